Context: an optimization exercise on an open-source flow, tuned for small area. The choices shown serve that exercise and are no tape-out recipe.
In this exercise RTL edits were held to simulation tests only and were not proved equivalent to the original.
Order is by start time. A run may have started before the one above it ended, and the first run may already hold edits.
Not every run is shown, and edits may drop behaviour that the tests do not exercise.
Power figures rest on the tool's default switching activity, not on a simulated workload.

### design.v
module shunt_correlator (
    input  wire               clk,
    input  wire               rst,          
    input  wire               start,        
    input  wire        [3:0]  bin,          
    input  wire        [23:0] lead,         
    input  wire        [23:0] half,         
    input  wire               s_valid,
    input  wire signed [31:0] s_data,       
    output reg                done,
    output reg  signed [63:0] a_i,
    output reg  signed [63:0] a_q,
    output reg  signed [63:0] b_i,
    output reg  signed [63:0] b_q
);
    localparam [24:0] PH_MOD = 25'd20000000;
    reg [15:0] qsin [0:1024];
    initial $readmemh("qsin.hex", qsin);
    reg        running;
    reg [3:0]  k;
    reg [23:0] lead_r, half_r;
    reg [25:0] n;           
    reg [24:0] ph;          
    wire [25:0] end_a = {2'b00, lead_r} + {2'b00, half_r};
    wire [25:0] end_b = end_a + {2'b00, half_r};
    wire        in_a  = (n >= {2'b00, lead_r}) && (n < end_a);
    wire        in_b  = (n >= end_a) && (n < end_b);
    wire        last  = (n == end_b - 26'd1);
    wire [25:0] ph_step = {1'b0, ph} + (26'd1 << k);
    wire [24:0] ph_next = (ph_step >= {1'b0, PH_MOD}) ? 25'(ph_step - {1'b0, PH_MOD}) : ph_step[24:0];
    wire [36:0] ph_scaled = {12'd0, ph} * 37'd4096;
    wire [11:0] ang = 12'(ph_scaled / 37'd20000000);
    reg               v1, a1, l1;
    reg signed [31:0] x1;
    reg [11:0]        ang1;
    always @(posedge clk) begin
        if (rst) begin
            running <= 1'b0;
            k       <= 4'd0;
            lead_r  <= 24'd0;
            half_r  <= 24'd0;
            n       <= 26'd0;
            ph      <= 25'd0;
            v1      <= 1'b0;
            a1      <= 1'b0;
            l1      <= 1'b0;
            x1      <= 32'sd0;
            ang1    <= 12'd0;
        end else begin
            v1 <= 1'b0;
            if (start) begin
                running <= 1'b1;
                k       <= bin;
                lead_r  <= lead;
                half_r  <= half;
                n       <= 26'd0;
                ph      <= 25'd0;
            end else if (running && s_valid) begin
                n    <= n + 26'd1;
                ph   <= ph_next;
                v1   <= in_a || in_b;
                a1   <= in_a;
                l1   <= last;
                x1   <= s_data;
                ang1 <= ang;
                if (last)
                    running <= 1'b0;
            end
        end
    end
    function automatic signed [16:0] sin_of(input [11:0] a);
        reg [15:0] m;
        begin
            case (a[11:10])
                2'd0: m = qsin[{1'b0, a[9:0]}];
                2'd1: m = qsin[11'd1024 - {1'b0, a[9:0]}];
                2'd2: m = qsin[{1'b0, a[9:0]}];
                default: m = qsin[11'd1024 - {1'b0, a[9:0]}];
            endcase
            sin_of = a[11] ? -$signed({1'b0, m}) : $signed({1'b0, m});
        end
    endfunction
    wire signed [16:0] cos_v = sin_of(ang1 + 12'd1024);
    wire signed [16:0] sin_v = sin_of(ang1);
    wire signed [48:0] p_i   = x1 * cos_v;
    wire signed [48:0] p_q   = -(x1 * sin_v);
    reg               v2, a2, l2;
    reg signed [48:0] pi2, pq2;
    always @(posedge clk) begin
        if (rst) begin
            v2  <= 1'b0;
            a2  <= 1'b0;
            l2  <= 1'b0;
            pi2 <= 49'sd0;
            pq2 <= 49'sd0;
        end else begin
            v2 <= v1 && !start;    
            if (v1) begin
                a2  <= a1;
                l2  <= l1;
                pi2 <= p_i;
                pq2 <= p_q;
            end
        end
    end
    reg signed [63:0] acc_ai, acc_aq, acc_bi, acc_bq;
    always @(posedge clk) begin
        if (rst) begin
            acc_ai <= 64'sd0;
            acc_aq <= 64'sd0;
            acc_bi <= 64'sd0;
            acc_bq <= 64'sd0;
            a_i    <= 64'sd0;
            a_q    <= 64'sd0;
            b_i    <= 64'sd0;
            b_q    <= 64'sd0;
            done   <= 1'b0;
        end else begin
            done <= 1'b0;
            if (start) begin
                acc_ai <= 64'sd0;
                acc_aq <= 64'sd0;
                acc_bi <= 64'sd0;
                acc_bq <= 64'sd0;
            end else if (v2) begin
                if (a2) begin
                    acc_ai <= acc_ai + 64'(pi2);
                    acc_aq <= acc_aq + 64'(pq2);
                end else begin
                    acc_bi <= acc_bi + 64'(pi2);
                    acc_bq <= acc_bq + 64'(pq2);
                    if (l2) begin
                        a_i  <= acc_ai;
                        a_q  <= acc_aq;
                        b_i  <= acc_bi + 64'(pi2);
                        b_q  <= acc_bq + 64'(pq2);
                        done <= 1'b1;
                    end
                end
            end
        end
    end
endmodule
### qsin.hex
0000
0032
0065
0097
00c9
00fb
012e
0160
0192
01c4
01f7
0229
025b
028d
02c0
02f2
0324
0356
0389
03bb
03ed
041f
0452
0484
04b6
04e8
051b
054d
057f
05b1
05e3
0616
0648
067a
06ac
06de
0711
0743
0775
07a7
07d9
080b
083e
0870
08a2
08d4
0906
0938
096a
099d
09cf
0a01
0a33
0a65
0a97
0ac9
0afb
0b2d
0b5f
0b92
0bc4
0bf6
0c28
0c5a
0c8c
0cbe
0cf0
0d22
0d54
0d86
0db8
0dea
0e1c
0e4e
0e80
0eb1
0ee3
0f15
0f47
0f79
0fab
0fdd
100f
1041
1072
10a4
10d6
1108
113a
116c
119d
11cf
1201
1233
1264
1296
12c8
12fa
132b
135d
138f
13c0
13f2
1424
1455
1487
14b9
14ea
151c
154d
157f
15b0
15e2
1613
1645
1676
16a8
16d9
170b
173c
176e
179f
17d0
1802
1833
1865
1896
18c7
18f9
192a
195b
198c
19be
19ef
1a20
1a51
1a82
1ab4
1ae5
1b16
1b47
1b78
1ba9
1bda
1c0b
1c3c
1c6d
1c9e
1ccf
1d00
1d31
1d62
1d93
1dc4
1df5
1e26
1e57
1e87
1eb8
1ee9
1f1a
1f4a
1f7b
1fac
1fdd
200d
203e
206f
209f
20d0
2100
2131
2161
2192
21c2
21f3
2223
2254
2284
22b5
22e5
2315
2346
2376
23a6
23d7
2407
2437
2467
2497
24c8
24f8
2528
2558
2588
25b8
25e8
2618
2648
2678
26a8
26d8
2708
2737
2767
2797
27c7
27f7
2826
2856
2886
28b5
28e5
2915
2944
2974
29a3
29d3
2a02
2a32
2a61
2a91
2ac0
2af0
2b1f
2b4e
2b7d
2bad
2bdc
2c0b
2c3a
2c6a
2c99
2cc8
2cf7
2d26
2d55
2d84
2db3
2de2
2e11
2e40
2e6e
2e9d
2ecc
2efb
2f2a
2f58
2f87
2fb6
2fe4
3013
3041
3070
309e
30cd
30fb
312a
3158
3187
31b5
31e3
3211
3240
326e
329c
32ca
32f8
3326
3355
3383
33b1
33df
340c
343a
3468
3496
34c4
34f2
351f
354d
357b
35a8
35d6
3604
3631
365f
368c
36ba
36e7
3715
3742
376f
379c
37ca
37f7
3824
3851
387e
38ab
38d9
3906
3933
3960
398c
39b9
39e6
3a13
3a40
3a6c
3a99
3ac6
3af2
3b1f
3b4c
3b78
3ba5
3bd1
3bfe
3c2a
3c56
3c83
3caf
3cdb
3d07
3d33
3d60
3d8c
3db8
3de4
3e10
3e3c
3e68
3e93
3ebf
3eeb
3f17
3f43
3f6e
3f9a
3fc5
3ff1
401d
4048
4073
409f
40ca
40f6
4121
414c
4177
41a2
41ce
41f9
4224
424f
427a
42a5
42d0
42fa
4325
4350
437b
43a5
43d0
43fb
4425
4450
447a
44a5
44cf
44f9
4524
454e
4578
45a3
45cd
45f7
4621
464b
4675
469f
46c9
46f3
471c
4746
4770
479a
47c3
47ed
4816
4840
4869
4893
48bc
48e5
490f
4938
4961
498a
49b4
49dd
4a06
4a2f
4a58
4a80
4aa9
4ad2
4afb
4b24
4b4c
4b75
4b9d
4bc6
4bee
4c17
4c3f
4c68
4c90
4cb8
4ce0
4d09
4d31
4d59
4d81
4da9
4dd1
4df9
4e20
4e48
4e70
4e98
4ebf
4ee7
4f0e
4f36
4f5d
4f85
4fac
4fd4
4ffb
5022
5049
5070
5097
50be
50e5
510c
5133
515a
5181
51a8
51ce
51f5
521b
5242
5268
528f
52b5
52dc
5302
5328
534e
5374
539b
53c1
53e7
540c
5432
5458
547e
54a4
54c9
54ef
5515
553a
5560
5585
55aa
55d0
55f5
561a
563f
5664
568a
56af
56d3
56f8
571d
5742
5767
578b
57b0
57d5
57f9
581e
5842
5867
588b
58af
58d3
58f8
591c
5940
5964
5988
59ac
59cf
59f3
5a17
5a3b
5a5e
5a82
5aa5
5ac9
5aec
5b0f
5b33
5b56
5b79
5b9c
5bbf
5be2
5c05
5c28
5c4b
5c6e
5c91
5cb3
5cd6
5cf9
5d1b
5d3e
5d60
5d82
5da5
5dc7
5de9
5e0b
5e2d
5e4f
5e71
5e93
5eb5
5ed7
5ef8
5f1a
5f3c
5f5d
5f7f
5fa0
5fc2
5fe3
6004
6025
6047
6068
6089
60aa
60cb
60eb
610c
612d
614e
616e
618f
61af
61d0
61f0
6211
6231
6251
6271
6291
62b1
62d1
62f1
6311
6331
6351
6370
6390
63af
63cf
63ee
640e
642d
644c
646c
648b
64aa
64c9
64e8
6507
6525
6544
6563
6582
65a0
65bf
65dd
65fc
661a
6638
6656
6675
6693
66b1
66cf
66ed
670a
6728
6746
6764
6781
679f
67bc
67da
67f7
6814
6832
684f
686c
6889
68a6
68c3
68e0
68fc
6919
6936
6952
696f
698b
69a8
69c4
69e0
69fd
6a19
6a35
6a51
6a6d
6a89
6aa4
6ac0
6adc
6af8
6b13
6b2f
6b4a
6b65
6b81
6b9c
6bb7
6bd2
6bed
6c08
6c23
6c3e
6c59
6c74
6c8e
6ca9
6cc3
6cde
6cf8
6d13
6d2d
6d47
6d61
6d7b
6d95
6daf
6dc9
6de3
6dfd
6e16
6e30
6e4a
6e63
6e7c
6e96
6eaf
6ec8
6ee1
6efb
6f14
6f2c
6f45
6f5e
6f77
6f90
6fa8
6fc1
6fd9
6ff2
700a
7022
703a
7053
706b
7083
709b
70b2
70ca
70e2
70fa
7111
7129
7140
7158
716f
7186
719d
71b4
71cb
71e2
71f9
7210
7227
723e
7254
726b
7281
7298
72ae
72c4
72db
72f1
7307
731d
7333
7349
735e
7374
738a
739f
73b5
73ca
73e0
73f5
740a
7420
7435
744a
745f
7474
7488
749d
74b2
74c6
74db
74f0
7504
7518
752d
7541
7555
7569
757d
7591
75a5
75b8
75cc
75e0
75f3
7607
761a
762d
7641
7654
7667
767a
768d
76a0
76b3
76c6
76d8
76eb
76fe
7710
7722
7735
7747
7759
776b
777d
778f
77a1
77b3
77c5
77d7
77e8
77fa
780b
781d
782e
783f
7850
7862
7873
7884
7894
78a5
78b6
78c7
78d7
78e8
78f8
7909
7919
7929
7939
794a
795a
796a
7979
7989
7999
79a9
79b8
79c8
79d7
79e6
79f6
7a05
7a14
7a23
7a32
7a41
7a50
7a5f
7a6d
7a7c
7a8b
7a99
7aa8
7ab6
7ac4
7ad2
7ae0
7aee
7afc
7b0a
7b18
7b26
7b33
7b41
7b4f
7b5c
7b69
7b77
7b84
7b91
7b9e
7bab
7bb8
7bc5
7bd2
7bde
7beb
7bf8
7c04
7c10
7c1d
7c29
7c35
7c41
7c4d
7c59
7c65
7c71
7c7d
7c88
7c94
7c9f
7cab
7cb6
7cc1
7ccd
7cd8
7ce3
7cee
7cf9
7d04
7d0e
7d19
7d24
7d2e
7d39
7d43
7d4d
7d57
7d62
7d6c
7d76
7d80
7d89
7d93
7d9d
7da6
7db0
7db9
7dc3
7dcc
7dd5
7ddf
7de8
7df1
7dfa
7e02
7e0b
7e14
7e1d
7e25
7e2e
7e36
7e3e
7e47
7e4f
7e57
7e5f
7e67
7e6f
7e77
7e7e
7e86
7e8d
7e95
7e9c
7ea4
7eab
7eb2
7eb9
7ec0
7ec7
7ece
7ed5
7edc
7ee2
7ee9
7eef
7ef6
7efc
7f02
7f09
7f0f
7f15
7f1b
7f21
7f26
7f2c
7f32
7f37
7f3d
7f42
7f48
7f4d
7f52
7f57
7f5c
7f61
7f66
7f6b
7f70
7f74
7f79
7f7d
7f82
7f86
7f8a
7f8f
7f93
7f97
7f9b
7f9f
7fa2
7fa6
7faa
7fad
7fb1
7fb4
7fb8
7fbb
7fbe
7fc1
7fc4
7fc7
7fca
7fcd
7fd0
7fd2
7fd5
7fd8
7fda
7fdc
7fdf
7fe1
7fe3
7fe5
7fe7
7fe9
7feb
7fec
7fee
7ff0
7ff1
7ff3
7ff4
7ff5
7ff6
7ff7
7ff8
7ff9
7ffa
7ffb
7ffc
7ffd
7ffd
7ffe
7ffe
7ffe
7fff
7fff
7fff
7fff
### run.sh
#!/bin/bash
# synth_recipe.tcl (not shown) runs the flow's synth.tcl, then flattens the netlist and writes it again
# the make line also repeats each setting of config.mk as NAME=value (left out here)
make -C /OpenROAD-flow-scripts/flow DESIGN_CONFIG=/design/flow/config.mk WORK_HOME=/design/flow/orfs CLKGATE_MAP_FILE= SYNTH_SCRIPT=/design/flow/synth_recipe.tcl finish
### config.mk
export PLATFORM = sky130hd
export DESIGN_NAME = shunt_correlator
export DESIGN_NICKNAME = shunt_correlator
export VERILOG_FILES = /design/flow/design.v
export SDC_FILE = /design/flow/constraint.sdc
export NUM_CORES = 4
export LEC_CHECK = 0
export CAP_MARGIN = 20
export CORE_MARGIN = 2
export CORE_UTILIZATION = 40
export PLACE_DENSITY = 0.6
export SLEW_MARGIN = 20
export SYNTH_MEMORY_MAX_BITS = 32768
### constraint.sdc
create_clock -name core_clock -period 100.0 [get_ports {clk}]
set_input_delay 20.0000 -clock core_clock [delete_from_list [all_inputs] [get_ports {clk}]]
set_output_delay 20.0000 -clock core_clock [all_outputs]
set_load 0.01 [all_outputs]
==> summary.txt, run 1 <==
hpwl dp=419900 µm; Post-Synthesis Cells=16.53k; CP cell instances=clkdlybuf4s50_1 > nand2_1 > buf_4 > nor2_4 > buf_4 > nand3_1 > a31oi_1 > o31ai_1 > a2111o_1 > o21ai_4 > buf_4 > inv_4 > ha_1 > buf_4 > nand2_1 > o21ai_0 > nand2_1 > o21ai_0 > a2111oi_0 > o311ai_0 > o32ai_1 > a32oi_1; # clock sinks=780; most numerous cell on the critical path=buf_4; Die W=550.7 µm; I/O pin count=345; Post-Syn Area=119600 µm²; Max FO, Critical Path=42; initial DRC count=16.07k; Leakage=53.09 nW; Routed WL=578700 µm; Rows=200; met1 Usage GRT=0.5025; clock latency on the worst-skew pair=0.88 ns; number of global-route vias before repair=121.1k; Num CTS Buffers=100; Post-CTS Setup Inserts=0; GRT Util Overall=0.3716; pwr dens=8.221 nW/µm²; IO Port Bufs=344; Placed Instance Area=126800 µm²; Clock Skew=0.1106 ns; CP max stage cell=a2111oi_0; outcome=timing/DRC/antenna clean; worst vdd ir=0.01304 mV; DRC violation count after routing=0; main flop type after synthesis=dfxtp_1; crit share post-route=0.2624; r2r setup slk=73.85 ns; GRT Residual Overflow=0; grt met3 use=0.09354; DIE AREA=303300 µm²; GRT busiest layer=met2; Root Driver=clkbuf_16; RSZ-0062 raised after global routing=false; initial antenna violation count=40; CP Launch Type=input port; Initial DRT Pass Iterations=11; Worst Path Arrival=26.95 ns; DR vias/cell=6.296; largest net degree at the start of global routing=163; Slew @ Worst Pin=1.309 ns; r2r worst-path depth=71; antenna-violating nets left=0; Worst EP required=100.71 ns; async set-reset flop share out of synthesis=0; Syn Area/Cell=7.231 µm²; final instance area=130300 µm²; Reg clk slew, reported paths=0.07 ns; Initial Util=0.4025; reg2reg start=ph[16]; GPL Wtd Cong=1.081; post-synthesis sequential area ratio=0.1306; synth unique cells=129; setup TNS=0 ns; CTS hold repair buffers=0; Max Cap Viol=0; critical path class=input port to flop; global-route wire length before repair=845600 µm; final setup violation count=0; Synth Register Bits=780; Highest Clock Rate=38.11 MHz; met2 GRT Util=0.5435; via count=127.0k; Final min period=26.24 ns; post-cts resize count=0; max-slew violations=0; Max H-tree Level=3; Max Root-Sink Buffers=4; Hold Crit Class=flop to flop; die height=550.7 µm; Worst Setup End Kind=flop; TritonCTS clock tree=done; share of post-route cells with drive strength above 1=0.05713; core box area=297000 µm²; Post-synth EDFFs=0; YS warnings=1; NumNets Final=18.02k; Avg WL per Cell=28.70 µm; delay of the slowest cell on the worst path=0.84 ns; Max-Slew Margin vs Limit=0.1181; Fin Hold WS=0.4312 ns; Hold Fails Final Rpt=0; hold path cells=2; Area Overhead vs Synth=8.985%; Critical Path Start=s_valid
## through the flow
step                      std cells  worst slack (ns)  utilization  total power, mW
after floorplan               16530             76.04            -           0.5561
final                         20160             73.76       0.4387            1.071
after global placement        19970             73.32       0.4268           0.6720
after detailed placement      19970             73.36       0.4268           0.6714
after CTS                     20150             74.28       0.4384            1.069
after global routing          20150             72.63       0.4386            1.119
## cells in the mapped netlist (all sizes together), types with 212 or more instances
library cell | number | area [µm²]
buf | 305 | 1470
nor2 | 1410 | 5323
inv | 1261 | 4736
nand3 | 263 | 1316
o211ai | 212 | 1602
clkbuf | 954 | 3582
nand2 | 2551 | 9578
and2 | 493 | 3084
a21oi | 1708 | 8582
dfxtp | 780 | 15610
nor3 | 391 | 1967
ha | 756 | 9459
o21ai | 1088 | 5483
fa | 1047 | 20960
xnor2 | 430 | 3804
## cells by family (layout without fill, tap and decap cells)
family | after synthesis | after routing | share of synthesized area
XOR/XNOR | 576 | 576 | 0.04263
buffers and inverters | 2531 | 2208 | 0.08222
flip-flops | 780 | 780 | 0.1306
multiplexers | 202 | 202 | 0.01898
AO/OA/AOI/OAI | 4856 | 4856 | 0.2562
other | 0 | 15 | 0
adder cells (fa/ha/maj) | 1805 | 1805 | 0.2546
AND/OR/NAND/NOR | 5783 | 5783 | 0.2147
## placed cells by master, fill, tap and decap left out, types with 47 or more instances in the layout
| cell type | n |
|---|---|
| a21oi_1 | 1697 |
| ha_1 | 747 |
| a31oi_1 | 195 |
| a21boi_0 | 86 |
| dfxtp_1 | 768 |
| a221oi_1 | 95 |
| clkdlybuf4s50_1 | 342 |
| nor2b_1 | 154 |
| o21bai_1 | 99 |
| fa_1 | 1047 |
| o21a_1 | 104 |
| o311ai_0 | 108 |
| a311oi_1 | 120 |
| xnor2_1 | 401 |
| o21ai_0 | 1008 |
| nand4_1 | 53 |
| nand3_1 | 263 |
| and3_1 | 65 |
| or2_2 | 74 |
| nand2_1 | 2537 |
| o22ai_1 | 97 |
| or3_1 | 79 |
| a211oi_1 | 189 |
| a2111oi_0 | 50 |
| nor3_1 | 387 |
| mux2i_1 | 167 |
| and2_1 | 490 |
| nor4_1 | 47 |
| o221ai_1 | 84 |
| xor2_1 | 134 |
| o2111ai_1 | 51 |
| buf_4 | 401 |
| clkbuf_16 | 100 |
| nand2b_1 | 90 |
| a21o_1 | 103 |
| o211ai_1 | 210 |
| inv_1 | 1247 |
| o31ai_1 | 63 |
| nor2_1 | 1372 |
| o21ai_1 | 68 |
## routing by layer
metal | vias to the layer above | wire (µm)
li1 | 56220 | -
met1 | 61850 | 240500
met2 | 7181 | 239600
met3 | 1691 | 62150
met5 | - | 139
met4 | 22 | 36270
## critical path, delay by kind of cell
| kind | cells | cell delay, ns |
|---|---|---|
| AO/OA/AOI/OAI | 10 | 3.30 |
| adder cells (fa/ha/maj) | 1 | 0.40 |
| buffers and inverters | 6 | 2.39 |
| AND/OR/NAND/NOR | 5 | 0.74 |
## flip-flops by register name, summed over array words and instances, names as in the netlist, 4 cells and up, named ones only
| register | flops |
|---|---|
| lead_r | 24 |
| acc_ai | 64 |
| b_i | 64 |
| half_r | 24 |
| acc_bi | 64 |
| n | 26 |
| pq2 | 49 |
| acc_aq | 64 |
| ang1 | 12 |
| a_i | 64 |
| acc_bq | 64 |
| pi2 | 49 |
| k | 4 |
| x1 | 32 |
| ph | 25 |
| a_q | 64 |
| b_q | 64 |
## worst min path at each step
stage                    from  endpoint  slack, ns
global placement       a_q[8]    a_q[8]       0.44
detailed placement    a_i[40]   a_i[40]       0.45
global route        acc_ai[2]    a_i[2]       0.47
finish              acc_ai[2]    a_i[2]       0.43
floorplan                  a1        a1       0.44
CTS                 acc_ai[2]    a_i[2]       0.43
## cell type report
cell class	instances	area, µm²
fill	30860	166700
multi-input combinational	13220	94770
sequential	780	15650
timing repair buffer	756	6689
tap	3939	4928
inverter	1272	4795
clock buffer	129	2751
clock inverter	51	683.2
antenna	15	37.54
## power by group
part / switching [mW] / internal, mW / total, mW
logic: 0.239 / 0.123 / 0.362
clock network: 0.163 / 0.231 / 0.393
registers: 0.00348 / 0.313 / 0.316
==> inputs of run 2 (changes only) <==
==> design.v (replaced) <==
module shunt_correlator (
    input  wire               clk,
    input  wire               rst,          
    input  wire               start,        
    input  wire        [3:0]  bin,          
    input  wire        [23:0] lead,         
    input  wire        [23:0] half,         
    input  wire               s_valid,
    input  wire signed [31:0] s_data,       
    output reg                done,
    output wire signed [63:0] a_i,
    output wire signed [63:0] a_q,
    output wire signed [63:0] b_i,
    output wire signed [63:0] b_q
);
    localparam integer AW = 61;    
    reg [15:0] qsin [0:1024];
    initial $readmemh("qsin.hex", qsin);
    localparam [1:0] R_LEAD = 2'd0, R_A = 2'd1, R_B = 2'd2;
    reg        running;
    reg [1:0]  rg;          
    reg [23:0] cnt;         
    reg [23:0] half_r;
    reg [3:0]  k;
    reg [11:0] j;           
    reg [16:0] u;           
    reg [3:0]  step;        
    reg        m_acc, m_first, m_bfirst, m_last;
    wire take = running && s_valid && !start;
    wire cnt_z   = (cnt == 24'd0);
    wire adv     = cnt_z && (rg != R_B);
    wire [1:0]  rg_n  = adv ? rg + 2'd1 : rg;
    wire [23:0] cnt_n = (adv ? half_r : cnt) - 24'd1;
    wire        last  = (rg_n == R_B) && (cnt_n == 24'd0);
    reg [2:0]  sj;
    reg [16:0] su;
    always @(*) begin
        case (k)
            4'd13: begin sj = 3'd1; su = 17'd52947; end
            4'd14: begin sj = 3'd3; su = 17'd27769; end
            4'd15: begin sj = 3'd6; su = 17'd55538; end
            default: begin sj = 3'd0; su = 17'd16 << k; end
        endcase
    end
    wire [17:0] u_s   = {1'b0, u} + {1'b0, su};
    wire [17:0] u_w   = u_s - 18'd78125;
    wire        wrap  = !u_w[17];
    wire [16:0] u_n   = wrap ? u_w[16:0] : u_s[16:0];
    wire [11:0] j_n   = j + {9'd0, sj} + {11'd0, wrap};
    always @(posedge clk) begin
        if (rst) begin
            running <= 1'b0;
            step    <= 4'd0;
        end else if (start) begin
            running <= 1'b1;
            step    <= 4'd0;
        end else begin
            if (take) begin
                step <= 4'd1;
                if (last) running <= 1'b0;
            end else if (step != 4'd0) begin
                step <= (step == 4'd8) ? 4'd0 : step + 4'd1;
            end
        end
    end
    always @(posedge clk) begin
        if (start) begin
            k      <= bin;
            half_r <= half;
            cnt    <= lead;
            rg     <= R_LEAD;
            j      <= 12'd0;
            u      <= 17'd0;
        end else begin
            if (take) begin
                rg       <= rg_n;
                cnt      <= cnt_n;
                m_acc    <= (rg_n != R_LEAD);
                m_first  <= adv;
                m_bfirst <= adv && (rg == R_A);
                m_last   <= last;
            end
            if (step == 4'd8) begin
                j <= j_n;
                u <= u_n;
            end
        end
    end
    wire        busy   = (step != 4'd0);
    wire [1:0]  q      = j[11:10];
    wire [9:0]  r      = j[9:0];
    wire        refl   = busy ? q[0] : !q[0];
    wire [10:0] t_addr = refl ? (11'd1024 - {1'b0, r}) : {1'b0, r};
    wire [14:0] t_val  = qsin[t_addr][14:0];
    wire        s_neg  = q[1];
    wire        c_neg  = q[1] ^ q[0];
    reg  [14:0] c_mag;
    reg         c_sgn;
    reg  [35:0] xs;         
    always @(posedge clk) begin
        if (take) begin
            c_mag <= t_val;
            c_sgn <= c_neg;
            xs    <= {{4{s_data[31]}}, s_data};
        end else begin
            xs    <= {xs[33:0], 2'b00};
        end
    end
    wire [2:0] di = step[2:0] - 3'd1;
    wire [16:0] c_ext = {1'b0, c_mag, 1'b0};
    wire [16:0] s_ext = {1'b0, t_val, 1'b0};
    wire [2:0] c_dig = c_ext[{di, 1'b0} +: 3];
    wire [2:0] s_dig = s_ext[{di, 1'b0} +: 3];
    function automatic [AW:0] pp_of(input [2:0] d, input fneg, input [35:0] x);
        reg one, two, neg;
        reg [36:0] mag;
        begin
            one = d[0] ^ d[1];
            two = (d == 3'b011) || (d == 3'b100);
            neg = (d[2] ^ fneg) && (one || two);
            mag = two ? {x, 1'b0} : (one ? {x[35], x} : 37'd0);
            pp_of = {{(AW-37){mag[36] ^ neg}}, mag ^ {37{neg}}, neg & (one | two)};
        end
    endfunction
    wire [AW:0] pp_i = pp_of(c_dig, c_sgn, xs);
    wire [AW:0] pp_q = pp_of(s_dig, !s_neg, xs);     
    reg [AW-1:0] ci, cq, ai, aq;
    wire         gate = m_first && (step == 4'd1);
    wire [AW-1:0] sum_i = (gate ? {AW{1'b0}} : ci) + pp_i[AW:1] + {{(AW-1){1'b0}}, pp_i[0]};
    wire [AW-1:0] sum_q = (gate ? {AW{1'b0}} : cq) + pp_q[AW:1] + {{(AW-1){1'b0}}, pp_q[0]};
    always @(posedge clk) begin
        if (busy && m_acc) begin
            ci <= sum_i;
            cq <= sum_q;
        end
        if (m_bfirst && step == 4'd1) begin
            ai <= ci;
            aq <= cq;
        end
    end
    always @(posedge clk) begin
        if (rst) done <= 1'b0;
        else     done <= (step == 4'd8) && m_last && !start;
    end
    assign a_i = {{(64-AW){ai[AW-1]}}, ai};
    assign a_q = {{(64-AW){aq[AW-1]}}, aq};
    assign b_i = {{(64-AW){ci[AW-1]}}, ci};
    assign b_q = {{(64-AW){cq[AW-1]}}, cq};
endmodule
--- a/config.mk
+++ b/config.mk
@@ -5,6 +5,7 @@
 export SDC_FILE = /design/flow/constraint.sdc
 export NUM_CORES = 4
 export LEC_CHECK = 0
+export ABC_AREA = 1
 export CAP_MARGIN = 20
 export CORE_MARGIN = 2
 export CORE_UTILIZATION = 40
==> run 2 against run 1 <==
  * Sequential power is 34% lower
  * Hold slack better by 0.040 ns
  * Sequential share of layout area is 15 points higher
  * Clock power is 54% lower
  * Clock skew is 0.069 ns lower
  * Design area is 69% lower
  * Clock-buffer cell count is 75 lower
==> summary.txt, run 2 <==
Num CTS Buffers=46 (-54%); Placed Instance Area=38740 µm² (-69%); synth unique cells=64 (-50%); post-synthesis compound-gate area fraction=0.1591 (-0.09708); Rows=107 (-47%); die height=296.9 µm (-46%); Worst Path Arrival=1.70 ns (-25.25 ns); Max Root-Sink Buffers=3 (-1); Highest Clock Rate=46.08 MHz (+21%); largest area contributor in the netlist=edfxtp_1; max-slew violations=0 (unchanged); Slew @ Worst Pin=1.142 ns (-0.1667 ns); Initial DRT Pass Iterations=6 (-5); Crit path max-delay family=buffers and inverters; IO Port Bufs=344 (unchanged); pwr dens=18.55 nW/µm² (+130%); metal3 WL=14620 µm (-76%); crit share post-route=0.2170 (-0.04539); most common cell in the netlist=nand2_1; Post-Syn Area=34320 µm² (-71%); commonest non-fill, non-tap cells in the layout=nand2_1 (1702), inv_1 (587), nor2_1 (387); post-cts resize count=0 (unchanged); routed wl met2=69330 µm (-71%); number of global-route vias before repair=35.64k (-71%); CP Launch Type=flop; post-synthesis sequential area ratio=0.3191 (+0.1885); initial DRC count=4390 (-73%); core box area=85150 µm² (-71%); setup TNS=0 ns (unchanged); largest net degree at the start of global routing=91 (-44%); CTS hold repair buffers=0 (unchanged); Post-synth EDFFs=316 (+316); CP cell instances=clkdlybuf4s50_1; XOR/XNOR Fraction of Synth Area=0.05002 (+0.007394); I/O pin count=345 (unchanged); Clock Skew=0.04141 ns (-0.06919 ns); Avg WL per Cell=24.32 µm (-15%); final setup violation count=0 (unchanged); Buf+Inv Stages, Crit Path=1 (-5); final core occ=0.4740 (+0.03536); final instance area=40360 µm² (-69%); GPL Wtd Cong=1.049 (-3.0%); DRC violation count after routing=0 (unchanged); global-route wire length before repair=233700 µm (-72%); mux contribution to synthesized area=0 (-0.01898); Max-Slew Margin vs Limit=0.2356 (+0.1175); delay of the slowest cell on the worst path=0.60 ns (-0.24 ns); Max H-tree Level=2 (-1); share of post-route cells with drive strength above 1=0.04100 (-0.01613); Hold Crit Class=flop to flop; Initial Util=0.4031 (+0.0005657); met1 wire length=64400 µm (-73%); GRT Util Overall=0.3487 (-0.02288); Worst EP required=80.00 ns (-20.71 ns); placed insts=6473 (-68%); outcome=timing/DRC/antenna clean; hpwl dp=117500 µm (-72%); most common cell after layout, fill and taps aside=nand2_1; DIE AREA=88160 µm² (-71%); GRT Residual Overflow=0 (unchanged); via count=37.55k (-70%); post-synthesis simple-gate area fraction=0.3103 (+0.09555); Synth top area share=0.2765 (+0.1012); main combinational cell family by area after synthesis=simple AND/OR/NAND/NOR gates; clock latency on the worst-skew pair=0.61 ns (-0.27 ns); Worst Setup End Kind=primary output; Area Overhead vs Synth=17.61%; antenna-violating nets left=0 (unchanged); Leakage=18.36 nW (-65%); DR vias/cell=5.724 (-9.1%); critical path class=flop to primary output; most frequent cells after synthesis=nand2_1 (1706), inv_1 (588), nor2_1 (397); Top Metal Used=met5; Reg clk slew, reported paths=0.06 ns (about the same); # clock sinks=389 (-50%); Post-Synthesis Cells=5131 (-69%); Root Driver=clkbuf_16; Die W=296.9 µm (-46%); Syn Area/Cell=6.689 µm² (-7.5%); initial antenna violation count=4 (-90%); synth top area cells=edfxtp_1 (28%), nand2_1 (19%), inv_1 (6.4%); async set-reset flop share out of synthesis=0 (unchanged); post-synthesis adder-cell area fraction=0.06679 (-0.1878); Routed WL=159600 µm (-72%); worst vdd ir=0.01420 mV (+8.9%); main flop type after synthesis=edfxtp_1; NumNets Final=5645 (-69%); TritonCTS clock tree=done; YS warnings=1 (unchanged); r2r setup slk=86.49 ns (+12.64 ns); Max FO, Critical Path=6 (-86%); Layout Cells excl Fill=6560 (-67%); Max Cap Viol=0 (unchanged); Hold Fails Final Rpt=0 (unchanged); CP max stage cell=clkdlybuf4s50_1; Synth Register Bits=389 (-50%); Post-CTS Setup Inserts=0 (unchanged); RSZ-0062 raised after global routing=false; Final min period=21.70 ns (-4.539 ns)
run 2: changes by cell type in the layout (fill, tap and decap cells not counted), sizes merged, moves of 342 or more:
cell   previous run  this run
a21oi          1708       372
fa             1047         7
nor2           1410       409
nand2          2551      1729
o21ai          1088       314
dfxtp           780        73
inv            1271       606
ha              756       172
and2            493         7
xnor2           430        59
buf             414        57
nor3            391        49
run 2: report_power, final:
group          switching, mW  leakage (nW)  internal, mW
sequential           0.00664          3.48         0.202
clock                 0.0723         0.777         0.107
combinational          0.238          14.1         0.124
run 2: routing by layer:
metal  up-vias  global-route usage
met3       562             0.07476
met5         -                   0
met2      2056              0.5428
met4         4              0.2057
met1     17410              0.4450
li1      17520                   -
run 2: cells by family (layout without fill, tap and decap cells):
kind of cell | after synthesis | count (layout)
adders and majority gates | 179 | 179
xor gates and xnor gates | 196 | 196
and+or+nand+nor | 2605 | 2605
other | 0 | 1
buffers and inverters | 809 | 1093
AOI/OAI and AO/OA | 953 | 953
DFF | 389 | 389
run 2: final timing paths:
| check | depth (start not counted) | to | startpoint |
|---|---|---|---|
| hold / removal | 0 | ai[49] | ci[49] |
| setup reg to reg | 50 | cq[44] | step[0] |
| hold reg to reg | 0 | ai[49] | ci[49] |
| setup / recovery | 1 | b_q[62] | cq[60] |
run 2: through the flow:
stage / hold WS [ns] / total power [mW] / setup WS, ns
6_report: 0.4708 / 0.7486 / 78.30
5_1_grt: 0.4909 / 0.8000 / 78.24
4_1_cts: 0.4724 / 0.7478 / 78.26
3_5_place_dp: 0.4586 / 0.5659 / 78.02
3_3_place_gp: 0.4622 / 0.5646 / 78.02
2_1_floorplan: 0.4549 / 0.4658 / 78.18
run 2: cell type report:
type	instances	area [µm²]
inverters	608	2285
clock buffers	54	1191
fillers	9019	44790
repair buffers	400	3874
multi-input cells	3933	20220
clock inverters	31	405.4
flip-flops and latches	389	10950
diodes	1	2.502
well taps	1144	1431
==> inputs of run 3 (changes only) <==
==> design.v (replaced) <==
module shunt_correlator (
    input  wire               clk,
    input  wire               rst,          
    input  wire               start,        
    input  wire        [3:0]  bin,          
    input  wire        [23:0] lead,         
    input  wire        [23:0] half,         
    input  wire               s_valid,
    input  wire signed [31:0] s_data,       
    output reg                done,
    output wire signed [63:0] a_i,
    output wire signed [63:0] a_q,
    output wire signed [63:0] b_i,
    output wire signed [63:0] b_q
);
    localparam integer AW = 61;    
    localparam [1:0] R_LEAD = 2'd0, R_A = 2'd1, R_B = 2'd2;
    reg        running;
    reg [1:0]  rg;          
    reg [23:0] cnt;         
    reg [23:0] half_r;
    reg [3:0]  k;
    reg [3:0]  step;        
    reg        m_acc, m_first, m_bfirst, m_last;
    wire take = running && s_valid && !start;
    wire cnt_z   = (cnt == 24'd0);
    wire adv     = cnt_z && (rg != R_B);
    wire [1:0]  rg_n  = adv ? rg + 2'd1 : rg;
    wire [23:0] cnt_n;
    rca #(24) dec_c (.a(adv ? half_r : cnt), .b(24'hffffff), .ci(1'b0), .s(cnt_n), .co());
    wire        last  = (rg_n == R_B) && (cnt_n == 24'd0);
    always @(posedge clk) begin
        if (rst) begin
            running <= 1'b0;
            step    <= 4'd0;
        end else if (start) begin
            running <= 1'b1;
            step    <= 4'd0;
        end else begin
            if (take) begin
                step <= 4'd1;
                if (last) running <= 1'b0;
            end else if (step != 4'd0) begin
                step <= (step == 4'd8) ? 4'd0 : step + 4'd1;
            end
        end
    end
    always @(posedge clk) begin
        if (start) begin
            k      <= bin;
            half_r <= half;
            cnt    <= lead;
            rg     <= R_LEAD;
        end else if (take) begin
            rg       <= rg_n;
            cnt      <= cnt_n;
            m_acc    <= (rg_n != R_LEAD);
            m_first  <= adv;
            m_bfirst <= adv && (rg == R_A);
            m_last   <= last;
        end
    end
    reg [11:0] j;           
    reg [16:0] u;           
    reg [2:0]  wcnt;        
    reg [2:0]  sj;
    reg [16:0] su;
    always @(*) begin
        case (k)
            4'd13: begin sj = 3'd1; su = 17'd52947; end
            4'd14: begin sj = 3'd3; su = 17'd27769; end
            4'd15: begin sj = 3'd6; su = 17'd55538; end
            default: begin sj = 3'd0; su = 17'd16 << k; end
        endcase
    end
    wire [16:0] u_s, u_w;
    wire        u_c, u_wc;
    rca #(17) add_u (.a(u), .b(su), .ci(1'b0), .s(u_s), .co(u_c));
    rca #(17) sub_u (.a(u_s), .b(17'd52947), .ci(1'b0), .s(u_w), .co(u_wc));
    wire        wrap  = u_c | u_wc;
    wire [16:0] u_n   = wrap ? u_w : u_s;
    wire [9:0]  r    = j[9:0];
    wire [1:0]  q    = j[11:10];
    wire [8:0]  dadr = r[9] ? ~r[8:0] : r[8:0];
    reg  [11:0] dt;
    always @(*) begin
        case (dadr)
            9'd0: dt = {6'd50, 6'd0};
            9'd1: dt = {6'd51, 6'd0};
            9'd2: dt = {6'd50, 6'd0};
            9'd3: dt = {6'd50, 6'd1};
            9'd4: dt = {6'd50, 6'd0};
            9'd5: dt = {6'd51, 6'd0};
            9'd6: dt = {6'd50, 6'd1};
            9'd7: dt = {6'd50, 6'd0};
            9'd8: dt = {6'd50, 6'd1};
            9'd9: dt = {6'd51, 6'd1};
            9'd10: dt = {6'd50, 6'd1};
            9'd11: dt = {6'd50, 6'd1};
            9'd12: dt = {6'd50, 6'd1};
            9'd13: dt = {6'd51, 6'd1};
            9'd14: dt = {6'd50, 6'd1};
            9'd15: dt = {6'd50, 6'd1};
            9'd16: dt = {6'd50, 6'd1};
            9'd17: dt = {6'd51, 6'd1};
            9'd18: dt = {6'd50, 6'd2};
            9'd19: dt = {6'd50, 6'd1};
            9'd20: dt = {6'd50, 6'd2};
            9'd21: dt = {6'd51, 6'd2};
            9'd22: dt = {6'd50, 6'd1};
            9'd23: dt = {6'd50, 6'd2};
            9'd24: dt = {6'd50, 6'd2};
            9'd25: dt = {6'd51, 6'd2};
            9'd26: dt = {6'd50, 6'd2};
            9'd27: dt = {6'd50, 6'd2};
            9'd28: dt = {6'd50, 6'd2};
            9'd29: dt = {6'd50, 6'd3};
            9'd30: dt = {6'd51, 6'd2};
            9'd31: dt = {6'd50, 6'd2};
            9'd32: dt = {6'd50, 6'd3};
            9'd33: dt = {6'd50, 6'd3};
            9'd34: dt = {6'd50, 6'd2};
            9'd35: dt = {6'd51, 6'd3};
            9'd36: dt = {6'd50, 6'd3};
            9'd37: dt = {6'd50, 6'd3};
            9'd38: dt = {6'd50, 6'd3};
            9'd39: dt = {6'd50, 6'd3};
            9'd40: dt = {6'd50, 6'd3};
            9'd41: dt = {6'd51, 6'd3};
            9'd42: dt = {6'd50, 6'd3};
            9'd43: dt = {6'd50, 6'd4};
            9'd44: dt = {6'd50, 6'd3};
            9'd45: dt = {6'd50, 6'd4};
            9'd46: dt = {6'd50, 6'd3};
            9'd47: dt = {6'd50, 6'd4};
            9'd48: dt = {6'd51, 6'd4};
            9'd49: dt = {6'd50, 6'd3};
            9'd50: dt = {6'd50, 6'd4};
            9'd51: dt = {6'd50, 6'd4};
            9'd52: dt = {6'd50, 6'd4};
            9'd53: dt = {6'd50, 6'd4};
            9'd54: dt = {6'd50, 6'd5};
            9'd55: dt = {6'd50, 6'd4};
            9'd56: dt = {6'd50, 6'd4};
            9'd57: dt = {6'd50, 6'd5};
            9'd58: dt = {6'd51, 6'd4};
            9'd59: dt = {6'd50, 6'd5};
            9'd60: dt = {6'd50, 6'd4};
            9'd61: dt = {6'd50, 6'd5};
            9'd62: dt = {6'd50, 6'd5};
            9'd63: dt = {6'd50, 6'd5};
            9'd64: dt = {6'd50, 6'd5};
            9'd65: dt = {6'd50, 6'd5};
            9'd66: dt = {6'd50, 6'd5};
            9'd67: dt = {6'd50, 6'd5};
            9'd68: dt = {6'd50, 6'd5};
            9'd69: dt = {6'd50, 6'd6};
            9'd70: dt = {6'd50, 6'd5};
            9'd71: dt = {6'd50, 6'd6};
            9'd72: dt = {6'd50, 6'd5};
            9'd73: dt = {6'd50, 6'd6};
            9'd74: dt = {6'd49, 6'd6};
            9'd75: dt = {6'd50, 6'd5};
            9'd76: dt = {6'd50, 6'd6};
            9'd77: dt = {6'd50, 6'd6};
            9'd78: dt = {6'd50, 6'd6};
            9'd79: dt = {6'd50, 6'd6};
            9'd80: dt = {6'd50, 6'd7};
            9'd81: dt = {6'd50, 6'd6};
            9'd82: dt = {6'd50, 6'd6};
            9'd83: dt = {6'd49, 6'd7};
            9'd84: dt = {6'd50, 6'd6};
            9'd85: dt = {6'd50, 6'd7};
            9'd86: dt = {6'd50, 6'd6};
            9'd87: dt = {6'd50, 6'd7};
            9'd88: dt = {6'd50, 6'd7};
            9'd89: dt = {6'd49, 6'd7};
            9'd90: dt = {6'd50, 6'd7};
            9'd91: dt = {6'd50, 6'd7};
            9'd92: dt = {6'd50, 6'd7};
            9'd93: dt = {6'd49, 6'd7};
            9'd94: dt = {6'd50, 6'd7};
            9'd95: dt = {6'd50, 6'd8};
            9'd96: dt = {6'd50, 6'd7};
            9'd97: dt = {6'd49, 6'd8};
            9'd98: dt = {6'd50, 6'd7};
            9'd99: dt = {6'd50, 6'd8};
            9'd100: dt = {6'd49, 6'd7};
            9'd101: dt = {6'd50, 6'd8};
            9'd102: dt = {6'd50, 6'd8};
            9'd103: dt = {6'd49, 6'd8};
            9'd104: dt = {6'd50, 6'd8};
            9'd105: dt = {6'd50, 6'd8};
            9'd106: dt = {6'd49, 6'd8};
            9'd107: dt = {6'd50, 6'd9};
            9'd108: dt = {6'd49, 6'd8};
            9'd109: dt = {6'd50, 6'd8};
            9'd110: dt = {6'd49, 6'd9};
            9'd111: dt = {6'd50, 6'd8};
            9'd112: dt = {6'd49, 6'd9};
            9'd113: dt = {6'd50, 6'd9};
            9'd114: dt = {6'd49, 6'd9};
            9'd115: dt = {6'd50, 6'd8};
            9'd116: dt = {6'd49, 6'd9};
            9'd117: dt = {6'd50, 6'd9};
            9'd118: dt = {6'd49, 6'd9};
            9'd119: dt = {6'd50, 6'd10};
            9'd120: dt = {6'd49, 6'd9};
            9'd121: dt = {6'd49, 6'd9};
            9'd122: dt = {6'd50, 6'd10};
            9'd123: dt = {6'd49, 6'd9};
            9'd124: dt = {6'd50, 6'd10};
            9'd125: dt = {6'd49, 6'd9};
            9'd126: dt = {6'd49, 6'd10};
            9'd127: dt = {6'd50, 6'd10};
            9'd128: dt = {6'd49, 6'd9};
            9'd129: dt = {6'd49, 6'd10};
            9'd130: dt = {6'd49, 6'd10};
            9'd131: dt = {6'd50, 6'd10};
            9'd132: dt = {6'd49, 6'd11};
            9'd133: dt = {6'd49, 6'd10};
            9'd134: dt = {6'd49, 6'd10};
            9'd135: dt = {6'd49, 6'd10};
            9'd136: dt = {6'd50, 6'd11};
            9'd137: dt = {6'd49, 6'd10};
            9'd138: dt = {6'd49, 6'd11};
            9'd139: dt = {6'd49, 6'd11};
            9'd140: dt = {6'd49, 6'd10};
            9'd141: dt = {6'd49, 6'd11};
            9'd142: dt = {6'd49, 6'd11};
            9'd143: dt = {6'd49, 6'd11};
            9'd144: dt = {6'd49, 6'd11};
            9'd145: dt = {6'd49, 6'd11};
            9'd146: dt = {6'd49, 6'd12};
            9'd147: dt = {6'd49, 6'd11};
            9'd148: dt = {6'd49, 6'd11};
            9'd149: dt = {6'd49, 6'd12};
            9'd150: dt = {6'd49, 6'd11};
            9'd151: dt = {6'd49, 6'd12};
            9'd152: dt = {6'd49, 6'd11};
            9'd153: dt = {6'd49, 6'd12};
            9'd154: dt = {6'd49, 6'd12};
            9'd155: dt = {6'd49, 6'd12};
            9'd156: dt = {6'd48, 6'd12};
            9'd157: dt = {6'd49, 6'd12};
            9'd158: dt = {6'd49, 6'd12};
            9'd159: dt = {6'd49, 6'd12};
            9'd160: dt = {6'd48, 6'd12};
            9'd161: dt = {6'd49, 6'd13};
            9'd162: dt = {6'd49, 6'd12};
            9'd163: dt = {6'd49, 6'd12};
            9'd164: dt = {6'd48, 6'd13};
            9'd165: dt = {6'd49, 6'd13};
            9'd166: dt = {6'd49, 6'd12};
            9'd167: dt = {6'd48, 6'd13};
            9'd168: dt = {6'd49, 6'd13};
            9'd169: dt = {6'd48, 6'd13};
            9'd170: dt = {6'd49, 6'd13};
            9'd171: dt = {6'd48, 6'd13};
            9'd172: dt = {6'd49, 6'd13};
            9'd173: dt = {6'd48, 6'd13};
            9'd174: dt = {6'd49, 6'd14};
            9'd175: dt = {6'd48, 6'd13};
            9'd176: dt = {6'd49, 6'd13};
            9'd177: dt = {6'd48, 6'd14};
            9'd178: dt = {6'd49, 6'd14};
            9'd179: dt = {6'd48, 6'd13};
            9'd180: dt = {6'd48, 6'd14};
            9'd181: dt = {6'd49, 6'd14};
            9'd182: dt = {6'd48, 6'd14};
            9'd183: dt = {6'd48, 6'd14};
            9'd184: dt = {6'd49, 6'd14};
            9'd185: dt = {6'd48, 6'd14};
            9'd186: dt = {6'd48, 6'd14};
            9'd187: dt = {6'd48, 6'd14};
            9'd188: dt = {6'd48, 6'd14};
            9'd189: dt = {6'd49, 6'd15};
            9'd190: dt = {6'd48, 6'd14};
            9'd191: dt = {6'd48, 6'd15};
            9'd192: dt = {6'd48, 6'd15};
            9'd193: dt = {6'd48, 6'd14};
            9'd194: dt = {6'd48, 6'd15};
            9'd195: dt = {6'd48, 6'd15};
            9'd196: dt = {6'd48, 6'd15};
            9'd197: dt = {6'd48, 6'd15};
            9'd198: dt = {6'd48, 6'd15};
            9'd199: dt = {6'd48, 6'd15};
            9'd200: dt = {6'd48, 6'd15};
            9'd201: dt = {6'd48, 6'd16};
            9'd202: dt = {6'd47, 6'd15};
            9'd203: dt = {6'd48, 6'd15};
            9'd204: dt = {6'd48, 6'd16};
            9'd205: dt = {6'd48, 6'd15};
            9'd206: dt = {6'd48, 6'd16};
            9'd207: dt = {6'd47, 6'd16};
            9'd208: dt = {6'd48, 6'd16};
            9'd209: dt = {6'd48, 6'd15};
            9'd210: dt = {6'd47, 6'd16};
            9'd211: dt = {6'd48, 6'd16};
            9'd212: dt = {6'd48, 6'd17};
            9'd213: dt = {6'd47, 6'd16};
            9'd214: dt = {6'd48, 6'd16};
            9'd215: dt = {6'd47, 6'd16};
            9'd216: dt = {6'd48, 6'd17};
            9'd217: dt = {6'd47, 6'd16};
            9'd218: dt = {6'd48, 6'd17};
            9'd219: dt = {6'd47, 6'd16};
            9'd220: dt = {6'd48, 6'd17};
            9'd221: dt = {6'd47, 6'd17};
            9'd222: dt = {6'd48, 6'd17};
            9'd223: dt = {6'd47, 6'd16};
            9'd224: dt = {6'd47, 6'd17};
            9'd225: dt = {6'd47, 6'd17};
            9'd226: dt = {6'd48, 6'd18};
            9'd227: dt = {6'd47, 6'd17};
            9'd228: dt = {6'd47, 6'd17};
            9'd229: dt = {6'd47, 6'd17};
            9'd230: dt = {6'd48, 6'd18};
            9'd231: dt = {6'd47, 6'd17};
            9'd232: dt = {6'd47, 6'd18};
            9'd233: dt = {6'd47, 6'd17};
            9'd234: dt = {6'd47, 6'd18};
            9'd235: dt = {6'd47, 6'd18};
            9'd236: dt = {6'd47, 6'd18};
            9'd237: dt = {6'd47, 6'd18};
            9'd238: dt = {6'd47, 6'd18};
            9'd239: dt = {6'd47, 6'd18};
            9'd240: dt = {6'd47, 6'd18};
            9'd241: dt = {6'd46, 6'd18};
            9'd242: dt = {6'd47, 6'd18};
            9'd243: dt = {6'd47, 6'd19};
            9'd244: dt = {6'd47, 6'd18};
            9'd245: dt = {6'd47, 6'd18};
            9'd246: dt = {6'd46, 6'd19};
            9'd247: dt = {6'd47, 6'd19};
            9'd248: dt = {6'd47, 6'd18};
            9'd249: dt = {6'd46, 6'd19};
            9'd250: dt = {6'd47, 6'd19};
            9'd251: dt = {6'd46, 6'd19};
            9'd252: dt = {6'd47, 6'd19};
            9'd253: dt = {6'd46, 6'd19};
            9'd254: dt = {6'd47, 6'd19};
            9'd255: dt = {6'd46, 6'd19};
            9'd256: dt = {6'd47, 6'd20};
            9'd257: dt = {6'd46, 6'd19};
            9'd258: dt = {6'd47, 6'd19};
            9'd259: dt = {6'd46, 6'd20};
            9'd260: dt = {6'd46, 6'd19};
            9'd261: dt = {6'd46, 6'd20};
            9'd262: dt = {6'd47, 6'd20};
            9'd263: dt = {6'd46, 6'd19};
            9'd264: dt = {6'd46, 6'd20};
            9'd265: dt = {6'd46, 6'd20};
            9'd266: dt = {6'd46, 6'd20};
            9'd267: dt = {6'd46, 6'd20};
            9'd268: dt = {6'd47, 6'd20};
            9'd269: dt = {6'd46, 6'd20};
            9'd270: dt = {6'd46, 6'd21};
            9'd271: dt = {6'd46, 6'd20};
            9'd272: dt = {6'd45, 6'd20};
            9'd273: dt = {6'd46, 6'd21};
            9'd274: dt = {6'd46, 6'd21};
            9'd275: dt = {6'd46, 6'd20};
            9'd276: dt = {6'd46, 6'd21};
            9'd277: dt = {6'd46, 6'd21};
            9'd278: dt = {6'd45, 6'd20};
            9'd279: dt = {6'd46, 6'd21};
            9'd280: dt = {6'd46, 6'd21};
            9'd281: dt = {6'd45, 6'd21};
            9'd282: dt = {6'd46, 6'd21};
            9'd283: dt = {6'd46, 6'd22};
            9'd284: dt = {6'd45, 6'd21};
            9'd285: dt = {6'd46, 6'd21};
            9'd286: dt = {6'd45, 6'd22};
            9'd287: dt = {6'd46, 6'd21};
            9'd288: dt = {6'd45, 6'd22};
            9'd289: dt = {6'd46, 6'd21};
            9'd290: dt = {6'd45, 6'd22};
            9'd291: dt = {6'd45, 6'd22};
            9'd292: dt = {6'd45, 6'd21};
            9'd293: dt = {6'd46, 6'd22};
            9'd294: dt = {6'd45, 6'd22};
            9'd295: dt = {6'd45, 6'd22};
            9'd296: dt = {6'd45, 6'd22};
            9'd297: dt = {6'd45, 6'd22};
            9'd298: dt = {6'd45, 6'd23};
            9'd299: dt = {6'd46, 6'd22};
            9'd300: dt = {6'd45, 6'd22};
            9'd301: dt = {6'd45, 6'd23};
            9'd302: dt = {6'd45, 6'd22};
            9'd303: dt = {6'd44, 6'd23};
            9'd304: dt = {6'd45, 6'd22};
            9'd305: dt = {6'd45, 6'd23};
            9'd306: dt = {6'd45, 6'd23};
            9'd307: dt = {6'd45, 6'd23};
            9'd308: dt = {6'd44, 6'd23};
            9'd309: dt = {6'd45, 6'd23};
            9'd310: dt = {6'd45, 6'd23};
            9'd311: dt = {6'd44, 6'd23};
            9'd312: dt = {6'd45, 6'd23};
            9'd313: dt = {6'd45, 6'd23};
            9'd314: dt = {6'd44, 6'd23};
            9'd315: dt = {6'd45, 6'd24};
            9'd316: dt = {6'd44, 6'd23};
            9'd317: dt = {6'd45, 6'd24};
            9'd318: dt = {6'd44, 6'd23};
            9'd319: dt = {6'd44, 6'd24};
            9'd320: dt = {6'd45, 6'd24};
            9'd321: dt = {6'd44, 6'd24};
            9'd322: dt = {6'd44, 6'd23};
            9'd323: dt = {6'd44, 6'd24};
            9'd324: dt = {6'd44, 6'd24};
            9'd325: dt = {6'd45, 6'd24};
            9'd326: dt = {6'd44, 6'd25};
            9'd327: dt = {6'd44, 6'd24};
            9'd328: dt = {6'd44, 6'd24};
            9'd329: dt = {6'd44, 6'd24};
            9'd330: dt = {6'd44, 6'd25};
            9'd331: dt = {6'd44, 6'd24};
            9'd332: dt = {6'd43, 6'd25};
            9'd333: dt = {6'd44, 6'd24};
            9'd334: dt = {6'd44, 6'd25};
            9'd335: dt = {6'd44, 6'd25};
            9'd336: dt = {6'd44, 6'd25};
            9'd337: dt = {6'd43, 6'd25};
            9'd338: dt = {6'd44, 6'd24};
            9'd339: dt = {6'd43, 6'd25};
            9'd340: dt = {6'd44, 6'd26};
            9'd341: dt = {6'd44, 6'd25};
            9'd342: dt = {6'd43, 6'd25};
            9'd343: dt = {6'd43, 6'd25};
            9'd344: dt = {6'd44, 6'd26};
            9'd345: dt = {6'd43, 6'd25};
            9'd346: dt = {6'd44, 6'd25};
            9'd347: dt = {6'd43, 6'd26};
            9'd348: dt = {6'd43, 6'd26};
            9'd349: dt = {6'd43, 6'd25};
            9'd350: dt = {6'd43, 6'd26};
            9'd351: dt = {6'd44, 6'd26};
            9'd352: dt = {6'd43, 6'd26};
            9'd353: dt = {6'd43, 6'd26};
            9'd354: dt = {6'd43, 6'd26};
            9'd355: dt = {6'd43, 6'd26};
            9'd356: dt = {6'd43, 6'd26};
            9'd357: dt = {6'd43, 6'd26};
            9'd358: dt = {6'd42, 6'd26};
            9'd359: dt = {6'd43, 6'd27};
            9'd360: dt = {6'd43, 6'd26};
            9'd361: dt = {6'd43, 6'd27};
            9'd362: dt = {6'd42, 6'd26};
            9'd363: dt = {6'd43, 6'd27};
            9'd364: dt = {6'd43, 6'd26};
            9'd365: dt = {6'd42, 6'd27};
            9'd366: dt = {6'd43, 6'd27};
            9'd367: dt = {6'd42, 6'd27};
            9'd368: dt = {6'd43, 6'd27};
            9'd369: dt = {6'd42, 6'd27};
            9'd370: dt = {6'd42, 6'd27};
            9'd371: dt = {6'd43, 6'd27};
            9'd372: dt = {6'd42, 6'd27};
            9'd373: dt = {6'd42, 6'd27};
            9'd374: dt = {6'd43, 6'd28};
            9'd375: dt = {6'd42, 6'd27};
            9'd376: dt = {6'd42, 6'd27};
            9'd377: dt = {6'd42, 6'd28};
            9'd378: dt = {6'd42, 6'd27};
            9'd379: dt = {6'd42, 6'd28};
            9'd380: dt = {6'd42, 6'd28};
            9'd381: dt = {6'd42, 6'd28};
            9'd382: dt = {6'd42, 6'd27};
            9'd383: dt = {6'd41, 6'd28};
            9'd384: dt = {6'd42, 6'd28};
            9'd385: dt = {6'd42, 6'd28};
            9'd386: dt = {6'd42, 6'd28};
            9'd387: dt = {6'd41, 6'd28};
            9'd388: dt = {6'd42, 6'd29};
            9'd389: dt = {6'd41, 6'd28};
            9'd390: dt = {6'd42, 6'd28};
            9'd391: dt = {6'd41, 6'd29};
            9'd392: dt = {6'd42, 6'd28};
            9'd393: dt = {6'd41, 6'd29};
            9'd394: dt = {6'd41, 6'd28};
            9'd395: dt = {6'd42, 6'd29};
            9'd396: dt = {6'd41, 6'd29};
            9'd397: dt = {6'd41, 6'd28};
            9'd398: dt = {6'd41, 6'd29};
            9'd399: dt = {6'd42, 6'd29};
            9'd400: dt = {6'd41, 6'd29};
            9'd401: dt = {6'd41, 6'd29};
            9'd402: dt = {6'd41, 6'd29};
            9'd403: dt = {6'd41, 6'd29};
            9'd404: dt = {6'd40, 6'd30};
            9'd405: dt = {6'd41, 6'd29};
            9'd406: dt = {6'd41, 6'd29};
            9'd407: dt = {6'd41, 6'd30};
            9'd408: dt = {6'd41, 6'd29};
            9'd409: dt = {6'd40, 6'd30};
            9'd410: dt = {6'd41, 6'd29};
            9'd411: dt = {6'd40, 6'd30};
            9'd412: dt = {6'd41, 6'd30};
            9'd413: dt = {6'd40, 6'd30};
            9'd414: dt = {6'd41, 6'd29};
            9'd415: dt = {6'd40, 6'd30};
            9'd416: dt = {6'd41, 6'd30};
            9'd417: dt = {6'd40, 6'd30};
            9'd418: dt = {6'd40, 6'd30};
            9'd419: dt = {6'd40, 6'd31};
            9'd420: dt = {6'd41, 6'd30};
            9'd421: dt = {6'd40, 6'd30};
            9'd422: dt = {6'd40, 6'd30};
            9'd423: dt = {6'd40, 6'd31};
            9'd424: dt = {6'd40, 6'd30};
            9'd425: dt = {6'd40, 6'd31};
            9'd426: dt = {6'd40, 6'd30};
            9'd427: dt = {6'd39, 6'd31};
            9'd428: dt = {6'd40, 6'd31};
            9'd429: dt = {6'd40, 6'd31};
            9'd430: dt = {6'd40, 6'd30};
            9'd431: dt = {6'd39, 6'd31};
            9'd432: dt = {6'd40, 6'd31};
            9'd433: dt = {6'd39, 6'd31};
            9'd434: dt = {6'd40, 6'd31};
            9'd435: dt = {6'd39, 6'd31};
            9'd436: dt = {6'd40, 6'd32};
            9'd437: dt = {6'd39, 6'd31};
            9'd438: dt = {6'd40, 6'd31};
            9'd439: dt = {6'd39, 6'd32};
            9'd440: dt = {6'd39, 6'd31};
            9'd441: dt = {6'd39, 6'd32};
            9'd442: dt = {6'd39, 6'd31};
            9'd443: dt = {6'd39, 6'd32};
            9'd444: dt = {6'd39, 6'd31};
            9'd445: dt = {6'd39, 6'd32};
            9'd446: dt = {6'd39, 6'd32};
            9'd447: dt = {6'd39, 6'd32};
            9'd448: dt = {6'd39, 6'd32};
            9'd449: dt = {6'd39, 6'd32};
            9'd450: dt = {6'd39, 6'd32};
            9'd451: dt = {6'd38, 6'd32};
            9'd452: dt = {6'd39, 6'd32};
            9'd453: dt = {6'd38, 6'd32};
            9'd454: dt = {6'd39, 6'd32};
            9'd455: dt = {6'd38, 6'd33};
            9'd456: dt = {6'd39, 6'd32};
            9'd457: dt = {6'd38, 6'd33};
            9'd458: dt = {6'd39, 6'd32};
            9'd459: dt = {6'd38, 6'd33};
            9'd460: dt = {6'd38, 6'd32};
            9'd461: dt = {6'd38, 6'd33};
            9'd462: dt = {6'd38, 6'd33};
            9'd463: dt = {6'd39, 6'd33};
            9'd464: dt = {6'd38, 6'd32};
            9'd465: dt = {6'd38, 6'd33};
            9'd466: dt = {6'd37, 6'd33};
            9'd467: dt = {6'd38, 6'd33};
            9'd468: dt = {6'd38, 6'd33};
            9'd469: dt = {6'd38, 6'd34};
            9'd470: dt = {6'd38, 6'd33};
            9'd471: dt = {6'd37, 6'd33};
            9'd472: dt = {6'd38, 6'd33};
            9'd473: dt = {6'd38, 6'd34};
            9'd474: dt = {6'd37, 6'd33};
            9'd475: dt = {6'd38, 6'd34};
            9'd476: dt = {6'd37, 6'd33};
            9'd477: dt = {6'd37, 6'd34};
            9'd478: dt = {6'd38, 6'd34};
            9'd479: dt = {6'd37, 6'd33};
            9'd480: dt = {6'd37, 6'd34};
            9'd481: dt = {6'd37, 6'd34};
            9'd482: dt = {6'd37, 6'd34};
            9'd483: dt = {6'd38, 6'd34};
            9'd484: dt = {6'd37, 6'd34};
            9'd485: dt = {6'd36, 6'd34};
            9'd486: dt = {6'd37, 6'd34};
            9'd487: dt = {6'd37, 6'd34};
            9'd488: dt = {6'd37, 6'd34};
            9'd489: dt = {6'd37, 6'd35};
            9'd490: dt = {6'd36, 6'd34};
            9'd491: dt = {6'd37, 6'd34};
            9'd492: dt = {6'd37, 6'd35};
            9'd493: dt = {6'd36, 6'd34};
            9'd494: dt = {6'd37, 6'd35};
            9'd495: dt = {6'd36, 6'd35};
            9'd496: dt = {6'd37, 6'd34};
            9'd497: dt = {6'd36, 6'd35};
            9'd498: dt = {6'd36, 6'd35};
            9'd499: dt = {6'd36, 6'd35};
            9'd500: dt = {6'd37, 6'd35};
            9'd501: dt = {6'd36, 6'd35};
            9'd502: dt = {6'd36, 6'd35};
            9'd503: dt = {6'd36, 6'd35};
            9'd504: dt = {6'd36, 6'd35};
            9'd505: dt = {6'd36, 6'd35};
            9'd506: dt = {6'd35, 6'd35};
            9'd507: dt = {6'd36, 6'd36};
            9'd508: dt = {6'd36, 6'd35};
            9'd509: dt = {6'd36, 6'd35};
            9'd510: dt = {6'd35, 6'd36};
            9'd511: dt = {6'd36, 6'd35};
            default: dt = 12'd0;
        endcase
    end
    wire        swp    = r[9] ^ q[0];
    wire [5:0]  ds_mag = swp ? dt[5:0] : dt[11:6];
    wire [5:0]  dc_mag = swp ? dt[11:6] : dt[5:0];
    wire        ds_neg = q[1] ^ q[0];
    wire        dc_neg = !q[1];
    reg  signed [15:0] sw, cw;    
    wire [15:0] sw_n, cw_n, j_n;
    rca #(16) add_s (.a(sw), .b({{10{ds_neg}}, ds_mag ^ {6{ds_neg}}}), .ci(ds_neg), .s(sw_n), .co());
    rca #(16) add_c (.a(cw), .b({{10{dc_neg}}, dc_mag ^ {6{dc_neg}}}), .ci(dc_neg), .s(cw_n), .co());
    always @(posedge clk) begin
        if (start) begin
            j    <= 12'd0;
            u    <= 17'd0;
            wcnt <= 3'd0;
            sw   <= 16'sd0;
            cw   <= 16'sd32767;
        end else if (take) begin
            u    <= u_n;
            wcnt <= sj + {2'b00, wrap};
        end else if (wcnt != 3'd0) begin
            j    <= j + 12'd1;
            sw   <= sw_n;
            cw   <= cw_n;
            wcnt <= wcnt - 3'd1;
        end
    end
    reg  [35:0] xs;         
    reg  [16:0] cs, ss;     
    always @(posedge clk) begin
        if (take) begin
            xs <= {{4{s_data[31]}}, s_data};
            cs <= {cw, 1'b0};
            ss <= {sw, 1'b0};
        end else begin
            xs <= {xs[33:0], 2'b00};
            cs <= {2'b00, cs[16:2]};
            ss <= {2'b00, ss[16:2]};
        end
    end
    function automatic [AW:0] pp_of(input [2:0] d, input fneg, input [35:0] x);
        reg one, two, neg;
        reg [36:0] mag;
        begin
            one = d[0] ^ d[1];
            two = (d == 3'b011) || (d == 3'b100);
            neg = (d[2] ^ fneg) && (one || two);
            mag = two ? {x, 1'b0} : (one ? {x[35], x} : 37'd0);
            pp_of = {{(AW-37){mag[36] ^ neg}}, mag ^ {37{neg}}, neg};
        end
    endfunction
    wire [AW:0] pp_i = pp_of(cs[2:0], 1'b0, xs);
    wire [AW:0] pp_q = pp_of(ss[2:0], 1'b1, xs);     
    reg [AW-1:0] ci, cq, ai, aq;
    wire         gate = m_first && (step == 4'd1);
    wire [AW-1:0] sum_i, sum_q;
    rca #(AW) add_i (.a(gate ? {AW{1'b0}} : ci), .b(pp_i[AW:1]), .ci(pp_i[0]), .s(sum_i), .co());
    rca #(AW) add_q (.a(gate ? {AW{1'b0}} : cq), .b(pp_q[AW:1]), .ci(pp_q[0]), .s(sum_q), .co());
    always @(posedge clk) begin
        if (step != 4'd0 && m_acc) begin
            ci <= sum_i;
            cq <= sum_q;
        end
        if (m_bfirst && step == 4'd1) begin
            ai <= ci;
            aq <= cq;
        end
    end
    always @(posedge clk) begin
        if (rst) done <= 1'b0;
        else     done <= (step == 4'd8) && m_last && !start;
    end
    assign a_i = {{(64-AW){ai[AW-1]}}, ai};
    assign a_q = {{(64-AW){aq[AW-1]}}, aq};
    assign b_i = {{(64-AW){ci[AW-1]}}, ci};
    assign b_q = {{(64-AW){cq[AW-1]}}, cq};
endmodule
module rca #(parameter integer W = 8) (
    input  wire [W-1:0] a,
    input  wire [W-1:0] b,
    input  wire         ci,
    output wire [W-1:0] s,
    output wire         co
);
    wire [W:0] c;
    assign c[0] = ci;
    genvar i;
    generate
        for (i = 0; i < W; i = i + 1) begin : g
            assign s[i]   = a[i] ^ b[i] ^ c[i];
            assign c[i+1] = (a[i] & b[i]) | (c[i] & (a[i] ^ b[i]));
        end
    endgenerate
    assign co = c[W];
endmodule
removed: qsin.hex
==> run 3 against run 2 <==
  * Synthesized area shrank 30%
  * Largest power group unchanged
  * Sequential share of layout area increased by 12 points
  * Hold slack got worse by 0.041 ns
  * Via count fell by 52%
  * Design area shrank 26%
  * Utilization rose by 2.5 points
  * Combinational power decreased by 32%
  * Still clean on timing, DRC and antenna
  * Fmax down 28%
  * Clock-buffer cell count rose by 7
==> summary.txt, run 3 <==
Clock power frac=0.283 (+0.044); Max Root-Sink Buffers=3 (unchanged); clock latency on the worst-skew pair=0.60 ns (about the same); internal power=0.4482 mW (+3.7%); via count=17.96k (-52%); Hold Fails Final Rpt=0 (unchanged); Max H-tree Level=2 (unchanged); Synth top area share=0.3732 (+0.09672); YS warnings=1 (unchanged); Crit path max-delay family=adder cells; NumNets Final=3037 (-46%); pwr dens=22.82 nW/µm² (+23%); Slew @ Worst Pin=1.021 ns (-0.1211 ns); largest area contributor in the netlist=edfxtp_1; largest net degree at the start of global routing=84 (-7.7%); Worst EP required=100.33 ns (+20.33 ns); placed insts=3445 (-47%); Max FO, Critical Path=71 (+65); delay of the slowest cell on the worst path=0.67 ns (+0.07 ns); GPL Wtd Cong=0.8905 (-15%); final core occ=0.4993 (+0.02525); post-cts resize count=0 (unchanged); share of post-route cells with drive strength above 1=0.05485 (+0.01385); outcome=timing/DRC/antenna clean; synth unique cells=46 (-28%); RSZ-0062 raised after global routing=false; Leakage=12.01 nW (-35%); antenna-violating nets left=0 (unchanged); Reg clk slew, reported paths=0.06 ns (about the same); Worst Path Arrival=30.48 ns (+28.78 ns); setup TNS=0 ns (unchanged); main flop type after synthesis=edfxtp_1; number of global-route vias before repair=17.64k (-50%); Clock Skew=0.02823 ns (-0.01318 ns); most common cell after layout, fill and taps aside=nand2_1; DRC violation count after routing=0 (unchanged); post-synthesis sequential area ratio=0.4910 (+0.1719); post-synthesis compound-gate area fraction=0.09429 (-0.06485); most numerous cell on the critical path=fa_1; post-synthesis simple-gate area fraction=0.1340 (-0.1762); max-slew violations=0 (unchanged); Die W=249.7 µm (-16%); # clock sinks=442 (+14%); Max Cap Viol=0 (unchanged); Synth Register Bits=442 (+14%); Layout Cells excl Fill=3535 (-46%); XOR/XNOR Fraction of Synth Area=0.03597 (-0.01405); mux contribution to synthesized area=0.0008294 (+0.0008294); Fill cells=5445 (-40%); initial antenna violation count=2 (-2); post-synthesis adder-cell area fraction=0.1719 (+0.1051); sw frac=0.3447 (-0.07803); Initial Util=0.4022 (-0.0008914); Root Driver=clkbuf_16; I/O pin count=345 (unchanged); Fin Hold WS=0.4294 ns (-0.04138 ns); commonest non-fill, non-tap cells in the layout=nand2_1 (478), clkdlybuf4s50_1 (343), edfxtp_1 (300); Seq pwr share=0.357 (+0.079); Power Total=0.6840 mW (-8.6%); Syn Area/Cell=10.00 µm² (+50%); TritonCTS clock tree=done; core box area=60020 µm² (-30%); DR vias/cell=5.080 (-11%); r2r setup slk=69.85 ns (-16.64 ns); Avg WL per Cell=17.88 µm (-26%); IO Port Bufs=344 (unchanged); GRT Util Overall=0.2006 (-0.1481); main combinational cell family by area after synthesis=adder cells; Hold Crit Class=flop to flop; critical path class=flop to flop; hpwl dp=46440 µm (-60%); global-route wire length before repair=99120 µm (-58%); ant diodes=0 (-1); combinational power share=0.360 (-0.123); initial DRC count=1363 (-69%); most common cell in the netlist=nand2_1; Area Overhead vs Synth=24.14%; switching power=0.2358 mW (-26%); worst vdd ir=0.01289 mV (-9.2%); Highest Clock Rate=33.17 MHz (-28%); synth top area cells=edfxtp_1 (37%), fa_1 (13%), dfxtp_1 (12%); CTS hold repair buffers=0 (unchanged); async set-reset flop share out of synthesis=0 (unchanged); DIE AREA=62330 µm² (-29%); CP Launch Type=flop; Post-synth EDFFs=300 (-5.1%); Max-Slew Margin vs Limit=0.3192 (+0.08355); crit share post-route=0.3015 (+0.08445); Initial DRT Pass Iterations=5 (-1); Buf+Inv Stages, Crit Path=5 (+4); most frequent cells after synthesis=nand2_1 (479), edfxtp_1 (300), inv_1 (299); die height=249.7 µm (-16%); Post-Syn Area=24140 µm² (-30%); Post-CTS Setup Inserts=0 (unchanged); Routed WL=63200 µm (-60%); final setup violation count=0 (unchanged); Worst Setup End Kind=flop; Num CTS Buffers=49 (+6.5%); CP max stage cell=nand2_2; Post-Synthesis Cells=2413 (-53%); GRT Residual Overflow=0 (unchanged); Final min period=30.15 ns (+8.445 ns); Rows=90 (-16%)
run 3: cell types whose count changed after synthesis, moves of 42 or more:
cell     before  now
nand3_1     335  137
dfxtp_1      73  142
nand2_1    1706  479
a31oi_1      51    9
xor2_1      137   48
ha_1        172   74
nor2_1      397  106
inv_1       588  299
a21oi_1     372  102
fa_1          7  161
run 3: power groups by stage:
stage	combinational, mW	clock, mW	sequential (mW)
5_1_grt	0.288	0.205	0.246
6_report	0.246	0.194	0.244
4_1_cts	0.251	0.198	0.244
3_3_place_gp	0.240	0	0.248
3_5_place_dp	0.248	0	0.248
2_1_floorplan	0.182	0	0.247
run 3: final cells by class:
cell class                 instances  area [µm²]  area share
multi-input combinational       1546       10640      0.3550
inverter                         307        1152     0.03846
sequential                       442       11850      0.3955
tap                              782       978.4     0.03265
clock inverter                    29       367.9     0.01228
clock buffer                      61        1356     0.04526
timing repair buffer             368        3621      0.1208
run 3: path summary, 6_finish.rpt:
| check | startpoint | end | cells after the start |
|---|---|---|---|
| max | cs[0] | ci[60] | 70 |
| min | ss[10] | ss[8] | 2 |
| max reg2reg | cs[0] | ci[60] | 70 |
| min reg2reg | ss[10] | ss[8] | 2 |
run 3: cell families (layout without fill, tap and decap cells):
kind of cell    count (synthesis)  count (layout)
buf+inv                       425             765
fa+ha+maj                     235             235
simple gates                  779             779
xor+xnor                       97              97
flops                         442             442
compound gates                433             433
mux                             2               2
run 3: worst min-delay path, delay by kind of cell (launching register included):
| family | cells | cell delay (ns) |
|---|---|---|
| AOI/OAI and AO/OA | 1 | 0.05 |
| DFF | 1 | 0.31 |
| and+or+nand+nor | 1 | 0.04 |
run 3: per-stage QoR:
step	area, µm²	setup WS, ns
floorplan	24140	71.41
finish	29970	69.85
detailed placement	28240	69.61
CTS	29970	69.52
global placement	28240	69.81
global route	29970	68.60
run 3: routing by layer:
layer | GRT usage | part of all wire | wire length (µm) | vias up
met5 | 0 | 0.00036 | 23 | -
met2 | 0.3351 | 0.48 | 30290 | 640
met3 | 0.03880 | 0.070 | 4407 | 106
met1 | 0.2669 | 0.43 | 26960 | 8661
met4 | 0.05456 | 0.024 | 1516 | 4
li1 | - | - | - | 8547
==> inputs of run 4 (changes only) <==
==> flow/run.sh (new file) <==
#!/bin/bash
# Standard ORFS layout (standard.sh, standard synthesis unchanged), with
# two placement/CTS choices changed:
#  - every input and output port still gets its own buffer, but a small
#    sky130_fd_sc_hd__buf_1 instead of the default delay-buffer cell;
#  - CTS does not add dummy loads.
# Each tool's full output goes to a log file in this folder.
set -euo pipefail
export BUFFER_PORTS_ARGS="-buffer_cell sky130_fd_sc_hd__buf_1"
export CTS_ARGS="-sink_clustering_enable -repair_clock_nets -dont_use_dummy_load"
bash standard.sh synth > synth.log 2>&1
bash standard.sh floorplan > floorplan.log 2>&1
bash standard.sh place > place.log 2>&1
bash standard.sh cts > cts.log 2>&1
bash standard.sh finish > finish.log 2>&1
==> standard.sh (new file) <==
#!/bin/bash
# synth_recipe.tcl (not shown) runs the flow's synth.tcl, then flattens the netlist and writes it again
# the make line also repeats each setting of config.mk as NAME=value (left out here)
make -C /OpenROAD-flow-scripts/flow DESIGN_CONFIG=/design/flow/config.mk WORK_HOME=/design/flow/orfs CLKGATE_MAP_FILE= SYNTH_SCRIPT=/design/flow/synth_recipe.tcl "${@:-finish}"
removed: run.sh
==> run 4 against run 3 <==
  * Critical endpoint unchanged
  * Sequential share of layout area increased by 3.9 points
  * Cell count down 1.3%
  * Critical path type unchanged
  * Largest cell class unchanged
  * Clock-buffer cell count is 13 lower
  * Synthesized area unchanged
  * Worst setup slack better by 0.039 ns
  * Still clean on timing, DRC and antenna
  * Flip-flop and latch count did not move
  * Wire length shrank 3.3%
  * Fmax is 0.13% higher
==> summary.txt, run 4 <==
Hold Crit Class=flop to flop; synth unique cells=46 (unchanged); Post-Synthesis Cells=2413 (unchanged); post-synthesis compound-gate area fraction=0.09429 (unchanged); GRT Util Overall=0.1923 (-0.008238); async set-reset flop share out of synthesis=0 (unchanged); GPL Wtd Cong=0.9216 (+3.5%); largest net degree at the start of global routing=84 (unchanged); hpwl dp=44760 µm (-3.6%); Power Total=0.6328 mW (-7.5%); GRT Residual Overflow=0 (unchanged); internal power=0.4085 mW (-8.9%); # clock sinks=442 (unchanged); crit share post-route=0.3011 (-0.0003880); Reg clk slew, reported paths=0.06 ns (about the same); hold path cells=2 (unchanged); CTS hold repair buffers=0 (unchanged); max-slew violations=0 (unchanged); Max-Slew Margin vs Limit=0.3554 (+0.03625); Seq pwr share=0.386 (+0.029); sw frac=0.3545 (+0.009804); Clock Skew=0.06126 ns (+0.03303 ns); die height=249.7 µm (unchanged); Worst EP required=100.32 ns (about the same); Clock power frac=0.236 (-0.047); CP Launch Type=flop; Buf+Inv Stages, Crit Path=5 (unchanged); outcome=timing/DRC/antenna clean; critical path class=flop to flop; Crit path max-delay family=adder cells; Fill cells=5738 (+5.4%); DR vias/cell=5.085 (about the same); synth top area cells=edfxtp_1 (37%), fa_1 (13%), dfxtp_1 (12%); post-synthesis simple-gate area fraction=0.1340 (unchanged); number of global-route vias before repair=17.38k (-1.5%); Worst Setup End Kind=flop; main flop type after synthesis=edfxtp_1; mux contribution to synthesized area=0.0008294 (unchanged); Routed WL=61090 µm (-3.3%); main combinational cell family by area after synthesis=adder cells; share of post-route cells with drive strength above 1=0.04247 (-0.01238); Max FO, Critical Path=71 (unchanged); clock latency on the worst-skew pair=0.58 ns (-0.02 ns); initial DRC count=1286 (-5.6%); most common cell in the netlist=nand2_1; r2r setup slk=69.89 ns (+0.04 ns); Initial DRT Pass Iterations=6 (+1); DRC violation count after routing=0 (unchanged); r2r worst-path depth=70 (unchanged); worst vdd ir=0.01445 mV (+12%); XOR/XNOR Fraction of Synth Area=0.03597 (unchanged); delay of the slowest cell on the worst path=0.65 ns (-0.02 ns); Synth top area share=0.3732 (unchanged); reg2reg start=cs[0]; commonest non-fill, non-tap cells in the layout=nand2_1 (478), buf_1 (343), edfxtp_1 (300); Hold Path Origin=ss[7]; Worst Path Arrival=30.43 ns (-0.05 ns); pwr dens=23.20 nW/µm² (+1.6%); via count=17.75k (-1.2%); Final min period=30.11 ns (-0.03880 ns); Slew @ Worst Pin=0.9656 ns (-0.05570 ns); Post-CTS Setup Inserts=0 (unchanged); RSZ-0062 raised after global routing=false; FF-to-FF End=ci[60]; combinational power share=0.378 (+0.018); Post-synth EDFFs=300 (unchanged); IO Port Bufs=344 (unchanged); final setup violation count=0 (unchanged); post-cts resize count=0 (unchanged); most numerous cell on the critical path=fa_1; Num CTS Buffers=48 (-2.0%); Syn Area/Cell=10.00 µm² (unchanged); Hold Fails Final Rpt=0 (unchanged); Avg WL per Cell=17.51 µm (-2.1%); Multi-input gate area=10650 µm² (about the same); most frequent cells after synthesis=nand2_1 (479), edfxtp_1 (300), inv_1 (299); Root Driver=clkbuf_16; ant diodes=0 (unchanged); I/O pin count=345 (unchanged); Post-Syn Area=24140 µm² (unchanged); TritonCTS clock tree=done; DIE AREA=62330 µm² (unchanged); Max Root-Sink Buffers=3 (unchanged); largest area contributor in the netlist=edfxtp_1; global-route wire length before repair=95540 µm (-3.6%); Seq. cell area=11850 µm² (unchanged); Synth Register Bits=442 (unchanged); Max H-tree Level=2 (unchanged); post-synthesis sequential area ratio=0.4910 (unchanged); antenna-violating nets left=0 (unchanged); CP max stage cell=nand2_2; Max Cap Viol=0 (unchanged); most common cell after layout, fill and taps aside=nand2_1; Die W=249.7 µm (unchanged); post-synthesis adder-cell area fraction=0.1719 (unchanged); Highest Clock Rate=33.21 MHz (+0.13%); initial antenna violation count=1 (-1); NumNets Final=3033 (-0.13%); Initial Util=0.4022 (unchanged); setup TNS=0 ns (unchanged); core box area=60020 µm² (unchanged); Critical Path Start=cs[0]; YS warnings=1 (unchanged); Leakage=10.80 nW (-10%); Area Overhead vs Synth=13.03%; hold endpoint=ss[5]; Rows=90 (unchanged); switching power=0.2243 mW (-4.8%)
-- run 4: stage by stage --
stage / hold slack (ns) / utilization / cells / area [µm²] / setup slack, ns
after detailed placement: 0.4199 / 0.4345 / 3442 / 26080 / 69.57
after CTS: 0.4247 / 0.4545 / 3490 / 27280 / 69.50
after global routing: 0.4445 / 0.4546 / 3490 / 27280 / 68.66
final: 0.4105 / 0.4546 / 3490 / 27280 / 69.89
after global placement: 0.4168 / 0.4345 / 3442 / 26080 / 69.79
after floorplan: 0.3960 / - / 2413 / 24140 / 71.41
-- run 4: how the worst max path moves through the flow --
stage	cells past startpoint	endpoint	slack, ns
3_3_place_gp	70	ci[60]	69.79
6_report	70	ci[60]	69.89
5_1_grt	70	ci[60]	68.66
4_1_cts	70	ci[60]	69.50
3_5_place_dp	70	ci[60]	69.57
2_1_floorplan	71	ci[60]	71.41
-- run 4: worst register-to-register path: cells and delay by family (launching register included) --
family,cells,cell delay (ns)
adders and majority gates,59,26.85
DFF,1,0.33
AOI/OAI and AO/OA,1,0.22
xor gates and xnor gates,3,0.62
buffers and inverters,5,0.95
and+or+nand+nor,2,0.95
-- run 4: final cells by class --
type	instances	area share
clock buffers	48	0.04403
well taps	782	0.03586
inverters	307	0.04224
multi-input cells	1546	0.3902
flip-flops and latches	442	0.4344
repair buffers	365	0.05324
-- run 4: cells by family after synthesis --
family	Yosys count
fa+ha+maj	235
xor+xnor	97
simple gates	779
flops	442
buf+inv	425
compound gates	433
mux	2
-- run 4: power by group through the flow --
stage	registers (mW)	logic, mW	clock network (mW)
4_1_cts	0.244	0.244	0.155
2_1_floorplan	0.247	0.182	0
5_1_grt	0.246	0.281	0.160
3_3_place_gp	0.247	0.235	0
3_5_place_dp	0.248	0.242	0
6_report	0.244	0.239	0.149
-- run 4: routing by layer --
layer | global-route usage | wire length, µm
met1 | 0.2571 | 26430
met2 | 0.3187 | 29170
met3 | 0.03338 | 3709
met4 | 0.06162 | 1772
met5 | 0 | 13
==> inputs of run 5 (changes only) <==
--- a/design.v
+++ b/design.v
@@ -14,20 +14,21 @@
     output wire signed [63:0] b_q
 );
     localparam integer AW = 61;    
+    reg [AW-1:0] ci, cq, ai, aq;   
     localparam [1:0] R_LEAD = 2'd0, R_A = 2'd1, R_B = 2'd2;
     reg        running;
     reg [1:0]  rg;          
     reg [23:0] cnt;         
-    reg [23:0] half_r;
     reg [3:0]  k;
     reg [3:0]  step;        
     reg        m_acc, m_first, m_bfirst, m_last;
     wire take = running && s_valid && !start;
     wire cnt_z   = (cnt == 24'd0);
     wire adv     = cnt_z && (rg != R_B);
+    wire adv_t   = adv && take;
     wire [1:0]  rg_n  = adv ? rg + 2'd1 : rg;
     wire [23:0] cnt_n;
-    rca #(24) dec_c (.a(adv ? half_r : cnt), .b(24'hffffff), .ci(1'b0), .s(cnt_n), .co());
+    decr #(24) dec_c (.a(adv_t ? ai[23:0] : cnt), .en(take), .s(cnt_n));
     wire        last  = (rg_n == R_B) && (cnt_n == 24'd0);
     always @(posedge clk) begin
         if (rst) begin
@@ -46,14 +47,12 @@
         end
     end
     always @(posedge clk) begin
+        cnt <= start ? lead : cnt_n;
         if (start) begin
             k      <= bin;
-            half_r <= half;
-            cnt    <= lead;
             rg     <= R_LEAD;
         end else if (take) begin
             rg       <= rg_n;
-            cnt      <= cnt_n;
             m_acc    <= (rg_n != R_LEAD);
             m_first  <= adv;
             m_bfirst <= adv && (rg == R_A);
@@ -61,7 +60,7 @@
         end
     end
     reg [11:0] j;           
-    reg [16:0] u;           
+    reg [16:0] w;           
     reg [2:0]  wcnt;        
     reg [2:0]  sj;
     reg [16:0] su;
@@ -73,12 +72,10 @@
             default: begin sj = 3'd0; su = 17'd16 << k; end
         endcase
     end
-    wire [16:0] u_s, u_w;
-    wire        u_c, u_wc;
-    rca #(17) add_u (.a(u), .b(su), .ci(1'b0), .s(u_s), .co(u_c));
-    rca #(17) sub_u (.a(u_s), .b(17'd52947), .ci(1'b0), .s(u_w), .co(u_wc));
-    wire        wrap  = u_c | u_wc;
-    wire [16:0] u_n   = wrap ? u_w : u_s;
+    wire [16:0] w_s, w_n;
+    wire        wrap;
+    rca #(17) add_w (.a(w), .b(su & {17{take}}), .ci(1'b0), .s(w_s), .co(wrap));
+    rca #(17) off_w (.a(w_s), .b(17'd52947 & {17{wrap}}), .ci(1'b0), .s(w_n), .co());
     wire [9:0]  r    = j[9:0];
     wire [1:0]  q    = j[11:10];
     wire [8:0]  dadr = r[9] ? ~r[8:0] : r[8:0];
@@ -603,28 +600,28 @@
     wire        swp    = r[9] ^ q[0];
     wire [5:0]  ds_mag = swp ? dt[5:0] : dt[11:6];
     wire [5:0]  dc_mag = swp ? dt[11:6] : dt[5:0];
+    wire        walk   = (wcnt != 3'd0) && !take;
     wire        ds_neg = q[1] ^ q[0];
     wire        dc_neg = !q[1];
     reg  signed [15:0] sw, cw;    
-    wire [15:0] sw_n, cw_n, j_n;
-    rca #(16) add_s (.a(sw), .b({{10{ds_neg}}, ds_mag ^ {6{ds_neg}}}), .ci(ds_neg), .s(sw_n), .co());
-    rca #(16) add_c (.a(cw), .b({{10{dc_neg}}, dc_mag ^ {6{dc_neg}}}), .ci(dc_neg), .s(cw_n), .co());
+    wire [5:0]  ds_g = ds_mag & {6{walk}};
+    wire [5:0]  dc_g = dc_mag & {6{walk}};
+    wire [15:0] sw_n, cw_n;
+    wire [11:0] j_n;
+    incr #(12) inc_j (.a(j), .en(walk), .s(j_n));
+    rca #(16) add_s (.a(sw), .b({{10{ds_neg}}, ds_g ^ {6{ds_neg}}}), .ci(ds_neg), .s(sw_n), .co());
+    rca #(16) add_c (.a(cw), .b({{10{dc_neg}}, dc_g ^ {6{dc_neg}}}), .ci(dc_neg), .s(cw_n), .co());
     always @(posedge clk) begin
-        if (start) begin
-            j    <= 12'd0;
-            u    <= 17'd0;
+        j  <= start ? 12'd0 : j_n;
+        w  <= start ? 17'd52947 : w_n;
+        sw <= start ? 16'sd0 : sw_n;
+        cw <= start ? 16'sd32767 : cw_n;
+        if (start)
             wcnt <= 3'd0;
-            sw   <= 16'sd0;
-            cw   <= 16'sd32767;
-        end else if (take) begin
-            u    <= u_n;
+        else if (take)
             wcnt <= sj + {2'b00, wrap};
-        end else if (wcnt != 3'd0) begin
-            j    <= j + 12'd1;
-            sw   <= sw_n;
-            cw   <= cw_n;
+        else if (walk)
             wcnt <= wcnt - 3'd1;
-        end
     end
     reg  [35:0] xs;         
     reg  [16:0] cs, ss;     
@@ -639,30 +636,30 @@
             ss <= {2'b00, ss[16:2]};
         end
     end
-    function automatic [AW:0] pp_of(input [2:0] d, input fneg, input [35:0] x);
+    function automatic [AW:0] pp_of(input [2:0] d, input fneg, input act, input [35:0] x);
         reg one, two, neg;
         reg [36:0] mag;
         begin
-            one = d[0] ^ d[1];
-            two = (d == 3'b011) || (d == 3'b100);
+            one = (d[0] ^ d[1]) && act;
+            two = ((d == 3'b011) || (d == 3'b100)) && act;
             neg = (d[2] ^ fneg) && (one || two);
             mag = two ? {x, 1'b0} : (one ? {x[35], x} : 37'd0);
             pp_of = {{(AW-37){mag[36] ^ neg}}, mag ^ {37{neg}}, neg};
         end
     endfunction
-    wire [AW:0] pp_i = pp_of(cs[2:0], 1'b0, xs);
-    wire [AW:0] pp_q = pp_of(ss[2:0], 1'b1, xs);     
-    reg [AW-1:0] ci, cq, ai, aq;
+    wire        act  = (step != 4'd0) && m_acc;
+    wire [AW:0] pp_i = pp_of(cs[2:0], 1'b0, act, xs);
+    wire [AW:0] pp_q = pp_of(ss[2:0], 1'b1, act, xs);     
     wire         gate = m_first && (step == 4'd1);
     wire [AW-1:0] sum_i, sum_q;
     rca #(AW) add_i (.a(gate ? {AW{1'b0}} : ci), .b(pp_i[AW:1]), .ci(pp_i[0]), .s(sum_i), .co());
     rca #(AW) add_q (.a(gate ? {AW{1'b0}} : cq), .b(pp_q[AW:1]), .ci(pp_q[0]), .s(sum_q), .co());
     always @(posedge clk) begin
-        if (step != 4'd0 && m_acc) begin
-            ci <= sum_i;
-            cq <= sum_q;
-        end
-        if (m_bfirst && step == 4'd1) begin
+        ci <= sum_i;
+        cq <= sum_q;
+        if (start) begin
+            ai[23:0] <= half;
+        end else if (m_bfirst && step == 4'd1) begin
             ai <= ci;
             aq <= cq;
         end
@@ -694,3 +691,33 @@
     endgenerate
     assign co = c[W];
 endmodule
+module incr #(parameter integer W = 8) (
+    input  wire [W-1:0] a,
+    input  wire         en,
+    output wire [W-1:0] s
+);
+    wire [W:0] c;
+    assign c[0] = en;
+    genvar i;
+    generate
+        for (i = 0; i < W; i = i + 1) begin : g
+            assign s[i]   = a[i] ^ c[i];
+            assign c[i+1] = a[i] & c[i];
+        end
+    endgenerate
+endmodule
+module decr #(parameter integer W = 8) (
+    input  wire [W-1:0] a,
+    input  wire         en,
+    output wire [W-1:0] s
+);
+    wire [W:0] b;
+    assign b[0] = en;
+    genvar i;
+    generate
+        for (i = 0; i < W; i = i + 1) begin : g
+            assign s[i]   = a[i] ^ b[i];
+            assign b[i+1] = !a[i] & b[i];
+        end
+    endgenerate
+endmodule
==> flow/run.sh (replaced) <==
#!/bin/bash
# Standard ORFS layout (standard.sh, standard synthesis unchanged), with
# placement and CTS choices changed:
#  - every input and output port still gets its own buffer, but a small
#    sky130_fd_sc_hd__buf_1 instead of the default delay-buffer cell;
#  - CTS uses smaller clock buffers, without dummy loads.
# Each tool's full output goes to a log file in this folder.
set -euo pipefail
export BUFFER_PORTS_ARGS="-buffer_cell sky130_fd_sc_hd__buf_1"
export CTS_ARGS="-sink_clustering_enable -repair_clock_nets -dont_use_dummy_load -buf_list "sky130_fd_sc_hd__clkbuf_4 sky130_fd_sc_hd__clkbuf_8""
bash standard.sh synth > synth.log 2>&1
bash standard.sh floorplan > floorplan.log 2>&1
bash standard.sh place > place.log 2>&1
bash standard.sh cts > cts.log 2>&1
bash standard.sh finish > finish.log 2>&1
==> run 5 against run 4 <==
  * Non-clock buffer count is 5 lower
  * Die area is 7.1% lower
  * Synthesized cell count is 3.4% higher
  * Critical path depth is 10 lower
  * Sequential share of layout area is 4.8 points lower
  * Clock-buffer cell count is 66 higher
  * Still clean
  * Fmax is 6.8% lower
  * Critical endpoint is now w[15]
  * Via count is 0.68% higher
  * Utilization is 0.12 points lower
  * Critical path type is now input port to flop
==> summary.txt, run 5 <==
Power Total=0.5409 mW (-15%); post-synthesis sequential area ratio=0.4318 (-0.05920); Hold Crit Class=flop to flop; Worst EP required=100.64 ns (+0.32 ns); initial antenna violation count=7 (+6); Post-CTS Setup Inserts=0 (unchanged); setup TNS=0 ns (unchanged); Routed WL=64630 µm (+5.8%); Post-Syn Area=22390 µm² (-7.2%); Die W=240.6 µm (-3.6%); outcome=timing/DRC/antenna clean; Syn Area/Cell=8.972 µm² (-10%); XOR/XNOR Fraction of Synth Area=0.02240 (-0.01357); share of post-route cells with drive strength above 1=0.07053 (+0.02806); final core occ=0.4534 (-0.001203); Clock Skew=0.1258 ns (+0.06452 ns); Slew @ Worst Pin=1.120 ns (+0.1544 ns); Final min period=32.30 ns (+2.193 ns); critical path class=input port to flop; Num CTS Buffers=114 (+140%); Max Cap Viol=0 (unchanged); DR vias/cell=4.957 (-2.5%); main combinational cell family by area after synthesis=adder cells; Hold Fails Final Rpt=0 (unchanged); largest area contributor in the netlist=dfxtp_1; max-slew violations=0 (unchanged); GRT Residual Overflow=0 (unchanged); Max H-tree Level=3 (+1); hpwl dp=48690 µm (+8.8%); Post-Synthesis Cells=2496 (+3.4%); DRC violation count after routing=0 (unchanged); Area Overhead vs Synth=11.75%; clock latency on the worst-skew pair=0.88 ns (+0.30 ns); worst vdd ir=0.009654 mV (-33%); Synth top area share=0.2575 (-0.1158); number of global-route vias before repair=17.48k (+0.60%); post-cts resize count=0 (unchanged); IO Port Bufs=344 (unchanged); post-synthesis compound-gate area fraction=0.08615 (-0.008133); Avg WL per Cell=17.93 µm (+2.4%); final setup violation count=0 (unchanged); antenna-violating nets left=0 (unchanged); GPL Wtd Cong=0.9834 (+6.7%); GRT Util Overall=0.2203 (+0.02794); via count=17.87k (+0.68%); largest net degree at the start of global routing=122 (+45%); main flop type after synthesis=dfxtp_1; YS warnings=1 (unchanged); die height=240.6 µm (-3.6%); RSZ-0062 raised after global routing=false; delay of the slowest cell on the worst path=0.58 ns (-0.07 ns); TritonCTS clock tree=done; # clock sinks=418 (-5.4%); Post-synth EDFFs=130 (-57%); pwr dens=21.61 nW/µm² (-6.8%); Layout Cells excl Fill=3604 (+3.3%); CTS hold repair buffers=0 (unchanged); synth top area cells=dfxtp_1 (26%), edfxtp_1 (17%), fa_1 (15%); most common cell in the netlist=nand2_1; I/O pin count=345 (unchanged); most common cell after layout, fill and taps aside=nand2_1; most numerous cell on the critical path=fa_1; global-route wire length before repair=97770 µm (+2.3%); initial DRC count=1333 (+3.7%); Leakage=10.73 nW (-0.65%); DIE AREA=57890 µm² (-7.1%); Root Driver=clkbuf_4; Max FO, Critical Path=75 (+5.6%); async set-reset flop share out of synthesis=0 (unchanged); Worst Setup End Kind=flop; most frequent cells after synthesis=nand2_1 (651), inv_1 (319), dfxtp_1 (288); mux contribution to synthesized area=0 (-0.0008294); Synth Register Bits=418 (-5.4%); Placed Instance Area=24150 µm² (-7.4%); Max Root-Sink Buffers=3 (unchanged); placed insts=3484 (+1.2%); Initial DRT Pass Iterations=6 (unchanged); Initial Util=0.4057 (+0.003517); Max-Slew Margin vs Limit=0.2480 (-0.1074); Reg clk slew, reported paths=0.06 ns (about the same); core box area=55200 µm² (-8.0%); Worst Path Arrival=32.94 ns (+2.51 ns); NumNets Final=3183 (+4.9%); commonest non-fill, non-tap cells in the layout=nand2_1 (651), buf_1 (343), inv_1 (319); synth unique cells=53 (+15%); post-synthesis simple-gate area fraction=0.1826 (+0.04855); crit share post-route=0.3230 (+0.02193); final instance area=25030 µm² (-8.3%); Highest Clock Rate=30.96 MHz (-6.8%); CP max stage cell=fa_1; post-synthesis adder-cell area fraction=0.1928 (+0.02087); Rows=86 (-4.4%); CP Launch Type=input port
[run 5: layout make-up]
class / instances / area, µm²
Tap cell: 748 / 935.9
Sequential cell: 418 / 9669
Multi-Input combinational cell: 1627 / 10870
Fill cell: 5524 / 30180
Timing Repair Buffer: 360 / 1428
Clock buffer: 114 / 855.8
Inverter: 331 / 1247
Antenna cell: 6 / 15.01
[run 5: worst max-delay path, delay by kind of cell]
family,cells,cell delay [ns]
fa+ha+maj,33,9.32
simple gates,4,0.72
buf+inv,23,2.82
[run 5: worst paths after layout]
| check | cells after the start | slack, ns | from | endpoint |
|---|---|---|---|---|
| worst max-delay path | 60 | 67.70 | start | w[15] |
| worst min-delay path | 0 | 0.39 | cq[42] | aq[42] |
| worst max register to register | 77 | 68.99 | step[0] | ci[60] |
| worst min register to register | 0 | 0.39 | cq[42] | aq[42] |
[run 5: cells by family after synthesis]
| kind of cell | Yosys count |
|---|---|
| flip-flops | 418 |
| AND/OR/NAND/NOR | 968 |
| buffers and inverters | 451 |
| XOR/XNOR | 53 |
| AO/OA/AOI/OAI | 363 |
| adder cells (fa/ha/maj) | 243 |
[run 5: metrics by stage]
stage	hold slack, ns	worst slack, ns
after floorplan	0.4056	68.58
after global placement	0.4210	67.00
after detailed placement	0.4187	66.84
after CTS	0.3657	67.65
after global routing	0.3847	66.82
final	0.3903	67.70
[run 5: power breakdown]
group | leakage [nW] | switching, mW | internal, mW | total, mW
combinational | 6.61 | 0.113 | 0.0626 | 0.175
clock | 0.525 | 0.0614 | 0.0510 | 0.112
sequential | 3.60 | 0.0352 | 0.218 | 0.253
[run 5: metal layers]
metal / up-vias / GRT usage / wire length (µm)
met2: 674 / 0.3525 / 29930
li1: 8636 / - / -
met4: 2 / 0.08319 / 1791
met5: - / 0 / 18
met3: 115 / 0.04758 / 4852
met1: 8438 / 0.2931 / 28040
==> inputs of run 6 (changes only) <==
--- a/flow/run.sh
+++ b/flow/run.sh
@@ -7,7 +7,7 @@
 # Each tool's full output goes to a log file in this folder.
 set -euo pipefail
 export BUFFER_PORTS_ARGS="-buffer_cell sky130_fd_sc_hd__buf_1"
-export CTS_ARGS="-sink_clustering_enable -repair_clock_nets -dont_use_dummy_load -buf_list "sky130_fd_sc_hd__clkbuf_4 sky130_fd_sc_hd__clkbuf_8""
+export CTS_ARGS="-sink_clustering_enable -repair_clock_nets -dont_use_dummy_load -buf_list sky130_fd_sc_hd__clkbuf_8 -sink_clustering_size 16 -sink_clustering_max_diameter 40"
 bash standard.sh synth > synth.log 2>&1
 bash standard.sh floorplan > floorplan.log 2>&1
 bash standard.sh place > place.log 2>&1
==> run 6 against run 5 <==
  * Power rose by 1.8%
  * Cell count fell by 1.2%
  * Die area did not move
  * Via count fell by 2.1%
  * Flip-flop and latch count did not move
  * Sequential power barely moved
  * Wire length fell by 0.64%
  * Non-clock buffer count did not move
  * Worst setup slack got worse by 0.17 ns
  * Critical path type unchanged
==> summary.txt, run 6 <==
global-route wire length before repair=96950 µm (-0.84%); synth top area cells=dfxtp_1 (26%), edfxtp_1 (17%), fa_1 (15%); CTS hold repair buffers=0 (unchanged); CP Launch Type=input port; via count=17.49k (-2.1%); Initial DRT Pass Iterations=6 (unchanged); most common cell after layout, fill and taps aside=nand2_1; antenna-violating nets left=0 (unchanged); Worst Path Arrival=32.95 ns (about the same); core box area=55200 µm² (unchanged); largest area contributor in the netlist=dfxtp_1; Max Root-Sink Buffers=3 (unchanged); r2r setup slk=68.97 ns (-0.02 ns); Post-Syn Area=22390 µm² (unchanged); GRT Residual Overflow=0 (unchanged); switching power=0.2087 mW (-0.33%); placed insts=3484 (unchanged); Syn Area/Cell=8.972 µm² (unchanged); reg2reg start=step[0]; Max FO, Critical Path=75 (unchanged); Area Overhead vs Synth=12.23%; Synth Register Bits=418 (unchanged); Post-Synthesis Cells=2496 (unchanged); Final min period=32.47 ns (+0.1689 ns); Root Driver=clkbuf_8; Clock power frac=0.223 (+0.015); async set-reset flop share out of synthesis=0 (unchanged); DRC violation count after routing=0 (unchanged); pwr dens=21.91 nW/µm² (+1.3%); Rows=86 (unchanged); Max Cap Viol=0 (unchanged); critical path class=input port to flop; Critical Path Sink=w[15]; Worst Setup End Kind=flop; clock latency on the worst-skew pair=0.66 ns (-0.22 ns); Layout Cells excl Fill=3560 (-1.2%); share of post-route cells with drive strength above 1=0.05595 (-0.01457); TritonCTS clock tree=done; sw frac=0.3790 (-0.008025); Highest Clock Rate=30.80 MHz (-0.52%); setup TNS=0 ns (unchanged); die height=240.6 µm (unchanged); initial DRC count=1395 (+4.7%); most numerous cell on the critical path=fa_1; Avg WL per Cell=18.04 µm (+0.59%); GRT Util Overall=0.2189 (-0.001386); I/O pin count=345 (unchanged); main flop type after synthesis=dfxtp_1; Routed WL=64220 µm (-0.64%); Max-Slew Margin vs Limit=0.2569 (+0.008969); # clock sinks=418 (unchanged); Seq pwr share=0.460 (-0.008); delay of the slowest cell on the worst path=0.58 ns (about the same); Post-CTS Setup Inserts=0 (unchanged); DR vias/cell=4.914 (-0.87%); Clock Skew=0.1153 ns (-0.01045 ns); commonest non-fill, non-tap cells in the layout=nand2_1 (651), buf_1 (343), inv_1 (319); IO Port Bufs=344 (unchanged); post-cts resize count=0 (unchanged); DIE AREA=57890 µm² (unchanged); max-slew violations=0 (unchanged); NumNets Final=3139 (-1.4%); combinational power share=0.318 (-0.006); Critical Path Start=start; final setup violation count=0 (unchanged); Worst EP required=100.48 ns (-0.16 ns); Die W=240.6 µm (unchanged); number of global-route vias before repair=17.18k (-1.7%); Slew @ Worst Pin=1.107 ns (-0.01336 ns); Synth top area share=0.2575 (unchanged); initial antenna violation count=5 (-2); GPL Wtd Cong=0.9834 (unchanged); worst vdd ir=0.009397 mV (-2.7%); Placed Instance Area=24150 µm² (unchanged); largest net degree at the start of global routing=122 (unchanged); CP max stage cell=fa_1; Leakage=10.71 nW (-0.20%); YS warnings=1 (unchanged); Multi-input gate area=10870 µm² (unchanged); most common cell in the netlist=nand2_1; RSZ-0062 raised after global routing=false; r2r worst-path depth=77 (unchanged); Initial Util=0.4057 (unchanged); outcome=timing/DRC/antenna clean; FF-to-FF End=ci[60]; Fin Hold WS=0.3991 ns (+0.008802 ns); Hold Crit Class=flop to flop; Post-synth EDFFs=130 (unchanged); crit share post-route=0.3247 (+0.001689); Seq. cell area=9669 µm² (unchanged); Reg clk slew, reported paths=0.07 ns (about the same); Num CTS Buffers=70 (-39%); final instance area=25130 µm² (+0.43%); Hold Fails Final Rpt=0 (unchanged); Fill cells=5463 (-1.1%); most frequent cells after synthesis=nand2_1 (651), inv_1 (319), dfxtp_1 (288); synth unique cells=53 (unchanged); internal power=0.3419 mW (+3.1%); Max H-tree Level=3 (unchanged); hpwl dp=48690 µm (unchanged); post-synthesis sequential area ratio=0.4318 (unchanged)
## run 6: cell counts after synthesis
No cell type changed its count.
## run 6: logic make-up (layout without fill, tap and decap cells)
| family | count (synthesis) | after routing | synth area share |
|---|---|---|---|
| xor+xnor | 53 | 53 | 0.02240 |
| compound gates | 363 | 363 | 0.08615 |
| flops | 418 | 418 | 0.4318 |
| fa+ha+maj | 243 | 243 | 0.1928 |
| simple gates | 968 | 968 | 0.1826 |
| buf+inv | 451 | 761 | 0.08431 |
| other cells | 0 | 6 | 0 |
## run 6: area by class of cell
class | instances | share of cell area
repair buffers | 360 | 0.05680
flip-flops and latches | 418 | 0.3847
multi-input cells | 1627 | 0.4327
well taps | 748 | 0.03724
diodes | 6 | 0.0005974
clock buffers | 70 | 0.03833
inverters | 331 | 0.04963
## run 6: worst min path at each step
stage	cells after the start	slack, ns	startpoint	to
after floorplan	2	0.41	cs[12]	cs[10]
after global placement	2	0.42	cs[16]	cs[14]
after detailed placement	2	0.42	cs[7]	cs[5]
after CTS	2	0.41	cs[7]	cs[5]
after global routing	2	0.42	ss[8]	ss[6]
final	2	0.40	ss[8]	ss[6]
## run 6: critical path: cells and delay by family
family                   cells  cell delay (ns)
adder cells (fa/ha/maj)     33             9.32
buffers and inverters       23             2.81
AND/OR/NAND/NOR              4             0.73
## run 6: power by group through the flow
stage               logic [mW]  registers (mW)  clock network [mW]
global placement         0.171           0.256                   0
detailed placement       0.176           0.257                   0
floorplan                0.107           0.253                   0
finish                   0.175           0.253               0.123
global route             0.203           0.257               0.133
CTS                      0.177           0.254               0.127
## run 6: per-layer routing
| layer | GRT usage | vias to the layer above | share of wire |
|---|---|---|---|
| met3 | 0.04609 | 114 | 0.075 |
| met2 | 0.3511 | 649 | 0.46 |
| met1 | 0.2922 | 8239 | 0.44 |
| met5 | 0 | - | 0 |
| li1 | - | 8492 | - |
| met4 | 0.08018 | 0 | 0.028 |
## run 6: stage by stage
stage	utilization	worst slack [ns]	power [mW]
floorplan	-	68.58	0.3600
global placement	0.4376	67.00	0.4268
detailed placement	0.4376	66.84	0.4327
CTS	0.4550	67.47	0.5574
global route	0.4552	66.64	0.5925
finish	0.4553	67.53	0.5506
==> inputs of run 7 (changes only) <==
==> flow/run.sh (replaced) <==
#!/bin/bash
# Standard ORFS layout (standard.sh, standard synthesis unchanged), with
# placement and CTS choices changed:
#  - every input and output port still gets its own buffer, but a small
#    sky130_fd_sc_hd__buf_1 instead of the default delay-buffer cell;
#  - CTS uses fewer clock buffers, without dummy loads.
# Each tool's full output goes to a log file in this folder.
set -euo pipefail
export BUFFER_PORTS_ARGS="-buffer_cell sky130_fd_sc_hd__buf_1"
export CTS_ARGS="-sink_clustering_enable -repair_clock_nets -dont_use_dummy_load -buf_list sky130_fd_sc_hd__clkbuf_8 -sink_clustering_size 20 -sink_clustering_max_diameter 45"
bash standard.sh synth > synth.log 2>&1
bash standard.sh floorplan > floorplan.log 2>&1
bash standard.sh place > place.log 2>&1
bash standard.sh cts > cts.log 2>&1
bash standard.sh finish > finish.log 2>&1
--- a/config.mk
+++ b/config.mk
@@ -8,7 +8,7 @@
 export ABC_AREA = 1
 export CAP_MARGIN = 20
 export CORE_MARGIN = 2
-export CORE_UTILIZATION = 40
-export PLACE_DENSITY = 0.6
+export CORE_UTILIZATION = 65
+export PLACE_DENSITY = 0.75
 export SLEW_MARGIN = 20
 export SYNTH_MEMORY_MAX_BITS = 32768
==> run 7 against run 6 <==
  * Design area decreased by 3.1%
  * Worst setup slack improved by 0.68 ns
  * Clock skew decreased by 0.060 ns
  * Critical path type unchanged
  * Combinational power increased by 3%
  * Critical endpoint unchanged
  * Wire length decreased by 5.9%
==> summary.txt, run 7 <==
Layout Cells excl Fill=3230 (-9.3%); final core occ=0.7223 (+0.2670); most common cell in the netlist=nand2_1; CP max stage cell=fa_1; DRC violation count after routing=0 (unchanged); r2r setup slk=68.80 ns (-0.17 ns); Syn Area/Cell=8.972 µm² (unchanged); # clock sinks=418 (unchanged); die height=189.6 µm (-21%); core box area=33700 µm² (-39%); final instance area=24340 µm² (-3.1%); CTS hold repair buffers=0 (unchanged); Clock Skew=0.05491 ns (-0.06042 ns); DIE AREA=35950 µm² (-38%); placed insts=3186 (-8.6%); crit share post-route=0.3179 (-0.006787); most numerous cell on the critical path=fa_1; largest area contributor in the netlist=dfxtp_1; via count=18.11k (+3.5%); Hold Crit Class=flop to flop; combinational power share=0.350 (+0.032); Root Driver=clkbuf_8; share of post-route cells with drive strength above 1=0.04644 (-0.009515); Reg clk slew, reported paths=0.11 ns (+0.04 ns); Buf+Inv Stages, Crit Path=22 (-4.3%); commonest non-fill, non-tap cells in the layout=nand2_1 (650), buf_1 (343), inv_1 (319); Rows=67 (-22%); main flop type after synthesis=dfxtp_1; initial DRC count=1596 (+14%); Final min period=31.79 ns (-0.6787 ns); NumNets Final=3111 (-0.89%); pwr dens=21.27 nW/µm² (-2.9%); number of global-route vias before repair=17.78k (+3.5%); Initial DRT Pass Iterations=6 (unchanged); Max FO, Critical Path=75 (unchanged); global-route wire length before repair=93810 µm (-3.2%); Avg WL per Cell=18.71 µm (+3.7%); TritonCTS clock tree=done; final setup violation count=0 (unchanged); Max-Slew Margin vs Limit=0.2683 (+0.01140); Leakage=10.49 nW (-2.0%); CP Launch Type=input port; clock latency on the worst-skew pair=0.61 ns (-0.05 ns); post-synthesis sequential area ratio=0.4318 (unchanged); worst vdd ir=0.01626 mV (+73%); Die W=189.6 µm (-21%); most common cell after layout, fill and taps aside=nand2_1; DR vias/cell=5.606 (+14%); Worst EP required=100.46 ns (-0.02 ns); GRT Util Overall=0.3368 (+0.1179); YS warnings=1 (unchanged); post-cts resize count=0 (unchanged); IO Port Bufs=344 (unchanged); switching power=0.1996 mW (-4.3%); synth top area cells=dfxtp_1 (26%), edfxtp_1 (17%), fa_1 (15%); GPL Wtd Cong=1.028 (+4.5%); Hold Fails Final Rpt=0 (unchanged); internal power=0.3180 mW (-7.0%); Max Root-Sink Buffers=3 (unchanged); Initial Util=0.6645 (+0.2588); GRT Residual Overflow=0 (unchanged); Post-Synthesis Cells=2496 (unchanged); initial antenna violation count=3 (-2); synth unique cells=53 (unchanged); Num CTS Buffers=40 (-43%); antenna-violating nets left=0 (unchanged); most frequent cells after synthesis=nand2_1 (651), inv_1 (319), dfxtp_1 (288); hpwl dp=46130 µm (-5.2%); Crit path max-delay family=adder cells; Highest Clock Rate=31.45 MHz (+2.1%); RSZ-0062 raised after global routing=false; Worst Setup End Kind=flop; critical path class=input port to flop; Seq pwr share=0.479 (+0.019); Post-synth EDFFs=130 (unchanged); Max Cap Viol=0 (unchanged); outcome=timing/DRC/antenna clean; Worst Path Arrival=32.25 ns (-0.70 ns); largest net degree at the start of global routing=101 (-17%); delay of the slowest cell on the worst path=0.57 ns (about the same); Area Overhead vs Synth=8.699%; Post-CTS Setup Inserts=0 (unchanged); max-slew violations=0 (unchanged); sw frac=0.3856 (+0.006679); I/O pin count=345 (unchanged); setup TNS=0 ns (unchanged); Clock power frac=0.171 (-0.052); Synth Register Bits=418 (unchanged); Routed WL=60430 µm (-5.9%); Max H-tree Level=2 (-1); Placed Instance Area=23780 µm² (-1.6%); Slew @ Worst Pin=1.093 ns (-0.01330 ns); async set-reset flop share out of synthesis=0 (unchanged); Post-Syn Area=22390 µm² (unchanged); Synth top area share=0.2575 (unchanged)
[run 7: cell type report]
cell class | instances | area [µm²]
sequential | 418 | 9669
inverter | 331 | 1247
antenna | 4 | 10.01
fill | 2451 | 9358
clock buffer | 40 | 550.5
tap | 448 | 560.5
timing repair buffer | 362 | 1430
multi-input combinational | 1627 | 10870
[run 7: cells by family (layout without fill, tap and decap cells)]
group                      count (synthesis)  in the layout  synth area share
AOI/OAI and AO/OA                        363            363           0.08615
xor gates and xnor gates                  53             53           0.02240
adders and majority gates                243            243            0.1928
buffers and inverters                    451            733           0.08431
DFF                                      418            418            0.4318
other                                      0              4                 0
and+or+nand+nor                          968            968            0.1826
[run 7: worst paths after layout]
check	startpoint	to	cells after the start
hold reg to reg	ss[10]	ss[8]	2
setup reg to reg	step[0]	ci[60]	77
setup / recovery	start	w[15]	59
hold / removal	ss[10]	ss[8]	2
[run 7: per-stage QoR]
| stage | power, mW | setup WS, ns | hold WS [ns] |
|---|---|---|---|
| global placement | 0.4185 | 67.91 | 0.4152 |
| CTS | 0.5197 | 68.15 | 0.4201 |
| floorplan | 0.3600 | 68.58 | 0.4056 |
| global route | 0.5522 | 67.34 | 0.4519 |
| finish | 0.5177 | 68.21 | 0.4144 |
| detailed placement | 0.4319 | 67.56 | 0.4224 |
[run 7: per-layer routing]
layer / vias up / share of wire / GRT usage
met2: 810 / 0.51 / 0.5920
met5: - / 0 / 0
li1: 8430 / - / -
met1: 8665 / 0.37 / 0.3977
met3: 202 / 0.063 / 0.04224
met4: 0 / 0.062 / 0.2010
[run 7: power by group through the flow]
stage | clock, mW | sequential, mW | combinational (mW)
finish | 0.0883 | 0.248 | 0.181
global route | 0.0947 | 0.252 | 0.206
CTS | 0.0892 | 0.248 | 0.183
detailed placement | 0 | 0.251 | 0.181
global placement | 0 | 0.250 | 0.168
floorplan | 0 | 0.253 | 0.107
[run 7: worst register-to-register path, delay by kind of cell, from the launching register on]
| family | cells | cell delay (ns) |
|---|---|---|
| xor gates and xnor gates | 2 | 0.29 |
| DFF | 1 | 0.41 |
| adders and majority gates | 60 | 27.47 |
| AOI/OAI and AO/OA | 2 | 0.83 |
| buffers and inverters | 7 | 1.06 |
| and+or+nand+nor | 6 | 0.99 |
==> inputs of run 8 (changes only) <==
--- a/flow/run.sh
+++ b/flow/run.sh
@@ -7,7 +7,7 @@
 # Each tool's full output goes to a log file in this folder.
 set -euo pipefail
 export BUFFER_PORTS_ARGS="-buffer_cell sky130_fd_sc_hd__buf_1"
-export CTS_ARGS="-sink_clustering_enable -repair_clock_nets -dont_use_dummy_load -buf_list sky130_fd_sc_hd__clkbuf_8 -sink_clustering_size 20 -sink_clustering_max_diameter 45"
+export CTS_ARGS="-sink_clustering_enable -repair_clock_nets -dont_use_dummy_load -buf_list sky130_fd_sc_hd__clkbuf_16 -sink_clustering_size 26 -sink_clustering_max_diameter 55"
 bash standard.sh synth > synth.log 2>&1
 bash standard.sh floorplan > floorplan.log 2>&1
 bash standard.sh place > place.log 2>&1
==> run 8 against run 7 <==
  * Clock power is about 20% higher
  * Combinational power hardly changed
  * Sequential power hardly changed
  * Wire length is 2.5% higher
  * Synthesized area stayed put
  * Critical path type unchanged
  * Highest routed layer unchanged
==> summary.txt, run 8 <==
outcome=timing/DRC/antenna clean; Slew @ Worst Pin=1.104 ns (+0.01066 ns); die height=189.6 µm (unchanged); commonest non-fill, non-tap cells in the layout=nand2_1 (650), buf_1 (343), inv_1 (319); combinational power share=0.342 (-0.008); Post-Syn Area=22390 µm² (unchanged); setup TNS=0 ns (unchanged); Highest Clock Rate=31.37 MHz (-0.27%); Routed WL=61910 µm (+2.5%); most frequent cells after synthesis=nand2_1 (651), inv_1 (319), dfxtp_1 (288); global-route wire length before repair=95620 µm (+1.9%); Top Metal Used=met4; worst vdd ir=0.01961 mV (+21%); met1 wire length=22420 µm (+0.50%); metal3 WL=3793 µm (+0.26%); synth unique cells=53 (unchanged); Max FO, Critical Path=75 (unchanged); hpwl dp=46130 µm (unchanged); Worst Setup End Kind=flop; delay of the slowest cell on the worst path=0.58 ns (about the same); antenna-violating nets left=0 (unchanged); Initial Util=0.6645 (unchanged); final instance area=24550 µm² (+0.84%); pwr dens=21.97 nW/µm² (+3.3%); Post-Synthesis Cells=2496 (unchanged); synth top area cells=dfxtp_1 (26%), edfxtp_1 (17%), fa_1 (15%); Power Total=0.5394 mW (+4.2%); max-slew violations=0 (unchanged); DR vias/cell=5.671 (+1.2%); Die W=189.6 µm (unchanged); Reg clk slew, reported paths=0.09 ns (-0.02 ns); sw frac=0.3782 (-0.007414); YS warnings=1 (unchanged); Placed Instance Area=23780 µm² (unchanged); most common cell in the netlist=nand2_1; I/O pin count=345 (unchanged); Final min period=31.88 ns (+0.08490 ns); Post-CTS Setup Inserts=0 (unchanged); Max H-tree Level=1 (-1); CP Launch Type=input port; Synth top area share=0.2575 (unchanged); Worst EP required=100.49 ns (+0.03 ns); GRT Residual Overflow=0 (unchanged); via count=18.27k (+0.91%); NumNets Final=3101 (-0.32%); initial antenna violation count=4 (+1); switching power=0.2040 mW (+2.2%); post-cts resize count=0 (unchanged); Max Cap Viol=0 (unchanged); Seq pwr share=0.461 (-0.018); Clock power frac=0.197 (+0.026); share of post-route cells with drive strength above 1=0.04299 (-0.003445); largest area contributor in the netlist=dfxtp_1; CTS hold repair buffers=0 (unchanged); Max-Slew Margin vs Limit=0.2612 (-0.007136); CP max stage cell=fa_1; Initial DRT Pass Iterations=6 (unchanged); Max Root-Sink Buffers=3 (unchanged); main flop type after synthesis=dfxtp_1; most numerous cell on the critical path=fa_1; async set-reset flop share out of synthesis=0 (unchanged); Post-synth EDFFs=130 (unchanged); DRC violation count after routing=0 (unchanged); Leakage=10.58 nW (+0.78%); Clock Skew=0.1006 ns (+0.04572 ns); IO Port Bufs=344 (unchanged); post-synthesis sequential area ratio=0.4318 (unchanged); Worst Path Arrival=32.37 ns (+0.12 ns); RSZ-0062 raised after global routing=false; number of global-route vias before repair=18.08k (+1.7%); TritonCTS clock tree=done; Hold Fails Final Rpt=0 (unchanged); core box area=33700 µm² (unchanged); initial DRC count=1587 (-0.56%); clock latency on the worst-skew pair=0.61 ns (about the same); most common cell after layout, fill and taps aside=nand2_1; internal power=0.3354 mW (+5.5%); # clock sinks=418 (unchanged); Synth Register Bits=418 (unchanged); Area Overhead vs Synth=9.616%; Avg WL per Cell=19.22 µm (+2.7%); crit share post-route=0.3188 (+0.0008490); critical path class=input port to flop; GPL Wtd Cong=1.028 (unchanged); DIE AREA=35950 µm² (unchanged); final core occ=0.7284 (+0.006089); Syn Area/Cell=8.972 µm² (unchanged); largest net degree at the start of global routing=101 (unchanged); final setup violation count=0 (unchanged); routed wl met2=31860 µm (+4.2%); Num CTS Buffers=30 (-25%); Hold Crit Class=flop to flop; Rows=67 (unchanged); GRT Util Overall=0.3424 (+0.005612); Root Driver=clkbuf_16
==> run 8: cell counts after synthesis <==
Identical to the previous run, type by type.
==> run 8: through the flow <==
step | instances | setup WS (ns) | hold slack, ns
floorplan | 2496 | 68.58 | 0.4056
global placement | 3186 | 67.91 | 0.4152
detailed placement | 3186 | 67.56 | 0.4224
CTS | 3216 | 68.05 | 0.4223
global route | 3220 | 67.25 | 0.4518
finish | 3222 | 68.12 | 0.4214
==> run 8: area by class of cell <==
| class | count | area [µm²] |
|---|---|---|
| Antenna cell | 6 | 15.01 |
| Fill cell | 2411 | 9153 |
| Clock buffer | 30 | 750.7 |
| Multi-Input combinational cell | 1627 | 10870 |
| Timing Repair Buffer | 362 | 1430 |
| Inverter | 331 | 1247 |
| Tap cell | 448 | 560.5 |
| Sequential cell | 418 | 9669 |
==> run 8: worst paths after layout <==
kind / to / startpoint / slack, ns / cells past startpoint
setup reg to reg: ci[60] / step[0] / 68.70 / 77
hold / removal: ss[8] / ss[10] / 0.42 / 2
setup / recovery: w[15] / start / 68.12 / 59
hold reg to reg: ss[8] / ss[10] / 0.42 / 2
==> run 8: metal layers <==
metal  track usage  vias up
met5             0        -
met4        0.2027        0
met3       0.03800      215
met2        0.6121      872
met1        0.3992     8756
li1              -     8428
==> run 8: logic make-up after synthesis <==
kind of cell    share of synthesized area
xor+xnor                          0.02240
simple gates                       0.1826
fa+ha+maj                          0.1928
buf+inv                           0.08431
flops                              0.4318
compound gates                    0.08615
==> run 8: worst max-delay path: cells and delay by family <==
kind,cells,cell delay (ns)
buf+inv,22,2.17
simple gates,4,0.70
fa+ha+maj,33,9.48
==> run 8: power groups by stage <==
stage,sequential (mW),combinational (mW),clock (mW)
final,0.249,0.184,0.106
after global routing,0.252,0.208,0.113
after CTS,0.249,0.185,0.107
after detailed placement,0.251,0.181,0
after global placement,0.250,0.168,0
after floorplan,0.253,0.107,0
==> inputs of run 9 (changes only) <==
==> flow/run.sh (replaced) <==
#!/bin/bash
# Standard ORFS layout (standard.sh, standard synthesis unchanged), with
# floorplan, placement and CTS choices changed:
#  - after floorplan, buffers that ABC added are removed and every logic cell
#    is swapped for the smallest cell of its family (flow/downsize.tcl); the
#    standard repair steps afterwards fix any slew, capacitance or timing need;
#  - every input and output port still gets its own buffer, but a small
#    sky130_fd_sc_hd__buf_1 instead of the default delay-buffer cell;
#  - CTS uses clkbuf_16 in sink clusters of up to 26, without dummy loads.
# Each tool's full output goes to a log file in this folder.
set -euo pipefail
here=$(pwd)
export REMOVE_ABC_BUFFERS=1
export POST_FLOORPLAN_TCL="$here/flow/downsize.tcl"
export BUFFER_PORTS_ARGS="-buffer_cell sky130_fd_sc_hd__buf_1"
export CTS_ARGS="-sink_clustering_enable -repair_clock_nets -dont_use_dummy_load -buf_list sky130_fd_sc_hd__clkbuf_16 -sink_clustering_size 26 -sink_clustering_max_diameter 55"
bash standard.sh synth > synth.log 2>&1
bash standard.sh floorplan > floorplan.log 2>&1
bash standard.sh place > place.log 2>&1
bash standard.sh cts > cts.log 2>&1
bash standard.sh finish > finish.log 2>&1
==> flow/downsize.tcl (new file) <==
# Swap every logic cell for the smallest-area cell of the same family
# (same function, e.g. nand2_2 -> nand2_1); later repair steps resize
# anything that then misses a slew, capacitance or timing limit.
set dont_use [split $::env(DONT_USE_CELLS)]
set n_swapped 0
set saved 0.0
foreach inst [get_cells *] {
  set cell [get_property $inst ref_name]
  if {![regexp {^(sky130_fd_sc_hd__[a-z0-9]+)_([0-9]+)$} $cell -> base n]} { continue }
  set lc [get_lib_cells -quiet */$cell]
  if {$lc eq ""} { continue }
  set best $cell
  set best_area [get_property $lc area]
  foreach cand [get_lib_cells */${base}_*] {
    set cname [get_name $cand]
    if {![regexp "^${base}_\[0-9\]+\$" $cname]} { continue }
    if {[lsearch -exact $dont_use $cname] >= 0} { continue }
    set a [get_property $cand area]
    if {$a < $best_area} { set best $cname; set best_area $a }
  }
  if {$best ne $cell} {
    set saved [expr {$saved + [get_property $lc area] - $best_area}]
    replace_cell $inst $best
    incr n_swapped
  }
}
puts "downsize: swapped $n_swapped cells, [format %.1f $saved] um2 less"
==> run 9 against run 8 <==
  * Still clean
  * Sequential power about the same
  * First-iteration DRC count is 17% higher
  * Die area stayed put
  * Non-clock buffer count is 7 higher
  * Synthesized area is the same
  * Synthesized cell count unchanged
  * Global-route usage grew 1.4 points
  * Clock power hardly changed
  * Critical endpoint unchanged
==> summary.txt, run 9 <==
clock latency on the worst-skew pair=0.62 ns (about the same); Max Cap Viol=0 (unchanged); Worst Setup End Kind=flop; most common cell after layout, fill and taps aside=nand2_1; largest area contributor in the netlist=dfxtp_1; NumNets Final=3108 (+0.23%); die height=189.6 µm (unchanged); Max-Slew Margin vs Limit=0.2602 (-0.0009670); async set-reset flop share out of synthesis=0 (unchanged); final setup violation count=0 (unchanged); outcome=timing/DRC/antenna clean; number of global-route vias before repair=18.11k (+0.17%); DR vias/cell=5.727 (+0.99%); GRT Residual Overflow=0 (unchanged); post-cts resize count=0 (unchanged); global-route wire length before repair=99180 µm (+3.7%); Die W=189.6 µm (unchanged); DRC violation count after routing=0 (unchanged); RSZ-0062 raised after global routing=false; CP max stage cell=fa_1; Max FO, Critical Path=75 (unchanged); Syn Area/Cell=8.972 µm² (unchanged); Avg WL per Cell=19.91 µm (+3.6%); Post-Syn Area=22390 µm² (unchanged); Crit path max-delay family=adder cells; Initial DRT Pass Iterations=8 (+2); YS warnings=1 (unchanged); pwr dens=22.22 nW/µm² (+1.1%); max-slew violations=0 (unchanged); Rows=67 (unchanged); Hold Fails Final Rpt=0 (unchanged); critical path class=input port to flop; Leakage=10.55 nW (-0.24%); Post-CTS Setup Inserts=0 (unchanged); worst vdd ir=0.02277 mV (+16%); Worst EP required=100.50 ns (about the same); Fill cells=2428 (+0.71%); Initial Util=0.6645 (unchanged); most common cell in the netlist=nand2_1; Routed WL=64240 µm (+3.8%); GPL Wtd Cong=0.9793 (-4.7%); share of post-route cells with drive strength above 1=0.03027 (-0.01272); via count=18.48k (+1.1%); setup TNS=0 ns (unchanged); Worst Path Arrival=32.85 ns (+0.48 ns); Hold Crit Class=flop to flop; Buf+Inv Stages, Crit Path=23 (+4.5%); initial DRC count=1851 (+17%); core box area=33700 µm² (unchanged); initial antenna violation count=3 (-1); Max H-tree Level=1 (unchanged); commonest non-fill, non-tap cells in the layout=nand2_1 (670), buf_1 (343), inv_1 (320); # clock sinks=418 (unchanged); Num CTS Buffers=30 (unchanged); IO Port Bufs=344 (unchanged); most numerous cell on the critical path=fa_1; main flop type after synthesis=dfxtp_1; CTS hold repair buffers=0 (unchanged); crit share post-route=0.3236 (+0.004804); TritonCTS clock tree=done; antenna-violating nets left=0 (unchanged); Highest Clock Rate=30.90 MHz (-1.5%); Slew @ Worst Pin=1.107 ns (+0.003163 ns); Synth Register Bits=418 (unchanged); delay of the slowest cell on the worst path=0.58 ns (about the same); Area Overhead vs Synth=8.806%; final core occ=0.7230 (-0.005383); hpwl dp=47760 µm (+3.5%); CP Launch Type=input port; post-synthesis sequential area ratio=0.4318 (unchanged); r2r setup slk=67.89 ns (-0.81 ns); Max Root-Sink Buffers=3 (unchanged); Reg clk slew, reported paths=0.08 ns (about the same); I/O pin count=345 (unchanged); Final min period=32.36 ns (+0.4804 ns); Post-synth EDFFs=130 (unchanged); Synth top area share=0.2575 (unchanged); most frequent cells after synthesis=nand2_1 (651), inv_1 (319), dfxtp_1 (288); Clock Skew=0.08019 ns (-0.02044 ns); DIE AREA=35950 µm² (unchanged); synth unique cells=53 (unchanged); Root Driver=clkbuf_16; largest net degree at the start of global routing=95 (-5.9%); Post-Synthesis Cells=2496 (unchanged); synth top area cells=dfxtp_1 (26%), edfxtp_1 (17%), fa_1 (15%); GRT Util Overall=0.3564 (+0.01394)
==> run 9: cell counts after synthesis <==
Identical to the previous run, type by type.
==> run 9: path summary, 6_finish.rpt <==
kind / startpoint / end / depth (start not counted)
hold reg to reg: cs[6] / cs[4] / 2
hold / removal: cs[6] / cs[4] / 2
setup reg to reg: step[0] / ci[60] / 77
setup / recovery: start / w[15] / 60
==> run 9: metal layers <==
layer | vias to the layer above | part of all wire | global-route usage | wire length (µm)
li1 | 8438 | - | - | -
met1 | 8792 | 0.39 | 0.4707 | 25100
met2 | 1050 | 0.47 | 0.5899 | 30100
met3 | 195 | 0.093 | 0.05977 | 5944
met4 | 0 | 0.048 | 0.1464 | 3096
met5 | - | 0 | 0 | 0
==> run 9: power by group <==
| group | switching (mW) | leakage (nW) | internal [mW] |
|---|---|---|---|
| Combinational | 0.119 | 6.58 | 0.0646 |
| Clock | 0.0542 | 0.370 | 0.0525 |
| Sequential | 0.0335 | 3.60 | 0.218 |
==> run 9: layout make-up <==
| class | instances | area (µm²) | area share |
|---|---|---|---|
| diodes | 3 | 7.507 | 0.0003081 |
| clock buffers | 30 | 750.7 | 0.03081 |
| inverters | 331 | 1242 | 0.05099 |
| well taps | 448 | 560.5 | 0.02301 |
| repair buffers | 369 | 1503 | 0.06167 |
| flip-flops and latches | 418 | 9669 | 0.3968 |
| multi-input cells | 1627 | 10630 | 0.4364 |
==> run 9: cells by family after synthesis <==
kind of cell / Yosys count / synth area share
AO/OA/AOI/OAI: 363 / 0.08615
XOR/XNOR: 53 / 0.02240
AND/OR/NAND/NOR: 968 / 0.1826
buffers and inverters: 451 / 0.08431
flip-flops: 418 / 0.4318
adder cells (fa/ha/maj): 243 / 0.1928
==> run 9: metrics by stage <==
stage	setup WS (ns)	area (µm²)	cells	power [mW]	hold WS [ns]
2_1_floorplan	66.91	21750	2376	0.3568	0.4056
3_3_place_gp	67.15	23580	3192	0.4178	0.4159
3_5_place_dp	66.94	23580	3192	0.4319	0.4180
4_1_cts	67.58	24330	3222	0.5408	0.4084
5_1_grt	66.68	24360	3225	0.5748	0.4417
6_report	67.64	24370	3226	0.5415	0.4027
==> run 9: tightest hold or removal path: stages, from the launching register on <==
cell     delay [ns]
dfxtp_1        0.31
nand2_1        0.04
o21ai_0        0.05
==> inputs of run 10 (changes only) <==
==> design.v (replaced) <==
module shunt_correlator (
    input  wire               clk,
    input  wire               rst,          
    input  wire               start,        
    input  wire        [3:0]  bin,          
    input  wire        [23:0] lead,         
    input  wire        [23:0] half,         
    input  wire               s_valid,
    input  wire signed [31:0] s_data,       
    output reg                done,
    output wire signed [63:0] a_i,
    output wire signed [63:0] a_q,
    output wire signed [63:0] b_i,
    output wire signed [63:0] b_q
);
    localparam integer AW = 61;    
    reg [AW-1:0] ci, cq, ai, aq;   
    localparam [1:0] R_LEAD = 2'd0, R_A = 2'd1, R_B = 2'd2;
    reg        running;
    reg [1:0]  rg;          
    reg [23:0] cnt;         
    reg [3:0]  k;
    reg [3:0]  step;        
    reg        m_acc, m_first, m_bfirst, m_last;
    wire take = running && s_valid && !start;
    wire cnt_z   = (cnt == 24'd0);
    wire adv     = cnt_z && (rg != R_B);
    wire adv_t   = adv && take;
    wire [1:0]  rg_n  = adv ? rg + 2'd1 : rg;
    wire [23:0] cnt_n;
    decr #(24) dec_c (.a(adv_t ? ai[23:0] : cnt), .en(take), .s(cnt_n));
    wire        last  = (rg_n == R_B) && (cnt_n == 24'd0);
    always @(posedge clk) begin
        if (rst) begin
            running <= 1'b0;
            step    <= 4'd0;
        end else if (start) begin
            running <= 1'b1;
            step    <= 4'd0;
        end else begin
            if (take) begin
                step <= 4'd1;
                if (last) running <= 1'b0;
            end else if (step != 4'd0) begin
                step <= (step == 4'd8) ? 4'd0 : step + 4'd1;
            end
        end
    end
    always @(posedge clk) begin
        cnt <= start ? lead : cnt_n;
        if (start) begin
            k      <= bin;
            rg     <= R_LEAD;
        end else if (take) begin
            rg       <= rg_n;
            m_acc    <= (rg_n != R_LEAD);
            m_first  <= adv;
            m_bfirst <= adv && (rg == R_A);
            m_last   <= last;
        end
    end
    reg [11:0] j;           
    reg [16:0] w;           
    reg [2:0]  wcnt;        
    reg [2:0]  sj;
    reg [16:0] su;
    always @(*) begin
        case (k)
            4'd13: begin sj = 3'd1; su = 17'd52947; end
            4'd14: begin sj = 3'd3; su = 17'd27769; end
            4'd15: begin sj = 3'd6; su = 17'd55538; end
            default: begin sj = 3'd0; su = 17'd16 << k; end
        endcase
    end
    wire [16:0] w_s, w_n;
    wire        wrap;
    rca #(17) add_w (.a(w), .b(su & {17{take}}), .ci(1'b0), .s(w_s), .co(wrap));
    rca #(17) off_w (.a(w_s), .b(17'd52947 & {17{wrap}}), .ci(1'b0), .s(w_n), .co());
    wire [9:0]  r    = j[9:0];
    wire [1:0]  q    = j[11:10];
    wire [8:0]  dadr = r[9] ? ~r[8:0] : r[8:0];
    wire [11:0] dt;
    dtab u_dt (.a(dadr), .y(dt));
    wire        swp    = r[9] ^ q[0];
    wire [5:0]  ds_mag = swp ? dt[5:0] : dt[11:6];
    wire [5:0]  dc_mag = swp ? dt[11:6] : dt[5:0];
    wire        walk   = (wcnt != 3'd0) && !take;
    wire        ds_neg = q[1] ^ q[0];
    wire        dc_neg = !q[1];
    reg  signed [15:0] sw, cw;    
    wire [5:0]  ds_g = ds_mag & {6{walk}};
    wire [5:0]  dc_g = dc_mag & {6{walk}};
    wire [15:0] sw_n, cw_n;
    wire [11:0] j_n;
    incr #(12) inc_j (.a(j), .en(walk), .s(j_n));
    rca #(16) add_s (.a(sw), .b({{10{ds_neg}}, ds_g ^ {6{ds_neg}}}), .ci(ds_neg), .s(sw_n), .co());
    rca #(16) add_c (.a(cw), .b({{10{dc_neg}}, dc_g ^ {6{dc_neg}}}), .ci(dc_neg), .s(cw_n), .co());
    always @(posedge clk) begin
        j  <= start ? 12'd0 : j_n;
        w  <= start ? 17'd52947 : w_n;
        sw <= start ? 16'sd0 : sw_n;
        cw <= start ? 16'sd32767 : cw_n;
        if (start)
            wcnt <= 3'd0;
        else if (take)
            wcnt <= sj + {2'b00, wrap};
        else if (walk)
            wcnt <= wcnt - 3'd1;
    end
    reg  [35:0] xs;         
    reg  [16:0] cs, ss;     
    always @(posedge clk) begin
        if (take) begin
            xs <= {{4{s_data[31]}}, s_data};
            cs <= {cw, 1'b0};
            ss <= {sw, 1'b0};
        end else begin
            xs <= {xs[33:0], 2'b00};
            cs <= {2'b00, cs[16:2]};
            ss <= {2'b00, ss[16:2]};
        end
    end
    function automatic [AW:0] pp_of(input [2:0] d, input fneg, input act, input [35:0] x);
        reg one, two, neg;
        reg [36:0] mag;
        begin
            one = (d[0] ^ d[1]) && act;
            two = ((d == 3'b011) || (d == 3'b100)) && act;
            neg = (d[2] ^ fneg) && (one || two);
            mag = two ? {x, 1'b0} : (one ? {x[35], x} : 37'd0);
            pp_of = {{(AW-37){mag[36] ^ neg}}, mag ^ {37{neg}}, neg};
        end
    endfunction
    wire        act  = (step != 4'd0) && m_acc;
    wire [AW:0] pp_i = pp_of(cs[2:0], 1'b0, act, xs);
    wire [AW:0] pp_q = pp_of(ss[2:0], 1'b1, act, xs);     
    wire         gate = m_first && (step == 4'd1);
    wire [AW-1:0] sum_i, sum_q;
    rca #(AW) add_i (.a(gate ? {AW{1'b0}} : ci), .b(pp_i[AW:1]), .ci(pp_i[0]), .s(sum_i), .co());
    rca #(AW) add_q (.a(gate ? {AW{1'b0}} : cq), .b(pp_q[AW:1]), .ci(pp_q[0]), .s(sum_q), .co());
    always @(posedge clk) begin
        ci <= sum_i;
        cq <= sum_q;
        if (start) begin
            ai[23:0] <= half;
        end else if (m_bfirst && step == 4'd1) begin
            ai <= ci;
            aq <= cq;
        end
    end
    always @(posedge clk) begin
        if (rst) done <= 1'b0;
        else     done <= (step == 4'd8) && m_last && !start;
    end
    assign a_i = {{(64-AW){ai[AW-1]}}, ai};
    assign a_q = {{(64-AW){aq[AW-1]}}, aq};
    assign b_i = {{(64-AW){ci[AW-1]}}, ci};
    assign b_q = {{(64-AW){cq[AW-1]}}, cq};
endmodule
module rca #(parameter integer W = 8) (
    input  wire [W-1:0] a,
    input  wire [W-1:0] b,
    input  wire         ci,
    output wire [W-1:0] s,
    output wire         co
);
    wire [W:0] c;
    assign c[0] = ci;
    genvar i;
    generate
        for (i = 0; i < W; i = i + 1) begin : g
            assign s[i]   = a[i] ^ b[i] ^ c[i];
            assign c[i+1] = (a[i] & b[i]) | (c[i] & (a[i] ^ b[i]));
        end
    endgenerate
    assign co = c[W];
endmodule
module incr #(parameter integer W = 8) (
    input  wire [W-1:0] a,
    input  wire         en,
    output wire [W-1:0] s
);
    wire [W:0] c;
    assign c[0] = en;
    genvar i;
    generate
        for (i = 0; i < W; i = i + 1) begin : g
            assign s[i]   = a[i] ^ c[i];
            assign c[i+1] = a[i] & c[i];
        end
    endgenerate
endmodule
module decr #(parameter integer W = 8) (
    input  wire [W-1:0] a,
    input  wire         en,
    output wire [W-1:0] s
);
    wire [W:0] b;
    assign b[0] = en;
    genvar i;
    generate
        for (i = 0; i < W; i = i + 1) begin : g
            assign s[i]   = a[i] ^ b[i];
            assign b[i+1] = !a[i] & b[i];
        end
    endgenerate
endmodule
module dtab (
    input  wire [8:0]  a,
    output wire [11:0] y
);
  wire new_n23, new_n24, new_n25, new_n26, new_n27, new_n28, new_n29,
    new_n30, new_n31, new_n32, new_n33, new_n34, new_n35, new_n36, new_n37,
    new_n38, new_n39, new_n40, new_n41, new_n42, new_n43, new_n44, new_n45,
    new_n46, new_n47, new_n48, new_n49, new_n50, new_n51, new_n52, new_n53,
    new_n54, new_n55, new_n56, new_n57, new_n58, new_n59, new_n60, new_n61,
    new_n62, new_n63, new_n64, new_n65, new_n66, new_n67, new_n68, new_n69,
    new_n70, new_n71, new_n72, new_n73, new_n74, new_n75, new_n76, new_n77,
    new_n78, new_n79, new_n80, new_n81, new_n82, new_n83, new_n84, new_n85,
    new_n86, new_n87, new_n88, new_n89, new_n90, new_n91, new_n92, new_n93,
    new_n94, new_n95, new_n96, new_n97, new_n98, new_n99, new_n100,
    new_n101, new_n102, new_n103, new_n104, new_n105, new_n106, new_n107,
    new_n108, new_n109, new_n110, new_n111, new_n112, new_n113, new_n114,
    new_n115, new_n116, new_n117, new_n118, new_n119, new_n120, new_n121,
    new_n122, new_n123, new_n124, new_n125, new_n126, new_n127, new_n128,
    new_n129, new_n130, new_n131, new_n132, new_n133, new_n134, new_n135,
    new_n136, new_n137, new_n138, new_n139, new_n140, new_n141, new_n142,
    new_n143, new_n144, new_n145, new_n146, new_n147, new_n148, new_n149,
    new_n150, new_n151, new_n152, new_n153, new_n154, new_n155, new_n156,
    new_n157, new_n158, new_n159, new_n160, new_n161, new_n162, new_n163,
    new_n164, new_n165, new_n166, new_n167, new_n168, new_n169, new_n170,
    new_n171, new_n172, new_n173, new_n174, new_n175, new_n176, new_n177,
    new_n178, new_n179, new_n180, new_n181, new_n182, new_n183, new_n184,
    new_n185, new_n186, new_n187, new_n188, new_n189, new_n190, new_n191,
    new_n192, new_n193, new_n194, new_n195, new_n196, new_n197, new_n198,
    new_n199, new_n200, new_n201, new_n202, new_n203, new_n204, new_n205,
    new_n206, new_n207, new_n208, new_n209, new_n210, new_n211, new_n212,
    new_n213, new_n214, new_n215, new_n216, new_n217, new_n218, new_n220,
    new_n221, new_n222, new_n223, new_n224, new_n225, new_n226, new_n227,
    new_n228, new_n229, new_n230, new_n231, new_n232, new_n233, new_n234,
    new_n235, new_n236, new_n237, new_n238, new_n239, new_n240, new_n241,
    new_n242, new_n243, new_n244, new_n245, new_n246, new_n247, new_n248,
    new_n249, new_n250, new_n251, new_n252, new_n253, new_n254, new_n255,
    new_n256, new_n257, new_n258, new_n259, new_n260, new_n262, new_n263,
    new_n264, new_n265, new_n266, new_n267, new_n268, new_n269, new_n270,
    new_n271, new_n272, new_n274, new_n275, new_n276, new_n277, new_n278,
    new_n282, new_n283, new_n284, new_n285, new_n286, new_n287, new_n288,
    new_n289, new_n290, new_n291, new_n292, new_n293, new_n294, new_n295,
    new_n296, new_n297, new_n298, new_n299, new_n300, new_n301, new_n302,
    new_n303, new_n304, new_n305, new_n306, new_n307, new_n308, new_n309,
    new_n310, new_n311, new_n312, new_n313, new_n314, new_n315, new_n316,
    new_n317, new_n318, new_n319, new_n320, new_n321, new_n322, new_n323,
    new_n324, new_n325, new_n326, new_n327, new_n328, new_n329, new_n330,
    new_n331, new_n332, new_n333, new_n334, new_n335, new_n336, new_n337,
    new_n338, new_n339, new_n340, new_n341, new_n342, new_n343, new_n344,
    new_n345, new_n346, new_n347, new_n348, new_n349, new_n350, new_n351,
    new_n352, new_n353, new_n354, new_n355, new_n356, new_n357, new_n358,
    new_n359, new_n360, new_n361, new_n362, new_n363, new_n364, new_n365,
    new_n367, new_n368, new_n369, new_n370, new_n371, new_n372, new_n373,
    new_n374, new_n375, new_n376, new_n377, new_n378, new_n379, new_n380,
    new_n381, new_n382, new_n383, new_n384, new_n385, new_n386, new_n387,
    new_n388, new_n390, new_n391, new_n392, new_n393, new_n394, new_n395,
    new_n396, new_n397, new_n398, new_n399, new_n400, new_n401, new_n402,
    new_n403, new_n404, new_n405, new_n406, new_n407, new_n408, new_n409,
    new_n410, new_n411, new_n412, new_n413, new_n415, new_n416, new_n417,
    new_n419;
  assign new_n23 = ~a[3] & a[4];
  assign new_n24 = ~a[0] & a[2];
  assign new_n25 = a[0] & a[3];
  assign new_n26 = a[1] & a[2];
  assign new_n27 = a[0] & new_n26;
  assign new_n28 = ~new_n25 & ~new_n27;
  assign new_n29 = a[2] & a[3];
  assign new_n30 = ~new_n28 & ~new_n29;
  assign new_n31 = ~new_n24 & ~new_n30;
  assign new_n32 = new_n23 & ~new_n31;
  assign new_n33 = a[3] & ~a[5];
  assign new_n34 = ~a[0] & a[1];
  assign new_n35 = a[2] & new_n34;
  assign new_n36 = ~new_n33 & new_n35;
  assign new_n37 = a[0] & ~a[1];
  assign new_n38 = a[2] & new_n37;
  assign new_n39 = new_n33 & new_n38;
  assign new_n40 = ~new_n36 & ~new_n39;
  assign new_n41 = a[3] & a[4];
  assign new_n42 = ~a[1] & a[2];
  assign new_n43 = ~a[5] & new_n42;
  assign new_n44 = new_n41 & new_n43;
  assign new_n45 = a[0] & new_n41;
  assign new_n46 = ~new_n44 & ~new_n45;
  assign new_n47 = new_n40 & new_n46;
  assign new_n48 = ~new_n32 & new_n47;
  assign new_n49 = ~a[1] & ~a[3];
  assign new_n50 = ~a[4] & a[5];
  assign new_n51 = ~a[0] & new_n50;
  assign new_n52 = new_n49 & new_n51;
  assign new_n53 = ~a[6] & ~new_n52;
  assign new_n54 = ~new_n48 & new_n53;
  assign new_n55 = ~a[0] & ~a[3];
  assign new_n56 = ~new_n53 & new_n55;
  assign new_n57 = new_n48 & new_n56;
  assign new_n58 = ~new_n24 & ~new_n50;
  assign new_n59 = ~a[4] & ~a[5];
  assign new_n60 = ~new_n34 & ~new_n59;
  assign new_n61 = new_n24 & new_n60;
  assign new_n62 = ~new_n58 & ~new_n61;
  assign new_n63 = a[0] & ~a[2];
  assign new_n64 = a[0] & ~a[5];
  assign new_n65 = ~a[1] & new_n64;
  assign new_n66 = ~new_n63 & ~new_n65;
  assign new_n67 = a[4] & ~new_n66;
  assign new_n68 = ~new_n62 & ~new_n67;
  assign new_n69 = ~a[2] & ~a[3];
  assign new_n70 = a[4] & new_n69;
  assign new_n71 = a[6] & ~new_n70;
  assign new_n72 = ~a[1] & ~a[2];
  assign new_n73 = a[5] & new_n72;
  assign new_n74 = a[3] & ~a[4];
  assign new_n75 = new_n26 & new_n74;
  assign new_n76 = ~new_n73 & ~new_n75;
  assign new_n77 = new_n71 & new_n76;
  assign new_n78 = ~new_n68 & new_n77;
  assign new_n79 = ~a[0] & ~a[2];
  assign new_n80 = ~new_n49 & ~new_n79;
  assign new_n81 = ~a[4] & ~new_n24;
  assign new_n82 = ~new_n80 & new_n81;
  assign new_n83 = ~a[4] & new_n69;
  assign new_n84 = ~a[5] & new_n83;
  assign new_n85 = ~new_n82 & ~new_n84;
  assign new_n86 = ~new_n78 & new_n85;
  assign new_n87 = ~new_n57 & new_n86;
  assign new_n88 = ~new_n54 & new_n87;
  assign new_n89 = a[7] & a[8];
  assign new_n90 = new_n23 & new_n34;
  assign new_n91 = new_n89 & ~new_n90;
  assign new_n92 = ~new_n88 & new_n91;
  assign new_n93 = new_n23 & ~new_n34;
  assign new_n94 = ~new_n24 & new_n93;
  assign new_n95 = new_n33 & new_n34;
  assign new_n96 = ~a[2] & new_n95;
  assign new_n97 = a[4] & a[5];
  assign new_n98 = ~new_n80 & new_n97;
  assign new_n99 = ~new_n96 & ~new_n98;
  assign new_n100 = ~new_n94 & new_n99;
  assign new_n101 = ~new_n28 & new_n50;
  assign new_n102 = a[4] & ~a[5];
  assign new_n103 = ~a[3] & new_n26;
  assign new_n104 = ~new_n37 & ~new_n103;
  assign new_n105 = new_n102 & ~new_n104;
  assign new_n106 = new_n24 & ~new_n49;
  assign new_n107 = new_n59 & new_n106;
  assign new_n108 = ~a[7] & a[8];
  assign new_n109 = ~new_n75 & new_n108;
  assign new_n110 = ~new_n107 & new_n109;
  assign new_n111 = ~new_n105 & new_n110;
  assign new_n112 = ~new_n101 & new_n111;
  assign new_n113 = new_n100 & new_n112;
  assign new_n114 = ~new_n92 & ~new_n113;
  assign new_n115 = ~a[6] & ~new_n38;
  assign new_n116 = new_n108 & new_n115;
  assign new_n117 = new_n114 & ~new_n116;
  assign new_n118 = ~a[4] & ~new_n29;
  assign new_n119 = new_n114 & new_n118;
  assign new_n120 = a[3] & ~new_n63;
  assign new_n121 = new_n102 & ~new_n120;
  assign new_n122 = a[6] & ~new_n121;
  assign new_n123 = ~new_n24 & ~new_n63;
  assign new_n124 = new_n49 & ~new_n123;
  assign new_n125 = ~new_n122 & ~new_n124;
  assign new_n126 = ~a[1] & ~new_n41;
  assign new_n127 = new_n125 & new_n126;
  assign new_n128 = ~new_n35 & ~new_n55;
  assign new_n129 = new_n50 & ~new_n69;
  assign new_n130 = new_n128 & new_n129;
  assign new_n131 = ~new_n34 & ~new_n37;
  assign new_n132 = new_n70 & new_n131;
  assign new_n133 = ~new_n130 & ~new_n132;
  assign new_n134 = ~a[1] & ~new_n24;
  assign new_n135 = ~new_n64 & new_n134;
  assign new_n136 = ~a[5] & new_n135;
  assign new_n137 = ~a[0] & new_n102;
  assign new_n138 = ~new_n25 & ~new_n137;
  assign new_n139 = a[3] & new_n102;
  assign new_n140 = a[2] & ~new_n139;
  assign new_n141 = ~new_n138 & new_n140;
  assign new_n142 = ~new_n136 & ~new_n141;
  assign new_n143 = new_n133 & new_n142;
  assign new_n144 = a[1] & ~a[5];
  assign new_n145 = new_n74 & new_n144;
  assign new_n146 = new_n143 & ~new_n145;
  assign new_n147 = a[0] & a[1];
  assign new_n148 = new_n84 & new_n147;
  assign new_n149 = new_n53 & ~new_n148;
  assign new_n150 = ~new_n146 & new_n149;
  assign new_n151 = new_n27 & new_n33;
  assign new_n152 = ~new_n50 & ~new_n102;
  assign new_n153 = ~new_n43 & new_n152;
  assign new_n154 = new_n65 & new_n153;
  assign new_n155 = ~new_n151 & ~new_n154;
  assign new_n156 = a[1] & a[3];
  assign new_n157 = new_n98 & ~new_n156;
  assign new_n158 = ~new_n49 & new_n51;
  assign new_n159 = ~new_n72 & new_n74;
  assign new_n160 = ~new_n58 & new_n159;
  assign new_n161 = ~new_n158 & ~new_n160;
  assign new_n162 = ~new_n157 & new_n161;
  assign new_n163 = ~new_n125 & new_n162;
  assign new_n164 = new_n155 & new_n163;
  assign new_n165 = ~new_n150 & ~new_n164;
  assign new_n166 = new_n50 & new_n165;
  assign new_n167 = ~new_n34 & ~new_n97;
  assign new_n168 = a[4] & new_n34;
  assign new_n169 = ~new_n167 & ~new_n168;
  assign new_n170 = ~new_n123 & new_n144;
  assign new_n171 = ~new_n169 & new_n170;
  assign new_n172 = ~a[0] & a[5];
  assign new_n173 = a[3] & ~new_n172;
  assign new_n174 = new_n152 & new_n173;
  assign new_n175 = new_n69 & new_n102;
  assign new_n176 = ~new_n34 & new_n175;
  assign new_n177 = ~new_n174 & ~new_n176;
  assign new_n178 = new_n40 & new_n177;
  assign new_n179 = new_n147 & ~new_n178;
  assign new_n180 = new_n115 & ~new_n179;
  assign new_n181 = ~new_n23 & new_n34;
  assign new_n182 = ~new_n180 & ~new_n181;
  assign new_n183 = ~a[7] & ~new_n182;
  assign new_n184 = ~new_n171 & new_n183;
  assign new_n185 = ~new_n166 & new_n184;
  assign new_n186 = ~new_n127 & new_n185;
  assign new_n187 = ~new_n119 & new_n186;
  assign new_n188 = ~new_n117 & ~new_n187;
  assign new_n189 = ~a[7] & ~a[8];
  assign new_n190 = new_n139 & ~new_n147;
  assign new_n191 = ~a[3] & ~new_n102;
  assign new_n192 = ~new_n29 & new_n147;
  assign new_n193 = ~new_n191 & new_n192;
  assign new_n194 = a[6] & ~new_n193;
  assign new_n195 = ~new_n136 & new_n194;
  assign new_n196 = new_n26 & new_n50;
  assign new_n197 = ~a[0] & new_n191;
  assign new_n198 = ~new_n196 & new_n197;
  assign new_n199 = ~new_n38 & ~new_n73;
  assign new_n200 = a[4] & ~new_n199;
  assign new_n201 = new_n29 & new_n51;
  assign new_n202 = a[1] & new_n201;
  assign new_n203 = ~new_n200 & ~new_n202;
  assign new_n204 = ~new_n198 & new_n203;
  assign new_n205 = new_n195 & new_n204;
  assign new_n206 = ~new_n190 & new_n205;
  assign new_n207 = ~new_n84 & new_n206;
  assign new_n208 = a[0] & new_n73;
  assign new_n209 = new_n178 & ~new_n208;
  assign new_n210 = ~new_n25 & new_n50;
  assign new_n211 = ~new_n55 & new_n210;
  assign new_n212 = new_n149 & ~new_n211;
  assign new_n213 = new_n209 & new_n212;
  assign new_n214 = ~new_n207 & ~new_n213;
  assign new_n215 = new_n189 & ~new_n214;
  assign new_n216 = a[7] & ~a[8];
  assign new_n217 = new_n165 & new_n216;
  assign new_n218 = ~new_n215 & ~new_n217;
  assign y[0] = ~new_n188 & new_n218;
  assign new_n220 = ~new_n50 & ~new_n69;
  assign new_n221 = ~new_n102 & ~new_n220;
  assign new_n222 = ~new_n139 & ~new_n221;
  assign new_n223 = new_n205 & new_n222;
  assign new_n224 = ~a[3] & ~a[4];
  assign new_n225 = new_n165 & ~new_n224;
  assign new_n226 = a[4] & ~new_n69;
  assign new_n227 = ~a[5] & ~new_n226;
  assign new_n228 = ~new_n225 & new_n227;
  assign new_n229 = a[5] & ~new_n224;
  assign new_n230 = ~new_n206 & ~new_n229;
  assign new_n231 = ~a[6] & ~new_n213;
  assign new_n232 = ~new_n230 & ~new_n231;
  assign new_n233 = new_n222 & new_n231;
  assign new_n234 = ~new_n232 & ~new_n233;
  assign new_n235 = ~new_n228 & new_n234;
  assign new_n236 = ~new_n223 & ~new_n235;
  assign new_n237 = ~a[7] & new_n236;
  assign new_n238 = ~a[6] & a[7];
  assign new_n239 = ~new_n165 & new_n221;
  assign new_n240 = ~a[5] & ~new_n165;
  assign new_n241 = ~new_n59 & ~new_n229;
  assign new_n242 = ~new_n240 & new_n241;
  assign new_n243 = ~new_n239 & ~new_n242;
  assign new_n244 = new_n238 & ~new_n243;
  assign new_n245 = a[6] & a[7];
  assign new_n246 = ~new_n228 & new_n245;
  assign new_n247 = ~a[8] & ~new_n246;
  assign new_n248 = ~new_n97 & ~new_n166;
  assign new_n249 = ~new_n247 & new_n248;
  assign new_n250 = ~new_n244 & ~new_n249;
  assign new_n251 = ~new_n237 & new_n250;
  assign new_n252 = a[5] & a[8];
  assign new_n253 = ~new_n251 & ~new_n252;
  assign new_n254 = new_n143 & new_n224;
  assign new_n255 = new_n185 & ~new_n254;
  assign new_n256 = ~new_n185 & ~new_n226;
  assign new_n257 = ~new_n114 & ~new_n256;
  assign new_n258 = ~new_n255 & new_n257;
  assign new_n259 = ~new_n253 & new_n258;
  assign new_n260 = new_n253 & ~new_n258;
  assign y[1] = ~new_n259 & ~new_n260;
  assign new_n262 = ~a[5] & new_n247;
  assign new_n263 = ~new_n258 & ~new_n262;
  assign new_n264 = new_n251 & ~new_n263;
  assign new_n265 = new_n207 & ~new_n264;
  assign new_n266 = ~new_n236 & ~new_n250;
  assign new_n267 = ~new_n263 & ~new_n266;
  assign new_n268 = new_n189 & ~new_n236;
  assign new_n269 = ~new_n267 & ~new_n268;
  assign new_n270 = a[6] & new_n269;
  assign new_n271 = ~new_n265 & ~new_n270;
  assign new_n272 = ~a[6] & ~new_n269;
  assign y[2] = new_n271 & ~new_n272;
  assign new_n274 = new_n97 & ~new_n183;
  assign new_n275 = ~new_n114 & new_n274;
  assign new_n276 = new_n271 & ~new_n275;
  assign new_n277 = a[7] & ~new_n276;
  assign new_n278 = ~a[7] & new_n276;
  assign y[3] = ~new_n277 & ~new_n278;
  assign y[5] = new_n89 & ~new_n276;
  assign y[4] = ~new_n247 & ~y[5];
  assign new_n282 = ~new_n141 & ~new_n144;
  assign new_n283 = ~a[4] & ~new_n282;
  assign new_n284 = ~new_n104 & new_n169;
  assign new_n285 = ~a[2] & ~new_n224;
  assign new_n286 = ~new_n60 & new_n285;
  assign new_n287 = new_n23 & new_n38;
  assign new_n288 = ~a[2] & a[3];
  assign new_n289 = new_n97 & new_n288;
  assign new_n290 = ~new_n287 & ~new_n289;
  assign new_n291 = ~new_n286 & new_n290;
  assign new_n292 = ~new_n284 & new_n291;
  assign new_n293 = new_n155 & new_n292;
  assign new_n294 = ~new_n283 & new_n293;
  assign new_n295 = a[6] & ~new_n294;
  assign new_n296 = a[0] & a[6];
  assign new_n297 = new_n135 & new_n236;
  assign new_n298 = ~new_n51 & ~new_n106;
  assign new_n299 = ~a[2] & new_n97;
  assign new_n300 = a[1] & new_n224;
  assign new_n301 = new_n25 & new_n72;
  assign new_n302 = ~new_n300 & ~new_n301;
  assign new_n303 = ~new_n299 & new_n302;
  assign new_n304 = new_n298 & new_n303;
  assign new_n305 = ~new_n297 & new_n304;
  assign new_n306 = ~new_n296 & new_n305;
  assign new_n307 = ~new_n295 & ~new_n306;
  assign new_n308 = a[0] & a[5];
  assign new_n309 = ~new_n55 & ~new_n308;
  assign new_n310 = ~new_n73 & new_n309;
  assign new_n311 = new_n153 & new_n310;
  assign new_n312 = new_n307 & ~new_n311;
  assign new_n313 = new_n108 & ~new_n312;
  assign new_n314 = a[4] & new_n156;
  assign new_n315 = ~new_n49 & ~new_n314;
  assign new_n316 = new_n172 & ~new_n315;
  assign new_n317 = a[5] & new_n83;
  assign new_n318 = ~new_n41 & ~new_n317;
  assign new_n319 = new_n37 & ~new_n318;
  assign new_n320 = new_n97 & ~new_n128;
  assign new_n321 = new_n147 & new_n175;
  assign new_n322 = ~new_n201 & ~new_n321;
  assign new_n323 = ~new_n320 & new_n322;
  assign new_n324 = a[2] & new_n131;
  assign new_n325 = new_n210 & new_n324;
  assign new_n326 = new_n169 & new_n288;
  assign new_n327 = ~new_n325 & ~new_n326;
  assign new_n328 = new_n323 & new_n327;
  assign new_n329 = ~new_n319 & new_n328;
  assign new_n330 = a[6] & ~new_n329;
  assign new_n331 = new_n189 & ~new_n330;
  assign new_n332 = ~new_n41 & new_n65;
  assign new_n333 = new_n83 & new_n147;
  assign new_n334 = new_n24 & new_n41;
  assign new_n335 = ~new_n301 & ~new_n334;
  assign new_n336 = ~new_n333 & new_n335;
  assign new_n337 = ~new_n332 & new_n336;
  assign new_n338 = new_n331 & new_n337;
  assign new_n339 = ~a[8] & new_n209;
  assign new_n340 = ~new_n31 & new_n50;
  assign new_n341 = new_n144 & ~new_n224;
  assign new_n342 = new_n123 & new_n341;
  assign new_n343 = ~new_n44 & new_n245;
  assign new_n344 = ~new_n342 & new_n343;
  assign new_n345 = ~new_n55 & ~new_n72;
  assign new_n346 = ~new_n25 & ~new_n345;
  assign new_n347 = ~a[4] & new_n346;
  assign new_n348 = new_n344 & ~new_n347;
  assign new_n349 = ~new_n340 & new_n348;
  assign new_n350 = ~new_n339 & new_n349;
  assign new_n351 = ~new_n338 & ~new_n350;
  assign new_n352 = ~new_n316 & ~new_n351;
  assign new_n353 = new_n74 & new_n136;
  assign new_n354 = new_n26 & new_n308;
  assign new_n355 = ~new_n44 & ~new_n97;
  assign new_n356 = ~new_n123 & ~new_n355;
  assign new_n357 = ~new_n354 & ~new_n356;
  assign new_n358 = ~new_n353 & new_n357;
  assign new_n359 = new_n149 & new_n358;
  assign new_n360 = new_n227 & new_n344;
  assign new_n361 = ~new_n69 & new_n102;
  assign new_n362 = ~new_n300 & ~new_n361;
  assign new_n363 = ~a[0] & ~new_n362;
  assign new_n364 = new_n245 & ~new_n363;
  assign new_n365 = ~new_n360 & new_n364;
  assign y[10] = ~a[8] & ~new_n365;
  assign new_n367 = ~new_n359 & y[10];
  assign new_n368 = ~new_n330 & new_n367;
  assign new_n369 = ~a[5] & ~new_n45;
  assign new_n370 = a[1] & new_n25;
  assign new_n371 = new_n24 & new_n49;
  assign new_n372 = ~new_n370 & ~new_n371;
  assign new_n373 = new_n369 & new_n372;
  assign new_n374 = ~new_n347 & new_n373;
  assign new_n375 = a[8] & ~new_n374;
  assign new_n376 = a[3] & new_n168;
  assign new_n377 = new_n74 & new_n308;
  assign new_n378 = ~new_n376 & ~new_n377;
  assign new_n379 = ~new_n375 & new_n378;
  assign new_n380 = ~a[4] & ~new_n370;
  assign new_n381 = ~new_n55 & new_n252;
  assign new_n382 = ~new_n380 & new_n381;
  assign new_n383 = new_n238 & ~new_n382;
  assign new_n384 = ~new_n52 & ~new_n95;
  assign new_n385 = new_n383 & new_n384;
  assign new_n386 = ~new_n379 & new_n385;
  assign new_n387 = ~new_n368 & ~new_n386;
  assign new_n388 = ~new_n352 & new_n387;
  assign y[6] = ~new_n313 & new_n388;
  assign new_n390 = ~new_n224 & new_n307;
  assign new_n391 = ~a[5] & ~new_n390;
  assign new_n392 = a[6] & ~new_n391;
  assign new_n393 = new_n26 & new_n45;
  assign new_n394 = new_n392 & ~new_n393;
  assign new_n395 = ~a[7] & ~new_n394;
  assign new_n396 = new_n102 & ~new_n344;
  assign new_n397 = a[6] & ~new_n34;
  assign new_n398 = new_n382 & ~new_n397;
  assign new_n399 = a[5] & ~new_n333;
  assign new_n400 = ~new_n398 & new_n399;
  assign new_n401 = ~new_n396 & ~new_n400;
  assign new_n402 = new_n89 & ~new_n401;
  assign new_n403 = ~a[6] & ~new_n346;
  assign new_n404 = new_n380 & new_n403;
  assign new_n405 = ~y[10] & ~new_n404;
  assign new_n406 = ~new_n402 & new_n405;
  assign new_n407 = ~new_n395 & new_n406;
  assign new_n408 = new_n305 & new_n358;
  assign new_n409 = ~new_n59 & ~new_n408;
  assign new_n410 = a[7] & ~new_n367;
  assign new_n411 = ~a[6] & ~new_n410;
  assign new_n412 = ~new_n409 & new_n411;
  assign new_n413 = ~new_n331 & ~new_n412;
  assign y[7] = new_n407 | ~new_n413;
  assign new_n415 = a[7] & ~new_n398;
  assign new_n416 = new_n392 & ~new_n415;
  assign new_n417 = ~y[10] & ~new_n383;
  assign y[8] = ~new_n416 & new_n417;
  assign new_n419 = new_n89 & ~new_n383;
  assign y[9] = ~y[10] & ~new_n419;
  assign y[11] = 1'b1;
endmodule
--- a/flow/run.sh
+++ b/flow/run.sh
@@ -6,14 +6,14 @@
 #    standard repair steps afterwards fix any slew, capacitance or timing need;
 #  - every input and output port still gets its own buffer, but a small
 #    sky130_fd_sc_hd__buf_1 instead of the default delay-buffer cell;
-#  - CTS uses clkbuf_16 in sink clusters of up to 26, without dummy loads.
+#  - CTS uses clkbuf_8 in sink clusters of up to 20, without dummy loads.
 # Each tool's full output goes to a log file in this folder.
 set -euo pipefail
 here=$(pwd)
 export REMOVE_ABC_BUFFERS=1
 export POST_FLOORPLAN_TCL="$here/flow/downsize.tcl"
 export BUFFER_PORTS_ARGS="-buffer_cell sky130_fd_sc_hd__buf_1"
-export CTS_ARGS="-sink_clustering_enable -repair_clock_nets -dont_use_dummy_load -buf_list sky130_fd_sc_hd__clkbuf_16 -sink_clustering_size 26 -sink_clustering_max_diameter 55"
+export CTS_ARGS="-sink_clustering_enable -repair_clock_nets -dont_use_dummy_load -buf_list sky130_fd_sc_hd__clkbuf_8 -sink_clustering_size 20 -sink_clustering_max_diameter 45"
 bash standard.sh synth > synth.log 2>&1
 bash standard.sh floorplan > floorplan.log 2>&1
 bash standard.sh place > place.log 2>&1
==> run 10 against run 9 <==
  * Largest cell class unchanged
  * Largest power group unchanged
  * Cell count is 4.0% lower
  * Critical endpoint unchanged
  * Synthesized cell count down 5.8%
  * Still clean on timing, DRC and antenna
  * Utilization decreased by 0.29 points
  * Hold slack barely moved
  * First-iteration DRC count down 32%
==> summary.txt, run 10 <==
Post-Synthesis Cells=2350 (-5.8%); largest net degree at the start of global routing=85 (-11%); initial antenna violation count=5 (+2); final core occ=0.7201 (-0.002945); Num CTS Buffers=42 (+40%); Reg clk slew, reported paths=0.10 ns (+0.02 ns); Hold Fails Final Rpt=0 (unchanged); hpwl dp=38500 µm (-19%); Worst Path Arrival=32.76 ns (-0.09 ns); DIE AREA=34440 µm² (-4.2%); I/O pin count=345 (unchanged); TritonCTS clock tree=done; Slew @ Worst Pin=0.9683 ns (-0.1389 ns); core box area=32540 µm² (-3.5%); Synth Register Bits=418 (unchanged); main flop type after synthesis=dfxtp_1; pwr dens=20.89 nW/µm² (-6.0%); Rows=66 (-1.5%); Max Root-Sink Buffers=3 (unchanged); Post-synth EDFFs=130 (unchanged); antenna-violating nets left=0 (unchanged); # clock sinks=418 (unchanged); crit share post-route=0.3231 (-0.0004670); Initial DRT Pass Iterations=6 (-2); most numerous cell on the critical path=fa_1; Leakage=10.07 nW (-4.6%); most frequent cells after synthesis=nand2_1 (599), inv_1 (335), dfxtp_1 (288); global-route wire length before repair=80130 µm (-19%); Max FO, Critical Path=75 (unchanged); worst vdd ir=0.01836 mV (-19%); Syn Area/Cell=9.120 µm² (+1.7%); Worst EP required=100.45 ns (-0.05 ns); via count=16.54k (-10%); Layout Cells excl Fill=3098 (-4.0%); Worst Setup End Kind=flop; share of post-route cells with drive strength above 1=0.03053 (+0.0002612); YS warnings=1 (unchanged); DRC violation count after routing=0 (unchanged); GPL Wtd Cong=1.001 (+2.2%); GRT Util Overall=0.2969 (-0.05951); Initial Util=0.6587 (-0.005768); most common cell in the netlist=nand2_1; CP max stage cell=clkinv_2; Clock Skew=0.07841 ns (-0.001778 ns); max-slew violations=0 (unchanged); placed insts=3053 (-4.4%); most common cell after layout, fill and taps aside=nand2_1; Routed WL=51190 µm (-20%); IO Port Bufs=344 (unchanged); critical path class=input port to flop; CP Launch Type=input port; setup TNS=0 ns (unchanged); DR vias/cell=5.339 (-6.8%); Synth top area share=0.2690 (+0.01154); Highest Clock Rate=30.95 MHz (+0.14%); Die W=185.6 µm (-2.1%); Max H-tree Level=2 (+1); Max-Slew Margin vs Limit=0.3531 (+0.09281); clock latency on the worst-skew pair=0.61 ns (about the same); outcome=timing/DRC/antenna clean; async set-reset flop share out of synthesis=0 (unchanged); Max Cap Viol=0 (unchanged); post-synthesis sequential area ratio=0.4511 (+0.01936); Post-CTS Setup Inserts=0 (unchanged); Area Overhead vs Synth=9.311%; CTS hold repair buffers=0 (unchanged); NumNets Final=2979 (-4.2%); die height=185.6 µm (-2.1%); Root Driver=clkbuf_8; largest area contributor in the netlist=dfxtp_1; commonest non-fill, non-tap cells in the layout=nand2_1 (621), buf_1 (343), inv_1 (334); synth unique cells=50 (-5.7%); final setup violation count=0 (unchanged); Post-Syn Area=21430 µm² (-4.3%); initial DRC count=1251 (-32%); synth top area cells=dfxtp_1 (27%), edfxtp_1 (18%), fa_1 (16%); Avg WL per Cell=16.52 µm (-17%); delay of the slowest cell on the worst path=0.69 ns (+0.11 ns); RSZ-0062 raised after global routing=false; Hold Crit Class=flop to flop; Final min period=32.31 ns (-0.04670 ns); number of global-route vias before repair=15.95k (-12%); GRT Residual Overflow=0 (unchanged); post-cts resize count=0 (unchanged)
[run 10: changes by cell type after synthesis, moves of 6 or more]
cell,change
nor2_2,+7
inv_1,+16
nand2_1,-52
buf_4,-6
nand2_2,+9
buf_2,-15
nand3_1,-52
o21ai_0,-11
nand2_4,-6
nor3_1,+7
o21ai_1,-6
ha_1,-7
[run 10: final timing paths]
path	start	end	slack (ns)	cells after the start
min	cs[12]	cs[10]	0.40	2
max reg2reg	step[0]	ci[60]	72.23	78
max	start	w[15]	67.69	56
min reg2reg	cs[12]	cs[10]	0.40	2
[run 10: cell type report]
| type | count | area, µm² |
|---|---|---|
| clock buffers | 42 | 578.1 |
| repair buffers | 360 | 1415 |
| flip-flops and latches | 418 | 9669 |
| multi-input cells | 1488 | 9910 |
| fillers | 2569 | 9107 |
| inverters | 345 | 1296 |
| diodes | 3 | 7.507 |
| well taps | 442 | 553.0 |
[run 10: routing by layer]
layer  track usage  wire [µm]  share of wire  up-vias
met5             0         44        0.00086        -
met4        0.1083       1791          0.035        6
met3       0.04520       3108          0.061      114
met2        0.5118      25390           0.50      553
met1        0.3820      20860           0.41     7911
li1              -          -              -     7956
[run 10: stage by stage]
| stage | power, mW | cell area [µm²] | setup slack (ns) | hold slack, ns |
|---|---|---|---|---|
| 4_1_cts | 0.4937 | 23420 | 68.01 | 0.3993 |
| 6_report | 0.4895 | 23430 | 67.69 | 0.4027 |
| 2_1_floorplan | 0.3411 | 20960 | 64.94 | 0.4056 |
| 5_1_grt | 0.5258 | 23420 | 66.73 | 0.4568 |
| 3_3_place_gp | 0.3924 | 22840 | 67.85 | 0.4135 |
| 3_5_place_dp | 0.4032 | 22840 | 67.41 | 0.4201 |
[run 10: where the power goes]
group	internal [mW]	switching, mW	total [mW]
clock	0.0374	0.0531	0.0905
combinational	0.0554	0.0982	0.154
sequential	0.216	0.0293	0.245
total	0.309	0.181	0.489
[run 10: critical path, delay by kind of cell]
family	cells	cell delay (ns)
simple gates	3	0.91
buf+inv	20	2.47
fa+ha+maj	33	9.36
[run 10: logic make-up after synthesis]
kind of cell               share of synthesized area
and+or+nand+nor                               0.1653
AOI/OAI and AO/OA                            0.08336
buffers and inverters                        0.08254
adders and majority gates                     0.1973
DFF                                           0.4511
xor gates and xnor gates                     0.02031
==> inputs of run 11 (changes only) <==
--- a/config.mk
+++ b/config.mk
@@ -8,7 +8,7 @@
 export ABC_AREA = 1
 export CAP_MARGIN = 20
 export CORE_MARGIN = 2
-export CORE_UTILIZATION = 65
-export PLACE_DENSITY = 0.75
+export CORE_UTILIZATION = 80
+export PLACE_DENSITY = 0.88
 export SLEW_MARGIN = 20
 export SYNTH_MEMORY_MAX_BITS = 32768
==> run 11 against run 10 <==
  * The flow now stops in global routing (5_1_grt)
  * Synthesized cell count stayed put
  * Synthesized area stayed put
==> summary.txt, run 11 <==
most frequent cells after synthesis=nand2_1 (599), inv_1 (335), dfxtp_1 (288); Initial Util=0.8179 (+0.1591); die height=167.7 µm (-9.6%); GRT Util Overall=0.7741; I/O pin count=345 (unchanged); Post-Synthesis Cells=2350 (unchanged); Num CTS Buffers=38 (-9.5%); outcome=stopped before the end; GPL Wtd Cong=0.9720 (-2.9%); Max H-tree Level=2 (unchanged); Max Root-Sink Buffers=3 (unchanged); YS warnings=1 (unchanged); main flop type after synthesis=dfxtp_1; Rows=59 (-11%); GRT Residual Overflow=110; post-synthesis sequential area ratio=0.4511 (unchanged); # clock sinks=418 (unchanged); Post-CTS Setup Inserts=0 (unchanged); most common cell in the netlist=nand2_1; synth unique cells=50 (unchanged); Failed at=global routing (5_1_grt); Post-synth EDFFs=130 (unchanged); CTS hold repair buffers=0 (unchanged); hpwl dp=46880 µm (+22%); post-cts resize count=0 (unchanged); Synth Register Bits=418 (unchanged); Tool Error=[ERROR GRT-0232] Routing congestion too high. Check the congestion heatmap in the GUI.; synth top area cells=dfxtp_1 (27%), edfxtp_1 (18%), fa_1 (16%); async set-reset flop share out of synthesis=0 (unchanged); Syn Area/Cell=9.120 µm² (unchanged); Die W=167.7 µm (-9.6%); initial antenna violation count=30; IO Port Bufs=344 (unchanged); largest net degree at the start of global routing=92; Root Driver=clkbuf_8; Post-Syn Area=21430 µm² (unchanged); largest area contributor in the netlist=dfxtp_1; Synth top area share=0.2690 (unchanged)
-- run 11: how the worst min path moves through the flow --
stage,end,slack [ns],cells after the start
floorplan,cs[10],0.41,2
global placement,cs[12],0.41,2
detailed placement,ss[11],0.42,2
CTS,aq[25],0.40,0
-- run 11: cell families after synthesis --
| family | Yosys count | synth area share |
|---|---|---|
| DFF | 418 | 0.4511 |
| adders and majority gates | 236 | 0.1973 |
| xor gates and xnor gates | 48 | 0.02031 |
| and+or+nand+nor | 866 | 0.1653 |
| AOI/OAI and AO/OA | 338 | 0.08336 |
| buffers and inverters | 444 | 0.08254 |
-- run 11: power by group through the flow --
| stage | Combinational [mW] | Sequential [mW] | Clock [mW] |
|---|---|---|---|
| 3_5_place_dp | 0.168 | 0.249 | 0 |
| 3_3_place_gp | 0.143 | 0.246 | 0 |
| 2_1_floorplan | 0.0899 | 0.251 | 0 |
| 4_1_cts | 0.179 | 0.247 | 0.0874 |
-- run 11: stage by stage --
step / power, mW / worst slack [ns] / hold slack (ns) / instances / cell area (µm²)
detailed placement: 0.4170 / 67.28 / 0.4229 / 2945 / 22700
global placement: 0.3888 / 68.08 / 0.4102 / 2945 / 22700
CTS: 0.5138 / 67.86 / 0.4033 / 2983 / 23220
floorplan: 0.3411 / 64.94 / 0.4056 / 2251 / 20960
-- run 11: per-layer routing --
metal	track usage	GRT overflow
met1	0.7875	6
met2	0.9116	47
met3	0.6639	6
met4	0.7130	50
met5	0.4000	1
==> inputs of run 12 (changes only) <==
--- a/flow/run.sh
+++ b/flow/run.sh
@@ -13,7 +13,7 @@
 export REMOVE_ABC_BUFFERS=1
 export POST_FLOORPLAN_TCL="$here/flow/downsize.tcl"
 export BUFFER_PORTS_ARGS="-buffer_cell sky130_fd_sc_hd__buf_1"
-export CTS_ARGS="-sink_clustering_enable -repair_clock_nets -dont_use_dummy_load -buf_list sky130_fd_sc_hd__clkbuf_8 -sink_clustering_size 20 -sink_clustering_max_diameter 45"
+export CTS_ARGS="-sink_clustering_enable -repair_clock_nets -dont_use_dummy_load -buf_list sky130_fd_sc_hd__clkbuf_8 -sink_clustering_size 25 -sink_clustering_max_diameter 50"
 bash standard.sh synth > synth.log 2>&1
 bash standard.sh floorplan > floorplan.log 2>&1
 bash standard.sh place > place.log 2>&1
--- a/config.mk
+++ b/config.mk
@@ -8,7 +8,7 @@
 export ABC_AREA = 1
 export CAP_MARGIN = 20
 export CORE_MARGIN = 2
-export CORE_UTILIZATION = 80
-export PLACE_DENSITY = 0.88
+export CORE_UTILIZATION = 65
+export PLACE_DENSITY = 0.75
 export SLEW_MARGIN = 20
 export SYNTH_MEMORY_MAX_BITS = 32768
==> run 12 against run 11 <==
  * Now clean on timing, DRC and antenna
  * Synthesized area did not move
  * Synthesized cell count unchanged
==> summary.txt, run 12 <==
global-route wire length before repair=80120 µm; core box area=32540 µm²; Hold Fails Final Rpt=0; r2r setup slk=72.28 ns; via count=16.47k; NumNets Final=2974; outcome=timing/DRC/antenna clean; RSZ-0062 raised after global routing=false; I/O pin count=345 (unchanged); async set-reset flop share out of synthesis=0 (unchanged); Routed WL=51200 µm; Leakage=10.03 nW; synth unique cells=50 (unchanged); Initial DRT Pass Iterations=5; Slew @ Worst Pin=0.9773 ns; Max Cap Viol=0; Avg WL per Cell=16.55 µm; Clock Skew=0.1099 ns; largest net degree at the start of global routing=85; GPL Wtd Cong=1.001 (+3.0%); CP max stage cell=clkinv_2; crit share post-route=0.3228; hold endpoint=cs[12]; clock latency on the worst-skew pair=0.59 ns; reg2reg start=step[0]; Root Driver=clkbuf_8; post-synthesis sequential area ratio=0.4511 (unchanged); setup TNS=0 ns; Crit path max-delay family=adder cells; die height=185.6 µm (+11%); r2r worst-path depth=78; most frequent cells after synthesis=nand2_1 (599), inv_1 (335), dfxtp_1 (288); Worst Path Arrival=32.71 ns; pwr dens=20.73 nW/µm²; Post-CTS Setup Inserts=0 (unchanged); # clock sinks=418 (unchanged); final setup violation count=0; most common cell after layout, fill and taps aside=nand2_1; YS warnings=1 (unchanged); Synth Register Bits=418 (unchanged); TritonCTS clock tree=done; Highest Clock Rate=30.98 MHz; Hold Path Origin=cs[14]; commonest non-fill, non-tap cells in the layout=nand2_1 (621), buf_1 (343), inv_1 (334); Synth top area share=0.2690 (unchanged); Die W=185.6 µm (+11%); synth top area cells=dfxtp_1 (27%), edfxtp_1 (18%), fa_1 (16%); most numerous cell on the critical path=fa_1; Hold Crit Class=flop to flop; hold path cells=2; main flop type after synthesis=dfxtp_1; Num CTS Buffers=37 (-2.6%); DR vias/cell=5.325; most common cell in the netlist=nand2_1; critical path class=input port to flop; Max H-tree Level=2 (unchanged); Final min period=32.28 ns; Max-Slew Margin vs Limit=0.3470; DIE AREA=34440 µm²; Post-synth EDFFs=130 (unchanged); Reg clk slew, reported paths=0.10 ns; IO Port Bufs=344 (unchanged); Initial Util=0.6587 (-0.1591); initial antenna violation count=4; share of post-route cells with drive strength above 1=0.02870; CP Launch Type=input port; Worst Setup End Kind=flop; GRT Util Overall=0.2962; Post-Syn Area=21430 µm² (unchanged); CTS hold repair buffers=0 (unchanged); GRT Residual Overflow=0; worst vdd ir=0.01517 mV; Area Overhead vs Synth=8.990%; Worst EP required=100.43 ns; delay of the slowest cell on the worst path=0.68 ns; FF-to-FF End=ci[60]; largest area contributor in the netlist=dfxtp_1; Buf+Inv Stages, Crit Path=20; initial DRC count=1262; antenna-violating nets left=0; Rows=66 (+12%); DRC violation count after routing=0; Max Root-Sink Buffers=3 (unchanged); Max FO, Critical Path=75; post-cts resize count=0 (unchanged); number of global-route vias before repair=15.85k; hpwl dp=38500 µm (-18%); max-slew violations=0; Power Total=0.4842 mW; Syn Area/Cell=9.120 µm² (unchanged); Post-Synthesis Cells=2350 (unchanged); Fill cells=2592
## run 12: stage by stage
stage               hold WS, ns  setup WS (ns)  instances  area (µm²)    util
CTS                      0.4059          68.00       3090       23350  0.7176
global route             0.4386          66.71       3091       23350  0.7178
floorplan                0.4056          64.94       2251       20960       -
detailed placement       0.4201          67.41       3053       22840  0.7020
finish                   0.3944          67.72       3093       23360  0.7180
global placement         0.4135          67.85       3053       22840  0.7020
## run 12: cell families after synthesis
kind of cell / count (synthesis) / share of synthesized area
AOI/OAI and AO/OA: 338 / 0.08336
xor gates and xnor gates: 48 / 0.02031
adders and majority gates: 236 / 0.1973
buffers and inverters: 444 / 0.08254
DFF: 418 / 0.4511
and+or+nand+nor: 866 / 0.1653
## run 12: cell type report
| class | count | area [µm²] | area share |
|---|---|---|---|
| Antenna cell | 3 | 7.507 | 0.0003214 |
| Clock buffer | 37 | 509.2 | 0.02180 |
| Inverter | 345 | 1296 | 0.05549 |
| Multi-Input combinational cell | 1488 | 9910 | 0.4242 |
| Sequential cell | 418 | 9669 | 0.4139 |
| Tap cell | 442 | 553.0 | 0.02367 |
| Timing Repair Buffer | 360 | 1415 | 0.06058 |
## run 12: worst max-delay path by stage
stage	startpoint	to	slack, ns	cells after the start
after CTS	start	w[15]	68.00	56
after floorplan	s_valid	w[15]	64.94	56
after detailed placement	start	w[15]	67.41	56
after global routing	start	w[15]	66.71	56
final	start	w[15]	67.72	56
after global placement	start	w[15]	67.85	56
## run 12: tightest hold or removal path: stages (launching register included)
cell and delay [ns]:
dfxtp_1 0.31, nand2_1 0.04, o21ai_0 0.05
## run 12: power by group
group	switching, mW	internal (mW)	total, mW
clock network	0.0523	0.0332	0.0855
registers	0.0293	0.216	0.245
logic	0.0981	0.0554	0.153
total	0.180	0.304	0.484
## run 12: routing by layer
metal | part of all wire | vias up | track usage
met1 | 0.41 | 7877 | 0.3862
met3 | 0.064 | 112 | 0.04050
li1 | - | 7942 | -
met5 | 0.00051 | - | 0
met4 | 0.033 | 4 | 0.1043
met2 | 0.50 | 536 | 0.5101
==> inputs of run 13 (changes only) <==
--- a/flow/run.sh
+++ b/flow/run.sh
@@ -13,7 +13,7 @@
 export REMOVE_ABC_BUFFERS=1
 export POST_FLOORPLAN_TCL="$here/flow/downsize.tcl"
 export BUFFER_PORTS_ARGS="-buffer_cell sky130_fd_sc_hd__buf_1"
-export CTS_ARGS="-sink_clustering_enable -repair_clock_nets -dont_use_dummy_load -buf_list sky130_fd_sc_hd__clkbuf_8 -sink_clustering_size 25 -sink_clustering_max_diameter 50"
+export CTS_ARGS="-sink_clustering_enable -repair_clock_nets -dont_use_dummy_load -buf_list sky130_fd_sc_hd__clkbuf_4 -sink_clustering_size 12 -sink_clustering_max_diameter 35"
 bash standard.sh synth > synth.log 2>&1
 bash standard.sh floorplan > floorplan.log 2>&1
 bash standard.sh place > place.log 2>&1
==> run 13 against run 12 <==
  * Still clean on timing, DRC and antenna
  * First-iteration DRC count shrank 12%
  * Clock skew down 0.0049 ns
  * Hold slack got worse by 0.0064 ns
  * Synthesized cell count unchanged
  * Register-to-register slack got worse by 0.02 ns
  * Critical path type unchanged
  * Largest power group unchanged
==> summary.txt, run 13 <==
Max FO, Critical Path=75 (unchanged); share of post-route cells with drive strength above 1=0.03958 (+0.01088); outcome=timing/DRC/antenna clean; RSZ-0062 raised after global routing=false; Post-Synthesis Cells=2350 (unchanged); FF-to-FF End=ci[60]; CP max stage cell=clkinv_2; Synth top area share=0.2690 (unchanged); Post-CTS Setup Inserts=0 (unchanged); Post-Syn Area=21430 µm² (unchanged); Synth Register Bits=418 (unchanged); Max-Slew Margin vs Limit=0.3557 (+0.008689); GRT Residual Overflow=0 (unchanged); Avg WL per Cell=16.38 µm (-1.1%); Die W=185.6 µm (unchanged); NumNets Final=3004 (+1.0%); GRT Util Overall=0.2994 (+0.003266); core box area=32540 µm² (unchanged); delay of the slowest cell on the worst path=0.69 ns (about the same); CP Launch Type=input port; worst vdd ir=0.01631 mV (+7.5%); Leakage=10.08 nW (+0.42%); initial DRC count=1114 (-12%); Max Cap Viol=0 (unchanged); Final min period=32.10 ns (-0.1747 ns); Placed Instance Area=22840 µm² (unchanged); setup TNS=0 ns (unchanged); commonest non-fill, non-tap cells in the layout=nand2_1 (621), buf_1 (343), inv_1 (334); Worst EP required=100.62 ns (+0.19 ns); GPL Wtd Cong=1.001 (unchanged); # clock sinks=418 (unchanged); CTS hold repair buffers=0 (unchanged); Syn Area/Cell=9.120 µm² (unchanged); async set-reset flop share out of synthesis=0 (unchanged); Worst Setup End Kind=flop; Fill cells=2618 (+1.0%); critical path class=input port to flop; Area Overhead vs Synth=9.008% (about the same); Post-synth EDFFs=130 (unchanged); r2r setup slk=72.26 ns (-0.02 ns); number of global-route vias before repair=16.02k (+1.1%); Num CTS Buffers=67 (+81%); hold path cells=2 (unchanged); Initial Util=0.6587 (unchanged); antenna-violating nets left=0 (unchanged); YS warnings=1 (unchanged); final worst slack=67.90 ns (+0.1747 ns); Initial DRT Pass Iterations=6 (+1); post-cts resize count=0 (unchanged); Highest Clock Rate=31.15 MHz (+0.54%); post-synthesis sequential area ratio=0.4511 (unchanged); global-route wire length before repair=80230 µm (+0.14%); clock latency on the worst-skew pair=0.76 ns (+0.17 ns); DIE AREA=34440 µm² (unchanged); pwr dens=20.69 nW/µm² (-0.20%); Slew @ Worst Pin=0.9643 ns (-0.01301 ns); largest area contributor in the netlist=dfxtp_1; die height=185.6 µm (unchanged); Hold Fails Final Rpt=0 (unchanged); Rows=66 (unchanged); final setup violation count=0 (unchanged); r2r worst-path depth=78 (unchanged); most common cell in the netlist=nand2_1; reg2reg start=step[0]; post-placement worst setup slack=67.41 ns (unchanged); main flop type after synthesis=dfxtp_1; Critical Path Start=start; Max Root-Sink Buffers=3 (unchanged); Hold Crit Class=flop to flop; max-slew violations=0 (unchanged); hpwl dp=38500 µm (unchanged); DR vias/cell=5.322 (about the same); Max H-tree Level=3 (+1); initial antenna violation count=6 (+2); Routed WL=51210 µm (about the same); Root Driver=clkbuf_4; synth unique cells=50 (unchanged); largest net degree at the start of global routing=85 (unchanged); most numerous cell on the critical path=fa_1; via count=16.64k (+1.0%); Worst Path Arrival=32.72 ns (about the same); I/O pin count=345 (unchanged); synth top area cells=dfxtp_1 (27%), edfxtp_1 (18%), fa_1 (16%); IO Port Bufs=344 (unchanged); crit share post-route=0.3210 (-0.001747); final instance area=23360 µm² (about the same); Clock Skew=0.1050 ns (-0.004885 ns); Reg clk slew, reported paths=0.11 ns (about the same); most frequent cells after synthesis=nand2_1 (599), inv_1 (335), dfxtp_1 (288); most common cell after layout, fill and taps aside=nand2_1; TritonCTS clock tree=done; Critical Path Sink=w[15]; DRC violation count after routing=0 (unchanged)
## run 13: cell counts after synthesis
No cell type changed its count.
## run 13: logic make-up after synthesis
kind of cell | count (synthesis) | share of synthesized area
and+or+nand+nor | 866 | 0.1653
buffers and inverters | 444 | 0.08254
DFF | 418 | 0.4511
AOI/OAI and AO/OA | 338 | 0.08336
adders and majority gates | 236 | 0.1973
xor gates and xnor gates | 48 | 0.02031
## run 13: final cells by class
type / count / area [µm²] / share of cell area
multi-input combinational: 1488 / 9910 / 0.4241
sequential: 418 / 9669 / 0.4139
timing repair buffer: 360 / 1415 / 0.06057
inverter: 345 / 1296 / 0.05548
tap: 442 / 553.0 / 0.02367
clock buffer: 67 / 503.0 / 0.02153
antenna: 7 / 17.52 / 0.0007497
## run 13: worst min-delay path by stage
stage | startpoint | slack [ns] | to
6_report | cs[6] | 0.39 | cs[4]
5_1_grt | ci[36] | 0.41 | ai[36]
4_1_cts | cs[6] | 0.39 | cs[4]
3_5_place_dp | cs[14] | 0.42 | cs[12]
3_3_place_gp | cs[11] | 0.41 | cs[9]
2_1_floorplan | cs[12] | 0.41 | cs[10]
## run 13: stage by stage
| stage | power, mW | std cells | utilization | hold slack, ns |
|---|---|---|---|---|
| final | 0.4833 | 3127 | 0.7181 | 0.3880 |
| after global routing | 0.5210 | 3122 | 0.7177 | 0.4129 |
| after CTS | 0.4887 | 3120 | 0.7174 | 0.3943 |
| after detailed placement | 0.4032 | 3053 | 0.7020 | 0.4201 |
| after global placement | 0.3924 | 3053 | 0.7020 | 0.4135 |
| after floorplan | 0.3411 | 2251 | - | 0.4056 |
## run 13: per-layer routing
| metal | vias to the layer above | GRT usage | routed length (µm) |
|---|---|---|---|
| met2 | 596 | 0.5042 | 25100 |
| met3 | 116 | 0.05498 | 3683 |
| met4 | 2 | 0.1339 | 1895 |
| met1 | 7894 | 0.3793 | 20510 |
| li1 | 8033 | - | - |
| met5 | - | 0 | 15 |
## run 13: critical path, delay by kind of cell
kind                       cells  cell delay, ns
and+or+nand+nor                3            0.90
buffers and inverters         20            2.46
adders and majority gates     33            9.32
## run 13: where the power goes
part | total (mW) | internal (mW) | switching (mW)
Sequential | 0.245 | 0.216 | 0.0291
Clock | 0.0851 | 0.0308 | 0.0543
Combinational | 0.153 | 0.0554 | 0.0977
Total | 0.483 | 0.302 | 0.181
==> inputs of run 14 (changes only) <==
--- a/flow/run.sh
+++ b/flow/run.sh
@@ -13,7 +13,7 @@
 export REMOVE_ABC_BUFFERS=1
 export POST_FLOORPLAN_TCL="$here/flow/downsize.tcl"
 export BUFFER_PORTS_ARGS="-buffer_cell sky130_fd_sc_hd__buf_1"
-export CTS_ARGS="-sink_clustering_enable -repair_clock_nets -dont_use_dummy_load -buf_list sky130_fd_sc_hd__clkbuf_4 -sink_clustering_size 12 -sink_clustering_max_diameter 35"
+export CTS_ARGS="-sink_clustering_enable -repair_clock_nets -dont_use_dummy_load -buf_list sky130_fd_sc_hd__clkbuf_8 -sink_clustering_buffer sky130_fd_sc_hd__clkbuf_16 -sink_clustering_size 28 -sink_clustering_max_diameter 50"
 bash standard.sh synth > synth.log 2>&1
 bash standard.sh floorplan > floorplan.log 2>&1
 bash standard.sh place > place.log 2>&1
==> run 14 against run 13 <==
  * Critical path depth did not move
  * Clock power rose by 37%
  * Power rose by 7.1%
  * Clock-buffer cell count fell by 30
  * Still clean on timing, DRC and antenna
  * Flip-flop and latch count did not move
  * Combinational power barely moved
  * Hold slack got worse by 0.0037 ns
  * Critical path type unchanged
  * Synthesized cell count did not move
  * Via count barely moved
  * Global-route usage rose by 0.11 points
  * Highest routed layer unchanged
  * Wire length rose by 1.7%
==> summary.txt, run 14 <==
reg2reg start=step[0]; Fill cells=2544 (-2.8%); Area Overhead vs Synth=10.67%; CTS hold repair buffers=0 (unchanged); Max Root-Sink Buffers=3 (unchanged); Reg clk slew, reported paths=0.07 ns (-0.04 ns); largest net degree at the start of global routing=85 (unchanged); commonest non-fill, non-tap cells in the layout=nand2_1 (621), buf_1 (343), inv_1 (334); Post-CTS Setup Inserts=0 (unchanged); Post-Syn Area=21430 µm² (unchanged); Layout Cells excl Fill=3093 (-1.1%); global-route wire length before repair=81090 µm (+1.1%); Root Driver=clkbuf_8; DIE AREA=34440 µm² (unchanged); share of post-route cells with drive strength above 1=0.02870 (-0.01088); Post-synth EDFFs=130 (unchanged); hpwl dp=38500 µm (unchanged); RSZ-0062 raised after global routing=false; synth top area cells=dfxtp_1 (27%), edfxtp_1 (18%), fa_1 (16%); number of global-route vias before repair=15.93k (-0.59%); largest area contributor in the netlist=dfxtp_1; Synth Register Bits=418 (unchanged); Rows=66 (unchanged); Final min period=32.28 ns (+0.1825 ns); IO Port Bufs=344 (unchanged); post-synthesis sequential area ratio=0.4511 (unchanged); DR vias/cell=5.381 (+1.1%); crit share post-route=0.3228 (+0.001825); DRC violation count after routing=0 (unchanged); most common cell after layout, fill and taps aside=nand2_1; Critical Path Start=start; Max H-tree Level=2 (-1); Hold Path Origin=cs[14]; Worst Path Arrival=32.75 ns (+0.03 ns); Max-Slew Margin vs Limit=0.3594 (+0.003743); via count=16.64k (+0.018%); Max Cap Viol=0 (unchanged); antenna-violating nets left=0 (unchanged); clock latency on the worst-skew pair=0.63 ns (-0.13 ns); core box area=32540 µm² (unchanged); most frequent cells after synthesis=nand2_1 (599), inv_1 (335), dfxtp_1 (288); die height=185.6 µm (unchanged); Initial Util=0.6587 (unchanged); YS warnings=1 (unchanged); outcome=timing/DRC/antenna clean; initial antenna violation count=4 (-2); most numerous cell on the critical path=fa_1; synth unique cells=50 (unchanged); Worst Setup End Kind=flop; main flop type after synthesis=dfxtp_1; Fin Hold WS=0.3843 ns (-0.003693 ns); GRT Residual Overflow=0 (unchanged); Slew @ Worst Pin=0.9587 ns (-0.005602 ns); worst vdd ir=0.01625 mV (-0.41%); async set-reset flop share out of synthesis=0 (unchanged); Max FO, Critical Path=75 (unchanged); CP Launch Type=input port; Post-Synthesis Cells=2350 (unchanged); Avg WL per Cell=16.83 µm (+2.8%); I/O pin count=345 (unchanged); setup TNS=0 ns (unchanged); # clock sinks=418 (unchanged); Leakage=10.20 nW (+1.2%); delay of the slowest cell on the worst path=0.67 ns (-0.02 ns); Die W=185.6 µm (unchanged); final core occ=0.7290 (+0.01096); post-cts resize count=0 (unchanged); Clock Skew=0.1197 ns (+0.01465 ns); max-slew violations=0 (unchanged); Synth top area share=0.2690 (unchanged); Routed WL=52060 µm (+1.7%); final setup violation count=0 (unchanged); Num CTS Buffers=37 (-45%); TritonCTS clock tree=done; critical path class=input port to flop; most common cell in the netlist=nand2_1; CP max stage cell=clkinv_2; Hold Crit Class=flop to flop; GPL Wtd Cong=1.001 (unchanged); NumNets Final=2974 (-1.0%); Syn Area/Cell=9.120 µm² (unchanged); initial DRC count=1206 (+8.3%); Highest Clock Rate=30.98 MHz (-0.57%); pwr dens=21.83 nW/µm² (+5.5%); GRT Util Overall=0.3005 (+0.001050); Hold Fails Final Rpt=0 (unchanged); Power Total=0.5178 mW (+7.1%); Worst EP required=100.47 ns (-0.15 ns); placed insts=3053 (unchanged); Initial DRT Pass Iterations=7 (+1)
## run 14: cell counts after synthesis
No cell type changed its count.
## run 14: final cells by class
cell class,count,area (µm²),area share
diodes,3,7.507,0.0003165
clock buffers,37,869.6,0.03666
inverters,345,1296,0.05465
multi-input cells,1488,9910,0.4178
flip-flops and latches,418,9669,0.4076
well taps,442,553.0,0.02331
repair buffers,360,1415,0.05966
## run 14: power breakdown
| group | internal [mW] | switching, mW | total (mW) |
|---|---|---|---|
| registers | 0.216 | 0.0296 | 0.246 |
| clock network | 0.0601 | 0.0566 | 0.117 |
| logic | 0.0558 | 0.0995 | 0.155 |
| total | 0.332 | 0.186 | 0.518 |
## run 14: worst paths after layout
path                                to  slack, ns  cells past startpoint
worst min register to register  cs[12]       0.38                      2
worst min-delay path            cs[12]       0.38                      2
worst max-delay path             w[15]      67.72                     56
worst max register to register  ci[60]      72.27                     78
## run 14: cell families after synthesis
family	count (synthesis)	synth area share
buf+inv	444	0.08254
fa+ha+maj	236	0.1973
compound gates	338	0.08336
xor+xnor	48	0.02031
simple gates	866	0.1653
flops	418	0.4511
## run 14: stage by stage
step / instance area (µm²) / setup slack, ns
2_1_floorplan: 20960 / 64.94
3_3_place_gp: 22840 / 67.85
3_5_place_dp: 22840 / 67.41
4_1_cts: 23710 / 68.03
5_1_grt: 23720 / 66.74
6_report: 23720 / 67.72
## run 14: routing by layer
layer	wire, µm	part of all wire	global-route usage	vias to the layer above
met5	26	0.00050	0	-
met4	1716	0.033	0.1036	4
met3	3551	0.068	0.04324	107
met2	25910	0.50	0.5197	597
met1	20860	0.40	0.3894	7979
li1	-	-	-	7957
## run 14: worst max-delay path: cells and delay by family
kind | cells | cell delay [ns]
fa+ha+maj | 33 | 9.33
buf+inv | 20 | 2.44
simple gates | 3 | 0.92
==> inputs of run 15 (changes only) <==
--- a/flow/run.sh
+++ b/flow/run.sh
@@ -13,7 +13,7 @@
 export REMOVE_ABC_BUFFERS=1
 export POST_FLOORPLAN_TCL="$here/flow/downsize.tcl"
 export BUFFER_PORTS_ARGS="-buffer_cell sky130_fd_sc_hd__buf_1"
-export CTS_ARGS="-sink_clustering_enable -repair_clock_nets -dont_use_dummy_load -buf_list sky130_fd_sc_hd__clkbuf_8 -sink_clustering_buffer sky130_fd_sc_hd__clkbuf_16 -sink_clustering_size 28 -sink_clustering_max_diameter 50"
+export CTS_ARGS="-sink_clustering_enable -repair_clock_nets -dont_use_dummy_load -buf_list sky130_fd_sc_hd__clkbuf_4 -sink_clustering_buffer sky130_fd_sc_hd__clkbuf_8 -sink_clustering_size 20 -sink_clustering_max_diameter 45"
 bash standard.sh synth > synth.log 2>&1
 bash standard.sh floorplan > floorplan.log 2>&1
 bash standard.sh place > place.log 2>&1
==> run 15 against run 14 <==
  * Still clean
  * Flip-flop and latch count did not move
  * First-iteration DRC count up 4.2%
  * Cell count grew 0.16%
  * Utilization down 0.99 points
==> summary.txt, run 15 <==
hpwl dp=38500 µm (unchanged); core box area=32540 µm² (unchanged); Slew @ Worst Pin=0.9754 ns (+0.01666 ns); Die W=185.6 µm (unchanged); Clock Skew=0.1072 ns (-0.01251 ns); GRT Util Overall=0.2975 (-0.002952); post-synthesis sequential area ratio=0.4511 (unchanged); Fin Hold WS=0.3965 ns (+0.01215 ns); combinational power share=0.315 (+0.015); clock latency on the worst-skew pair=0.77 ns (+0.14 ns); via count=16.53k (-0.67%); Worst Setup End Kind=flop; setup TNS=0 ns (unchanged); Routed WL=51070 µm (-1.9%); most common cell in the netlist=nand2_1; Syn Area/Cell=9.120 µm² (unchanged); CP max stage cell=clkinv_2; Max H-tree Level=2 (unchanged); Initial Util=0.6587 (unchanged); crit share post-route=0.3213 (-0.001517); most common cell after layout, fill and taps aside=nand2_1; synth unique cells=50 (unchanged); RSZ-0062 raised after global routing=false; DRC violation count after routing=0 (unchanged); Hold Crit Class=flop to flop; Worst Path Arrival=32.73 ns (-0.02 ns); Max Cap Viol=0 (unchanged); YS warnings=1 (unchanged); largest net degree at the start of global routing=85 (unchanged); Seq pwr share=0.504 (+0.029); Worst EP required=100.60 ns (+0.13 ns); Max Root-Sink Buffers=3 (unchanged); Final min period=32.13 ns (-0.1517 ns); GRT Residual Overflow=0 (unchanged); DR vias/cell=5.337 (-0.83%); initial DRC count=1257 (+4.2%); number of global-route vias before repair=15.91k (-0.10%); # clock sinks=418 (unchanged); switching power=0.1800 mW (-3.1%); DIE AREA=34440 µm² (unchanged); Highest Clock Rate=31.12 MHz (+0.47%); Rows=66 (unchanged); IO Port Bufs=344 (unchanged); r2r worst-path depth=78 (unchanged); worst vdd ir=0.01834 mV (+13%); antenna-violating nets left=0 (unchanged); synth top area cells=dfxtp_1 (27%), edfxtp_1 (18%), fa_1 (16%); TritonCTS clock tree=done; Max-Slew Margin vs Limit=0.3483 (-0.01113); Root Driver=clkbuf_4; Max FO, Critical Path=75 (unchanged); Area Overhead vs Synth=9.165%; most frequent cells after synthesis=nand2_1 (599), inv_1 (335), dfxtp_1 (288); sw frac=0.3702 (+0.01162); final setup violation count=0 (unchanged); Synth top area share=0.2690 (unchanged); critical path class=input port to flop; Num CTS Buffers=42 (+14%); max-slew violations=0 (unchanged); Synth Register Bits=418 (unchanged); Reg clk slew, reported paths=0.11 ns (+0.04 ns); CP Launch Type=input port; die height=185.6 µm (unchanged); most numerous cell on the critical path=fa_1; outcome=timing/DRC/antenna clean; initial antenna violation count=6 (+2); Post-Syn Area=21430 µm² (unchanged); Power Total=0.4862 mW (-6.1%); post-placement worst setup slack=67.41 ns (unchanged); NumNets Final=2979 (+0.17%); main flop type after synthesis=dfxtp_1; Crit path max-delay family=adder cells; WP depth=56 (unchanged); Post-synth EDFFs=130 (unchanged); hold path cells=2 (unchanged); share of post-route cells with drive strength above 1=0.03053 (+0.001831); global-route wire length before repair=80520 µm (-0.71%); CTS hold repair buffers=0 (unchanged); largest area contributor in the netlist=dfxtp_1; commonest non-fill, non-tap cells in the layout=nand2_1 (621), buf_1 (343), inv_1 (334); post-cts resize count=0 (unchanged); final worst slack=67.87 ns (+0.1517 ns); Buf+Inv Stages, Crit Path=20 (unchanged); Post-CTS Setup Inserts=0 (unchanged); Clock power frac=0.180 (-0.045); GPL Wtd Cong=1.001 (unchanged); Hold Fails Final Rpt=0 (unchanged); pwr dens=20.78 nW/µm² (-4.8%); Post-Synthesis Cells=2350 (unchanged); async set-reset flop share out of synthesis=0 (unchanged); Initial DRT Pass Iterations=5 (-2); internal power=0.3062 mW (-7.8%); I/O pin count=345 (unchanged); Leakage=10.06 nW (-1.4%); Avg WL per Cell=16.48 µm (-2.1%); r2r setup slk=72.21 ns (-0.06 ns); delay of the slowest cell on the worst path=0.68 ns (about the same)
## run 15: cell families after synthesis
family | after synthesis | synth area share
xor gates and xnor gates | 48 | 0.02031
and+or+nand+nor | 866 | 0.1653
AOI/OAI and AO/OA | 338 | 0.08336
DFF | 418 | 0.4511
adders and majority gates | 236 | 0.1973
buffers and inverters | 444 | 0.08254
## run 15: tightest hold or removal path, cell delays in order (launching register included)
cell and delay [ns]:
dfxtp_1 0.31, nand2_1 0.05, o21ai_0 0.06
## run 15: power by group through the flow
stage	logic, mW	clock network, mW	registers (mW)
global route	0.179	0.0952	0.249
CTS	0.156	0.0897	0.245
finish	0.153	0.0875	0.245
detailed placement	0.154	0	0.249
global placement	0.145	0	0.248
floorplan	0.0899	0	0.251
## run 15: metrics by stage
stage	instances	utilization	cell area, µm²
floorplan	2251	-	20960
global placement	3053	0.7020	22840
detailed placement	3053	0.7020	22840
CTS	3095	0.7188	23390
global route	3097	0.7190	23390
finish	3098	0.7191	23400
## run 15: final cells by class
cell class | count | area (µm²)
Tap cell | 442 | 553.0
Sequential cell | 418 | 9669
Timing Repair Buffer | 360 | 1415
Fill cell | 2583 | 9139
Inverter | 345 | 1296
Multi-Input combinational cell | 1488 | 9910
Antenna cell | 3 | 7.507
Clock buffer | 42 | 546.8
## run 15: path summary, 6_finish.rpt
kind         endpoint    start
max             w[15]    start
min reg2reg    cs[10]   cs[12]
max reg2reg    ci[60]  step[0]
min            cs[10]   cs[12]
## run 15: routing by layer
layer  vias to the layer above  share of wire  track usage
li1                       7955              -            -
met1                      7876           0.41       0.3852
met2                       592           0.49       0.5121
met3                       104          0.067      0.04422
met4                         6          0.033       0.1065
met5                         -        0.00086            0

what the ideal ports hide:
No port has a modelled driver above. Below, the same layouts with a new extraction and two added sets of constraints. Step 1: set_driving_cell puts a clkbuf_16 on clk and a buf_2 on each other input, an assumption about the parent block. Step 2 times the ports against the registers' clock, not the clock port: input delays grow and output delays shrink by t, the midpoint of the rising clock arrivals with the driver on. Three values: ideal ports, drivers, drivers and shift; two values: the first two.
run	shift t [ns]	setup WS [ns]	hold WS [ns]	worst setup path at the end
run 1	0.937	73.759 / 73.840 / 72.903	0.431 / 0.431 / 0.431	input to register
run 2	0.653	78.298 / 78.230 / 77.995	0.471 / 0.471 / 0.471	input to register
run 3	0.643	69.853 / 69.853 / 69.853	0.429 / 0.429 / 0.429	register to register
run 4	0.617	69.892 / 69.892 / 69.892	0.410 / 0.410 / 0.410	register to register
run 5	0.853	67.698 / 67.732 / 66.879	0.390 / 0.390 / 0.390	input to register
run 6	0.653	67.529 / 67.565 / 66.912	0.399 / 0.399 / 0.399	input to register
run 7	0.631	68.208 / 68.215 / 67.584	0.414 / 0.414 / 0.414	input to register
run 8	0.613	68.123 / 68.131 / 67.518	0.421 / 0.421 / 0.421	input to register
run 9	0.625	67.643 / 67.676 / 67.051	0.403 / 0.403 / 0.403	input to register
run 10	0.621	67.689 / 67.716 / 67.096	0.403 / 0.403 / 0.403	input to register
run 12	0.583	67.724 / 67.751 / 67.168	0.394 / 0.394 / 0.394	input to register
run 13	0.758	67.899 / 67.924 / 67.166	0.388 / 0.388 / 0.388	input to register
run 14	0.625	67.716 / 67.744 / 67.119	0.384 / 0.384 / 0.384	input to register
run 15	0.765	67.868 / 67.894 / 67.129	0.396 / 0.396 / 0.396	input to register
After both steps every run listed still meets setup and hold. For run 1, which loses most, drivers alone change the setup slack by +0.081 ns; drivers and shift together by -0.856 ns.
